Context: an optimization exercise on an open-source flow, tuned for small area and a short achievable clock period. The choices shown serve that exercise and are no tape-out recipe. At most, simulation tests tie the RTL to the original design; equivalence was not proved. The runs stand in the order in which they began. Some may have run side by side, so a run need not build on the results above it, and the first need not be the original design. Some runs may be left out. An edit can pass the tests and still lose a function that they never use. The RTL of runs 2 and 4 was laid out without a check of its function.

## flow/design.v

```verilog
module int_divider (
    input  wire        clk,
    input  wire        rst,
    input  wire        start,
    input  wire        op_signed,
    input  wire        op_rem,
    input  wire [63:0] a,
    input  wire [63:0] b,
    output reg         done,
    output reg  [63:0] result,
    output reg         ovf,
    output reg         dz
);
    localparam [1:0] S_IDLE   = 2'd0;
    localparam [1:0] S_SETUP  = 2'd1;
    localparam [1:0] S_ITER   = 2'd2;
    localparam [1:0] S_FINISH = 2'd3;
    reg  [1:0]  state;
    reg  [63:0] a_r;
    reg  [63:0] b_r;
    reg         sgn_r;
    reg         rem_r;
    reg  [63:0] rmd;       
    reg  [65:0] dvs;       
    reg  [63:0] quo;       
    reg  [4:0]  iters;     
    reg         neg_q;
    reg         neg_r;
    wire        a_neg = sgn_r & a_r[63];
    wire        b_neg = sgn_r & b_r[63];
    wire [63:0] ua    = a_neg ? (~a_r + 64'd1) : a_r;
    wire [63:0] ub    = b_neg ? (~b_r + 64'd1) : b_r;
    wire        b_zero = (b_r == 64'd0);
    reg  [6:0]  lza;
    reg  [6:0]  lzb;
    integer     i;
    always @* begin
        lza = 7'd64;
        for (i = 0; i < 64; i = i + 1)
            if (ua[i]) lza = 7'd63 - i[6:0];
        lzb = 7'd64;
        for (i = 0; i < 64; i = i + 1)
            if (ub[i]) lzb = 7'd63 - i[6:0];
    end
    wire [6:0]  shamt   = lzb - lza;               
    wire [63:0] ub_al   = ub << shamt[5:0];
    wire [6:0]  qlen    = (b_zero || lza > lzb) ? 7'd0 :
                          (ub_al <= ua)         ? shamt + 7'd1 : shamt;
    wire [6:0]  n_iter  = (qlen + 7'd2) / 7'd3;
    wire [6:0]  top_bit = n_iter * 7'd3 - 7'd1;    
    wire [65:0] dvs0    = {2'b00, ub} << top_bit;
    wire [66:0] d0 = {3'b000, rmd} - {1'b0, dvs};
    wire        q0 = ~d0[66];
    wire [63:0] r0 = q0 ? d0[63:0] : rmd;
    wire [65:0] v0 = dvs >> 1;
    wire [66:0] d1 = {3'b000, r0} - {1'b0, v0};
    wire        q1 = ~d1[66];
    wire [63:0] r1 = q1 ? d1[63:0] : r0;
    wire [65:0] v1 = v0 >> 1;
    wire [66:0] d2 = {3'b000, r1} - {1'b0, v1};
    wire        q2 = ~d2[66];
    wire [63:0] r2 = q2 ? d2[63:0] : r1;
    wire [65:0] v2 = v1 >> 1;
    wire [63:0] q_signed = neg_q ? (~quo + 64'd1) : quo;
    wire [63:0] r_signed = neg_r ? (~rmd + 64'd1) : rmd;
    wire        min_by_m1 = sgn_r && (a_r == 64'h8000_0000_0000_0000) && (b_r == 64'hFFFF_FFFF_FFFF_FFFF);
    always @(posedge clk) begin
        if (rst) begin
            state <= S_IDLE;
            done  <= 1'b0;
        end else begin
            done <= 1'b0;
            case (state)
                S_IDLE: begin
                    if (start) begin
                        a_r   <= a;
                        b_r   <= b;
                        sgn_r <= op_signed;
                        rem_r <= op_rem;
                        state <= S_SETUP;
                    end
                end
                S_SETUP: begin
                    rmd   <= ua;
                    dvs   <= dvs0;
                    quo   <= 64'd0;
                    iters <= n_iter[4:0];
                    neg_q <= a_neg ^ b_neg;
                    neg_r <= a_neg;
                    state <= (n_iter == 7'd0) ? S_FINISH : S_ITER;
                end
                S_ITER: begin
                    rmd   <= r2;
                    dvs   <= v2;
                    quo   <= {quo[60:0], q0, q1, q2};
                    iters <= iters - 5'd1;
                    if (iters == 5'd1)
                        state <= S_FINISH;
                end
                S_FINISH: begin
                    if (b_zero) begin
                        result <= rem_r ? a_r : 64'd0;
                        ovf    <= 1'b0;
                        dz     <= 1'b1;
                    end else begin
                        result <= rem_r ? r_signed : q_signed;
                        ovf    <= ~rem_r & min_by_m1;
                        dz     <= 1'b0;
                    end
                    done  <= 1'b1;
                    state <= S_IDLE;
                end
            endcase
        end
    end
endmodule
```

## flow/run.sh

```bash
#!/bin/bash
# synth_recipe.tcl (not shown) runs the flow's synth.tcl, then flattens the netlist and writes it again
# the make line also repeats each setting of config.mk as NAME=value (left out here)
make -C /OpenROAD-flow-scripts/flow DESIGN_CONFIG=/design/flow/config.mk WORK_HOME=/design/flow/orfs CLKGATE_MAP_FILE= SYNTH_SCRIPT=/design/flow/synth_recipe.tcl finish
```

## flow/config.mk

```make
export PLATFORM = sky130hd
export DESIGN_NAME = int_divider
export DESIGN_NICKNAME = int_divider
export VERILOG_FILES = /design/flow/design.v
export SDC_FILE = /design/flow/constraint.sdc
export NUM_CORES = 4
export LEC_CHECK = 0
export CAP_MARGIN = 20
export CORE_MARGIN = 2
export CORE_UTILIZATION = 40
export SLEW_MARGIN = 20
```

## flow/constraint.sdc

```tcl
create_clock -name core_clock -period 18.0 [get_ports {clk}]
set_input_delay 3.6000 -clock core_clock [delete_from_list [all_inputs] [get_ports {clk}]]
set_output_delay 3.6000 -clock core_clock [all_outputs]
set_load 0.01 [all_outputs]
```

==> results.sh, run 1 <==
export IMPL_drc_errors=0
export IMPL_root_buffer="clkbuf_16"
export IMPL_hold_path_class="flop to flop"
export IMPL_die_w_um=338
export IMPL_drive_gt1_share_pct=12.2
export IMPL_fin_tns_setup_ns=0
export IMPL_die_area_mm2=0.114
export IMPL_drt_iter0_markers=4240
export IMPL_async_flop_share_pct=0
export IMPL_fin_cells=7312
export IMPL_dr_total_vias=44100
export IMPL_yosys_warnings=1
export IMPL_post_synth_top_count_cell="nand2_1"
export IMPL_crit_path_max_fanout=46
export IMPL_place_inst=7214
export IMPL_synth_compound_area_share_pct=23.2
export IMPL_synth_common_cells="nand2_1, o21ai_0, nor2_1"
export IMPL_io_pins=200
export IMPL_yosys_cell_types_count=97
export IMPL_synth_area_per_cell_um2=8.16
export IMPL_finalSetupViolCount=0
export IMPL_min_path_cells=2
export IMPL_antenna_found_initial=6
export IMPL_synth_edf_count=397
export IMPL_endpoint_kind="flop"
export IMPL_holdPathEnd="state[0]"
export IMPL_reg2reg_depth=71
export IMPL_fin_worst_skew_ns=0.0474
export IMPL_cts_sinks=400
export IMPL_synth_comb_area_leader="compound AO/OA/AOI/OAI gates"
export IMPL_tightest_slew_ns=1.16
export IMPL_outcome="complete, no violations"
export IMPL_r2r_start="rmd[0]"
export IMPL_max_freq_mhz=59.0
export IMPL_vias_per_cell=6.03
export IMPL_hold_ws_ns=0.580
export IMPL_synth_ff_type="edfxtp_1"
export IMPL_fin_util_pct=47.3
export IMPL_clk_path_buf_depth=3
export IMPL_syn_inst=5456
export IMPL_worstSetupPathType="flop to flop"
export IMPL_period_needed_ns=16.95
export IMPL_grt_pass1_wl_um=269000
export IMPL_synth_top_area_cell="edfxtp_1"
export IMPL_start_kind="flop"
export IMPL_hold_viol_final=0
export IMPL_drtAntennaViolNets=0
export IMPL_synth_seq_cells=400
export IMPL_slowest_delay_ns=0.58
export IMPL_numCtsBuffers=50
export IMPL_first_global_vias=41700
export IMPL_slowest_stage="buf_4"
export IMPL_clkTransAtPathRegs_ns=0.06
export IMPL_synth_simple_area_share_pct=18.6
export IMPL_holdBufCountCts=0
export IMPL_synth_xor_area_share_pct=9.01
export IMPL_syn_to_final_growth_pct=17.6
export IMPL_htree_num_levels=2
export IMPL_synthMuxAreaShare_pct=9.46
export IMPL_synth_top_area_share_pct=26.8
export IMPL_dp_hpwl_um=150000
export IMPL_grt_start_max_net_pins=93
export IMPL_routedWlPerCell_um=25.3
export IMPL_drv_slew=0
export IMPL_routed_wl_um=185000
export IMPL_routabilityCongestion=1.03
export IMPL_track_usage_pct=31.5
export IMPL_core_area_mm2=0.111
export IMPL_dr_pass1_iters=6
export IMPL_synth_fa_ha_area_share_pct=8.36
export IMPL_clk_latency_ns=0.67
export IMPL_grt_remaining_overflow=0
export IMPL_hp_start="state[0]"
export IMPL_reg2reg_to="rmd[44]"
export IMPL_cts_tree="built"
export IMPL_fin_nets=6208
export IMPL_reg2reg_slack_ns=1.05
export IMPL_synth_fp_nets=5884
export IMPL_max_cap_violations=0
export IMPL_slew_headroom_pct=22.0
export IMPL_ys_top_cells_by_area="edfxtp_1, ha_1, o21ai_0, xor2_1, a21oi_1"
export IMPL_io_buffers=199
export IMPL_synth_area_mm2=0.0445
export IMPL_worstPathRequired_ns=18.32
export IMPL_min_period_over_period_pct=94.2
export IMPL_cp_common_cell="a21oi_1"
export IMPL_initial_core_util_pct=40.3
export IMPL_cp_arrival_ns=17.27
export IMPL_nFillCells=11000
export IMPL_ys_seq_area_share_pct=26.9
export IMPL_fp_row_count=122
export IMPL_die_h_um=338
[kinds of logic (layout without fill, tap and decap cells)]
logic type / count (synthesis) / after routing
muxes: 377 / 377
adders and majority gates: 295 / 295
AOI/OAI and AO/OA: 1672 / 1672
buffers and inverters: 497 / 860
DFF: 400 / 400
xor gates and xnor gates: 453 / 453
and+or+nand+nor: 1762 / 1762
other: 0 / 5
[placed cells by master (no fill, tap or decap), types with 17 or more instances in the layout]
cell type and count:
a211o_1 17, a211oi_1 48, a21boi_0 27, a21o_1 95, a21oi_1 442, a31oi_1 38, and2_1 94, and3_1 43
buf_12 20, buf_4 325, clkbuf_16 51, clkdlybuf4s50_1 199, edfxtp_1 397, ha_1 289, inv_1 220, mux2_2 131
mux2i_1 209, mux4_2 20, nand2_1 585, nand2b_1 56, nand3_1 109, nand4_1 52, nor2_1 477, nor2b_1 33
nor3_1 82, nor4_1 41, o211ai_1 131, o21a_1 36, o21ai_0 480, o21ai_1 28, o21bai_1 21, o22ai_1 36
o31ai_1 75, o41ai_1 25, or2_2 30, or3_1 52, or4_1 41, xnor2_1 178, xor2_1 260
[cell type report]
cell class / instances / area (um2) / share of cell area (%)
Multi-Input combinational cell: 4559 / 31100 / 59.5
Clock inverter: 36 / 368 / 0.703
Tap cell: 1488 / 1860 / 3.56
Timing Repair Buffer: 547 / 4880 / 9.33
Sequential cell: 400 / 12000 / 22.9
Clock buffer: 55 / 1270 / 2.43
Inverter: 222 / 833 / 1.59
Antenna cell: 5 / 12.5 / 0.0239
[metal layers]
metal  GRT usage, %  vias up  part of all wire [%]
li1               -    20900                     -
met1           39.0    21000                    40
met2           52.1     1793                    46
met3           3.54      450                   6.2
met4           19.8        2                   7.4
met5              0        -                0.0054
[through the flow]
| step | area [um2] | setup slack [ns] |
|---|---|---|
| after global routing | 52300 | -0.00680 |
| after global placement | 50300 | -0.505 |
| final | 52300 | 1.05 |
| after detailed placement | 50300 | -0.430 |
| after floorplan | 44500 | 1.18 |
| after CTS | 52000 | 0.0759 |
[critical path, delay by kind of cell, from the launching register on]
kind	cells	cell delay, ns
buf+inv	7	1.40
compound gates	45	9.87
fa+ha+maj	5	1.16
simple gates	11	2.47
flops	1	0.43
mux	3	1.17
[state kept, by name (all words and copies together), names as in the netlist]
signal,count
iters,5
neg_r,1
ovf,1
rem_r,1
sgn_r,1
b_r,64
quo,64
a_r,64
dvs,66
rmd,64
result,64
done,1
dz,1
state,2
neg_q,1
[worst max path at each step]
stage	startpoint	endpoint	slack (ns)
global route	rmd[0]	rmd[59]	-0.007
global placement	rmd[0]	rmd[44]	-0.51
CTS	rmd[0]	rmd[59]	0.08
floorplan	a_r[3]	dvs[49]	1.18
detailed placement	rmd[0]	rmd[44]	-0.43
finish	rmd[0]	rmd[44]	1.05
[what timing repair did]
| item | CTS | global route |
|---|---|---|
| cloned | 0 | 1 |
| pin swaps | 0 | 4 |
| endpoints found under the setup margin | 18 | 131 |
| resized for setup | 6 | 68 |
| setup buffers | 0 | 1 |
Power of run 1 is not shown: default switching activity piles up to over one toggle a cycle in this logic, so the estimate is an artifact.
==> run 2, diff against run 1 <==
==> flow/design.v (replaced) <==
module int_divider (
    input  wire        clk,
    input  wire        rst,
    input  wire        start,
    input  wire        op_signed,
    input  wire        op_rem,
    input  wire [63:0] a,
    input  wire [63:0] b,
    output reg         done,
    output wire [63:0] result,
    output wire        ovf,
    output wire        dz
);
    localparam [2:0] S_IDLE  = 3'd0;
    localparam [2:0] S_SETUP = 3'd1;
    localparam [2:0] S_ITER  = 3'd2;
    localparam [2:0] S_TAIL  = 3'd3;
    localparam [2:0] S_HOLD  = 3'd4;
    reg  [2:0]  state;
    reg  [63:0] rmd;       
    reg  [65:0] dvs;       
    reg         cin;       
    reg  [63:0] quo;       
    reg         sgn_r;
    reg         rem_r;
    reg         an_r;      
    reg         bn_r;      
    reg         ovf_r;
    reg         dz_r;
    reg  [4:0]  cnt;       
    reg         z0;        
    reg         first;     
    reg         cmp_r;     
    wire        setup = (state == S_SETUP);
    wire        fneg = rem_r ? an_r : (an_r ^ bn_r);
    wire [63:0] ng_x = (setup | rem_r) ? rmd : quo;
    wire        ng_s = setup ? an_r : fneg;
    wire [63:0] ng_y = (ng_x ^ {64{ng_s}}) + {63'd0, ng_s};
    assign result = ng_y;
    assign ovf    = ovf_r;
    assign dz     = dz_r;
    wire [63:0] ax     = rmd ^ {64{an_r}};            
    wire        a_pow2 = an_r & ~|(~rmd[63:1] & rmd[62:0]);  
    wire [63:0] bx     = dvs[63:0];                  
    wire        bx_one = &bx;
    wire        b_zero = bx_one & ~bn_r;
    wire        b_pow2 = bn_r & ~|(~bx[63:1] & bx[62:0]);  
    reg  [6:0]  loa;
    reg  [6:0]  lob;
    integer     i;
    always @* begin
        loa = 7'd64;
        for (i = 0; i < 64; i = i + 1)
            if (ax[i]) loa = 7'd63 - i[6:0];
        lob = 7'd64;
        for (i = 0; i < 64; i = i + 1)
            if (!bx[i]) lob = 7'd63 - i[6:0];
    end
    wire [7:0]  sdiff  = {1'b0, lob} - {1'b0, loa} + {7'd0, a_pow2} - {7'd0, b_pow2};
    wire        no_q   = b_zero | sdiff[7];         
    wire [5:0]  shamt  = sdiff[5:0];
    wire [4:0]  m      = shamt / 6'd3;
    wire [1:0]  md     = shamt % 6'd3;
    wire [5:0]  p      = (md == 2'd1) ? shamt + 6'd1 : shamt;
    wire [65:0] dvs0   = ({2'b11, bx} << p) | ~({66{1'b1}} << p) & {66{cin}};
    wire        min_by_m1 = sgn_r & (rmd == 64'h8000_0000_0000_0000) & bx_one & bn_r;
    wire [65:0] d0 = {2'b00, rmd} + dvs + {65'd0, cin};
    wire        q0 = ~d0[65];
    wire [63:0] r0 = q0 ? d0[63:0] : rmd;
    wire [65:0] v0 = {1'b1, dvs[65:1]};
    wire [65:0] d1 = {2'b00, r0} + v0 + {65'd0, cin};
    wire        q1 = ~d1[65];
    wire [63:0] r1 = q1 ? d1[63:0] : r0;
    wire [65:0] v1 = {1'b1, v0[65:1]};
    wire [65:0] d2 = {2'b00, r1} + v1 + {65'd0, cin};
    wire        q2 = ~d2[65];
    wire [63:0] r2 = q2 ? d2[63:0] : r1;
    wire [65:0] v2 = {1'b1, v1[65:1]};
    wire        tail_one = first ? q0 : cmp_r;    
    always @(posedge clk) begin
        if (rst) begin
            state <= S_IDLE;
            done  <= 1'b0;
        end else begin
            done <= 1'b0;
            case (state)
                S_IDLE: begin
                    if (start) begin
                        rmd   <= a;
                        dvs   <= {2'b11, b ^ {64{~(op_signed & b[63])}}};
                        cin   <= ~(op_signed & b[63]);
                        an_r  <= op_signed & a[63];
                        bn_r  <= op_signed & b[63];
                        sgn_r <= op_signed;
                        rem_r <= op_rem;
                        state <= S_SETUP;
                    end
                end
                S_SETUP: begin
                    rmd   <= ng_y;
                    dvs   <= dvs0;
                    quo   <= 64'd0;
                    dz_r  <= b_zero;
                    ovf_r <= ~rem_r & min_by_m1;
                    first <= 1'b1;
                    if (no_q) begin
                        state <= S_HOLD;
                    end else if (md == 2'd0) begin
                        z0    <= 1'b1;
                        cnt   <= m;
                        state <= (m == 5'd0) ? S_TAIL : S_ITER;
                    end else begin
                        z0    <= 1'b0;
                        cnt   <= m + 5'd1;
                        state <= S_ITER;
                    end
                end
                S_ITER: begin
                    rmd   <= r2;
                    dvs   <= v2;
                    quo   <= {quo[60:0], q0, q1, q2};
                    first <= 1'b0;
                    if (first) cmp_r <= q0;
                    cnt   <= cnt - 5'd1;
                    if (cnt == 5'd1)
                        state <= z0 ? S_TAIL : S_HOLD;
                end
                S_TAIL: begin
                    rmd   <= r0;
                    dvs   <= v0;
                    quo   <= {quo[62:0], q0};
                    if (tail_one) begin
                        state <= S_HOLD;
                    end else begin
                        done  <= 1'b1;
                        state <= S_IDLE;
                    end
                end
                default: begin   
                    done  <= 1'b1;
                    state <= S_IDLE;
                end
            endcase
        end
    end
endmodule
==> run 2 against run 1 <==
Compared with the run above:
- wire length is 12% lower
- non-clock buffer count is 236 lower
- first-iteration DRC count grew 9.3%
- register-to-register slack better by 0.44 ns
- worst hold slack improved by 0.0063 ns
- die area down 23%
- cell count is 21% lower
- sequential share of layout area is 6.4 points lower
- clock skew decreased by 0.025 ns
- global-route usage is 4.5 points higher
- via count down 15%
- critical endpoint is now rmd[56]
==> results.sh, run 2 <==
export IMPL_synth_top_area_share_pct=18.3
export IMPL_min_path_cells=2
export IMPL_regArea_mm2=0.00636
export IMPL_worstSetupPathType="flop to flop"
export IMPL_reg2reg_depth=56
export IMPL_track_usage_pct=36.0
export IMPL_io_buffers=199
export IMPL_post_synth_top_count_cell="nor2_1"
export IMPL_numCtsBuffers=35
export IMPL_hold_viol_final=0
export IMPL_clkTransAtPathRegs_ns=0.06
export IMPL_drtAntennaViolNets=0
export IMPL_first_global_vias=34900
export IMPL_yosys_warnings=1
export IMPL_top_register="dvs"
export IMPL_start_kind="flop"
export IMPL_synth_top_area_cell="edfxtp_1"
export IMPL_htree_num_levels=2
export IMPL_dp_hpwl_um=122000
export IMPL_routedWlPerCell_um=28.0
export IMPL_holdPathEnd="cmp_r"
export IMPL_routabilityCongestion=1.03
export IMPL_die_area_mm2=0.0879
export IMPL_fin_worst_skew_ns=0.0221
export IMPL_synth_area_mm2=0.0342
export IMPL_hold_path_class="flop to flop"
export IMPL_slew_headroom_pct=25.7
export IMPL_fin_cells=5806
export IMPL_drc_errors=0
export IMPL_ys_seq_area_share_pct=18.6
export IMPL_cts_sinks=213
export IMPL_synth_seq_cells=213
export IMPL_vias_per_cell=6.46
export IMPL_drt_iter0_markers=4633
export IMPL_grt_pass1_wl_um=235000
export IMPL_core_area_mm2=0.0850
export IMPL_critPathTopFamily="compound AO/OA/AOI/OAI gates"
export IMPL_antenna_found_initial=8
export IMPL_holdBufCountCts=0
export IMPL_multi_input_area_mm2=0.0262
export IMPL_root_buffer="clkbuf_16"
export IMPL_tightest_slew_ns=1.11
export IMPL_cts_tree="built"
export IMPL_drive_gt1_share_pct=6.11
export IMPL_cp_common_cell="o21ai_0"
export IMPL_ys_top_cells_by_area="edfxtp_1, mux2i_1, ha_1, a21oi_1, xnor2_1"
export IMPL_die_w_um=297
export IMPL_async_flop_share_pct=0
export IMPL_synth_ff_type="edfxtp_1"
export IMPL_synth_fp_nets=4949
export IMPL_max_cap_violations=0
export IMPL_final_common_cell="nor2_1"
export IMPL_synth_area_per_cell_um2=7.46
export IMPL_grt_start_max_net_pins=75
export IMPL_post_cts_resized=0
export IMPL_reg2reg_to="rmd[56]"
export IMPL_fin_tns_setup_ns=0
export IMPL_slowest_stage="a2111oi_0"
export IMPL_dr_pass1_iters=6
export IMPL_hp_start="cmp_r"
export IMPL_nFillCells=8710
export IMPL_die_h_um=297
export IMPL_initial_core_util_pct=40.3
export IMPL_synth_edf_count=209
export IMPL_fp_row_count=107
export IMPL_clk_latency_ns=0.59
export IMPL_synth_common_cells="nor2_1, a21oi_1, nand2_1"
export IMPL_min_period_over_period_pct=91.8
export IMPL_routed_wl_um=163000
export IMPL_antenna_cells=0
export IMPL_cts_setup_buffers=0
export IMPL_outcome="complete, no violations"
export IMPL_worstPathRequired_ns=18.34
export IMPL_syn_inst=4590
export IMPL_finalSetupViolCount=0
export IMPL_grt_remaining_overflow=0
export IMPL_io_pins=200
export IMPL_endpoint_kind="flop"
export IMPL_period_needed_ns=16.52
export IMPL_yosys_cell_types_count=99
export IMPL_dr_total_vias=37500
export IMPL_cp_num_buf_inv=3
export IMPL_place_inst=5744
export IMPL_max_freq_mhz=60.5
export IMPL_r2r_start="cin"
export IMPL_cp_arrival_ns=16.85
export IMPL_largest_reg_flops=66
export IMPL_slowest_delay_ns=0.86
export IMPL_crit_path_max_fanout=27
export IMPL_drv_slew=0
export IMPL_final_cell_mix="nor2_1, a21oi_1, nand2_1, o21ai_0, mux2i_1"
export IMPL_rsz0062_at_grt="no"
export IMPL_syn_to_final_growth_pct=12.8
export IMPL_reg_largest_list="dvs (66), quo (64), rmd (64)"
export IMPL_reg2reg_slack_ns=1.48
export IMPL_fin_nets=4996
export IMPL_clk_path_buf_depth=3
export IMPL_crit_path_start="cin"
run 2: layer usage:
layer / vias up / global-route usage (%) / share of wire [%]
met2: 2164 / 53.7 / 42
met5: - / 0 / 0.042
met1: 17900 / 47.7 / 41
met3: 446 / 9.21 / 11
met4: 10 / 18.5 / 5.7
li1: 17000 / - / -
run 2: worst max path at each step:
stage               to  cells past startpoint
2_1_floorplan  rmd[60]                     55
3_3_place_gp   rmd[62]                     56
3_5_place_dp   rmd[56]                     56
4_1_cts        rmd[56]                     56
5_1_grt        rmd[56]                     55
6_report       rmd[56]                     56
run 2: cell families after synthesis:
| kind of cell | share of synthesized area [%] |
|---|---|
| and+or+nand+nor | 19.0 |
| adders and majority gates | 8.46 |
| muxes | 11.2 |
| DFF | 18.6 |
| AOI/OAI and AO/OA | 27.9 |
| buffers and inverters | 5.46 |
| xor gates and xnor gates | 9.31 |
run 2: final cells by class:
type	count	area share (%)
clock buffer	44	2.47
timing repair buffer	311	7.33
inverter	164	1.59
tap	1144	3.71
multi-input combinational	3912	67.9
sequential	213	16.5
clock inverter	18	0.554
run 2: worst min-delay path: stages, from the launching register on:
cell      delay (ns)
edfxtp_1        0.32
mux2i_1         0.10
inv_1           0.06
run 2: per-stage QoR:
stage                     worst slack, ns  hold slack, ns  utilization (%)  instance area (um2)
after floorplan                      5.54           0.535                -                34200
after global placement               2.35           0.564             44.1                37500
after detailed placement             1.89           0.574             44.1                37500
after CTS                            1.79           0.587             45.4                38600
after global routing                0.427           0.630             45.4                38600
final                                1.48           0.586             45.4                38600
Power of run 2 is left out for the same reason.
==> run 3, diff against run 2 <==
==> flow/design.v (replaced) <==
module int_divider (
    input  wire        clk,
    input  wire        rst,
    input  wire        start,
    input  wire        op_signed,
    input  wire        op_rem,
    input  wire [63:0] a,
    input  wire [63:0] b,
    output reg         done,
    output wire [63:0] result,
    output wire        ovf,
    output wire        dz
);
    localparam [2:0] S_IDLE  = 3'd0;
    localparam [2:0] S_SETUP = 3'd1;
    localparam [2:0] S_ITER  = 3'd2;
    localparam [2:0] S_TAIL  = 3'd3;
    localparam [2:0] S_FIN   = 3'd4;
    reg  [2:0]  state;
    reg  [63:0] rmd;       
    reg  [64:0] dvs;       
    reg  [63:0] quo;       
    reg         sgn_r;
    reg         rem_r;
    reg         neg_r;     
    reg         ovf_r;
    reg         dz_r;
    reg  [4:0]  cnt;       
    reg         z0;        
    reg         first;     
    reg         cmp_r;     
    assign result = quo;
    assign ovf    = ovf_r;
    assign dz     = dz_r;
    wire        a_neg = sgn_r & rmd[63];
    wire        b_neg = sgn_r & dvs[63];
    wire [63:0] ua    = a_neg ? (~rmd + 64'd1) : rmd;
    wire [63:0] ub    = b_neg ? (~dvs[63:0] + 64'd1) : dvs[63:0];
    wire        b_zero = (dvs[63:0] == 64'd0);
    reg  [6:0]  lza;
    reg  [6:0]  lzb;
    integer     i;
    always @* begin
        lza = 7'd64;
        for (i = 0; i < 64; i = i + 1)
            if (ua[i]) lza = 7'd63 - i[6:0];
        lzb = 7'd64;
        for (i = 0; i < 64; i = i + 1)
            if (ub[i]) lzb = 7'd63 - i[6:0];
    end
    wire [7:0]  sdiff  = {1'b0, lzb} - {1'b0, lza};
    wire        no_q   = b_zero | sdiff[7];         
    wire [5:0]  shamt  = sdiff[5:0];
    wire [4:0]  m      = shamt / 6'd3;
    wire [1:0]  md     = shamt % 6'd3;
    wire [6:0]  p      = (md == 2'd1) ? {1'b0, shamt} + 7'd1 : {1'b0, shamt};
    wire [64:0] dvs0   = {1'b0, ub} << p;
    wire        min_by_m1 = sgn_r && (rmd == 64'h8000_0000_0000_0000) && (dvs[63:0] == 64'hFFFF_FFFF_FFFF_FFFF);
    wire [65:0] d0 = {2'b00, rmd} - {1'b0, dvs};
    wire        q0 = ~d0[65];
    wire [63:0] r0 = q0 ? d0[63:0] : rmd;
    wire [64:0] v0 = dvs >> 1;
    wire [65:0] d1 = {2'b00, r0} - {1'b0, v0};
    wire        q1 = ~d1[65];
    wire [63:0] r1 = q1 ? d1[63:0] : r0;
    wire [64:0] v1 = v0 >> 1;
    wire [65:0] d2 = {2'b00, r1} - {1'b0, v1};
    wire        q2 = ~d2[65];
    wire [63:0] r2 = q2 ? d2[63:0] : r1;
    wire [64:0] v2 = v1 >> 1;
    wire        tail_one = first ? q0 : cmp_r;    
    wire        fin_step = (state == S_TAIL);
    wire [63:0] fq   = fin_step ? {quo[62:0], q0} : quo;
    wire [63:0] fr   = fin_step ? r0 : rmd;
    wire [63:0] fsel = rem_r ? fr : fq;
    wire [63:0] fres = neg_r ? (~fsel + 64'd1) : fsel;
    always @(posedge clk) begin
        if (rst) begin
            state <= S_IDLE;
            done  <= 1'b0;
        end else begin
            done <= 1'b0;
            case (state)
                S_IDLE: begin
                    if (start) begin
                        rmd   <= a;
                        dvs   <= {1'b0, b};
                        sgn_r <= op_signed;
                        rem_r <= op_rem;
                        state <= S_SETUP;
                    end
                end
                S_SETUP: begin
                    rmd   <= ua;
                    dvs   <= dvs0;
                    quo   <= 64'd0;
                    neg_r <= rem_r ? a_neg : (a_neg ^ b_neg);
                    dz_r  <= b_zero;
                    ovf_r <= ~rem_r & min_by_m1;
                    first <= 1'b1;
                    if (no_q) begin
                        state <= S_FIN;
                    end else if (md == 2'd0) begin
                        z0    <= 1'b1;
                        cnt   <= m;
                        state <= (m == 5'd0) ? S_TAIL : S_ITER;
                    end else begin
                        z0    <= 1'b0;
                        cnt   <= m + 5'd1;
                        state <= S_ITER;
                    end
                end
                S_ITER: begin
                    rmd   <= r2;
                    dvs   <= v2;
                    quo   <= {quo[60:0], q0, q1, q2};
                    first <= 1'b0;
                    if (first) cmp_r <= q0;
                    cnt   <= cnt - 5'd1;
                    if (cnt == 5'd1)
                        state <= z0 ? S_TAIL : S_FIN;
                end
                S_TAIL: begin
                    if (tail_one) begin
                        rmd   <= r0;
                        dvs   <= v0;
                        quo   <= {quo[62:0], q0};
                        state <= S_FIN;
                    end else begin
                        quo   <= fres;
                        done  <= 1'b1;
                        state <= S_IDLE;
                    end
                end
                default: begin   
                    quo   <= fres;
                    done  <= 1'b1;
                    state <= S_IDLE;
                end
            endcase
        end
    end
endmodule
==> run 3 against run 2 <==
Compared with the run above:
- final area rose by 7.5%
- critical endpoint is now rmd[20]
- sequential share of layout area fell by 1.4 points
- register-to-register slack improved by 2.1 ns
- synthesized area rose by 9.1%
- flip-flop and latch count fell by 3
- clock skew rose by 0.030 ns
==> results.sh, run 3 <==
export IMPL_outcome="complete, no violations"
export IMPL_antenna_cells=0
export IMPL_reg2reg_to="rmd[20]"
export IMPL_holdBufCountCts=0
export IMPL_synth_top_area_share_pct=16.6
export IMPL_die_h_um=310
export IMPL_first_global_vias=38800
export IMPL_io_pins=200
export IMPL_post_synth_top_count_cell="nand2_1"
export IMPL_drive_gt1_share_pct=6.08
export IMPL_yosys_cell_types_count=108
export IMPL_clkTransAtPathRegs_ns=0.07
export IMPL_slowest_stage="nor3_1"
export IMPL_synth_fp_nets=5549
export IMPL_io_buffers=199
export IMPL_initial_core_util_pct=40.2
export IMPL_reg_largest_list="dvs (65), quo (64), rmd (64)"
export IMPL_cp_depth=41
export IMPL_dr_pass1_iters=8
export IMPL_slew_headroom_pct=21.5
export IMPL_period_needed_ns=14.40
export IMPL_worstSetupPathType="flop to flop"
export IMPL_cp_num_buf_inv=2
export IMPL_worstPathRequired_ns=18.42
export IMPL_setup_worst_path_end="rmd[20]"
export IMPL_drt_iter0_markers=6278
export IMPL_routedWlPerCell_um=27.2
export IMPL_grt_remaining_overflow=0
export IMPL_synth_top_area_cell="edfxtp_1"
export IMPL_cts_sinks=210
export IMPL_synth_area_per_cell_um2=7.19
export IMPL_finalSetupViolCount=0
export IMPL_ys_seq_area_share_pct=16.8
export IMPL_synth_xor_area_share_pct=8.91
export IMPL_dr_total_vias=42500
export IMPL_synth_comb_area_leader="compound AO/OA/AOI/OAI gates"
export IMPL_r2r_start="dvs[2]"
export IMPL_antenna_found_initial=2
export IMPL_synth_seq_cells=210
export IMPL_die_w_um=310
export IMPL_drtAntennaViolNets=0
export IMPL_regArea_mm2=0.00627
export IMPL_synth_common_cells="nand2_1, a21oi_1, nor2_1"
export IMPL_synth_area_mm2=0.0373
export IMPL_numCtsBuffers=31
export IMPL_cts_tree="built"
export IMPL_track_usage_pct=35.5
export IMPL_crit_path_max_fanout=63
export IMPL_min_period_over_period_pct=80.0
export IMPL_routed_wl_um=176000
export IMPL_vias_per_cell=6.57
export IMPL_syn_to_final_growth_pct=11.2
export IMPL_clk_latency_ns=0.67
export IMPL_grt_pass1_wl_um=257000
export IMPL_ys_top_cells_by_area="edfxtp_1, ha_1, a21oi_1, nand2_1, xnor2_1"
export IMPL_die_area_mm2=0.0958
export IMPL_hold_path_class="flop to flop"
export IMPL_rsz0062_at_grt="no"
export IMPL_grt_start_max_net_pins=97
export IMPL_async_flop_share_pct=0
export IMPL_routabilityCongestion=1.05
export IMPL_slowest_delay_ns=0.85
export IMPL_core_area_mm2=0.0929
export IMPL_start_kind="flop"
export IMPL_synth_edf_count=206
export IMPL_cp_common_cell="o21ai_0"
export IMPL_drv_slew=0
export IMPL_nFillCells=9553
export IMPL_fin_tns_setup_ns=0
export IMPL_synth_fa_ha_area_share_pct=7.45
export IMPL_post_cts_resized=0
export IMPL_htree_num_levels=1
export IMPL_hold_viol_final=0
export IMPL_fin_worst_skew_ns=0.0523
export IMPL_synth_simple_area_share_pct=22.2
export IMPL_critPathTopFamily="compound AO/OA/AOI/OAI gates"
export IMPL_cp_arrival_ns=14.82
export IMPL_crit_path_start="dvs[2]"
export IMPL_fin_nets=5543
export IMPL_clk_path_buf_depth=3
export IMPL_synthMuxAreaShare_pct=7.57
export IMPL_yosys_warnings=1
export IMPL_tightest_slew_ns=1.17
export IMPL_reg2reg_slack_ns=3.60
export IMPL_endpoint_kind="flop"
export IMPL_synth_ff_type="edfxtp_1"
export IMPL_max_freq_mhz=69.4
export IMPL_synth_compound_area_share_pct=31.7
export IMPL_largest_reg_flops=65
export IMPL_root_buffer="clkbuf_16"
export IMPL_fp_row_count=112
export IMPL_max_cap_violations=0
export IMPL_final_common_cell="nand2_1"
export IMPL_reg2reg_depth=41
export IMPL_dp_hpwl_um=139000
export IMPL_cts_setup_buffers=0
export IMPL_top_register="dvs"
export IMPL_multi_input_area_mm2=0.0292
export IMPL_drc_errors=0
export IMPL_final_cell_mix="nand2_1, a21oi_1, nor2_1, o21ai_0, xnor2_1"
export IMPL_syn_inst=5196
==> run 3: cells by family after synthesis <==
logic type               Yosys count
AND/OR/NAND/NOR                 1803
XOR/XNOR                         379
flip-flops                       210
buffers and inverters            510
adder cells (fa/ha/maj)          220
AO/OA/AOI/OAI                   1832
multiplexers                     242
==> run 3: cell type report <==
class | count | area share (%)
Inverter | 189 | 1.71
Tap cell | 1254 | 3.78
Clock buffer | 34 | 1.90
Timing Repair Buffer | 282 | 6.33
Sequential cell | 210 | 15.1
Clock inverter | 22 | 0.762
Multi-Input combinational cell | 4476 | 70.4
==> run 3: how the worst min path moves through the flow <==
stage,cells past startpoint,slack (ns),end,startpoint
2_1_floorplan,2,0.54,state[1],z0
3_3_place_gp,2,0.58,state[1],z0
3_5_place_dp,2,0.59,state[1],z0
4_1_cts,2,0.60,state[1],z0
5_1_grt,2,0.67,state[1],z0
6_report,2,0.61,state[1],z0
==> run 3: through the flow <==
stage | area [um2] | util, % | cells | hold WS, ns | worst slack (ns)
global placement | 40400 | 43.5 | 6411 | 0.577 | 4.22
finish | 41500 | 44.7 | 6467 | 0.610 | 3.60
global route | 41500 | 44.7 | 6467 | 0.666 | 2.77
floorplan | 37300 | - | 5196 | 0.545 | 7.02
CTS | 41500 | 44.7 | 6467 | 0.601 | 3.92
detailed placement | 40400 | 43.5 | 6411 | 0.587 | 3.95
==> run 3: per-layer routing <==
metal / share of wire (%) / vias to the layer above / GRT usage, %
li1: - / 19400 / -
met1: 42 / 20100 / 49.1
met2: 41 / 2632 / 51.7
met3: 11 / 427 / 7.36
met4: 6.2 / 4 / 18.6
met5: 0.019 / - / 0
==> run 3: worst register-to-register path: cells and delay by family, from the launching register on <==
| family | cells | cell delay, ns |
|---|---|---|
| buf+inv | 2 | 1.02 |
| simple gates | 8 | 2.09 |
| compound gates | 27 | 8.86 |
| fa+ha+maj | 4 | 1.45 |
| flops | 1 | 0.78 |
Power of run 3 is left out for the same reason.
==> run 4, diff against run 3 <==
==> flow/design.v (replaced) <==
module int_divider (
    input  wire        clk,
    input  wire        rst,
    input  wire        start,
    input  wire        op_signed,
    input  wire        op_rem,
    input  wire [63:0] a,
    input  wire [63:0] b,
    output reg         done,
    output wire [63:0] result,
    output wire        ovf,
    output wire        dz
);
    localparam [2:0] S_IDLE  = 3'd0;
    localparam [2:0] S_SETUP = 3'd1;
    localparam [2:0] S_ITER  = 3'd2;
    localparam [2:0] S_TAIL  = 3'd3;
    localparam [2:0] S_HOLD  = 3'd4;
    reg  [2:0]  state;
    reg  [63:0] rmd;       
    reg  [65:0] dvs;       
    reg         cin;       
    reg  [63:0] quo;       
    reg         sgn_r;
    reg         rem_r;
    reg         an_r;      
    reg         bn_r;      
    reg         ovf_r;
    reg         dz_r;
    reg  [4:0]  cnt;       
    reg         z0;        
    reg         first;     
    reg         cmp_r;     
    reg  [6:0]  loa;       
    reg  [6:0]  lob;       
    reg         a_pow2;    
    reg         b_pow2;    
    wire        setup = (state == S_SETUP);
    wire        fneg = rem_r ? an_r : (an_r ^ bn_r);
    wire [63:0] ng_x = (setup | rem_r) ? rmd : quo;
    wire        ng_s = setup ? an_r : fneg;
    wire [63:0] ng_y = (ng_x ^ {64{ng_s}}) + {63'd0, ng_s};
    assign result = ng_y;
    assign ovf    = ovf_r;
    assign dz     = dz_r;
    wire        a_neg_in = op_signed & a[63];
    wire        b_neg_in = op_signed & b[63];
    wire [63:0] ax_in    = a ^ {64{a_neg_in}};         
    wire [63:0] bx_in    = b ^ {64{~b_neg_in}};        
    wire        a_pow2_in = a_neg_in & ~|(~a[63:1] & a[62:0]);    
    wire        b_pow2_in = b_neg_in & ~|(~b[63:1] & b[62:0]);    
    reg  [6:0]  loa_in;
    reg  [6:0]  lob_in;
    integer     i;
    always @* begin
        loa_in = 7'd64;
        for (i = 0; i < 64; i = i + 1)
            if (ax_in[i]) loa_in = 7'd63 - i[6:0];
        lob_in = 7'd64;
        for (i = 0; i < 64; i = i + 1)
            if (!bx_in[i]) lob_in = 7'd63 - i[6:0];
    end
    wire [63:0] bx     = dvs[63:0];                  
    wire        bx_one = &bx;
    wire        b_zero = bx_one & ~bn_r;
    wire [7:0]  sdiff  = {1'b0, lob} - {1'b0, loa} + {7'd0, a_pow2} - {7'd0, b_pow2};
    wire        no_q   = b_zero | sdiff[7];         
    wire [5:0]  shamt  = sdiff[5:0];
    reg  [4:0]  m;                                   
    reg  [1:0]  md;                                  
    integer     j;
    always @* begin
        m  = 5'd0;
        md = 2'd0;
        for (j = 0; j < 64; j = j + 1)
            if (shamt == j[5:0]) begin
                m  = j / 3;
                md = j % 3;
            end
    end
    wire [65:0] dvs_s  = ({2'b11, bx} << shamt) | ~({66{1'b1}} << shamt) & {66{cin}};
    wire [65:0] dvs0   = (md == 2'd1) ? {dvs_s[64:0], cin} : dvs_s;
    wire        min_by_m1 = sgn_r & (rmd == 64'h8000_0000_0000_0000) & bx_one & bn_r;
    wire [63:0] s0, s1, s2;
    wire        c0, c1, c2;
    wire [65:0] v0 = {1'b1, dvs[65:1]};
    wire [65:0] v1 = {1'b1, v0[65:1]};
    wire [65:0] v2 = {1'b1, v1[65:1]};
    div_add u_a0 (.x(rmd), .y(dvs[63:0]), .c(cin), .s(s0), .co(c0));
    wire        q0 = c0 & dvs[64];
    wire [63:0] r0 = q0 ? s0 : rmd;
    div_add u_a1 (.x(r0), .y(v0[63:0]), .c(cin), .s(s1), .co(c1));
    wire        q1 = c1;
    wire [63:0] r1 = q1 ? s1 : r0;
    div_add u_a2 (.x(r1), .y(v1[63:0]), .c(cin), .s(s2), .co(c2));
    wire        q2 = c2;
    wire [63:0] r2 = q2 ? s2 : r1;
    wire        tail_one = first ? q0 : cmp_r;    
    always @(posedge clk) begin
        if (rst) begin
            state <= S_IDLE;
            done  <= 1'b0;
        end else begin
            done <= 1'b0;
            case (state)
                S_IDLE: begin
                    if (start) begin
                        rmd   <= a;
                        dvs   <= {2'b11, bx_in};
                        cin   <= ~b_neg_in;
                        an_r  <= a_neg_in;
                        bn_r  <= b_neg_in;
                        loa   <= loa_in;
                        lob   <= lob_in;
                        a_pow2 <= a_pow2_in;
                        b_pow2 <= b_pow2_in;
                        sgn_r <= op_signed;
                        rem_r <= op_rem;
                        state <= S_SETUP;
                    end
                end
                S_SETUP: begin
                    rmd   <= ng_y;
                    dvs   <= dvs0;
                    quo   <= 64'd0;
                    dz_r  <= b_zero;
                    ovf_r <= ~rem_r & min_by_m1;
                    first <= 1'b1;
                    if (no_q) begin
                        state <= S_HOLD;
                    end else if (md == 2'd0) begin
                        z0    <= 1'b1;
                        cnt   <= m;
                        state <= (m == 5'd0) ? S_TAIL : S_ITER;
                    end else begin
                        z0    <= 1'b0;
                        cnt   <= m + 5'd1;
                        state <= S_ITER;
                    end
                end
                S_ITER: begin
                    rmd   <= r2;
                    dvs   <= v2;
                    quo   <= {quo[60:0], q0, q1, q2};
                    first <= 1'b0;
                    if (first) cmp_r <= q0;
                    cnt   <= cnt - 5'd1;
                    if (cnt == 5'd1)
                        state <= z0 ? S_TAIL : S_HOLD;
                end
                S_TAIL: begin
                    rmd   <= r0;
                    dvs   <= v0;
                    quo   <= {quo[62:0], q0};
                    if (tail_one) begin
                        state <= S_HOLD;
                    end else begin
                        done  <= 1'b1;
                        state <= S_IDLE;
                    end
                end
                default: begin   
                    done  <= 1'b1;
                    state <= S_IDLE;
                end
            endcase
        end
    end
endmodule
module div_aoi (input a, input b, input c, output y); assign y = ~(a | (b & c)); endmodule
module div_oai (input a, input b, input c, output y); assign y = ~(a & (b | c)); endmodule
module div_nand (input a, input b, output y); assign y = ~(a & b); endmodule
module div_nor (input a, input b, output y); assign y = ~(a | b); endmodule
module div_inv (input a, output y); assign y = ~a; endmodule
module div_add (input [63:0] x, input [63:0] y, input c, output [63:0] s, output co);
  wire [63:0] p0 = x ^ y;
  wire [63:0] g0 = x & y;
  wire gc = g0[0] | (p0[0] & c);
  wire G0; div_inv uG0 (.a(gc), .y(G0));
  wire G1; div_aoi uG1 (.a(g0[1]), .b(p0[1]), .c(gc), .y(G1));
  wire G2; div_aoi uG2 (.a(g0[2]), .b(p0[2]), .c(g0[1]), .y(G2));
  wire P3; div_nand uP3 (.a(p0[2]), .b(p0[1]), .y(P3));
  wire G4; div_aoi uG4 (.a(g0[3]), .b(p0[3]), .c(g0[2]), .y(G4));
  wire P5; div_nand uP5 (.a(p0[3]), .b(p0[2]), .y(P5));
  wire G6; div_aoi uG6 (.a(g0[4]), .b(p0[4]), .c(g0[3]), .y(G6));
  wire P7; div_nand uP7 (.a(p0[4]), .b(p0[3]), .y(P7));
  wire G8; div_aoi uG8 (.a(g0[5]), .b(p0[5]), .c(g0[4]), .y(G8));
  wire P9; div_nand uP9 (.a(p0[5]), .b(p0[4]), .y(P9));
  wire G10; div_aoi uG10 (.a(g0[6]), .b(p0[6]), .c(g0[5]), .y(G10));
  wire P11; div_nand uP11 (.a(p0[6]), .b(p0[5]), .y(P11));
  wire G12; div_aoi uG12 (.a(g0[7]), .b(p0[7]), .c(g0[6]), .y(G12));
  wire P13; div_nand uP13 (.a(p0[7]), .b(p0[6]), .y(P13));
  wire G14; div_aoi uG14 (.a(g0[8]), .b(p0[8]), .c(g0[7]), .y(G14));
  wire P15; div_nand uP15 (.a(p0[8]), .b(p0[7]), .y(P15));
  wire G16; div_aoi uG16 (.a(g0[9]), .b(p0[9]), .c(g0[8]), .y(G16));
  wire P17; div_nand uP17 (.a(p0[9]), .b(p0[8]), .y(P17));
  wire G18; div_aoi uG18 (.a(g0[10]), .b(p0[10]), .c(g0[9]), .y(G18));
  wire P19; div_nand uP19 (.a(p0[10]), .b(p0[9]), .y(P19));
  wire G20; div_aoi uG20 (.a(g0[11]), .b(p0[11]), .c(g0[10]), .y(G20));
  wire P21; div_nand uP21 (.a(p0[11]), .b(p0[10]), .y(P21));
  wire G22; div_aoi uG22 (.a(g0[12]), .b(p0[12]), .c(g0[11]), .y(G22));
  wire P23; div_nand uP23 (.a(p0[12]), .b(p0[11]), .y(P23));
  wire G24; div_aoi uG24 (.a(g0[13]), .b(p0[13]), .c(g0[12]), .y(G24));
  wire P25; div_nand uP25 (.a(p0[13]), .b(p0[12]), .y(P25));
  wire G26; div_aoi uG26 (.a(g0[14]), .b(p0[14]), .c(g0[13]), .y(G26));
  wire P27; div_nand uP27 (.a(p0[14]), .b(p0[13]), .y(P27));
  wire G28; div_aoi uG28 (.a(g0[15]), .b(p0[15]), .c(g0[14]), .y(G28));
  wire P29; div_nand uP29 (.a(p0[15]), .b(p0[14]), .y(P29));
  wire G30; div_aoi uG30 (.a(g0[16]), .b(p0[16]), .c(g0[15]), .y(G30));
  wire P31; div_nand uP31 (.a(p0[16]), .b(p0[15]), .y(P31));
  wire G32; div_aoi uG32 (.a(g0[17]), .b(p0[17]), .c(g0[16]), .y(G32));
  wire P33; div_nand uP33 (.a(p0[17]), .b(p0[16]), .y(P33));
  wire G34; div_aoi uG34 (.a(g0[18]), .b(p0[18]), .c(g0[17]), .y(G34));
  wire P35; div_nand uP35 (.a(p0[18]), .b(p0[17]), .y(P35));
  wire G36; div_aoi uG36 (.a(g0[19]), .b(p0[19]), .c(g0[18]), .y(G36));
  wire P37; div_nand uP37 (.a(p0[19]), .b(p0[18]), .y(P37));
  wire G38; div_aoi uG38 (.a(g0[20]), .b(p0[20]), .c(g0[19]), .y(G38));
  wire P39; div_nand uP39 (.a(p0[20]), .b(p0[19]), .y(P39));
  wire G40; div_aoi uG40 (.a(g0[21]), .b(p0[21]), .c(g0[20]), .y(G40));
  wire P41; div_nand uP41 (.a(p0[21]), .b(p0[20]), .y(P41));
  wire G42; div_aoi uG42 (.a(g0[22]), .b(p0[22]), .c(g0[21]), .y(G42));
  wire P43; div_nand uP43 (.a(p0[22]), .b(p0[21]), .y(P43));
  wire G44; div_aoi uG44 (.a(g0[23]), .b(p0[23]), .c(g0[22]), .y(G44));
  wire P45; div_nand uP45 (.a(p0[23]), .b(p0[22]), .y(P45));
  wire G46; div_aoi uG46 (.a(g0[24]), .b(p0[24]), .c(g0[23]), .y(G46));
  wire P47; div_nand uP47 (.a(p0[24]), .b(p0[23]), .y(P47));
  wire G48; div_aoi uG48 (.a(g0[25]), .b(p0[25]), .c(g0[24]), .y(G48));
  wire P49; div_nand uP49 (.a(p0[25]), .b(p0[24]), .y(P49));
  wire G50; div_aoi uG50 (.a(g0[26]), .b(p0[26]), .c(g0[25]), .y(G50));
  wire P51; div_nand uP51 (.a(p0[26]), .b(p0[25]), .y(P51));
  wire G52; div_aoi uG52 (.a(g0[27]), .b(p0[27]), .c(g0[26]), .y(G52));
  wire P53; div_nand uP53 (.a(p0[27]), .b(p0[26]), .y(P53));
  wire G54; div_aoi uG54 (.a(g0[28]), .b(p0[28]), .c(g0[27]), .y(G54));
  wire P55; div_nand uP55 (.a(p0[28]), .b(p0[27]), .y(P55));
  wire G56; div_aoi uG56 (.a(g0[29]), .b(p0[29]), .c(g0[28]), .y(G56));
  wire P57; div_nand uP57 (.a(p0[29]), .b(p0[28]), .y(P57));
  wire G58; div_aoi uG58 (.a(g0[30]), .b(p0[30]), .c(g0[29]), .y(G58));
  wire P59; div_nand uP59 (.a(p0[30]), .b(p0[29]), .y(P59));
  wire G60; div_aoi uG60 (.a(g0[31]), .b(p0[31]), .c(g0[30]), .y(G60));
  wire P61; div_nand uP61 (.a(p0[31]), .b(p0[30]), .y(P61));
  wire G62; div_aoi uG62 (.a(g0[32]), .b(p0[32]), .c(g0[31]), .y(G62));
  wire P63; div_nand uP63 (.a(p0[32]), .b(p0[31]), .y(P63));
  wire G64; div_aoi uG64 (.a(g0[33]), .b(p0[33]), .c(g0[32]), .y(G64));
  wire P65; div_nand uP65 (.a(p0[33]), .b(p0[32]), .y(P65));
  wire G66; div_aoi uG66 (.a(g0[34]), .b(p0[34]), .c(g0[33]), .y(G66));
  wire P67; div_nand uP67 (.a(p0[34]), .b(p0[33]), .y(P67));
  wire G68; div_aoi uG68 (.a(g0[35]), .b(p0[35]), .c(g0[34]), .y(G68));
  wire P69; div_nand uP69 (.a(p0[35]), .b(p0[34]), .y(P69));
  wire G70; div_aoi uG70 (.a(g0[36]), .b(p0[36]), .c(g0[35]), .y(G70));
  wire P71; div_nand uP71 (.a(p0[36]), .b(p0[35]), .y(P71));
  wire G72; div_aoi uG72 (.a(g0[37]), .b(p0[37]), .c(g0[36]), .y(G72));
  wire P73; div_nand uP73 (.a(p0[37]), .b(p0[36]), .y(P73));
  wire G74; div_aoi uG74 (.a(g0[38]), .b(p0[38]), .c(g0[37]), .y(G74));
  wire P75; div_nand uP75 (.a(p0[38]), .b(p0[37]), .y(P75));
  wire G76; div_aoi uG76 (.a(g0[39]), .b(p0[39]), .c(g0[38]), .y(G76));
  wire P77; div_nand uP77 (.a(p0[39]), .b(p0[38]), .y(P77));
  wire G78; div_aoi uG78 (.a(g0[40]), .b(p0[40]), .c(g0[39]), .y(G78));
  wire P79; div_nand uP79 (.a(p0[40]), .b(p0[39]), .y(P79));
  wire G80; div_aoi uG80 (.a(g0[41]), .b(p0[41]), .c(g0[40]), .y(G80));
  wire P81; div_nand uP81 (.a(p0[41]), .b(p0[40]), .y(P81));
  wire G82; div_aoi uG82 (.a(g0[42]), .b(p0[42]), .c(g0[41]), .y(G82));
  wire P83; div_nand uP83 (.a(p0[42]), .b(p0[41]), .y(P83));
  wire G84; div_aoi uG84 (.a(g0[43]), .b(p0[43]), .c(g0[42]), .y(G84));
  wire P85; div_nand uP85 (.a(p0[43]), .b(p0[42]), .y(P85));
  wire G86; div_aoi uG86 (.a(g0[44]), .b(p0[44]), .c(g0[43]), .y(G86));
  wire P87; div_nand uP87 (.a(p0[44]), .b(p0[43]), .y(P87));
  wire G88; div_aoi uG88 (.a(g0[45]), .b(p0[45]), .c(g0[44]), .y(G88));
  wire P89; div_nand uP89 (.a(p0[45]), .b(p0[44]), .y(P89));
  wire G90; div_aoi uG90 (.a(g0[46]), .b(p0[46]), .c(g0[45]), .y(G90));
  wire P91; div_nand uP91 (.a(p0[46]), .b(p0[45]), .y(P91));
  wire G92; div_aoi uG92 (.a(g0[47]), .b(p0[47]), .c(g0[46]), .y(G92));
  wire P93; div_nand uP93 (.a(p0[47]), .b(p0[46]), .y(P93));
  wire G94; div_aoi uG94 (.a(g0[48]), .b(p0[48]), .c(g0[47]), .y(G94));
  wire P95; div_nand uP95 (.a(p0[48]), .b(p0[47]), .y(P95));
  wire G96; div_aoi uG96 (.a(g0[49]), .b(p0[49]), .c(g0[48]), .y(G96));
  wire P97; div_nand uP97 (.a(p0[49]), .b(p0[48]), .y(P97));
  wire G98; div_aoi uG98 (.a(g0[50]), .b(p0[50]), .c(g0[49]), .y(G98));
  wire P99; div_nand uP99 (.a(p0[50]), .b(p0[49]), .y(P99));
  wire G100; div_aoi uG100 (.a(g0[51]), .b(p0[51]), .c(g0[50]), .y(G100));
  wire P101; div_nand uP101 (.a(p0[51]), .b(p0[50]), .y(P101));
  wire G102; div_aoi uG102 (.a(g0[52]), .b(p0[52]), .c(g0[51]), .y(G102));
  wire P103; div_nand uP103 (.a(p0[52]), .b(p0[51]), .y(P103));
  wire G104; div_aoi uG104 (.a(g0[53]), .b(p0[53]), .c(g0[52]), .y(G104));
  wire P105; div_nand uP105 (.a(p0[53]), .b(p0[52]), .y(P105));
  wire G106; div_aoi uG106 (.a(g0[54]), .b(p0[54]), .c(g0[53]), .y(G106));
  wire P107; div_nand uP107 (.a(p0[54]), .b(p0[53]), .y(P107));
  wire G108; div_aoi uG108 (.a(g0[55]), .b(p0[55]), .c(g0[54]), .y(G108));
  wire P109; div_nand uP109 (.a(p0[55]), .b(p0[54]), .y(P109));
  wire G110; div_aoi uG110 (.a(g0[56]), .b(p0[56]), .c(g0[55]), .y(G110));
  wire P111; div_nand uP111 (.a(p0[56]), .b(p0[55]), .y(P111));
  wire G112; div_aoi uG112 (.a(g0[57]), .b(p0[57]), .c(g0[56]), .y(G112));
  wire P113; div_nand uP113 (.a(p0[57]), .b(p0[56]), .y(P113));
  wire G114; div_aoi uG114 (.a(g0[58]), .b(p0[58]), .c(g0[57]), .y(G114));
  wire P115; div_nand uP115 (.a(p0[58]), .b(p0[57]), .y(P115));
  wire G116; div_aoi uG116 (.a(g0[59]), .b(p0[59]), .c(g0[58]), .y(G116));
  wire P117; div_nand uP117 (.a(p0[59]), .b(p0[58]), .y(P117));
  wire G118; div_aoi uG118 (.a(g0[60]), .b(p0[60]), .c(g0[59]), .y(G118));
  wire P119; div_nand uP119 (.a(p0[60]), .b(p0[59]), .y(P119));
  wire G120; div_aoi uG120 (.a(g0[61]), .b(p0[61]), .c(g0[60]), .y(G120));
  wire P121; div_nand uP121 (.a(p0[61]), .b(p0[60]), .y(P121));
  wire G122; div_aoi uG122 (.a(g0[62]), .b(p0[62]), .c(g0[61]), .y(G122));
  wire P123; div_nand uP123 (.a(p0[62]), .b(p0[61]), .y(P123));
  wire G124; div_aoi uG124 (.a(g0[63]), .b(p0[63]), .c(g0[62]), .y(G124));
  wire P125; div_nand uP125 (.a(p0[63]), .b(p0[62]), .y(P125));
  wire G126; div_inv uG126 (.a(G0), .y(G126));
  wire G127; div_inv uG127 (.a(G1), .y(G127));
  wire G128; div_oai uG128 (.a(G2), .b(P3), .c(G0), .y(G128));
  wire G129; div_oai uG129 (.a(G4), .b(P5), .c(G1), .y(G129));
  wire G130; div_oai uG130 (.a(G6), .b(P7), .c(G2), .y(G130));
  wire P131; div_nor uP131 (.a(P7), .b(P3), .y(P131));
  wire G132; div_oai uG132 (.a(G8), .b(P9), .c(G4), .y(G132));
  wire P133; div_nor uP133 (.a(P9), .b(P5), .y(P133));
  wire G134; div_oai uG134 (.a(G10), .b(P11), .c(G6), .y(G134));
  wire P135; div_nor uP135 (.a(P11), .b(P7), .y(P135));
  wire G136; div_oai uG136 (.a(G12), .b(P13), .c(G8), .y(G136));
  wire P137; div_nor uP137 (.a(P13), .b(P9), .y(P137));
  wire G138; div_oai uG138 (.a(G14), .b(P15), .c(G10), .y(G138));
  wire P139; div_nor uP139 (.a(P15), .b(P11), .y(P139));
  wire G140; div_oai uG140 (.a(G16), .b(P17), .c(G12), .y(G140));
  wire P141; div_nor uP141 (.a(P17), .b(P13), .y(P141));
  wire G142; div_oai uG142 (.a(G18), .b(P19), .c(G14), .y(G142));
  wire P143; div_nor uP143 (.a(P19), .b(P15), .y(P143));
  wire G144; div_oai uG144 (.a(G20), .b(P21), .c(G16), .y(G144));
  wire P145; div_nor uP145 (.a(P21), .b(P17), .y(P145));
  wire G146; div_oai uG146 (.a(G22), .b(P23), .c(G18), .y(G146));
  wire P147; div_nor uP147 (.a(P23), .b(P19), .y(P147));
  wire G148; div_oai uG148 (.a(G24), .b(P25), .c(G20), .y(G148));
  wire P149; div_nor uP149 (.a(P25), .b(P21), .y(P149));
  wire G150; div_oai uG150 (.a(G26), .b(P27), .c(G22), .y(G150));
  wire P151; div_nor uP151 (.a(P27), .b(P23), .y(P151));
  wire G152; div_oai uG152 (.a(G28), .b(P29), .c(G24), .y(G152));
  wire P153; div_nor uP153 (.a(P29), .b(P25), .y(P153));
  wire G154; div_oai uG154 (.a(G30), .b(P31), .c(G26), .y(G154));
  wire P155; div_nor uP155 (.a(P31), .b(P27), .y(P155));
  wire G156; div_oai uG156 (.a(G32), .b(P33), .c(G28), .y(G156));
  wire P157; div_nor uP157 (.a(P33), .b(P29), .y(P157));
  wire G158; div_oai uG158 (.a(G34), .b(P35), .c(G30), .y(G158));
  wire P159; div_nor uP159 (.a(P35), .b(P31), .y(P159));
  wire G160; div_oai uG160 (.a(G36), .b(P37), .c(G32), .y(G160));
  wire P161; div_nor uP161 (.a(P37), .b(P33), .y(P161));
  wire G162; div_oai uG162 (.a(G38), .b(P39), .c(G34), .y(G162));
  wire P163; div_nor uP163 (.a(P39), .b(P35), .y(P163));
  wire G164; div_oai uG164 (.a(G40), .b(P41), .c(G36), .y(G164));
  wire P165; div_nor uP165 (.a(P41), .b(P37), .y(P165));
  wire G166; div_oai uG166 (.a(G42), .b(P43), .c(G38), .y(G166));
  wire P167; div_nor uP167 (.a(P43), .b(P39), .y(P167));
  wire G168; div_oai uG168 (.a(G44), .b(P45), .c(G40), .y(G168));
  wire P169; div_nor uP169 (.a(P45), .b(P41), .y(P169));
  wire G170; div_oai uG170 (.a(G46), .b(P47), .c(G42), .y(G170));
  wire P171; div_nor uP171 (.a(P47), .b(P43), .y(P171));
  wire G172; div_oai uG172 (.a(G48), .b(P49), .c(G44), .y(G172));
  wire P173; div_nor uP173 (.a(P49), .b(P45), .y(P173));
  wire G174; div_oai uG174 (.a(G50), .b(P51), .c(G46), .y(G174));
  wire P175; div_nor uP175 (.a(P51), .b(P47), .y(P175));
  wire G176; div_oai uG176 (.a(G52), .b(P53), .c(G48), .y(G176));
  wire P177; div_nor uP177 (.a(P53), .b(P49), .y(P177));
  wire G178; div_oai uG178 (.a(G54), .b(P55), .c(G50), .y(G178));
  wire P179; div_nor uP179 (.a(P55), .b(P51), .y(P179));
  wire G180; div_oai uG180 (.a(G56), .b(P57), .c(G52), .y(G180));
  wire P181; div_nor uP181 (.a(P57), .b(P53), .y(P181));
  wire G182; div_oai uG182 (.a(G58), .b(P59), .c(G54), .y(G182));
  wire P183; div_nor uP183 (.a(P59), .b(P55), .y(P183));
  wire G184; div_oai uG184 (.a(G60), .b(P61), .c(G56), .y(G184));
  wire P185; div_nor uP185 (.a(P61), .b(P57), .y(P185));
  wire G186; div_oai uG186 (.a(G62), .b(P63), .c(G58), .y(G186));
  wire P187; div_nor uP187 (.a(P63), .b(P59), .y(P187));
  wire G188; div_oai uG188 (.a(G64), .b(P65), .c(G60), .y(G188));
  wire P189; div_nor uP189 (.a(P65), .b(P61), .y(P189));
  wire G190; div_oai uG190 (.a(G66), .b(P67), .c(G62), .y(G190));
  wire P191; div_nor uP191 (.a(P67), .b(P63), .y(P191));
  wire G192; div_oai uG192 (.a(G68), .b(P69), .c(G64), .y(G192));
  wire P193; div_nor uP193 (.a(P69), .b(P65), .y(P193));
  wire G194; div_oai uG194 (.a(G70), .b(P71), .c(G66), .y(G194));
  wire P195; div_nor uP195 (.a(P71), .b(P67), .y(P195));
  wire G196; div_oai uG196 (.a(G72), .b(P73), .c(G68), .y(G196));
  wire P197; div_nor uP197 (.a(P73), .b(P69), .y(P197));
  wire G198; div_oai uG198 (.a(G74), .b(P75), .c(G70), .y(G198));
  wire P199; div_nor uP199 (.a(P75), .b(P71), .y(P199));
  wire G200; div_oai uG200 (.a(G76), .b(P77), .c(G72), .y(G200));
  wire P201; div_nor uP201 (.a(P77), .b(P73), .y(P201));
  wire G202; div_oai uG202 (.a(G78), .b(P79), .c(G74), .y(G202));
  wire P203; div_nor uP203 (.a(P79), .b(P75), .y(P203));
  wire G204; div_oai uG204 (.a(G80), .b(P81), .c(G76), .y(G204));
  wire P205; div_nor uP205 (.a(P81), .b(P77), .y(P205));
  wire G206; div_oai uG206 (.a(G82), .b(P83), .c(G78), .y(G206));
  wire P207; div_nor uP207 (.a(P83), .b(P79), .y(P207));
  wire G208; div_oai uG208 (.a(G84), .b(P85), .c(G80), .y(G208));
  wire P209; div_nor uP209 (.a(P85), .b(P81), .y(P209));
  wire G210; div_oai uG210 (.a(G86), .b(P87), .c(G82), .y(G210));
  wire P211; div_nor uP211 (.a(P87), .b(P83), .y(P211));
  wire G212; div_oai uG212 (.a(G88), .b(P89), .c(G84), .y(G212));
  wire P213; div_nor uP213 (.a(P89), .b(P85), .y(P213));
  wire G214; div_oai uG214 (.a(G90), .b(P91), .c(G86), .y(G214));
  wire P215; div_nor uP215 (.a(P91), .b(P87), .y(P215));
  wire G216; div_oai uG216 (.a(G92), .b(P93), .c(G88), .y(G216));
  wire P217; div_nor uP217 (.a(P93), .b(P89), .y(P217));
  wire G218; div_oai uG218 (.a(G94), .b(P95), .c(G90), .y(G218));
  wire P219; div_nor uP219 (.a(P95), .b(P91), .y(P219));
  wire G220; div_oai uG220 (.a(G96), .b(P97), .c(G92), .y(G220));
  wire P221; div_nor uP221 (.a(P97), .b(P93), .y(P221));
  wire G222; div_oai uG222 (.a(G98), .b(P99), .c(G94), .y(G222));
  wire P223; div_nor uP223 (.a(P99), .b(P95), .y(P223));
  wire G224; div_oai uG224 (.a(G100), .b(P101), .c(G96), .y(G224));
  wire P225; div_nor uP225 (.a(P101), .b(P97), .y(P225));
  wire G226; div_oai uG226 (.a(G102), .b(P103), .c(G98), .y(G226));
  wire P227; div_nor uP227 (.a(P103), .b(P99), .y(P227));
  wire G228; div_oai uG228 (.a(G104), .b(P105), .c(G100), .y(G228));
  wire P229; div_nor uP229 (.a(P105), .b(P101), .y(P229));
  wire G230; div_oai uG230 (.a(G106), .b(P107), .c(G102), .y(G230));
  wire P231; div_nor uP231 (.a(P107), .b(P103), .y(P231));
  wire G232; div_oai uG232 (.a(G108), .b(P109), .c(G104), .y(G232));
  wire P233; div_nor uP233 (.a(P109), .b(P105), .y(P233));
  wire G234; div_oai uG234 (.a(G110), .b(P111), .c(G106), .y(G234));
  wire P235; div_nor uP235 (.a(P111), .b(P107), .y(P235));
  wire G236; div_oai uG236 (.a(G112), .b(P113), .c(G108), .y(G236));
  wire P237; div_nor uP237 (.a(P113), .b(P109), .y(P237));
  wire G238; div_oai uG238 (.a(G114), .b(P115), .c(G110), .y(G238));
  wire P239; div_nor uP239 (.a(P115), .b(P111), .y(P239));
  wire G240; div_oai uG240 (.a(G116), .b(P117), .c(G112), .y(G240));
  wire P241; div_nor uP241 (.a(P117), .b(P113), .y(P241));
  wire G242; div_oai uG242 (.a(G118), .b(P119), .c(G114), .y(G242));
  wire P243; div_nor uP243 (.a(P119), .b(P115), .y(P243));
  wire G244; div_oai uG244 (.a(G120), .b(P121), .c(G116), .y(G244));
  wire P245; div_nor uP245 (.a(P121), .b(P117), .y(P245));
  wire G246; div_oai uG246 (.a(G122), .b(P123), .c(G118), .y(G246));
  wire P247; div_nor uP247 (.a(P123), .b(P119), .y(P247));
  wire G248; div_oai uG248 (.a(G124), .b(P125), .c(G120), .y(G248));
  wire P249; div_nor uP249 (.a(P125), .b(P121), .y(P249));
  wire G250; div_inv uG250 (.a(G126), .y(G250));
  wire G251; div_inv uG251 (.a(G127), .y(G251));
  wire G252; div_inv uG252 (.a(G128), .y(G252));
  wire G253; div_inv uG253 (.a(G129), .y(G253));
  wire G254; div_aoi uG254 (.a(G130), .b(P131), .c(G126), .y(G254));
  wire G255; div_aoi uG255 (.a(G132), .b(P133), .c(G127), .y(G255));
  wire G256; div_aoi uG256 (.a(G134), .b(P135), .c(G128), .y(G256));
  wire G257; div_aoi uG257 (.a(G136), .b(P137), .c(G129), .y(G257));
  wire G258; div_aoi uG258 (.a(G138), .b(P139), .c(G130), .y(G258));
  wire P259; div_nand uP259 (.a(P139), .b(P131), .y(P259));
  wire G260; div_aoi uG260 (.a(G140), .b(P141), .c(G132), .y(G260));
  wire P261; div_nand uP261 (.a(P141), .b(P133), .y(P261));
  wire G262; div_aoi uG262 (.a(G142), .b(P143), .c(G134), .y(G262));
  wire P263; div_nand uP263 (.a(P143), .b(P135), .y(P263));
  wire G264; div_aoi uG264 (.a(G144), .b(P145), .c(G136), .y(G264));
  wire P265; div_nand uP265 (.a(P145), .b(P137), .y(P265));
  wire G266; div_aoi uG266 (.a(G146), .b(P147), .c(G138), .y(G266));
  wire P267; div_nand uP267 (.a(P147), .b(P139), .y(P267));
  wire G268; div_aoi uG268 (.a(G148), .b(P149), .c(G140), .y(G268));
  wire P269; div_nand uP269 (.a(P149), .b(P141), .y(P269));
  wire G270; div_aoi uG270 (.a(G150), .b(P151), .c(G142), .y(G270));
  wire P271; div_nand uP271 (.a(P151), .b(P143), .y(P271));
  wire G272; div_aoi uG272 (.a(G152), .b(P153), .c(G144), .y(G272));
  wire P273; div_nand uP273 (.a(P153), .b(P145), .y(P273));
  wire G274; div_aoi uG274 (.a(G154), .b(P155), .c(G146), .y(G274));
  wire P275; div_nand uP275 (.a(P155), .b(P147), .y(P275));
  wire G276; div_aoi uG276 (.a(G156), .b(P157), .c(G148), .y(G276));
  wire P277; div_nand uP277 (.a(P157), .b(P149), .y(P277));
  wire G278; div_aoi uG278 (.a(G158), .b(P159), .c(G150), .y(G278));
  wire P279; div_nand uP279 (.a(P159), .b(P151), .y(P279));
  wire G280; div_aoi uG280 (.a(G160), .b(P161), .c(G152), .y(G280));
  wire P281; div_nand uP281 (.a(P161), .b(P153), .y(P281));
  wire G282; div_aoi uG282 (.a(G162), .b(P163), .c(G154), .y(G282));
  wire P283; div_nand uP283 (.a(P163), .b(P155), .y(P283));
  wire G284; div_aoi uG284 (.a(G164), .b(P165), .c(G156), .y(G284));
  wire P285; div_nand uP285 (.a(P165), .b(P157), .y(P285));
  wire G286; div_aoi uG286 (.a(G166), .b(P167), .c(G158), .y(G286));
  wire P287; div_nand uP287 (.a(P167), .b(P159), .y(P287));
  wire G288; div_aoi uG288 (.a(G168), .b(P169), .c(G160), .y(G288));
  wire P289; div_nand uP289 (.a(P169), .b(P161), .y(P289));
  wire G290; div_aoi uG290 (.a(G170), .b(P171), .c(G162), .y(G290));
  wire P291; div_nand uP291 (.a(P171), .b(P163), .y(P291));
  wire G292; div_aoi uG292 (.a(G172), .b(P173), .c(G164), .y(G292));
  wire P293; div_nand uP293 (.a(P173), .b(P165), .y(P293));
  wire G294; div_aoi uG294 (.a(G174), .b(P175), .c(G166), .y(G294));
  wire P295; div_nand uP295 (.a(P175), .b(P167), .y(P295));
  wire G296; div_aoi uG296 (.a(G176), .b(P177), .c(G168), .y(G296));
  wire P297; div_nand uP297 (.a(P177), .b(P169), .y(P297));
  wire G298; div_aoi uG298 (.a(G178), .b(P179), .c(G170), .y(G298));
  wire P299; div_nand uP299 (.a(P179), .b(P171), .y(P299));
  wire G300; div_aoi uG300 (.a(G180), .b(P181), .c(G172), .y(G300));
  wire P301; div_nand uP301 (.a(P181), .b(P173), .y(P301));
  wire G302; div_aoi uG302 (.a(G182), .b(P183), .c(G174), .y(G302));
  wire P303; div_nand uP303 (.a(P183), .b(P175), .y(P303));
  wire G304; div_aoi uG304 (.a(G184), .b(P185), .c(G176), .y(G304));
  wire P305; div_nand uP305 (.a(P185), .b(P177), .y(P305));
  wire G306; div_aoi uG306 (.a(G186), .b(P187), .c(G178), .y(G306));
  wire P307; div_nand uP307 (.a(P187), .b(P179), .y(P307));
  wire G308; div_aoi uG308 (.a(G188), .b(P189), .c(G180), .y(G308));
  wire P309; div_nand uP309 (.a(P189), .b(P181), .y(P309));
  wire G310; div_aoi uG310 (.a(G190), .b(P191), .c(G182), .y(G310));
  wire P311; div_nand uP311 (.a(P191), .b(P183), .y(P311));
  wire G312; div_aoi uG312 (.a(G192), .b(P193), .c(G184), .y(G312));
  wire P313; div_nand uP313 (.a(P193), .b(P185), .y(P313));
  wire G314; div_aoi uG314 (.a(G194), .b(P195), .c(G186), .y(G314));
  wire P315; div_nand uP315 (.a(P195), .b(P187), .y(P315));
  wire G316; div_aoi uG316 (.a(G196), .b(P197), .c(G188), .y(G316));
  wire P317; div_nand uP317 (.a(P197), .b(P189), .y(P317));
  wire G318; div_aoi uG318 (.a(G198), .b(P199), .c(G190), .y(G318));
  wire P319; div_nand uP319 (.a(P199), .b(P191), .y(P319));
  wire G320; div_aoi uG320 (.a(G200), .b(P201), .c(G192), .y(G320));
  wire P321; div_nand uP321 (.a(P201), .b(P193), .y(P321));
  wire G322; div_aoi uG322 (.a(G202), .b(P203), .c(G194), .y(G322));
  wire P323; div_nand uP323 (.a(P203), .b(P195), .y(P323));
  wire G324; div_aoi uG324 (.a(G204), .b(P205), .c(G196), .y(G324));
  wire P325; div_nand uP325 (.a(P205), .b(P197), .y(P325));
  wire G326; div_aoi uG326 (.a(G206), .b(P207), .c(G198), .y(G326));
  wire P327; div_nand uP327 (.a(P207), .b(P199), .y(P327));
  wire G328; div_aoi uG328 (.a(G208), .b(P209), .c(G200), .y(G328));
  wire P329; div_nand uP329 (.a(P209), .b(P201), .y(P329));
  wire G330; div_aoi uG330 (.a(G210), .b(P211), .c(G202), .y(G330));
  wire P331; div_nand uP331 (.a(P211), .b(P203), .y(P331));
  wire G332; div_aoi uG332 (.a(G212), .b(P213), .c(G204), .y(G332));
  wire P333; div_nand uP333 (.a(P213), .b(P205), .y(P333));
  wire G334; div_aoi uG334 (.a(G214), .b(P215), .c(G206), .y(G334));
  wire P335; div_nand uP335 (.a(P215), .b(P207), .y(P335));
  wire G336; div_aoi uG336 (.a(G216), .b(P217), .c(G208), .y(G336));
  wire P337; div_nand uP337 (.a(P217), .b(P209), .y(P337));
  wire G338; div_aoi uG338 (.a(G218), .b(P219), .c(G210), .y(G338));
  wire P339; div_nand uP339 (.a(P219), .b(P211), .y(P339));
  wire G340; div_aoi uG340 (.a(G220), .b(P221), .c(G212), .y(G340));
  wire P341; div_nand uP341 (.a(P221), .b(P213), .y(P341));
  wire G342; div_aoi uG342 (.a(G222), .b(P223), .c(G214), .y(G342));
  wire P343; div_nand uP343 (.a(P223), .b(P215), .y(P343));
  wire G344; div_aoi uG344 (.a(G224), .b(P225), .c(G216), .y(G344));
  wire P345; div_nand uP345 (.a(P225), .b(P217), .y(P345));
  wire G346; div_aoi uG346 (.a(G226), .b(P227), .c(G218), .y(G346));
  wire P347; div_nand uP347 (.a(P227), .b(P219), .y(P347));
  wire G348; div_aoi uG348 (.a(G228), .b(P229), .c(G220), .y(G348));
  wire P349; div_nand uP349 (.a(P229), .b(P221), .y(P349));
  wire G350; div_aoi uG350 (.a(G230), .b(P231), .c(G222), .y(G350));
  wire P351; div_nand uP351 (.a(P231), .b(P223), .y(P351));
  wire G352; div_aoi uG352 (.a(G232), .b(P233), .c(G224), .y(G352));
  wire P353; div_nand uP353 (.a(P233), .b(P225), .y(P353));
  wire G354; div_aoi uG354 (.a(G234), .b(P235), .c(G226), .y(G354));
  wire P355; div_nand uP355 (.a(P235), .b(P227), .y(P355));
  wire G356; div_aoi uG356 (.a(G236), .b(P237), .c(G228), .y(G356));
  wire P357; div_nand uP357 (.a(P237), .b(P229), .y(P357));
  wire G358; div_aoi uG358 (.a(G238), .b(P239), .c(G230), .y(G358));
  wire P359; div_nand uP359 (.a(P239), .b(P231), .y(P359));
  wire G360; div_aoi uG360 (.a(G240), .b(P241), .c(G232), .y(G360));
  wire P361; div_nand uP361 (.a(P241), .b(P233), .y(P361));
  wire G362; div_aoi uG362 (.a(G242), .b(P243), .c(G234), .y(G362));
  wire P363; div_nand uP363 (.a(P243), .b(P235), .y(P363));
  wire G364; div_aoi uG364 (.a(G244), .b(P245), .c(G236), .y(G364));
  wire P365; div_nand uP365 (.a(P245), .b(P237), .y(P365));
  wire G366; div_aoi uG366 (.a(G246), .b(P247), .c(G238), .y(G366));
  wire P367; div_nand uP367 (.a(P247), .b(P239), .y(P367));
  wire G368; div_aoi uG368 (.a(G248), .b(P249), .c(G240), .y(G368));
  wire P369; div_nand uP369 (.a(P249), .b(P241), .y(P369));
  wire G370; div_inv uG370 (.a(G250), .y(G370));
  wire G371; div_inv uG371 (.a(G251), .y(G371));
  wire G372; div_inv uG372 (.a(G252), .y(G372));
  wire G373; div_inv uG373 (.a(G253), .y(G373));
  wire G374; div_inv uG374 (.a(G254), .y(G374));
  wire G375; div_inv uG375 (.a(G255), .y(G375));
  wire G376; div_inv uG376 (.a(G256), .y(G376));
  wire G377; div_inv uG377 (.a(G257), .y(G377));
  wire G378; div_oai uG378 (.a(G258), .b(P259), .c(G250), .y(G378));
  wire G379; div_oai uG379 (.a(G260), .b(P261), .c(G251), .y(G379));
  wire G380; div_oai uG380 (.a(G262), .b(P263), .c(G252), .y(G380));
  wire G381; div_oai uG381 (.a(G264), .b(P265), .c(G253), .y(G381));
  wire G382; div_oai uG382 (.a(G266), .b(P267), .c(G254), .y(G382));
  wire G383; div_oai uG383 (.a(G268), .b(P269), .c(G255), .y(G383));
  wire G384; div_oai uG384 (.a(G270), .b(P271), .c(G256), .y(G384));
  wire G385; div_oai uG385 (.a(G272), .b(P273), .c(G257), .y(G385));
  wire G386; div_oai uG386 (.a(G274), .b(P275), .c(G258), .y(G386));
  wire P387; div_nor uP387 (.a(P275), .b(P259), .y(P387));
  wire G388; div_oai uG388 (.a(G276), .b(P277), .c(G260), .y(G388));
  wire P389; div_nor uP389 (.a(P277), .b(P261), .y(P389));
  wire G390; div_oai uG390 (.a(G278), .b(P279), .c(G262), .y(G390));
  wire P391; div_nor uP391 (.a(P279), .b(P263), .y(P391));
  wire G392; div_oai uG392 (.a(G280), .b(P281), .c(G264), .y(G392));
  wire P393; div_nor uP393 (.a(P281), .b(P265), .y(P393));
  wire G394; div_oai uG394 (.a(G282), .b(P283), .c(G266), .y(G394));
  wire P395; div_nor uP395 (.a(P283), .b(P267), .y(P395));
  wire G396; div_oai uG396 (.a(G284), .b(P285), .c(G268), .y(G396));
  wire P397; div_nor uP397 (.a(P285), .b(P269), .y(P397));
  wire G398; div_oai uG398 (.a(G286), .b(P287), .c(G270), .y(G398));
  wire P399; div_nor uP399 (.a(P287), .b(P271), .y(P399));
  wire G400; div_oai uG400 (.a(G288), .b(P289), .c(G272), .y(G400));
  wire P401; div_nor uP401 (.a(P289), .b(P273), .y(P401));
  wire G402; div_oai uG402 (.a(G290), .b(P291), .c(G274), .y(G402));
  wire P403; div_nor uP403 (.a(P291), .b(P275), .y(P403));
  wire G404; div_oai uG404 (.a(G292), .b(P293), .c(G276), .y(G404));
  wire P405; div_nor uP405 (.a(P293), .b(P277), .y(P405));
  wire G406; div_oai uG406 (.a(G294), .b(P295), .c(G278), .y(G406));
  wire P407; div_nor uP407 (.a(P295), .b(P279), .y(P407));
  wire G408; div_oai uG408 (.a(G296), .b(P297), .c(G280), .y(G408));
  wire P409; div_nor uP409 (.a(P297), .b(P281), .y(P409));
  wire G410; div_oai uG410 (.a(G298), .b(P299), .c(G282), .y(G410));
  wire P411; div_nor uP411 (.a(P299), .b(P283), .y(P411));
  wire G412; div_oai uG412 (.a(G300), .b(P301), .c(G284), .y(G412));
  wire P413; div_nor uP413 (.a(P301), .b(P285), .y(P413));
  wire G414; div_oai uG414 (.a(G302), .b(P303), .c(G286), .y(G414));
  wire P415; div_nor uP415 (.a(P303), .b(P287), .y(P415));
  wire G416; div_oai uG416 (.a(G304), .b(P305), .c(G288), .y(G416));
  wire P417; div_nor uP417 (.a(P305), .b(P289), .y(P417));
  wire G418; div_oai uG418 (.a(G306), .b(P307), .c(G290), .y(G418));
  wire P419; div_nor uP419 (.a(P307), .b(P291), .y(P419));
  wire G420; div_oai uG420 (.a(G308), .b(P309), .c(G292), .y(G420));
  wire P421; div_nor uP421 (.a(P309), .b(P293), .y(P421));
  wire G422; div_oai uG422 (.a(G310), .b(P311), .c(G294), .y(G422));
  wire P423; div_nor uP423 (.a(P311), .b(P295), .y(P423));
  wire G424; div_oai uG424 (.a(G312), .b(P313), .c(G296), .y(G424));
  wire P425; div_nor uP425 (.a(P313), .b(P297), .y(P425));
  wire G426; div_oai uG426 (.a(G314), .b(P315), .c(G298), .y(G426));
  wire P427; div_nor uP427 (.a(P315), .b(P299), .y(P427));
  wire G428; div_oai uG428 (.a(G316), .b(P317), .c(G300), .y(G428));
  wire P429; div_nor uP429 (.a(P317), .b(P301), .y(P429));
  wire G430; div_oai uG430 (.a(G318), .b(P319), .c(G302), .y(G430));
  wire P431; div_nor uP431 (.a(P319), .b(P303), .y(P431));
  wire G432; div_oai uG432 (.a(G320), .b(P321), .c(G304), .y(G432));
  wire P433; div_nor uP433 (.a(P321), .b(P305), .y(P433));
  wire G434; div_oai uG434 (.a(G322), .b(P323), .c(G306), .y(G434));
  wire P435; div_nor uP435 (.a(P323), .b(P307), .y(P435));
  wire G436; div_oai uG436 (.a(G324), .b(P325), .c(G308), .y(G436));
  wire P437; div_nor uP437 (.a(P325), .b(P309), .y(P437));
  wire G438; div_oai uG438 (.a(G326), .b(P327), .c(G310), .y(G438));
  wire P439; div_nor uP439 (.a(P327), .b(P311), .y(P439));
  wire G440; div_oai uG440 (.a(G328), .b(P329), .c(G312), .y(G440));
  wire P441; div_nor uP441 (.a(P329), .b(P313), .y(P441));
  wire G442; div_oai uG442 (.a(G330), .b(P331), .c(G314), .y(G442));
  wire P443; div_nor uP443 (.a(P331), .b(P315), .y(P443));
  wire G444; div_oai uG444 (.a(G332), .b(P333), .c(G316), .y(G444));
  wire P445; div_nor uP445 (.a(P333), .b(P317), .y(P445));
  wire G446; div_oai uG446 (.a(G334), .b(P335), .c(G318), .y(G446));
  wire P447; div_nor uP447 (.a(P335), .b(P319), .y(P447));
  wire G448; div_oai uG448 (.a(G336), .b(P337), .c(G320), .y(G448));
  wire P449; div_nor uP449 (.a(P337), .b(P321), .y(P449));
  wire G450; div_oai uG450 (.a(G338), .b(P339), .c(G322), .y(G450));
  wire P451; div_nor uP451 (.a(P339), .b(P323), .y(P451));
  wire G452; div_oai uG452 (.a(G340), .b(P341), .c(G324), .y(G452));
  wire P453; div_nor uP453 (.a(P341), .b(P325), .y(P453));
  wire G454; div_oai uG454 (.a(G342), .b(P343), .c(G326), .y(G454));
  wire P455; div_nor uP455 (.a(P343), .b(P327), .y(P455));
  wire G456; div_oai uG456 (.a(G344), .b(P345), .c(G328), .y(G456));
  wire P457; div_nor uP457 (.a(P345), .b(P329), .y(P457));
  wire G458; div_oai uG458 (.a(G346), .b(P347), .c(G330), .y(G458));
  wire P459; div_nor uP459 (.a(P347), .b(P331), .y(P459));
  wire G460; div_oai uG460 (.a(G348), .b(P349), .c(G332), .y(G460));
  wire P461; div_nor uP461 (.a(P349), .b(P333), .y(P461));
  wire G462; div_oai uG462 (.a(G350), .b(P351), .c(G334), .y(G462));
  wire P463; div_nor uP463 (.a(P351), .b(P335), .y(P463));
  wire G464; div_oai uG464 (.a(G352), .b(P353), .c(G336), .y(G464));
  wire P465; div_nor uP465 (.a(P353), .b(P337), .y(P465));
  wire G466; div_oai uG466 (.a(G354), .b(P355), .c(G338), .y(G466));
  wire P467; div_nor uP467 (.a(P355), .b(P339), .y(P467));
  wire G468; div_oai uG468 (.a(G356), .b(P357), .c(G340), .y(G468));
  wire P469; div_nor uP469 (.a(P357), .b(P341), .y(P469));
  wire G470; div_oai uG470 (.a(G358), .b(P359), .c(G342), .y(G470));
  wire P471; div_nor uP471 (.a(P359), .b(P343), .y(P471));
  wire G472; div_oai uG472 (.a(G360), .b(P361), .c(G344), .y(G472));
  wire P473; div_nor uP473 (.a(P361), .b(P345), .y(P473));
  wire G474; div_oai uG474 (.a(G362), .b(P363), .c(G346), .y(G474));
  wire P475; div_nor uP475 (.a(P363), .b(P347), .y(P475));
  wire G476; div_oai uG476 (.a(G364), .b(P365), .c(G348), .y(G476));
  wire P477; div_nor uP477 (.a(P365), .b(P349), .y(P477));
  wire G478; div_oai uG478 (.a(G366), .b(P367), .c(G350), .y(G478));
  wire P479; div_nor uP479 (.a(P367), .b(P351), .y(P479));
  wire G480; div_oai uG480 (.a(G368), .b(P369), .c(G352), .y(G480));
  wire P481; div_nor uP481 (.a(P369), .b(P353), .y(P481));
  wire G482; div_inv uG482 (.a(G370), .y(G482));
  wire G483; div_inv uG483 (.a(G371), .y(G483));
  wire G484; div_inv uG484 (.a(G372), .y(G484));
  wire G485; div_inv uG485 (.a(G373), .y(G485));
  wire G486; div_inv uG486 (.a(G374), .y(G486));
  wire G487; div_inv uG487 (.a(G375), .y(G487));
  wire G488; div_inv uG488 (.a(G376), .y(G488));
  wire G489; div_inv uG489 (.a(G377), .y(G489));
  wire G490; div_inv uG490 (.a(G378), .y(G490));
  wire G491; div_inv uG491 (.a(G379), .y(G491));
  wire G492; div_inv uG492 (.a(G380), .y(G492));
  wire G493; div_inv uG493 (.a(G381), .y(G493));
  wire G494; div_inv uG494 (.a(G382), .y(G494));
  wire G495; div_inv uG495 (.a(G383), .y(G495));
  wire G496; div_inv uG496 (.a(G384), .y(G496));
  wire G497; div_inv uG497 (.a(G385), .y(G497));
  wire G498; div_aoi uG498 (.a(G386), .b(P387), .c(G370), .y(G498));
  wire G499; div_aoi uG499 (.a(G388), .b(P389), .c(G371), .y(G499));
  wire G500; div_aoi uG500 (.a(G390), .b(P391), .c(G372), .y(G500));
  wire G501; div_aoi uG501 (.a(G392), .b(P393), .c(G373), .y(G501));
  wire G502; div_aoi uG502 (.a(G394), .b(P395), .c(G374), .y(G502));
  wire G503; div_aoi uG503 (.a(G396), .b(P397), .c(G375), .y(G503));
  wire G504; div_aoi uG504 (.a(G398), .b(P399), .c(G376), .y(G504));
  wire G505; div_aoi uG505 (.a(G400), .b(P401), .c(G377), .y(G505));
  wire G506; div_aoi uG506 (.a(G402), .b(P403), .c(G378), .y(G506));
  wire G507; div_aoi uG507 (.a(G404), .b(P405), .c(G379), .y(G507));
  wire G508; div_aoi uG508 (.a(G406), .b(P407), .c(G380), .y(G508));
  wire G509; div_aoi uG509 (.a(G408), .b(P409), .c(G381), .y(G509));
  wire G510; div_aoi uG510 (.a(G410), .b(P411), .c(G382), .y(G510));
  wire G511; div_aoi uG511 (.a(G412), .b(P413), .c(G383), .y(G511));
  wire G512; div_aoi uG512 (.a(G414), .b(P415), .c(G384), .y(G512));
  wire G513; div_aoi uG513 (.a(G416), .b(P417), .c(G385), .y(G513));
  wire G514; div_aoi uG514 (.a(G418), .b(P419), .c(G386), .y(G514));
  wire P515; div_nand uP515 (.a(P419), .b(P387), .y(P515));
  wire G516; div_aoi uG516 (.a(G420), .b(P421), .c(G388), .y(G516));
  wire P517; div_nand uP517 (.a(P421), .b(P389), .y(P517));
  wire G518; div_aoi uG518 (.a(G422), .b(P423), .c(G390), .y(G518));
  wire P519; div_nand uP519 (.a(P423), .b(P391), .y(P519));
  wire G520; div_aoi uG520 (.a(G424), .b(P425), .c(G392), .y(G520));
  wire P521; div_nand uP521 (.a(P425), .b(P393), .y(P521));
  wire G522; div_aoi uG522 (.a(G426), .b(P427), .c(G394), .y(G522));
  wire P523; div_nand uP523 (.a(P427), .b(P395), .y(P523));
  wire G524; div_aoi uG524 (.a(G428), .b(P429), .c(G396), .y(G524));
  wire P525; div_nand uP525 (.a(P429), .b(P397), .y(P525));
  wire G526; div_aoi uG526 (.a(G430), .b(P431), .c(G398), .y(G526));
  wire P527; div_nand uP527 (.a(P431), .b(P399), .y(P527));
  wire G528; div_aoi uG528 (.a(G432), .b(P433), .c(G400), .y(G528));
  wire P529; div_nand uP529 (.a(P433), .b(P401), .y(P529));
  wire G530; div_aoi uG530 (.a(G434), .b(P435), .c(G402), .y(G530));
  wire P531; div_nand uP531 (.a(P435), .b(P403), .y(P531));
  wire G532; div_aoi uG532 (.a(G436), .b(P437), .c(G404), .y(G532));
  wire P533; div_nand uP533 (.a(P437), .b(P405), .y(P533));
  wire G534; div_aoi uG534 (.a(G438), .b(P439), .c(G406), .y(G534));
  wire P535; div_nand uP535 (.a(P439), .b(P407), .y(P535));
  wire G536; div_aoi uG536 (.a(G440), .b(P441), .c(G408), .y(G536));
  wire P537; div_nand uP537 (.a(P441), .b(P409), .y(P537));
  wire G538; div_aoi uG538 (.a(G442), .b(P443), .c(G410), .y(G538));
  wire P539; div_nand uP539 (.a(P443), .b(P411), .y(P539));
  wire G540; div_aoi uG540 (.a(G444), .b(P445), .c(G412), .y(G540));
  wire P541; div_nand uP541 (.a(P445), .b(P413), .y(P541));
  wire G542; div_aoi uG542 (.a(G446), .b(P447), .c(G414), .y(G542));
  wire P543; div_nand uP543 (.a(P447), .b(P415), .y(P543));
  wire G544; div_aoi uG544 (.a(G448), .b(P449), .c(G416), .y(G544));
  wire P545; div_nand uP545 (.a(P449), .b(P417), .y(P545));
  wire G546; div_aoi uG546 (.a(G450), .b(P451), .c(G418), .y(G546));
  wire P547; div_nand uP547 (.a(P451), .b(P419), .y(P547));
  wire G548; div_aoi uG548 (.a(G452), .b(P453), .c(G420), .y(G548));
  wire P549; div_nand uP549 (.a(P453), .b(P421), .y(P549));
  wire G550; div_aoi uG550 (.a(G454), .b(P455), .c(G422), .y(G550));
  wire P551; div_nand uP551 (.a(P455), .b(P423), .y(P551));
  wire G552; div_aoi uG552 (.a(G456), .b(P457), .c(G424), .y(G552));
  wire P553; div_nand uP553 (.a(P457), .b(P425), .y(P553));
  wire G554; div_aoi uG554 (.a(G458), .b(P459), .c(G426), .y(G554));
  wire P555; div_nand uP555 (.a(P459), .b(P427), .y(P555));
  wire G556; div_aoi uG556 (.a(G460), .b(P461), .c(G428), .y(G556));
  wire P557; div_nand uP557 (.a(P461), .b(P429), .y(P557));
  wire G558; div_aoi uG558 (.a(G462), .b(P463), .c(G430), .y(G558));
  wire P559; div_nand uP559 (.a(P463), .b(P431), .y(P559));
  wire G560; div_aoi uG560 (.a(G464), .b(P465), .c(G432), .y(G560));
  wire P561; div_nand uP561 (.a(P465), .b(P433), .y(P561));
  wire G562; div_aoi uG562 (.a(G466), .b(P467), .c(G434), .y(G562));
  wire P563; div_nand uP563 (.a(P467), .b(P435), .y(P563));
  wire G564; div_aoi uG564 (.a(G468), .b(P469), .c(G436), .y(G564));
  wire P565; div_nand uP565 (.a(P469), .b(P437), .y(P565));
  wire G566; div_aoi uG566 (.a(G470), .b(P471), .c(G438), .y(G566));
  wire P567; div_nand uP567 (.a(P471), .b(P439), .y(P567));
  wire G568; div_aoi uG568 (.a(G472), .b(P473), .c(G440), .y(G568));
  wire P569; div_nand uP569 (.a(P473), .b(P441), .y(P569));
  wire G570; div_aoi uG570 (.a(G474), .b(P475), .c(G442), .y(G570));
  wire P571; div_nand uP571 (.a(P475), .b(P443), .y(P571));
  wire G572; div_aoi uG572 (.a(G476), .b(P477), .c(G444), .y(G572));
  wire P573; div_nand uP573 (.a(P477), .b(P445), .y(P573));
  wire G574; div_aoi uG574 (.a(G478), .b(P479), .c(G446), .y(G574));
  wire P575; div_nand uP575 (.a(P479), .b(P447), .y(P575));
  wire G576; div_aoi uG576 (.a(G480), .b(P481), .c(G448), .y(G576));
  wire P577; div_nand uP577 (.a(P481), .b(P449), .y(P577));
  wire G578; div_inv uG578 (.a(G482), .y(G578));
  wire G579; div_inv uG579 (.a(G483), .y(G579));
  wire G580; div_inv uG580 (.a(G484), .y(G580));
  wire G581; div_inv uG581 (.a(G485), .y(G581));
  wire G582; div_inv uG582 (.a(G486), .y(G582));
  wire G583; div_inv uG583 (.a(G487), .y(G583));
  wire G584; div_inv uG584 (.a(G488), .y(G584));
  wire G585; div_inv uG585 (.a(G489), .y(G585));
  wire G586; div_inv uG586 (.a(G490), .y(G586));
  wire G587; div_inv uG587 (.a(G491), .y(G587));
  wire G588; div_inv uG588 (.a(G492), .y(G588));
  wire G589; div_inv uG589 (.a(G493), .y(G589));
  wire G590; div_inv uG590 (.a(G494), .y(G590));
  wire G591; div_inv uG591 (.a(G495), .y(G591));
  wire G592; div_inv uG592 (.a(G496), .y(G592));
  wire G593; div_inv uG593 (.a(G497), .y(G593));
  wire G594; div_inv uG594 (.a(G498), .y(G594));
  wire G595; div_inv uG595 (.a(G499), .y(G595));
  wire G596; div_inv uG596 (.a(G500), .y(G596));
  wire G597; div_inv uG597 (.a(G501), .y(G597));
  wire G598; div_inv uG598 (.a(G502), .y(G598));
  wire G599; div_inv uG599 (.a(G503), .y(G599));
  wire G600; div_inv uG600 (.a(G504), .y(G600));
  wire G601; div_inv uG601 (.a(G505), .y(G601));
  wire G602; div_inv uG602 (.a(G506), .y(G602));
  wire G603; div_inv uG603 (.a(G507), .y(G603));
  wire G604; div_inv uG604 (.a(G508), .y(G604));
  wire G605; div_inv uG605 (.a(G509), .y(G605));
  wire G606; div_inv uG606 (.a(G510), .y(G606));
  wire G607; div_inv uG607 (.a(G511), .y(G607));
  wire G608; div_inv uG608 (.a(G512), .y(G608));
  wire G609; div_inv uG609 (.a(G513), .y(G609));
  wire G610; div_oai uG610 (.a(G514), .b(P515), .c(G482), .y(G610));
  wire G611; div_oai uG611 (.a(G516), .b(P517), .c(G483), .y(G611));
  wire G612; div_oai uG612 (.a(G518), .b(P519), .c(G484), .y(G612));
  wire G613; div_oai uG613 (.a(G520), .b(P521), .c(G485), .y(G613));
  wire G614; div_oai uG614 (.a(G522), .b(P523), .c(G486), .y(G614));
  wire G615; div_oai uG615 (.a(G524), .b(P525), .c(G487), .y(G615));
  wire G616; div_oai uG616 (.a(G526), .b(P527), .c(G488), .y(G616));
  wire G617; div_oai uG617 (.a(G528), .b(P529), .c(G489), .y(G617));
  wire G618; div_oai uG618 (.a(G530), .b(P531), .c(G490), .y(G618));
  wire G619; div_oai uG619 (.a(G532), .b(P533), .c(G491), .y(G619));
  wire G620; div_oai uG620 (.a(G534), .b(P535), .c(G492), .y(G620));
  wire G621; div_oai uG621 (.a(G536), .b(P537), .c(G493), .y(G621));
  wire G622; div_oai uG622 (.a(G538), .b(P539), .c(G494), .y(G622));
  wire G623; div_oai uG623 (.a(G540), .b(P541), .c(G495), .y(G623));
  wire G624; div_oai uG624 (.a(G542), .b(P543), .c(G496), .y(G624));
  wire G625; div_oai uG625 (.a(G544), .b(P545), .c(G497), .y(G625));
  wire G626; div_oai uG626 (.a(G546), .b(P547), .c(G498), .y(G626));
  wire G627; div_oai uG627 (.a(G548), .b(P549), .c(G499), .y(G627));
  wire G628; div_oai uG628 (.a(G550), .b(P551), .c(G500), .y(G628));
  wire G629; div_oai uG629 (.a(G552), .b(P553), .c(G501), .y(G629));
  wire G630; div_oai uG630 (.a(G554), .b(P555), .c(G502), .y(G630));
  wire G631; div_oai uG631 (.a(G556), .b(P557), .c(G503), .y(G631));
  wire G632; div_oai uG632 (.a(G558), .b(P559), .c(G504), .y(G632));
  wire G633; div_oai uG633 (.a(G560), .b(P561), .c(G505), .y(G633));
  wire G634; div_oai uG634 (.a(G562), .b(P563), .c(G506), .y(G634));
  wire G635; div_oai uG635 (.a(G564), .b(P565), .c(G507), .y(G635));
  wire G636; div_oai uG636 (.a(G566), .b(P567), .c(G508), .y(G636));
  wire G637; div_oai uG637 (.a(G568), .b(P569), .c(G509), .y(G637));
  wire G638; div_oai uG638 (.a(G570), .b(P571), .c(G510), .y(G638));
  wire G639; div_oai uG639 (.a(G572), .b(P573), .c(G511), .y(G639));
  wire G640; div_oai uG640 (.a(G574), .b(P575), .c(G512), .y(G640));
  wire G641; div_oai uG641 (.a(G576), .b(P577), .c(G513), .y(G641));
  assign s = p0 ^ {G640, G639, G638, G637, G636, G635, G634, G633, G632, G631, G630, G629, G628, G627, G626, G625, G624, G623, G622, G621, G620, G619, G618, G617, G616, G615, G614, G613, G612, G611, G610, G609, G608, G607, G606, G605, G604, G603, G602, G601, G600, G599, G598, G597, G596, G595, G594, G593, G592, G591, G590, G589, G588, G587, G586, G585, G584, G583, G582, G581, G580, G579, G578, c};
  assign co = G641;
endmodule
--- a/flow/config.mk
+++ b/flow/config.mk
@@ -9,3 +9,4 @@
 export CORE_MARGIN = 2
 export CORE_UTILIZATION = 40
 export SLEW_MARGIN = 20
+export SYNTH_HIERARCHICAL = 1
==> run 4 against run 3 <==
Compared with the run above:
- fmax increased by 21%
- synthesized area grew 16%
- cell count up 14%
- setup slack better by 2.5 ns
==> results.sh, run 4 <==
export IMPL_outcome="complete, no violations"
export IMPL_post_synth_top_count_cell="nand2_1"
export IMPL_min_period_over_period_pct=66.4
export IMPL_clkTransAtPathRegs_ns=0.06
export IMPL_reg_largest_list="dvs (66), quo (64), rmd (64)"
export IMPL_synth_ff_type="edfxtp_1"
export IMPL_cts_tree="built"
export IMPL_initial_core_util_pct=40.3
export IMPL_max_freq_mhz=83.7
export IMPL_layout_setup_ws_ns=6.05
export IMPL_synth_seq_cells=229
export IMPL_routabilityCongestion=1.22
export IMPL_synth_top_area_share_pct=15.7
export IMPL_fin_tns_setup_ns=0
export IMPL_max_cap_violations=0
export IMPL_yosys_warnings=7
export IMPL_post_cts_resized=0
export IMPL_clk_path_buf_depth=3
export IMPL_dr_pass1_iters=7
export IMPL_synth_common_cells="nand2_1, nor2_1, a21oi_2"
export IMPL_synth_top_area_cell="edfxtp_1"
export IMPL_routed_wl_um=286000
export IMPL_critPathTopFamily="compound AO/OA/AOI/OAI gates"
export IMPL_die_w_um=332
export IMPL_slew_headroom_pct=10.2
export IMPL_die_area_mm2=0.111
export IMPL_endpoint_kind="flop"
export IMPL_grt_pass1_wl_um=384000
export IMPL_r2r_start="dvs[0]"
export IMPL_crit_path_max_fanout=63
export IMPL_worstPathRequired_ns=18.31
export IMPL_slowest_stage="a221oi_1"
export IMPL_htree_num_levels=2
export IMPL_first_global_vias=47400
export IMPL_worstSetupPathType="flop to flop"
export IMPL_holdPathEnd="quo[45]"
export IMPL_holdBufCountCts=0
export IMPL_ys_seq_area_share_pct=15.8
export IMPL_syn_to_final_growth_pct=11.2
export IMPL_top_register="dvs"
export IMPL_drc_errors=0
export IMPL_synth_edf_count=225
export IMPL_largest_reg_flops=66
export IMPL_synth_area_mm2=0.0432
export IMPL_hold_path_class="flop to flop"
export IMPL_crit_path_start="dvs[0]"
export IMPL_place_inst=7322
export IMPL_reg2reg_depth=31
export IMPL_ys_top_cells_by_area="edfxtp_1, a21oi_2, nand2_1, ha_1, nor2_1"
export IMPL_dp_slack_ns=6.92
export IMPL_grt_start_max_net_pins=83
export IMPL_vias_per_cell=7.01
export IMPL_routedWlPerCell_um=38.7
export IMPL_fin_worst_skew_ns=0.0250
export IMPL_drtAntennaViolNets=0
export IMPL_fp_row_count=120
export IMPL_drt_iter0_markers=8986
export IMPL_io_buffers=199
export IMPL_io_pins=200
export IMPL_final_cell_mix="nand2_1, nor2_1, a21oi_2, o21ai_1, a21oi_1"
export IMPL_start_kind="flop"
export IMPL_reg2reg_slack_ns=6.05
export IMPL_async_flop_share_pct=0
export IMPL_finalSetupViolCount=0
export IMPL_synth_area_per_cell_um2=7.29
export IMPL_min_path_cells=1
export IMPL_synth_fp_nets=6268
export IMPL_cp_arrival_ns=12.26
export IMPL_period_needed_ns=11.95
export IMPL_yosys_cell_types_count=109
export IMPL_drv_slew=0
export IMPL_hp_start="quo[42]"
export IMPL_rsz0062_at_grt="no"
export IMPL_drive_gt1_share_pct=16.8
export IMPL_grt_remaining_overflow=0
export IMPL_cts_sinks=229
export IMPL_final_common_cell="nand2_1"
export IMPL_tightest_slew_ns=1.34
export IMPL_syn_inst=5919
export IMPL_root_buffer="clkbuf_16"
export IMPL_numCtsBuffers=35
export IMPL_clk_latency_ns=0.63
export IMPL_fin_nets=6305
export IMPL_hold_viol_final=0
export IMPL_antenna_found_initial=32
export IMPL_fin_cells=7393
export IMPL_cts_setup_buffers=0
export IMPL_fin_util_pct=44.8
export IMPL_slowest_delay_ns=0.97
export IMPL_dr_total_vias=51800
export IMPL_core_area_mm2=0.107
export IMPL_reg2reg_to="rmd[22]"
export IMPL_dp_hpwl_um=226000
export IMPL_die_h_um=332
export IMPL_cp_num_buf_inv=4
export IMPL_track_usage_pct=49.5
export IMPL_cp_common_cell="nand2_1"
## run 4: cell types whose count changed in the layout (fill, tap and decap cells not counted), moves of 79 or more
cell	previous run	this run
nand2_1	639	795
a21oi_2	2	513
mux2_2	54	159
o21ai_0	375	241
nor2_1	496	690
inv_1	185	267
xnor2_1	248	169
o21ai_1	15	450
a21oi_1	524	285
a21o_1	139	10
xor2_1	124	208
## run 4: worst reg2reg max path, delay by kind of cell (launching register included)
family / cells / cell delay (ns)
adders and majority gates: 3 / 1.53
buffers and inverters: 4 / 2.43
muxes: 2 / 1.13
AOI/OAI and AO/OA: 11 / 3.33
DFF: 1 / 0.65
and+or+nand+nor: 11 / 2.57
## run 4: modules after synthesis (local to each module, per instance)
module / area [um2] / cells inside / times used
div_aoi: 8.76 / 1 / 513
div_add: 1360 / 127 / 3
div_oai: 5.00 / 1 / 450
div_nand: 3.75 / 1 / 450
int_divider: 28700 / 3612 / 1
div_nor: 3.75 / 1 / 324
div_inv: 3.75 / 1 / 189
## run 4: cell type report
| class | count | area (um2) |
|---|---|---|
| Multi-Input combinational cell | 5087 | 34200 |
| Tap cell | 1403 | 1760 |
| Clock buffer | 38 | 887 |
| Inverter | 273 | 1020 |
| Clock inverter | 25 | 293 |
| Fill cell | 11200 | 59100 |
| Antenna cell | 8 | 20.0 |
| Sequential cell | 229 | 6840 |
| Timing Repair Buffer | 330 | 2980 |
## run 4: worst max-delay path by stage
| stage | to | slack (ns) | depth (start not counted) |
|---|---|---|---|
| 2_1_floorplan | rmd[21] | 9.24 | 35 |
| 3_3_place_gp | rmd[22] | 6.91 | 32 |
| 3_5_place_dp | rmd[22] | 6.92 | 32 |
| 4_1_cts | rmd[22] | 6.91 | 32 |
| 5_1_grt | rmd[22] | 6.13 | 32 |
| 6_report | rmd[22] | 6.05 | 31 |
## run 4: per-stage QoR
| stage | instance area [um2] | hold slack (ns) |
|---|---|---|
| after floorplan | 43200 | 0.534 |
| final | 48000 | 0.606 |
| after CTS | 47900 | 0.602 |
| after global routing | 48000 | 0.628 |
| after detailed placement | 46800 | 0.574 |
| after global placement | 46800 | 0.575 |
## run 4: kinds of logic after synthesis
logic type,after synthesis,synth area share (%)
muxes,379,10.7
xor gates and xnor gates,387,8.02
AOI/OAI and AO/OA,2085,33.1
buffers and inverters,603,5.39
DFF,229,15.8
and+or+nand+nor,2020,20.5
adders and majority gates,216,6.37
## run 4: per-layer routing
metal | up-vias | global-route usage, % | share of wire (%)
li1 | 21800 | - | -
met1 | 24600 | 59.7 | 36
met2 | 4281 | 68.3 | 39
met3 | 1064 | 18.4 | 14
met4 | 26 | 44.2 | 11
met5 | - | 0 | 0.057
Power of run 4 is left out for the same reason.
==> run 5, diff against run 4 <==
==> flow/design.v (replaced) <==
module int_divider (
    input  wire        clk,
    input  wire        rst,
    input  wire        start,
    input  wire        op_signed,
    input  wire        op_rem,
    input  wire [63:0] a,
    input  wire [63:0] b,
    output reg         done,
    output wire [63:0] result,
    output wire        ovf,
    output wire        dz
);
    localparam [1:0] S_IDLE  = 2'd0;
    localparam [1:0] S_SETUP = 2'd1;
    localparam [1:0] S_ITER  = 2'd2;
    localparam [1:0] S_HOLD  = 2'd3;
    reg  [1:0]  state;
    reg  [63:0] rmd;       
    reg  [66:0] dvs;       
    reg         cin;       
    reg  [63:0] quo;       
    reg         sgn_r;
    reg         rem_r;
    reg         an_r;      
    reg         bn_r;      
    reg         ovf_r;
    reg         dz_r;
    reg  [6:0]  loa;       
    reg  [6:0]  lob;       
    reg         a_pow2;    
    reg         b_pow2;    
    reg  [4:0]  cnt;       
    reg         z0;        
    reg         first;     
    reg         cmp_r;     
    wire        setup = (state == S_SETUP);
    wire        fneg = rem_r ? an_r : (an_r ^ bn_r);
    wire [63:0] ng_x = (setup | rem_r) ? rmd : quo;
    wire        ng_s = setup ? an_r : fneg;
    wire [63:0] ng_y = (ng_x ^ {64{ng_s}}) + {63'd0, ng_s};
    assign result = ng_y;
    assign ovf    = ovf_r;
    assign dz     = dz_r;
    wire        a_neg_in  = op_signed & a[63];
    wire        b_neg_in  = op_signed & b[63];
    wire [63:0] ax_in     = a ^ {64{a_neg_in}};         
    wire [63:0] bx_in     = b ^ {64{~b_neg_in}};        
    wire        a_pow2_in = a_neg_in & ~|(~a[63:1] & a[62:0]);
    wire        b_pow2_in = b_neg_in & ~|(~b[63:1] & b[62:0]);
    reg  [6:0]  loa_in;
    reg  [6:0]  lob_in;
    integer     i;
    always @* begin
        loa_in = 7'd64;
        for (i = 0; i < 64; i = i + 1)
            if (ax_in[i]) loa_in = 7'd63 - i[6:0];
        lob_in = 7'd64;
        for (i = 0; i < 64; i = i + 1)
            if (!bx_in[i]) lob_in = 7'd63 - i[6:0];
    end
    wire [63:0] bx     = dvs[63:0];                  
    wire        bx_one = &bx;
    wire        b_zero = bx_one & ~bn_r;
    wire [7:0]  sdiff  = {1'b0, lob} - {1'b0, loa} + {7'd0, a_pow2} - {7'd0, b_pow2};
    wire        no_q   = b_zero | sdiff[7];         
    wire [5:0]  shamt  = sdiff[5:0];
    reg  [4:0]  m;                                   
    reg         md0;                                 
    integer     j;
    always @* begin
        m   = 5'd0;
        md0 = 1'b0;
        for (j = 0; j < 64; j = j + 1)
            if (shamt == j[5:0]) begin
                m   = j / 3;
                md0 = (j % 3) == 0;
            end
    end
    wire [66:0] bx2    = {3'b111, bx, {2{cin}}} ;   
    wire [66:0] sh3    = m[0] ? {bx2[63:0],  {3{cin}}}  : bx2;
    wire [66:0] sh6    = m[1] ? {sh3[60:0],  {6{cin}}}  : sh3;
    wire [66:0] sh12   = m[2] ? {sh6[54:0],  {12{cin}}} : sh6;
    wire [66:0] sh24   = m[3] ? {sh12[42:0], {24{cin}}} : sh12;
    wire [66:0] dvs0   = m[4] ? {sh24[18:0], {48{cin}}} : sh24;
    wire        min_by_m1 = sgn_r & (rmd == 64'h8000_0000_0000_0000) & bx_one & bn_r;
    wire [63:0] s0, s1, s2;
    wire        c0, c1, c2;
    wire [66:0] v0 = {1'b1, dvs[66:1]};
    wire [66:0] v1 = {1'b1, v0[66:1]};
    wire [66:0] v2 = {1'b1, v1[66:1]};
    div_add u_a0 (.x(rmd), .y(dvs[63:0]), .c(cin), .s(s0), .co(c0));
    wire        q0 = c0 & dvs[64] & dvs[65];
    wire [63:0] r0 = q0 ? s0 : rmd;
    div_add u_a1 (.x(r0), .y(v0[63:0]), .c(cin), .s(s1), .co(c1));
    wire        q1 = c1 & v0[64];
    wire [63:0] r1 = q1 ? s1 : r0;
    div_add u_a2 (.x(r1), .y(v1[63:0]), .c(cin), .s(s2), .co(c2));
    wire        q2 = c2;
    wire [63:0] r2 = q2 ? s2 : r1;
    wire        bit_s = first ? q2 : cmp_r;          
    always @(posedge clk) begin
        if (rst) begin
            state <= S_IDLE;
            done  <= 1'b0;
        end else begin
            done <= 1'b0;
            case (state)
                S_IDLE: begin
                    if (start) begin
                        rmd    <= a;
                        dvs    <= {3'b111, bx_in};
                        cin    <= ~b_neg_in;
                        an_r   <= a_neg_in;
                        bn_r   <= b_neg_in;
                        loa    <= loa_in;
                        lob    <= lob_in;
                        a_pow2 <= a_pow2_in;
                        b_pow2 <= b_pow2_in;
                        sgn_r  <= op_signed;
                        rem_r  <= op_rem;
                        state  <= S_SETUP;
                    end
                end
                S_SETUP: begin
                    rmd   <= ng_y;
                    dvs   <= dvs0;
                    quo   <= 64'd0;
                    dz_r  <= b_zero;
                    ovf_r <= ~rem_r & min_by_m1;
                    first <= 1'b1;
                    z0    <= md0;
                    cnt   <= m + 5'd1;
                    state <= no_q ? S_HOLD : S_ITER;
                end
                S_ITER: begin
                    rmd   <= r2;
                    dvs   <= v2;
                    quo   <= {quo[60:0], q0, q1, q2};
                    first <= 1'b0;
                    if (first) cmp_r <= q2;
                    cnt   <= cnt - 5'd1;
                    if (cnt == 5'd1) begin
                        if (z0 & ~bit_s) begin
                            done  <= 1'b1;
                            state <= S_IDLE;
                        end else begin
                            state <= S_HOLD;
                        end
                    end
                end
                default: begin   
                    done  <= 1'b1;
                    state <= S_IDLE;
                end
            endcase
        end
    end
endmodule
module div_aoi (input a, input b, input c, output y); assign y = ~(a | (b & c)); endmodule
module div_oai (input a, input b, input c, output y); assign y = ~(a & (b | c)); endmodule
module div_nand (input a, input b, output y); assign y = ~(a & b); endmodule
module div_nor (input a, input b, output y); assign y = ~(a | b); endmodule
module div_inv (input a, output y); assign y = ~a; endmodule
module div_xnor (input a, input b, output y); assign y = ~(a ^ b); endmodule
module div_cmaj (input a, input b, input c, output y); assign y = ~((a & b) | (a & c) | (b & c)); endmodule
module div_add (input [63:0] x, input [63:0] y, input c, output [63:0] s, output co);
  wire [63:0] gn0;
  wire [63:0] pn0;
  div_cmaj ug0 (.a(x[0]), .b(y[0]), .c(c), .y(gn0[0]));
  div_xnor up0 (.a(x[0]), .b(y[0]), .y(pn0[0]));
  div_nand ug1 (.a(x[1]), .b(y[1]), .y(gn0[1]));
  div_xnor up1 (.a(x[1]), .b(y[1]), .y(pn0[1]));
  div_nand ug2 (.a(x[2]), .b(y[2]), .y(gn0[2]));
  div_xnor up2 (.a(x[2]), .b(y[2]), .y(pn0[2]));
  div_nand ug3 (.a(x[3]), .b(y[3]), .y(gn0[3]));
  div_xnor up3 (.a(x[3]), .b(y[3]), .y(pn0[3]));
  div_nand ug4 (.a(x[4]), .b(y[4]), .y(gn0[4]));
  div_xnor up4 (.a(x[4]), .b(y[4]), .y(pn0[4]));
  div_nand ug5 (.a(x[5]), .b(y[5]), .y(gn0[5]));
  div_xnor up5 (.a(x[5]), .b(y[5]), .y(pn0[5]));
  div_nand ug6 (.a(x[6]), .b(y[6]), .y(gn0[6]));
  div_xnor up6 (.a(x[6]), .b(y[6]), .y(pn0[6]));
  div_nand ug7 (.a(x[7]), .b(y[7]), .y(gn0[7]));
  div_xnor up7 (.a(x[7]), .b(y[7]), .y(pn0[7]));
  div_nand ug8 (.a(x[8]), .b(y[8]), .y(gn0[8]));
  div_xnor up8 (.a(x[8]), .b(y[8]), .y(pn0[8]));
  div_nand ug9 (.a(x[9]), .b(y[9]), .y(gn0[9]));
  div_xnor up9 (.a(x[9]), .b(y[9]), .y(pn0[9]));
  div_nand ug10 (.a(x[10]), .b(y[10]), .y(gn0[10]));
  div_xnor up10 (.a(x[10]), .b(y[10]), .y(pn0[10]));
  div_nand ug11 (.a(x[11]), .b(y[11]), .y(gn0[11]));
  div_xnor up11 (.a(x[11]), .b(y[11]), .y(pn0[11]));
  div_nand ug12 (.a(x[12]), .b(y[12]), .y(gn0[12]));
  div_xnor up12 (.a(x[12]), .b(y[12]), .y(pn0[12]));
  div_nand ug13 (.a(x[13]), .b(y[13]), .y(gn0[13]));
  div_xnor up13 (.a(x[13]), .b(y[13]), .y(pn0[13]));
  div_nand ug14 (.a(x[14]), .b(y[14]), .y(gn0[14]));
  div_xnor up14 (.a(x[14]), .b(y[14]), .y(pn0[14]));
  div_nand ug15 (.a(x[15]), .b(y[15]), .y(gn0[15]));
  div_xnor up15 (.a(x[15]), .b(y[15]), .y(pn0[15]));
  div_nand ug16 (.a(x[16]), .b(y[16]), .y(gn0[16]));
  div_xnor up16 (.a(x[16]), .b(y[16]), .y(pn0[16]));
  div_nand ug17 (.a(x[17]), .b(y[17]), .y(gn0[17]));
  div_xnor up17 (.a(x[17]), .b(y[17]), .y(pn0[17]));
  div_nand ug18 (.a(x[18]), .b(y[18]), .y(gn0[18]));
  div_xnor up18 (.a(x[18]), .b(y[18]), .y(pn0[18]));
  div_nand ug19 (.a(x[19]), .b(y[19]), .y(gn0[19]));
  div_xnor up19 (.a(x[19]), .b(y[19]), .y(pn0[19]));
  div_nand ug20 (.a(x[20]), .b(y[20]), .y(gn0[20]));
  div_xnor up20 (.a(x[20]), .b(y[20]), .y(pn0[20]));
  div_nand ug21 (.a(x[21]), .b(y[21]), .y(gn0[21]));
  div_xnor up21 (.a(x[21]), .b(y[21]), .y(pn0[21]));
  div_nand ug22 (.a(x[22]), .b(y[22]), .y(gn0[22]));
  div_xnor up22 (.a(x[22]), .b(y[22]), .y(pn0[22]));
  div_nand ug23 (.a(x[23]), .b(y[23]), .y(gn0[23]));
  div_xnor up23 (.a(x[23]), .b(y[23]), .y(pn0[23]));
  div_nand ug24 (.a(x[24]), .b(y[24]), .y(gn0[24]));
  div_xnor up24 (.a(x[24]), .b(y[24]), .y(pn0[24]));
  div_nand ug25 (.a(x[25]), .b(y[25]), .y(gn0[25]));
  div_xnor up25 (.a(x[25]), .b(y[25]), .y(pn0[25]));
  div_nand ug26 (.a(x[26]), .b(y[26]), .y(gn0[26]));
  div_xnor up26 (.a(x[26]), .b(y[26]), .y(pn0[26]));
  div_nand ug27 (.a(x[27]), .b(y[27]), .y(gn0[27]));
  div_xnor up27 (.a(x[27]), .b(y[27]), .y(pn0[27]));
  div_nand ug28 (.a(x[28]), .b(y[28]), .y(gn0[28]));
  div_xnor up28 (.a(x[28]), .b(y[28]), .y(pn0[28]));
  div_nand ug29 (.a(x[29]), .b(y[29]), .y(gn0[29]));
  div_xnor up29 (.a(x[29]), .b(y[29]), .y(pn0[29]));
  div_nand ug30 (.a(x[30]), .b(y[30]), .y(gn0[30]));
  div_xnor up30 (.a(x[30]), .b(y[30]), .y(pn0[30]));
  div_nand ug31 (.a(x[31]), .b(y[31]), .y(gn0[31]));
  div_xnor up31 (.a(x[31]), .b(y[31]), .y(pn0[31]));
  div_nand ug32 (.a(x[32]), .b(y[32]), .y(gn0[32]));
  div_xnor up32 (.a(x[32]), .b(y[32]), .y(pn0[32]));
  div_nand ug33 (.a(x[33]), .b(y[33]), .y(gn0[33]));
  div_xnor up33 (.a(x[33]), .b(y[33]), .y(pn0[33]));
  div_nand ug34 (.a(x[34]), .b(y[34]), .y(gn0[34]));
  div_xnor up34 (.a(x[34]), .b(y[34]), .y(pn0[34]));
  div_nand ug35 (.a(x[35]), .b(y[35]), .y(gn0[35]));
  div_xnor up35 (.a(x[35]), .b(y[35]), .y(pn0[35]));
  div_nand ug36 (.a(x[36]), .b(y[36]), .y(gn0[36]));
  div_xnor up36 (.a(x[36]), .b(y[36]), .y(pn0[36]));
  div_nand ug37 (.a(x[37]), .b(y[37]), .y(gn0[37]));
  div_xnor up37 (.a(x[37]), .b(y[37]), .y(pn0[37]));
  div_nand ug38 (.a(x[38]), .b(y[38]), .y(gn0[38]));
  div_xnor up38 (.a(x[38]), .b(y[38]), .y(pn0[38]));
  div_nand ug39 (.a(x[39]), .b(y[39]), .y(gn0[39]));
  div_xnor up39 (.a(x[39]), .b(y[39]), .y(pn0[39]));
  div_nand ug40 (.a(x[40]), .b(y[40]), .y(gn0[40]));
  div_xnor up40 (.a(x[40]), .b(y[40]), .y(pn0[40]));
  div_nand ug41 (.a(x[41]), .b(y[41]), .y(gn0[41]));
  div_xnor up41 (.a(x[41]), .b(y[41]), .y(pn0[41]));
  div_nand ug42 (.a(x[42]), .b(y[42]), .y(gn0[42]));
  div_xnor up42 (.a(x[42]), .b(y[42]), .y(pn0[42]));
  div_nand ug43 (.a(x[43]), .b(y[43]), .y(gn0[43]));
  div_xnor up43 (.a(x[43]), .b(y[43]), .y(pn0[43]));
  div_nand ug44 (.a(x[44]), .b(y[44]), .y(gn0[44]));
  div_xnor up44 (.a(x[44]), .b(y[44]), .y(pn0[44]));
  div_nand ug45 (.a(x[45]), .b(y[45]), .y(gn0[45]));
  div_xnor up45 (.a(x[45]), .b(y[45]), .y(pn0[45]));
  div_nand ug46 (.a(x[46]), .b(y[46]), .y(gn0[46]));
  div_xnor up46 (.a(x[46]), .b(y[46]), .y(pn0[46]));
  div_nand ug47 (.a(x[47]), .b(y[47]), .y(gn0[47]));
  div_xnor up47 (.a(x[47]), .b(y[47]), .y(pn0[47]));
  div_nand ug48 (.a(x[48]), .b(y[48]), .y(gn0[48]));
  div_xnor up48 (.a(x[48]), .b(y[48]), .y(pn0[48]));
  div_nand ug49 (.a(x[49]), .b(y[49]), .y(gn0[49]));
  div_xnor up49 (.a(x[49]), .b(y[49]), .y(pn0[49]));
  div_nand ug50 (.a(x[50]), .b(y[50]), .y(gn0[50]));
  div_xnor up50 (.a(x[50]), .b(y[50]), .y(pn0[50]));
  div_nand ug51 (.a(x[51]), .b(y[51]), .y(gn0[51]));
  div_xnor up51 (.a(x[51]), .b(y[51]), .y(pn0[51]));
  div_nand ug52 (.a(x[52]), .b(y[52]), .y(gn0[52]));
  div_xnor up52 (.a(x[52]), .b(y[52]), .y(pn0[52]));
  div_nand ug53 (.a(x[53]), .b(y[53]), .y(gn0[53]));
  div_xnor up53 (.a(x[53]), .b(y[53]), .y(pn0[53]));
  div_nand ug54 (.a(x[54]), .b(y[54]), .y(gn0[54]));
  div_xnor up54 (.a(x[54]), .b(y[54]), .y(pn0[54]));
  div_nand ug55 (.a(x[55]), .b(y[55]), .y(gn0[55]));
  div_xnor up55 (.a(x[55]), .b(y[55]), .y(pn0[55]));
  div_nand ug56 (.a(x[56]), .b(y[56]), .y(gn0[56]));
  div_xnor up56 (.a(x[56]), .b(y[56]), .y(pn0[56]));
  div_nand ug57 (.a(x[57]), .b(y[57]), .y(gn0[57]));
  div_xnor up57 (.a(x[57]), .b(y[57]), .y(pn0[57]));
  div_nand ug58 (.a(x[58]), .b(y[58]), .y(gn0[58]));
  div_xnor up58 (.a(x[58]), .b(y[58]), .y(pn0[58]));
  div_nand ug59 (.a(x[59]), .b(y[59]), .y(gn0[59]));
  div_xnor up59 (.a(x[59]), .b(y[59]), .y(pn0[59]));
  div_nand ug60 (.a(x[60]), .b(y[60]), .y(gn0[60]));
  div_xnor up60 (.a(x[60]), .b(y[60]), .y(pn0[60]));
  div_nand ug61 (.a(x[61]), .b(y[61]), .y(gn0[61]));
  div_xnor up61 (.a(x[61]), .b(y[61]), .y(pn0[61]));
  div_nand ug62 (.a(x[62]), .b(y[62]), .y(gn0[62]));
  div_xnor up62 (.a(x[62]), .b(y[62]), .y(pn0[62]));
  div_nand ug63 (.a(x[63]), .b(y[63]), .y(gn0[63]));
  div_xnor up63 (.a(x[63]), .b(y[63]), .y(pn0[63]));
  wire G1; div_oai uG1 (.a(gn0[1]), .b(pn0[1]), .c(gn0[0]), .y(G1));
  wire G2; div_oai uG2 (.a(gn0[3]), .b(pn0[3]), .c(gn0[2]), .y(G2));
  wire P3; div_nor uP3 (.a(pn0[3]), .b(pn0[2]), .y(P3));
  wire G4; div_oai uG4 (.a(gn0[5]), .b(pn0[5]), .c(gn0[4]), .y(G4));
  wire P5; div_nor uP5 (.a(pn0[5]), .b(pn0[4]), .y(P5));
  wire G6; div_oai uG6 (.a(gn0[7]), .b(pn0[7]), .c(gn0[6]), .y(G6));
  wire P7; div_nor uP7 (.a(pn0[7]), .b(pn0[6]), .y(P7));
  wire G8; div_oai uG8 (.a(gn0[9]), .b(pn0[9]), .c(gn0[8]), .y(G8));
  wire P9; div_nor uP9 (.a(pn0[9]), .b(pn0[8]), .y(P9));
  wire G10; div_oai uG10 (.a(gn0[11]), .b(pn0[11]), .c(gn0[10]), .y(G10));
  wire P11; div_nor uP11 (.a(pn0[11]), .b(pn0[10]), .y(P11));
  wire G12; div_oai uG12 (.a(gn0[13]), .b(pn0[13]), .c(gn0[12]), .y(G12));
  wire P13; div_nor uP13 (.a(pn0[13]), .b(pn0[12]), .y(P13));
  wire G14; div_oai uG14 (.a(gn0[15]), .b(pn0[15]), .c(gn0[14]), .y(G14));
  wire P15; div_nor uP15 (.a(pn0[15]), .b(pn0[14]), .y(P15));
  wire G16; div_oai uG16 (.a(gn0[17]), .b(pn0[17]), .c(gn0[16]), .y(G16));
  wire P17; div_nor uP17 (.a(pn0[17]), .b(pn0[16]), .y(P17));
  wire G18; div_oai uG18 (.a(gn0[19]), .b(pn0[19]), .c(gn0[18]), .y(G18));
  wire P19; div_nor uP19 (.a(pn0[19]), .b(pn0[18]), .y(P19));
  wire G20; div_oai uG20 (.a(gn0[21]), .b(pn0[21]), .c(gn0[20]), .y(G20));
  wire P21; div_nor uP21 (.a(pn0[21]), .b(pn0[20]), .y(P21));
  wire G22; div_oai uG22 (.a(gn0[23]), .b(pn0[23]), .c(gn0[22]), .y(G22));
  wire P23; div_nor uP23 (.a(pn0[23]), .b(pn0[22]), .y(P23));
  wire G24; div_oai uG24 (.a(gn0[25]), .b(pn0[25]), .c(gn0[24]), .y(G24));
  wire P25; div_nor uP25 (.a(pn0[25]), .b(pn0[24]), .y(P25));
  wire G26; div_oai uG26 (.a(gn0[27]), .b(pn0[27]), .c(gn0[26]), .y(G26));
  wire P27; div_nor uP27 (.a(pn0[27]), .b(pn0[26]), .y(P27));
  wire G28; div_oai uG28 (.a(gn0[29]), .b(pn0[29]), .c(gn0[28]), .y(G28));
  wire P29; div_nor uP29 (.a(pn0[29]), .b(pn0[28]), .y(P29));
  wire G30; div_oai uG30 (.a(gn0[31]), .b(pn0[31]), .c(gn0[30]), .y(G30));
  wire P31; div_nor uP31 (.a(pn0[31]), .b(pn0[30]), .y(P31));
  wire G32; div_oai uG32 (.a(gn0[33]), .b(pn0[33]), .c(gn0[32]), .y(G32));
  wire P33; div_nor uP33 (.a(pn0[33]), .b(pn0[32]), .y(P33));
  wire G34; div_oai uG34 (.a(gn0[35]), .b(pn0[35]), .c(gn0[34]), .y(G34));
  wire P35; div_nor uP35 (.a(pn0[35]), .b(pn0[34]), .y(P35));
  wire G36; div_oai uG36 (.a(gn0[37]), .b(pn0[37]), .c(gn0[36]), .y(G36));
  wire P37; div_nor uP37 (.a(pn0[37]), .b(pn0[36]), .y(P37));
  wire G38; div_oai uG38 (.a(gn0[39]), .b(pn0[39]), .c(gn0[38]), .y(G38));
  wire P39; div_nor uP39 (.a(pn0[39]), .b(pn0[38]), .y(P39));
  wire G40; div_oai uG40 (.a(gn0[41]), .b(pn0[41]), .c(gn0[40]), .y(G40));
  wire P41; div_nor uP41 (.a(pn0[41]), .b(pn0[40]), .y(P41));
  wire G42; div_oai uG42 (.a(gn0[43]), .b(pn0[43]), .c(gn0[42]), .y(G42));
  wire P43; div_nor uP43 (.a(pn0[43]), .b(pn0[42]), .y(P43));
  wire G44; div_oai uG44 (.a(gn0[45]), .b(pn0[45]), .c(gn0[44]), .y(G44));
  wire P45; div_nor uP45 (.a(pn0[45]), .b(pn0[44]), .y(P45));
  wire G46; div_oai uG46 (.a(gn0[47]), .b(pn0[47]), .c(gn0[46]), .y(G46));
  wire P47; div_nor uP47 (.a(pn0[47]), .b(pn0[46]), .y(P47));
  wire G48; div_oai uG48 (.a(gn0[49]), .b(pn0[49]), .c(gn0[48]), .y(G48));
  wire P49; div_nor uP49 (.a(pn0[49]), .b(pn0[48]), .y(P49));
  wire G50; div_oai uG50 (.a(gn0[51]), .b(pn0[51]), .c(gn0[50]), .y(G50));
  wire P51; div_nor uP51 (.a(pn0[51]), .b(pn0[50]), .y(P51));
  wire G52; div_oai uG52 (.a(gn0[53]), .b(pn0[53]), .c(gn0[52]), .y(G52));
  wire P53; div_nor uP53 (.a(pn0[53]), .b(pn0[52]), .y(P53));
  wire G54; div_oai uG54 (.a(gn0[55]), .b(pn0[55]), .c(gn0[54]), .y(G54));
  wire P55; div_nor uP55 (.a(pn0[55]), .b(pn0[54]), .y(P55));
  wire G56; div_oai uG56 (.a(gn0[57]), .b(pn0[57]), .c(gn0[56]), .y(G56));
  wire P57; div_nor uP57 (.a(pn0[57]), .b(pn0[56]), .y(P57));
  wire G58; div_oai uG58 (.a(gn0[59]), .b(pn0[59]), .c(gn0[58]), .y(G58));
  wire P59; div_nor uP59 (.a(pn0[59]), .b(pn0[58]), .y(P59));
  wire G60; div_oai uG60 (.a(gn0[61]), .b(pn0[61]), .c(gn0[60]), .y(G60));
  wire P61; div_nor uP61 (.a(pn0[61]), .b(pn0[60]), .y(P61));
  wire G62; div_oai uG62 (.a(gn0[63]), .b(pn0[63]), .c(gn0[62]), .y(G62));
  wire P63; div_nor uP63 (.a(pn0[63]), .b(pn0[62]), .y(P63));
  wire G64; div_aoi uG64 (.a(G2), .b(P3), .c(G1), .y(G64));
  wire G65; div_aoi uG65 (.a(G4), .b(P5), .c(G2), .y(G65));
  wire P66; div_nand uP66 (.a(P5), .b(P3), .y(P66));
  wire G67; div_aoi uG67 (.a(G6), .b(P7), .c(G4), .y(G67));
  wire P68; div_nand uP68 (.a(P7), .b(P5), .y(P68));
  wire G69; div_aoi uG69 (.a(G8), .b(P9), .c(G6), .y(G69));
  wire P70; div_nand uP70 (.a(P9), .b(P7), .y(P70));
  wire G71; div_aoi uG71 (.a(G10), .b(P11), .c(G8), .y(G71));
  wire P72; div_nand uP72 (.a(P11), .b(P9), .y(P72));
  wire G73; div_aoi uG73 (.a(G12), .b(P13), .c(G10), .y(G73));
  wire P74; div_nand uP74 (.a(P13), .b(P11), .y(P74));
  wire G75; div_aoi uG75 (.a(G14), .b(P15), .c(G12), .y(G75));
  wire P76; div_nand uP76 (.a(P15), .b(P13), .y(P76));
  wire G77; div_aoi uG77 (.a(G16), .b(P17), .c(G14), .y(G77));
  wire P78; div_nand uP78 (.a(P17), .b(P15), .y(P78));
  wire G79; div_aoi uG79 (.a(G18), .b(P19), .c(G16), .y(G79));
  wire P80; div_nand uP80 (.a(P19), .b(P17), .y(P80));
  wire G81; div_aoi uG81 (.a(G20), .b(P21), .c(G18), .y(G81));
  wire P82; div_nand uP82 (.a(P21), .b(P19), .y(P82));
  wire G83; div_aoi uG83 (.a(G22), .b(P23), .c(G20), .y(G83));
  wire P84; div_nand uP84 (.a(P23), .b(P21), .y(P84));
  wire G85; div_aoi uG85 (.a(G24), .b(P25), .c(G22), .y(G85));
  wire P86; div_nand uP86 (.a(P25), .b(P23), .y(P86));
  wire G87; div_aoi uG87 (.a(G26), .b(P27), .c(G24), .y(G87));
  wire P88; div_nand uP88 (.a(P27), .b(P25), .y(P88));
  wire G89; div_aoi uG89 (.a(G28), .b(P29), .c(G26), .y(G89));
  wire P90; div_nand uP90 (.a(P29), .b(P27), .y(P90));
  wire G91; div_aoi uG91 (.a(G30), .b(P31), .c(G28), .y(G91));
  wire P92; div_nand uP92 (.a(P31), .b(P29), .y(P92));
  wire G93; div_aoi uG93 (.a(G32), .b(P33), .c(G30), .y(G93));
  wire P94; div_nand uP94 (.a(P33), .b(P31), .y(P94));
  wire G95; div_aoi uG95 (.a(G34), .b(P35), .c(G32), .y(G95));
  wire P96; div_nand uP96 (.a(P35), .b(P33), .y(P96));
  wire G97; div_aoi uG97 (.a(G36), .b(P37), .c(G34), .y(G97));
  wire P98; div_nand uP98 (.a(P37), .b(P35), .y(P98));
  wire G99; div_aoi uG99 (.a(G38), .b(P39), .c(G36), .y(G99));
  wire P100; div_nand uP100 (.a(P39), .b(P37), .y(P100));
  wire G101; div_aoi uG101 (.a(G40), .b(P41), .c(G38), .y(G101));
  wire P102; div_nand uP102 (.a(P41), .b(P39), .y(P102));
  wire G103; div_aoi uG103 (.a(G42), .b(P43), .c(G40), .y(G103));
  wire P104; div_nand uP104 (.a(P43), .b(P41), .y(P104));
  wire G105; div_aoi uG105 (.a(G44), .b(P45), .c(G42), .y(G105));
  wire P106; div_nand uP106 (.a(P45), .b(P43), .y(P106));
  wire G107; div_aoi uG107 (.a(G46), .b(P47), .c(G44), .y(G107));
  wire P108; div_nand uP108 (.a(P47), .b(P45), .y(P108));
  wire G109; div_aoi uG109 (.a(G48), .b(P49), .c(G46), .y(G109));
  wire P110; div_nand uP110 (.a(P49), .b(P47), .y(P110));
  wire G111; div_aoi uG111 (.a(G50), .b(P51), .c(G48), .y(G111));
  wire P112; div_nand uP112 (.a(P51), .b(P49), .y(P112));
  wire G113; div_aoi uG113 (.a(G52), .b(P53), .c(G50), .y(G113));
  wire P114; div_nand uP114 (.a(P53), .b(P51), .y(P114));
  wire G115; div_aoi uG115 (.a(G54), .b(P55), .c(G52), .y(G115));
  wire P116; div_nand uP116 (.a(P55), .b(P53), .y(P116));
  wire G117; div_aoi uG117 (.a(G56), .b(P57), .c(G54), .y(G117));
  wire P118; div_nand uP118 (.a(P57), .b(P55), .y(P118));
  wire G119; div_aoi uG119 (.a(G58), .b(P59), .c(G56), .y(G119));
  wire P120; div_nand uP120 (.a(P59), .b(P57), .y(P120));
  wire G121; div_aoi uG121 (.a(G60), .b(P61), .c(G58), .y(G121));
  wire P122; div_nand uP122 (.a(P61), .b(P59), .y(P122));
  wire G123; div_aoi uG123 (.a(G62), .b(P63), .c(G60), .y(G123));
  wire P124; div_nand uP124 (.a(P63), .b(P61), .y(P124));
  wire I125; div_inv uI125 (.a(G1), .y(I125));
  wire G126; div_oai uG126 (.a(G65), .b(P66), .c(I125), .y(G126));
  wire G127; div_oai uG127 (.a(G67), .b(P68), .c(G64), .y(G127));
  wire G128; div_oai uG128 (.a(G69), .b(P70), .c(G65), .y(G128));
  wire P129; div_nor uP129 (.a(P70), .b(P66), .y(P129));
  wire G130; div_oai uG130 (.a(G71), .b(P72), .c(G67), .y(G130));
  wire P131; div_nor uP131 (.a(P72), .b(P68), .y(P131));
  wire G132; div_oai uG132 (.a(G73), .b(P74), .c(G69), .y(G132));
  wire P133; div_nor uP133 (.a(P74), .b(P70), .y(P133));
  wire G134; div_oai uG134 (.a(G75), .b(P76), .c(G71), .y(G134));
  wire P135; div_nor uP135 (.a(P76), .b(P72), .y(P135));
  wire G136; div_oai uG136 (.a(G77), .b(P78), .c(G73), .y(G136));
  wire P137; div_nor uP137 (.a(P78), .b(P74), .y(P137));
  wire G138; div_oai uG138 (.a(G79), .b(P80), .c(G75), .y(G138));
  wire P139; div_nor uP139 (.a(P80), .b(P76), .y(P139));
  wire G140; div_oai uG140 (.a(G81), .b(P82), .c(G77), .y(G140));
  wire P141; div_nor uP141 (.a(P82), .b(P78), .y(P141));
  wire G142; div_oai uG142 (.a(G83), .b(P84), .c(G79), .y(G142));
  wire P143; div_nor uP143 (.a(P84), .b(P80), .y(P143));
  wire G144; div_oai uG144 (.a(G85), .b(P86), .c(G81), .y(G144));
  wire P145; div_nor uP145 (.a(P86), .b(P82), .y(P145));
  wire G146; div_oai uG146 (.a(G87), .b(P88), .c(G83), .y(G146));
  wire P147; div_nor uP147 (.a(P88), .b(P84), .y(P147));
  wire G148; div_oai uG148 (.a(G89), .b(P90), .c(G85), .y(G148));
  wire P149; div_nor uP149 (.a(P90), .b(P86), .y(P149));
  wire G150; div_oai uG150 (.a(G91), .b(P92), .c(G87), .y(G150));
  wire P151; div_nor uP151 (.a(P92), .b(P88), .y(P151));
  wire G152; div_oai uG152 (.a(G93), .b(P94), .c(G89), .y(G152));
  wire P153; div_nor uP153 (.a(P94), .b(P90), .y(P153));
  wire G154; div_oai uG154 (.a(G95), .b(P96), .c(G91), .y(G154));
  wire P155; div_nor uP155 (.a(P96), .b(P92), .y(P155));
  wire G156; div_oai uG156 (.a(G97), .b(P98), .c(G93), .y(G156));
  wire P157; div_nor uP157 (.a(P98), .b(P94), .y(P157));
  wire G158; div_oai uG158 (.a(G99), .b(P100), .c(G95), .y(G158));
  wire P159; div_nor uP159 (.a(P100), .b(P96), .y(P159));
  wire G160; div_oai uG160 (.a(G101), .b(P102), .c(G97), .y(G160));
  wire P161; div_nor uP161 (.a(P102), .b(P98), .y(P161));
  wire G162; div_oai uG162 (.a(G103), .b(P104), .c(G99), .y(G162));
  wire P163; div_nor uP163 (.a(P104), .b(P100), .y(P163));
  wire G164; div_oai uG164 (.a(G105), .b(P106), .c(G101), .y(G164));
  wire P165; div_nor uP165 (.a(P106), .b(P102), .y(P165));
  wire G166; div_oai uG166 (.a(G107), .b(P108), .c(G103), .y(G166));
  wire P167; div_nor uP167 (.a(P108), .b(P104), .y(P167));
  wire G168; div_oai uG168 (.a(G109), .b(P110), .c(G105), .y(G168));
  wire P169; div_nor uP169 (.a(P110), .b(P106), .y(P169));
  wire G170; div_oai uG170 (.a(G111), .b(P112), .c(G107), .y(G170));
  wire P171; div_nor uP171 (.a(P112), .b(P108), .y(P171));
  wire G172; div_oai uG172 (.a(G113), .b(P114), .c(G109), .y(G172));
  wire P173; div_nor uP173 (.a(P114), .b(P110), .y(P173));
  wire G174; div_oai uG174 (.a(G115), .b(P116), .c(G111), .y(G174));
  wire P175; div_nor uP175 (.a(P116), .b(P112), .y(P175));
  wire G176; div_oai uG176 (.a(G117), .b(P118), .c(G113), .y(G176));
  wire P177; div_nor uP177 (.a(P118), .b(P114), .y(P177));
  wire G178; div_oai uG178 (.a(G119), .b(P120), .c(G115), .y(G178));
  wire P179; div_nor uP179 (.a(P120), .b(P116), .y(P179));
  wire G180; div_oai uG180 (.a(G121), .b(P122), .c(G117), .y(G180));
  wire P181; div_nor uP181 (.a(P122), .b(P118), .y(P181));
  wire G182; div_oai uG182 (.a(G123), .b(P124), .c(G119), .y(G182));
  wire P183; div_nor uP183 (.a(P124), .b(P120), .y(P183));
  wire G184; div_aoi uG184 (.a(G128), .b(P129), .c(G1), .y(G184));
  wire I185; div_inv uI185 (.a(G64), .y(I185));
  wire G186; div_aoi uG186 (.a(G130), .b(P131), .c(I185), .y(G186));
  wire G187; div_aoi uG187 (.a(G132), .b(P133), .c(G126), .y(G187));
  wire G188; div_aoi uG188 (.a(G134), .b(P135), .c(G127), .y(G188));
  wire G189; div_aoi uG189 (.a(G136), .b(P137), .c(G128), .y(G189));
  wire P190; div_nand uP190 (.a(P137), .b(P129), .y(P190));
  wire G191; div_aoi uG191 (.a(G138), .b(P139), .c(G130), .y(G191));
  wire P192; div_nand uP192 (.a(P139), .b(P131), .y(P192));
  wire G193; div_aoi uG193 (.a(G140), .b(P141), .c(G132), .y(G193));
  wire P194; div_nand uP194 (.a(P141), .b(P133), .y(P194));
  wire G195; div_aoi uG195 (.a(G142), .b(P143), .c(G134), .y(G195));
  wire P196; div_nand uP196 (.a(P143), .b(P135), .y(P196));
  wire G197; div_aoi uG197 (.a(G144), .b(P145), .c(G136), .y(G197));
  wire P198; div_nand uP198 (.a(P145), .b(P137), .y(P198));
  wire G199; div_aoi uG199 (.a(G146), .b(P147), .c(G138), .y(G199));
  wire P200; div_nand uP200 (.a(P147), .b(P139), .y(P200));
  wire G201; div_aoi uG201 (.a(G148), .b(P149), .c(G140), .y(G201));
  wire P202; div_nand uP202 (.a(P149), .b(P141), .y(P202));
  wire G203; div_aoi uG203 (.a(G150), .b(P151), .c(G142), .y(G203));
  wire P204; div_nand uP204 (.a(P151), .b(P143), .y(P204));
  wire G205; div_aoi uG205 (.a(G152), .b(P153), .c(G144), .y(G205));
  wire P206; div_nand uP206 (.a(P153), .b(P145), .y(P206));
  wire G207; div_aoi uG207 (.a(G154), .b(P155), .c(G146), .y(G207));
  wire P208; div_nand uP208 (.a(P155), .b(P147), .y(P208));
  wire G209; div_aoi uG209 (.a(G156), .b(P157), .c(G148), .y(G209));
  wire P210; div_nand uP210 (.a(P157), .b(P149), .y(P210));
  wire G211; div_aoi uG211 (.a(G158), .b(P159), .c(G150), .y(G211));
  wire P212; div_nand uP212 (.a(P159), .b(P151), .y(P212));
  wire G213; div_aoi uG213 (.a(G160), .b(P161), .c(G152), .y(G213));
  wire P214; div_nand uP214 (.a(P161), .b(P153), .y(P214));
  wire G215; div_aoi uG215 (.a(G162), .b(P163), .c(G154), .y(G215));
  wire P216; div_nand uP216 (.a(P163), .b(P155), .y(P216));
  wire G217; div_aoi uG217 (.a(G164), .b(P165), .c(G156), .y(G217));
  wire P218; div_nand uP218 (.a(P165), .b(P157), .y(P218));
  wire G219; div_aoi uG219 (.a(G166), .b(P167), .c(G158), .y(G219));
  wire P220; div_nand uP220 (.a(P167), .b(P159), .y(P220));
  wire G221; div_aoi uG221 (.a(G168), .b(P169), .c(G160), .y(G221));
  wire P222; div_nand uP222 (.a(P169), .b(P161), .y(P222));
  wire G223; div_aoi uG223 (.a(G170), .b(P171), .c(G162), .y(G223));
  wire P224; div_nand uP224 (.a(P171), .b(P163), .y(P224));
  wire G225; div_aoi uG225 (.a(G172), .b(P173), .c(G164), .y(G225));
  wire P226; div_nand uP226 (.a(P173), .b(P165), .y(P226));
  wire G227; div_aoi uG227 (.a(G174), .b(P175), .c(G166), .y(G227));
  wire P228; div_nand uP228 (.a(P175), .b(P167), .y(P228));
  wire G229; div_aoi uG229 (.a(G176), .b(P177), .c(G168), .y(G229));
  wire P230; div_nand uP230 (.a(P177), .b(P169), .y(P230));
  wire G231; div_aoi uG231 (.a(G178), .b(P179), .c(G170), .y(G231));
  wire P232; div_nand uP232 (.a(P179), .b(P171), .y(P232));
  wire G233; div_aoi uG233 (.a(G180), .b(P181), .c(G172), .y(G233));
  wire P234; div_nand uP234 (.a(P181), .b(P173), .y(P234));
  wire G235; div_aoi uG235 (.a(G182), .b(P183), .c(G174), .y(G235));
  wire P236; div_nand uP236 (.a(P183), .b(P175), .y(P236));
  wire I237; div_inv uI237 (.a(G1), .y(I237));
  wire G238; div_oai uG238 (.a(G189), .b(P190), .c(I237), .y(G238));
  wire G239; div_oai uG239 (.a(G191), .b(P192), .c(G64), .y(G239));
  wire I240; div_inv uI240 (.a(G126), .y(I240));
  wire G241; div_oai uG241 (.a(G193), .b(P194), .c(I240), .y(G241));
  wire I242; div_inv uI242 (.a(G127), .y(I242));
  wire G243; div_oai uG243 (.a(G195), .b(P196), .c(I242), .y(G243));
  wire G244; div_oai uG244 (.a(G197), .b(P198), .c(G184), .y(G244));
  wire G245; div_oai uG245 (.a(G199), .b(P200), .c(G186), .y(G245));
  wire G246; div_oai uG246 (.a(G201), .b(P202), .c(G187), .y(G246));
  wire G247; div_oai uG247 (.a(G203), .b(P204), .c(G188), .y(G247));
  wire G248; div_oai uG248 (.a(G205), .b(P206), .c(G189), .y(G248));
  wire P249; div_nor uP249 (.a(P206), .b(P190), .y(P249));
  wire G250; div_oai uG250 (.a(G207), .b(P208), .c(G191), .y(G250));
  wire P251; div_nor uP251 (.a(P208), .b(P192), .y(P251));
  wire G252; div_oai uG252 (.a(G209), .b(P210), .c(G193), .y(G252));
  wire P253; div_nor uP253 (.a(P210), .b(P194), .y(P253));
  wire G254; div_oai uG254 (.a(G211), .b(P212), .c(G195), .y(G254));
  wire P255; div_nor uP255 (.a(P212), .b(P196), .y(P255));
  wire G256; div_oai uG256 (.a(G213), .b(P214), .c(G197), .y(G256));
  wire P257; div_nor uP257 (.a(P214), .b(P198), .y(P257));
  wire G258; div_oai uG258 (.a(G215), .b(P216), .c(G199), .y(G258));
  wire P259; div_nor uP259 (.a(P216), .b(P200), .y(P259));
  wire G260; div_oai uG260 (.a(G217), .b(P218), .c(G201), .y(G260));
  wire P261; div_nor uP261 (.a(P218), .b(P202), .y(P261));
  wire G262; div_oai uG262 (.a(G219), .b(P220), .c(G203), .y(G262));
  wire P263; div_nor uP263 (.a(P220), .b(P204), .y(P263));
  wire G264; div_oai uG264 (.a(G221), .b(P222), .c(G205), .y(G264));
  wire P265; div_nor uP265 (.a(P222), .b(P206), .y(P265));
  wire G266; div_oai uG266 (.a(G223), .b(P224), .c(G207), .y(G266));
  wire P267; div_nor uP267 (.a(P224), .b(P208), .y(P267));
  wire G268; div_oai uG268 (.a(G225), .b(P226), .c(G209), .y(G268));
  wire P269; div_nor uP269 (.a(P226), .b(P210), .y(P269));
  wire G270; div_oai uG270 (.a(G227), .b(P228), .c(G211), .y(G270));
  wire P271; div_nor uP271 (.a(P228), .b(P212), .y(P271));
  wire G272; div_oai uG272 (.a(G229), .b(P230), .c(G213), .y(G272));
  wire P273; div_nor uP273 (.a(P230), .b(P214), .y(P273));
  wire G274; div_oai uG274 (.a(G231), .b(P232), .c(G215), .y(G274));
  wire P275; div_nor uP275 (.a(P232), .b(P216), .y(P275));
  wire G276; div_oai uG276 (.a(G233), .b(P234), .c(G217), .y(G276));
  wire P277; div_nor uP277 (.a(P234), .b(P218), .y(P277));
  wire G278; div_oai uG278 (.a(G235), .b(P236), .c(G219), .y(G278));
  wire P279; div_nor uP279 (.a(P236), .b(P220), .y(P279));
  wire G280; div_aoi uG280 (.a(G248), .b(P249), .c(G1), .y(G280));
  wire I281; div_inv uI281 (.a(G64), .y(I281));
  wire G282; div_aoi uG282 (.a(G250), .b(P251), .c(I281), .y(G282));
  wire G283; div_aoi uG283 (.a(G252), .b(P253), .c(G126), .y(G283));
  wire G284; div_aoi uG284 (.a(G254), .b(P255), .c(G127), .y(G284));
  wire I285; div_inv uI285 (.a(G184), .y(I285));
  wire G286; div_aoi uG286 (.a(G256), .b(P257), .c(I285), .y(G286));
  wire I287; div_inv uI287 (.a(G186), .y(I287));
  wire G288; div_aoi uG288 (.a(G258), .b(P259), .c(I287), .y(G288));
  wire I289; div_inv uI289 (.a(G187), .y(I289));
  wire G290; div_aoi uG290 (.a(G260), .b(P261), .c(I289), .y(G290));
  wire I291; div_inv uI291 (.a(G188), .y(I291));
  wire G292; div_aoi uG292 (.a(G262), .b(P263), .c(I291), .y(G292));
  wire G293; div_aoi uG293 (.a(G264), .b(P265), .c(G238), .y(G293));
  wire G294; div_aoi uG294 (.a(G266), .b(P267), .c(G239), .y(G294));
  wire G295; div_aoi uG295 (.a(G268), .b(P269), .c(G241), .y(G295));
  wire G296; div_aoi uG296 (.a(G270), .b(P271), .c(G243), .y(G296));
  wire G297; div_aoi uG297 (.a(G272), .b(P273), .c(G244), .y(G297));
  wire G298; div_aoi uG298 (.a(G274), .b(P275), .c(G245), .y(G298));
  wire G299; div_aoi uG299 (.a(G276), .b(P277), .c(G246), .y(G299));
  wire G300; div_aoi uG300 (.a(G278), .b(P279), .c(G247), .y(G300));
  wire I301; div_inv uI301 (.a(G1), .y(I301));
  wire G302; div_oai uG302 (.a(gn0[2]), .b(pn0[2]), .c(I301), .y(G302));
  wire G303; div_oai uG303 (.a(gn0[4]), .b(pn0[4]), .c(G64), .y(G303));
  wire I304; div_inv uI304 (.a(G126), .y(I304));
  wire G305; div_oai uG305 (.a(gn0[6]), .b(pn0[6]), .c(I304), .y(G305));
  wire I306; div_inv uI306 (.a(G127), .y(I306));
  wire G307; div_oai uG307 (.a(gn0[8]), .b(pn0[8]), .c(I306), .y(G307));
  wire G308; div_oai uG308 (.a(gn0[10]), .b(pn0[10]), .c(G184), .y(G308));
  wire G309; div_oai uG309 (.a(gn0[12]), .b(pn0[12]), .c(G186), .y(G309));
  wire G310; div_oai uG310 (.a(gn0[14]), .b(pn0[14]), .c(G187), .y(G310));
  wire G311; div_oai uG311 (.a(gn0[16]), .b(pn0[16]), .c(G188), .y(G311));
  wire I312; div_inv uI312 (.a(G238), .y(I312));
  wire G313; div_oai uG313 (.a(gn0[18]), .b(pn0[18]), .c(I312), .y(G313));
  wire I314; div_inv uI314 (.a(G239), .y(I314));
  wire G315; div_oai uG315 (.a(gn0[20]), .b(pn0[20]), .c(I314), .y(G315));
  wire I316; div_inv uI316 (.a(G241), .y(I316));
  wire G317; div_oai uG317 (.a(gn0[22]), .b(pn0[22]), .c(I316), .y(G317));
  wire I318; div_inv uI318 (.a(G243), .y(I318));
  wire G319; div_oai uG319 (.a(gn0[24]), .b(pn0[24]), .c(I318), .y(G319));
  wire I320; div_inv uI320 (.a(G244), .y(I320));
  wire G321; div_oai uG321 (.a(gn0[26]), .b(pn0[26]), .c(I320), .y(G321));
  wire I322; div_inv uI322 (.a(G245), .y(I322));
  wire G323; div_oai uG323 (.a(gn0[28]), .b(pn0[28]), .c(I322), .y(G323));
  wire I324; div_inv uI324 (.a(G246), .y(I324));
  wire G325; div_oai uG325 (.a(gn0[30]), .b(pn0[30]), .c(I324), .y(G325));
  wire I326; div_inv uI326 (.a(G247), .y(I326));
  wire G327; div_oai uG327 (.a(gn0[32]), .b(pn0[32]), .c(I326), .y(G327));
  wire G328; div_oai uG328 (.a(gn0[34]), .b(pn0[34]), .c(G280), .y(G328));
  wire G329; div_oai uG329 (.a(gn0[36]), .b(pn0[36]), .c(G282), .y(G329));
  wire G330; div_oai uG330 (.a(gn0[38]), .b(pn0[38]), .c(G283), .y(G330));
  wire G331; div_oai uG331 (.a(gn0[40]), .b(pn0[40]), .c(G284), .y(G331));
  wire G332; div_oai uG332 (.a(gn0[42]), .b(pn0[42]), .c(G286), .y(G332));
  wire G333; div_oai uG333 (.a(gn0[44]), .b(pn0[44]), .c(G288), .y(G333));
  wire G334; div_oai uG334 (.a(gn0[46]), .b(pn0[46]), .c(G290), .y(G334));
  wire G335; div_oai uG335 (.a(gn0[48]), .b(pn0[48]), .c(G292), .y(G335));
  wire G336; div_oai uG336 (.a(gn0[50]), .b(pn0[50]), .c(G293), .y(G336));
  wire G337; div_oai uG337 (.a(gn0[52]), .b(pn0[52]), .c(G294), .y(G337));
  wire G338; div_oai uG338 (.a(gn0[54]), .b(pn0[54]), .c(G295), .y(G338));
  wire G339; div_oai uG339 (.a(gn0[56]), .b(pn0[56]), .c(G296), .y(G339));
  wire G340; div_oai uG340 (.a(gn0[58]), .b(pn0[58]), .c(G297), .y(G340));
  wire G341; div_oai uG341 (.a(gn0[60]), .b(pn0[60]), .c(G298), .y(G341));
  wire G342; div_oai uG342 (.a(gn0[62]), .b(pn0[62]), .c(G299), .y(G342));
  assign s = ~pn0 ^ {G342, ~G299, G341, ~G298, G340, ~G297, G339, ~G296, G338, ~G295, G337, ~G294, G336, ~G293, G335, ~G292, G334, ~G290, G333, ~G288, G332, ~G286, G331, ~G284, G330, ~G283, G329, ~G282, G328, ~G280, G327, G247, G325, G246, G323, G245, G321, G244, G319, G243, G317, G241, G315, G239, G313, G238, G311, ~G188, G310, ~G187, G309, ~G186, G308, ~G184, G307, G127, G305, G126, G303, ~G64, G302, G1, ~gn0[0], c};
  assign co = ~G300;
endmodule
==> flow/flow/run.sh (new file) <==
#!/bin/bash
set -euo pipefail
bash standard.sh SETUP_SLACK_MARGIN=10 finish > make_finish.log 2>&1
==> flow/standard.sh (new file) <==
#!/bin/bash
# synth_recipe.tcl (not shown) runs the flow's synth.tcl, then flattens the netlist and writes it again
# the make line also repeats each setting of config.mk as NAME=value (left out here)
make -C /OpenROAD-flow-scripts/flow DESIGN_CONFIG=/design/flow/config.mk WORK_HOME=/design/flow/orfs CLKGATE_MAP_FILE= SYNTH_SCRIPT=/design/flow/synth_recipe.tcl "${@:-finish}"
removed: flow/run.sh
==> run 5 against run 4 <==
Compared with the run above:
- still clean on timing, DRC and antenna
- count of clock-buffer cells in the layout fell by 1
- cell count fell by 16%
- critical endpoint is now result[59]
- non-clock buffer count rose by 129
- largest cell class unchanged
- via count fell by 21%
==> results.sh, run 5 <==
export IMPL_outcome="complete, no violations"
export IMPL_hold_viol_final=0
export IMPL_io_buffers=199
export IMPL_dp_hpwl_um=139000
export IMPL_initial_core_util_pct=40.2
export IMPL_final_common_cell="nand2_1"
export IMPL_final_cell_mix="nand2_1, nor2_1, xnor2_1, o21ai_1, a21oi_1"
export IMPL_reg_largest_list="dvs (67), quo (64), rmd (64)"
export IMPL_synth_area_per_cell_um2=7.19
export IMPL_drtAntennaViolNets=0
export IMPL_largest_reg_flops=67
export IMPL_vias_per_cell=6.53
export IMPL_grt_use_met2_pct=59.3
export IMPL_grt_pass1_wl_um=258000
export IMPL_cp_arrival_ns=4.46
export IMPL_synth_seq_cells=229
export IMPL_synth_edf_count=226
export IMPL_die_area_mm2=0.0891
export IMPL_slew_headroom_pct=25.0
export IMPL_ys_top_cells_by_area="edfxtp_1, xnor2_1, nand2_1, mux2i_1, a21oi_2"
export IMPL_syn_inst=4830
export IMPL_grt_start_max_net_pins=96
export IMPL_async_flop_share_pct=0
export IMPL_die_w_um=299
export IMPL_hold_path_class="flop to flop"
export IMPL_worstPathRequired_ns=14.40
export IMPL_drc_errors=0
export IMPL_track_usage_pct=39.2
export IMPL_root_buffer="clkbuf_16"
export IMPL_post_synth_top_count_cell="nand2_1"
export IMPL_drv_slew=0
export IMPL_cp_cell_sequence="inv_2 > ha_4 > buf_12 > buf_16 > nor3b_4 > buf_6 > xnor2_4 > buf_4 > buf_12 > mux2i_2 > o2111ai_1 > and4b_2 > nand4_4 > buf_4 > o31ai_4 > xnor2_2 > clkdlybuf4s15_2"
export IMPL_synth_top_area_share_pct=19.6
export IMPL_fin_tns_setup_ns=0
export IMPL_slowest_stage="and4b_2"
export IMPL_dr_total_vias=40800
export IMPL_numCtsBuffers=31
export IMPL_min_period_over_period_pct=44.8
export IMPL_fin_worst_skew_ns=0.0241
export IMPL_ys_seq_area_share_pct=19.7
export IMPL_endpoint_kind="primary output"
export IMPL_first_global_vias=37100
export IMPL_synth_top_area_cell="edfxtp_1"
export IMPL_routed_wl_um=186000
export IMPL_routabilityCongestion=1.05
export IMPL_synth_area_mm2=0.0347
export IMPL_drive_gt1_share_pct=19.3
export IMPL_max_freq_mhz=124
export IMPL_htree_num_levels=1
export IMPL_yosys_warnings=7
export IMPL_top_register="dvs"
export IMPL_met1_usage_pct=49.5
export IMPL_worstSetupPathType="flop to primary output"
export IMPL_core_area_mm2=0.0863
export IMPL_cts_sinks=229
export IMPL_crit_path_max_fanout=15
export IMPL_met3_usage_pct=12.9
export IMPL_syn_to_final_growth_pct=22.9
export IMPL_routedWlPerCell_um=29.8
export IMPL_clk_path_buf_depth=3
export IMPL_antenna_found_initial=10
export IMPL_dr_pass1_iters=9
export IMPL_tightest_slew_ns=1.12
export IMPL_period_needed_ns=8.06
export IMPL_drt_iter0_markers=5832
export IMPL_synth_fp_nets=4990
export IMPL_fp_row_count=108
export IMPL_fin_nets=5219
export IMPL_io_pins=200
export IMPL_die_h_um=299
export IMPL_holdBufCountCts=0
export IMPL_synth_common_cells="nand2_1, xnor2_1, nor2_1"
export IMPL_slowest_delay_ns=0.44
export IMPL_synth_ff_type="edfxtp_1"
export IMPL_max_cap_violations=0
export IMPL_finalSetupViolCount=0
export IMPL_top_usage_layer="met2"
export IMPL_rsz0062_at_grt="yes"
export IMPL_clkTransAtPathRegs_ns=0.06
export IMPL_start_kind="flop"
export IMPL_yosys_cell_types_count=100
export IMPL_cts_tree="built"
export IMPL_clk_latency_ns=0.64
export IMPL_grt_remaining_overflow=0
[run 5: changes by cell type in the layout (fill, tap and decap cells not counted), sizes merged, moves of 51 or more]
cell,delta
a22o,-65
mux2i,+71
buf,+124
inv,-51
o21ai,-157
a21oi,-276
and2,+57
xnor2,+340
nand2,-158
mux2,-140
nor2,-190
ha,-186
xor2,-119
[run 5: cells by family after synthesis]
logic type | synth area share (%)
xor+xnor | 15.3
mux | 7.85
flops | 19.7
simple gates | 22.0
fa+ha+maj | 1.04
buf+inv | 5.71
compound gates | 28.4
[run 5: critical path: cells and delay by family (launching register included)]
kind	cells	cell delay, ns
muxes	1	0.29
xor gates and xnor gates	2	0.32
and+or+nand+nor	3	0.82
buffers and inverters	8	1.33
AOI/OAI and AO/OA	2	0.51
DFF	1	0.37
adders and majority gates	1	0.18
[run 5: stage by stage]
stage	hold WS (ns)	utilization (%)	worst slack (ns)	cell area [um2]	cells
floorplan	0.507	-	10.00	34800	4830
global placement	0.531	43.9	6.84	37900	6013
detailed placement	0.538	43.9	6.51	37900	6013
CTS	0.543	47.3	9.87	40800	6174
global route	0.577	49.4	9.89	42600	6239
finish	0.556	49.4	9.94	42600	6241
[run 5: layer usage]
metal | vias up | wire (um)
met5 | - | 104
met4 | 12 | 12500
met3 | 616 | 24300
met2 | 2766 | 78500
met1 | 19500 | 70800
li1 | 17900 | -
[run 5: final cells by class]
class | instances | area (um2)
fill | 8612 | 43700
sequential | 229 | 6850
timing repair buffer | 459 | 4330
clock buffer | 37 | 818
inverter | 225 | 860
tap | 1155 | 1450
timing repair inverter | 1 | 5.00
multi-input combinational | 4112 | 28100
antenna | 2 | 5.00
clock inverter | 21 | 204
[run 5: modules after synthesis (local to each module, per instance)]
module	times used	cell area, um2	cells	flops+latches
int_divider	1	25200	3222	229
div_xnor	192	8.76	1	0
div_nor	225	3.75	1	0
div_nand	351	3.75	1	0
div_inv	63	3.75	1	0
div_cmaj	3	12.5	2	0
div_aoi	225	8.76	1	0
div_oai	351	5.00	1	0
div_add	3	564	65	0
[run 5: path summary, 6_finish.rpt]
| path | start | end | slack [ns] | cells past startpoint |
|---|---|---|---|---|
| max | state[1] | result[59] | 9.94 | 17 |
| min | state[1] | state[1] | 0.56 | 2 |
| min reg2reg | state[1] | state[1] | 0.56 | 2 |
| max reg2reg | rmd[52] | rmd[37] | 10.08 | 35 |
[run 5: timing repair]
item / in CTS / in global routing
gates resized for setup: 271 / 265
pin swaps: 32 / 25
endpoints found under the setup margin: 127 / 120
setup buffers: 96 / 57
gates cloned: 7 / 7
Power of run 5 is left out for the same reason.
==> run 6, diff against run 5 <==
--- a/flow/design.v
+++ b/flow/design.v
@@ -97,7 +97,16 @@
     wire [63:0] r1 = q1 ? s1 : r0;
     div_add u_a2 (.x(r1), .y(v1[63:0]), .c(cin), .s(s2), .co(c2));
     wire        q2 = c2;
-    wire [63:0] r2 = q2 ? s2 : r1;
+    wire        iter  = (state == S_ITER);
+    wire [63:0] rmd_e = iter ? r1 : (setup ? ng_y : a);
+    wire        take2 = iter & q2;
+    wire [63:0] rmd_d;
+    genvar      gi;
+    generate
+        for (gi = 0; gi < 64; gi = gi + 1) begin : g_rmux
+            div_mux2 u_m (.s(take2), .a(s2[gi]), .b(rmd_e[gi]), .y(rmd_d[gi]));
+        end
+    endgenerate
     wire        bit_s = first ? q2 : cmp_r;          
     always @(posedge clk) begin
         if (rst) begin
@@ -108,7 +117,7 @@
             case (state)
                 S_IDLE: begin
                     if (start) begin
-                        rmd    <= a;
+                        rmd    <= rmd_d;
                         dvs    <= {3'b111, bx_in};
                         cin    <= ~b_neg_in;
                         an_r   <= a_neg_in;
@@ -123,7 +132,7 @@
                     end
                 end
                 S_SETUP: begin
-                    rmd   <= ng_y;
+                    rmd   <= rmd_d;
                     dvs   <= dvs0;
                     quo   <= 64'd0;
                     dz_r  <= b_zero;
@@ -134,7 +143,7 @@
                     state <= no_q ? S_HOLD : S_ITER;
                 end
                 S_ITER: begin
-                    rmd   <= r2;
+                    rmd   <= rmd_d;
                     dvs   <= v2;
                     quo   <= {quo[60:0], q0, q1, q2};
                     first <= 1'b0;
@@ -157,6 +166,7 @@
         end
     end
 endmodule
+module div_mux2 (input s, input a, input b, output y); assign y = s ? a : b; endmodule
 module div_aoi (input a, input b, input c, output y); assign y = ~(a | (b & c)); endmodule
 module div_oai (input a, input b, input c, output y); assign y = ~(a & (b | c)); endmodule
 module div_nand (input a, input b, output y); assign y = ~(a & b); endmodule
==> run 6 against run 5 <==
Compared with the run above:
- still clean
- sequential share of layout area decreased by 0.074 points
- cell count decreased by 1.0%
- die area increased by 0.86%
- clock skew increased by 0.017 ns
- non-clock buffer count increased by 24
- critical endpoint is now result[56]
- highest routed layer unchanged
==> results.sh, run 6 <==
export IMPL_outcome="complete, no violations"
export IMPL_synth_top_area_cell="edfxtp_1"
export IMPL_drv_slew=0
export IMPL_holdPathEnd="state[1]"
export IMPL_dr_total_vias=40800
export IMPL_finalSetupViolCount=0
export IMPL_top_register="dvs"
export IMPL_track_usage_pct=42.4
export IMPL_async_flop_share_pct=0
export IMPL_vias_per_cell=6.60
export IMPL_dp_hpwl_um=147000
export IMPL_reg2reg_to="state[0]"
export IMPL_routed_wl_um=200000
export IMPL_ys_seq_area_share_pct=19.6
export IMPL_hp_start="state[1]"
export IMPL_routedWlPerCell_um=32.3
export IMPL_reg2reg_depth=36
export IMPL_cp_num_buf_inv=7
export IMPL_drtAntennaViolNets=0
export IMPL_period_needed_ns=8.03
export IMPL_hold_viol_final=0
export IMPL_first_global_vias=37200
export IMPL_synth_edf_count=226
export IMPL_slowest_delay_ns=0.50
export IMPL_holdBufCountCts=0
export IMPL_synth_top_area_share_pct=19.4
export IMPL_crit_path_max_fanout=13
export IMPL_synth_ff_type="edfxtp_1"
export IMPL_initial_core_util_pct=40.4
export IMPL_cp_cell_sequence="inv_2 > ha_4 > buf_16 > nor2_4 > buf_12 > buf_6 > mux2i_4 > xnor2_2 > nand4_1 > buf_4 > nor3_4 > buf_4 > nand2_2 > or4_1 > and3_2 > xnor2_1 > clkdlybuf4s15_2"
export IMPL_min_path_cells=2
export IMPL_ys_top_cells_by_area="edfxtp_1, xnor2_1, nand2_1, a21oi_2, o21ai_1"
export IMPL_grt_start_max_net_pins=85
export IMPL_antenna_found_initial=16
export IMPL_r2r_start="rmd[32]"
export IMPL_crit_path_start="state[1]"
export IMPL_reg2reg_slack_ns=10.11
export IMPL_cts_sinks=229
export IMPL_largest_reg_flops=67
export IMPL_fin_nets=5148
export IMPL_hold_path_class="flop to flop"
export IMPL_clk_path_buf_depth=3
export IMPL_io_pins=200
export IMPL_routabilityCongestion=1.12
export IMPL_cp_common_cell="buf_4"
export IMPL_syn_inst=4740
export IMPL_final_common_cell="nand2_1"
export IMPL_fp_row_count=108
export IMPL_die_area_mm2=0.0899
export IMPL_yosys_warnings=7
export IMPL_io_buffers=199
export IMPL_final_cell_mix="nand2_1, xnor2_1, nor2_1, o21ai_1, buf_4"
export IMPL_post_synth_top_count_cell="nand2_1"
export IMPL_fin_worst_skew_ns=0.0415
export IMPL_synth_area_per_cell_um2=7.39
export IMPL_root_buffer="clkbuf_16"
export IMPL_synth_fp_nets=4900
export IMPL_tightest_slew_ns=1.26
export IMPL_worstSetupPathType="flop to primary output"
export IMPL_drt_iter0_markers=5366
export IMPL_grt_remaining_overflow=0
export IMPL_die_h_um=300
export IMPL_slew_headroom_pct=13.6
export IMPL_htree_num_levels=2
export IMPL_fin_util_pct=49.4
export IMPL_die_w_um=300
export IMPL_cp_arrival_ns=4.43
export IMPL_reg_largest_list="dvs (67), quo (64), rmd (64)"
export IMPL_max_freq_mhz=125
export IMPL_worstPathRequired_ns=14.40
export IMPL_grt_pass1_wl_um=274000
export IMPL_drc_errors=0
export IMPL_synth_common_cells="nand2_1, xnor2_1, nor2_1"
export IMPL_rsz0062_at_grt="yes"
export IMPL_endpoint_kind="primary output"
export IMPL_synth_seq_cells=229
export IMPL_drive_gt1_share_pct=21.7
export IMPL_min_period_over_period_pct=44.6
export IMPL_cts_tree="built"
export IMPL_clkTransAtPathRegs_ns=0.06
export IMPL_fin_tns_setup_ns=0
export IMPL_yosys_cell_types_count=97
export IMPL_critPathTopFamily="simple AND/OR/NAND/NOR gates"
export IMPL_synth_area_mm2=0.0350
export IMPL_numCtsBuffers=35
export IMPL_slowest_stage="or4_1"
export IMPL_core_area_mm2=0.0868
export IMPL_dr_pass1_iters=6
export IMPL_clk_latency_ns=0.60
export IMPL_syn_to_final_growth_pct=22.4
export IMPL_start_kind="flop"
export IMPL_max_cap_violations=0
## run 6: changes by cell type in the layout (fill, tap and decap cells not counted), sizes merged, moves of 19 or more
| cell | delta |
|---|---|
| a21o | +19 |
| a21oi | -124 |
| a221o | -22 |
| and3 | +32 |
| buf | +19 |
| inv | -70 |
| mux2 | +175 |
| mux2i | -118 |
| nand2b | -29 |
| nand3 | +90 |
| nor2 | -100 |
| o21ai | +52 |
| xnor2 | -19 |
## run 6: stage by stage
stage	hold WS [ns]	cell area [um2]	worst slack (ns)	std cells
final	0.548	42800	9.97	6176
after global routing	0.560	42800	9.89	6166
after CTS	0.546	41400	9.87	6104
after detailed placement	0.543	38200	6.44	5922
after global placement	0.536	38200	6.85	5922
after floorplan	0.504	35100	10.02	4740
## run 6: modules after synthesis, one instance, submodules excluded
module	flops+latches	area, um2	copies in the design	cells
div_nand	0	3.75	351	1
int_divider	229	24500	1	3068
div_xnor	0	8.76	192	1
div_add	0	564	3	65
div_oai	0	5.00	351	1
div_mux2	0	15.0	64	1
div_inv	0	3.75	63	1
div_nor	0	3.75	225	1
div_cmaj	0	12.5	3	2
div_aoi	0	8.76	225	1
## run 6: logic make-up (layout without fill, tap and decap cells)
group,count (synthesis),in the layout,share of synthesized area [%]
xor gates and xnor gates,591,591,14.8
adders and majority gates,27,27,1.03
and+or+nand+nor,1720,1722,22.6
muxes,317,317,10.6
AOI/OAI and AO/OA,1431,1431,26.6
buffers and inverters,425,694,4.89
DFF,229,229,19.6
other,0,10,0
## run 6: repair_timing
item                                    4_1_cts  5_1_grt
endpoints found under the hold margin         0        0
cloned                                       10        2
endpoints found under the setup margin      127      108
pin swaps                                    39       34
gates resized for setup                     212      189
setup buffers                               112       57
## run 6: cell type report
type / count / area, um2
Sequential cell: 229 / 6850
Tap cell: 1155 / 1450
Clock buffer: 38 / 887
Inverter: 151 / 568
Antenna cell: 10 / 25.0
Clock inverter: 22 / 265
Multi-Input combinational cell: 4088 / 28200
Timing Repair Buffer: 483 / 4550
Fill cell: 8748 / 43900
## run 6: worst max-delay path by stage
| stage | to | depth (start not counted) |
|---|---|---|
| 2_1_floorplan | rmd[0] | 36 |
| 3_3_place_gp | rmd[47] | 35 |
| 3_5_place_dp | rmd[54] | 35 |
| 4_1_cts | result[63] | 15 |
| 5_1_grt | state[0] | 36 |
| 6_report | result[56] | 17 |
## run 6: worst register-to-register path, delay by kind of cell, from the launching register on
family / cells / cell delay (ns)
compound gates: 23 / 4.25
xor+xnor: 3 / 0.72
buf+inv: 3 / 0.54
flops: 1 / 0.58
mux: 3 / 1.01
simple gates: 4 / 0.68
## run 6: routing by layer
layer / vias to the layer above / GRT usage [%] / part of all wire (%)
met4: 10 / 33.0 / 9.6
met2: 2804 / 65.3 / 43
met5: - / 0.899 / 0.086
met1: 19400 / 48.9 / 36
met3: 844 / 13.4 / 11
li1: 17800 / - / -
Power of run 6 is left out for the same reason.
==> run 7, diff against run 6 <==
--- a/flow/design.v
+++ b/flow/design.v
@@ -85,26 +85,30 @@
     wire [66:0] dvs0   = m[4] ? {sh24[18:0], {48{cin}}} : sh24;
     wire        min_by_m1 = sgn_r & (rmd == 64'h8000_0000_0000_0000) & bx_one & bn_r;
     wire [63:0] s0, s1, s2;
-    wire        c0, c1, c2;
+    wire [3:0]  c0, c1, c2;
     wire [66:0] v0 = {1'b1, dvs[66:1]};
     wire [66:0] v1 = {1'b1, v0[66:1]};
     wire [66:0] v2 = {1'b1, v1[66:1]};
     div_add u_a0 (.x(rmd), .y(dvs[63:0]), .c(cin), .s(s0), .co(c0));
-    wire        q0 = c0 & dvs[64] & dvs[65];
-    wire [63:0] r0 = q0 ? s0 : rmd;
+    wire [3:0]  q0v = c0 & {4{dvs[64] & dvs[65]}};
+    wire        q0  = q0v[0];
+    wire [63:0] r0  = ({{16{q0v[3]}}, {16{q0v[2]}}, {16{q0v[1]}}, {16{q0v[0]}}} & s0) |
+                      ({{16{~q0v[3]}}, {16{~q0v[2]}}, {16{~q0v[1]}}, {16{~q0v[0]}}} & rmd);
     div_add u_a1 (.x(r0), .y(v0[63:0]), .c(cin), .s(s1), .co(c1));
-    wire        q1 = c1 & v0[64];
-    wire [63:0] r1 = q1 ? s1 : r0;
+    wire [3:0]  q1v = c1 & {4{v0[64]}};
+    wire        q1  = q1v[0];
+    wire [63:0] r1  = ({{16{q1v[3]}}, {16{q1v[2]}}, {16{q1v[1]}}, {16{q1v[0]}}} & s1) |
+                      ({{16{~q1v[3]}}, {16{~q1v[2]}}, {16{~q1v[1]}}, {16{~q1v[0]}}} & r0);
     div_add u_a2 (.x(r1), .y(v1[63:0]), .c(cin), .s(s2), .co(c2));
-    wire        q2 = c2;
+    wire        q2  = c2[0];
     wire        iter  = (state == S_ITER);
     wire [63:0] rmd_e = iter ? r1 : (setup ? ng_y : a);
-    wire        take2 = iter & q2;
+    wire [3:0]  take2 = {4{iter}} & c2;
     wire [63:0] rmd_d;
     genvar      gi;
     generate
         for (gi = 0; gi < 64; gi = gi + 1) begin : g_rmux
-            div_mux2 u_m (.s(take2), .a(s2[gi]), .b(rmd_e[gi]), .y(rmd_d[gi]));
+            div_mux2 u_m (.s(take2[gi / 16]), .a(s2[gi]), .b(rmd_e[gi]), .y(rmd_d[gi]));
         end
     endgenerate
     wire        bit_s = first ? q2 : cmp_r;          
@@ -174,7 +178,7 @@
 module div_inv (input a, output y); assign y = ~a; endmodule
 module div_xnor (input a, input b, output y); assign y = ~(a ^ b); endmodule
 module div_cmaj (input a, input b, input c, output y); assign y = ~((a & b) | (a & c) | (b & c)); endmodule
-module div_add (input [63:0] x, input [63:0] y, input c, output [63:0] s, output co);
+module div_add (input [63:0] x, input [63:0] y, input c, output [63:0] s, output [3:0] co);
   wire [63:0] gn0;
   wire [63:0] pn0;
   div_cmaj ug0 (.a(x[0]), .b(y[0]), .c(c), .y(gn0[0]));
@@ -648,5 +652,11 @@
   wire G341; div_oai uG341 (.a(gn0[60]), .b(pn0[60]), .c(G298), .y(G341));
   wire G342; div_oai uG342 (.a(gn0[62]), .b(pn0[62]), .c(G299), .y(G342));
   assign s = ~pn0 ^ {G342, ~G299, G341, ~G298, G340, ~G297, G339, ~G296, G338, ~G295, G337, ~G294, G336, ~G293, G335, ~G292, G334, ~G290, G333, ~G288, G332, ~G286, G331, ~G284, G330, ~G283, G329, ~G282, G328, ~G280, G327, G247, G325, G246, G323, G245, G321, G244, G319, G243, G317, G241, G315, G239, G313, G238, G311, ~G188, G310, ~G187, G309, ~G186, G308, ~G184, G307, G127, G305, G126, G303, ~G64, G302, G1, ~gn0[0], c};
-  assign co = ~G300;
+  assign co[0] = ~G300;
+  wire D343; div_aoi uD343 (.a(G278), .b(P279), .c(G247), .y(D343));
+  assign co[1] = ~D343;
+  wire D344; div_aoi uD344 (.a(G278), .b(P279), .c(G247), .y(D344));
+  assign co[2] = ~D344;
+  wire D345; div_aoi uD345 (.a(G278), .b(P279), .c(G247), .y(D345));
+  assign co[3] = ~D345;
 endmodule
==> run 7 against run 6 <==
Compared with the run above:
- core utilization decreased by 0.51 points
- fmax fell by 2.9%
- critical path depth fell by 3
- still clean on timing, DRC and antenna
- setup slack lost 0.24 ns
==> results.sh, run 7 <==
export IMPL_outcome="complete, no violations"
export IMPL_reg_largest_list="dvs (67), quo (64), rmd (64)"
export IMPL_die_area_mm2=0.0890
export IMPL_crit_path_start="state[1]"
export IMPL_fin_tns_setup_ns=0
export IMPL_io_pins=200
export IMPL_cp_num_buf_inv=5
export IMPL_synth_top_area_cell="edfxtp_1"
export IMPL_fin_util_pct=48.9
export IMPL_first_global_vias=35300
export IMPL_grt_pass1_wl_um=247000
export IMPL_clkTransAtPathRegs_ns=0.06
export IMPL_track_usage_pct=37.8
export IMPL_start_kind="flop"
export IMPL_ys_top_cells_by_area="edfxtp_1, xnor2_1, nand2_1, mux2i_1, a21oi_2"
export IMPL_initial_core_util_pct=40.5
export IMPL_die_w_um=298
export IMPL_io_buffers=199
export IMPL_fin_nets=5022
export IMPL_core_area_mm2=0.0855
export IMPL_post_synth_top_count_cell="nand2_1"
export IMPL_numCtsBuffers=31
export IMPL_dr_pass1_iters=10
export IMPL_synth_area_mm2=0.0346
export IMPL_synth_ff_type="edfxtp_1"
export IMPL_place_inst=5813
export IMPL_dp_slack_ns=7.00
export IMPL_drc_errors=0
export IMPL_top_register="dvs"
export IMPL_rsz0062_at_grt="yes"
export IMPL_grt_remaining_overflow=0
export IMPL_min_period_over_period_pct=46.0
export IMPL_synth_common_cells="nand2_1, xnor2_1, nor2_1"
export IMPL_synth_top_area_share_pct=19.6
export IMPL_cts_sinks=229
export IMPL_critPathTopFamily="simple AND/OR/NAND/NOR gates"
export IMPL_slew_headroom_pct=16.4
export IMPL_drt_iter0_markers=5011
export IMPL_routabilityCongestion=1.09
export IMPL_yosys_cell_types_count=92
export IMPL_layout_setup_ws_ns=9.73
export IMPL_finalSetupViolCount=0
export IMPL_drv_slew=0
export IMPL_period_needed_ns=8.27
export IMPL_synth_area_per_cell_um2=7.50
export IMPL_reg2reg_depth=36
export IMPL_routedWlPerCell_um=29.5
export IMPL_fp_row_count=107
export IMPL_cts_tree="built"
export IMPL_max_cap_violations=0
export IMPL_async_flop_share_pct=0
export IMPL_yosys_warnings=7
export IMPL_synth_seq_cells=229
export IMPL_final_common_cell="nand2_1"
export IMPL_reg2reg_slack_ns=10.07
export IMPL_dp_hpwl_um=134000
export IMPL_drive_gt1_share_pct=20.0
export IMPL_syn_inst=4616
export IMPL_tightest_slew_ns=1.24
export IMPL_holdBufCountCts=0
export IMPL_htree_num_levels=1
export IMPL_vias_per_cell=6.40
export IMPL_final_cell_mix="nand2_1, xnor2_1, nor2_1, o21ai_1, edfxtp_1"
export IMPL_cp_arrival_ns=4.67
export IMPL_grt_start_max_net_pins=123
export IMPL_clk_latency_ns=0.65
export IMPL_endpoint_kind="primary output"
export IMPL_antenna_found_initial=9
export IMPL_routed_wl_um=178000
export IMPL_dr_total_vias=38600
export IMPL_cp_depth=14
export IMPL_slowest_delay_ns=0.61
export IMPL_worstPathRequired_ns=14.40
export IMPL_setup_worst_path_end="result[56]"
export IMPL_root_buffer="clkbuf_16"
export IMPL_r2r_start="dvs[31]"
export IMPL_synth_edf_count=226
export IMPL_cp_cell_sequence="inv_4 > ha_4 > nor3b_4 > xnor2_4 > buf_12 > buf_4 > xor2_1 > nand2_1 > or4_4 > or3_4 > buf_6 > nor2_4 > xor2_2 > buf_2"
export IMPL_max_freq_mhz=121
export IMPL_fin_cells=6028
export IMPL_hold_viol_final=0
export IMPL_synth_fp_nets=4776
export IMPL_worstSetupPathType="flop to primary output"
export IMPL_fin_worst_skew_ns=0.0585
export IMPL_crit_path_max_fanout=7
export IMPL_reg2reg_to="rmd[63]"
export IMPL_syn_to_final_growth_pct=20.7
export IMPL_largest_reg_flops=67
export IMPL_drtAntennaViolNets=0
export IMPL_slowest_stage="or4_4"
export IMPL_ys_seq_area_share_pct=19.8
export IMPL_die_h_um=298
export IMPL_clk_path_buf_depth=3
export IMPL_hold_path_class="flop to flop"
==> run 7: cell count changes after synthesis, moves of 15 or more <==
| cell | before | now |
|---|---|---|
| nor2_1 | 409 | 434 |
| xor2_1 | 96 | 113 |
| and3_1 | 67 | 40 |
| o21ai_0 | 234 | 198 |
| clkbuf_1 | 201 | 173 |
| a211oi_1 | 51 | 21 |
| nor3_1 | 106 | 68 |
| nand2_1 | 631 | 670 |
| mux2i_1 | 117 | 219 |
| nand3_1 | 187 | 103 |
| o31ai_1 | 28 | 13 |
==> run 7: repair_timing <==
action,in CTS,in global routing
setup endpoints to repair,132,116
pin swaps,33,29
gates resized for setup,200,124
setup buffers,95,55
cloned,9,1
==> run 7: area by class of cell <==
class / instances / area [um2]
antenna: 1 / 2.50
tap: 1144 / 1430
clock buffer: 39 / 836
sequential: 229 / 6850
clock inverter: 15 / 249
fill: 8406 / 43700
timing repair buffer: 445 / 4200
inverter: 158 / 601
multi-input combinational: 3997 / 27600
==> run 7: worst min-delay path by stage <==
stage / startpoint / end / slack [ns] / cells past startpoint
floorplan: state[1] / state[1] / 0.49 / 2
global placement: quo[24] / quo[27] / 0.53 / 1
detailed placement: quo[25] / quo[28] / 0.54 / 1
CTS: quo[25] / quo[28] / 0.55 / 1
global route: quo[25] / quo[28] / 0.58 / 1
finish: state[0] / state[0] / 0.55 / 2
==> run 7: metal layers <==
layer | GRT usage, % | share of wire (%) | vias up
met5 | 0 | 0.012 | -
met4 | 29.2 | 9.5 | 4
met3 | 8.19 | 11 | 743
met2 | 58.7 | 43 | 2634
met1 | 45.6 | 37 | 18100
li1 | - | - | 17100
==> run 7: kinds of logic after synthesis <==
family / count (synthesis) / share of synthesized area [%]
and+or+nand+nor: 1637 / 21.3
AOI/OAI and AO/OA: 1303 / 24.3
xor gates and xnor gates: 601 / 15.3
muxes: 428 / 13.9
buffers and inverters: 391 / 4.41
DFF: 229 / 19.8
adders and majority gates: 27 / 1.04
==> run 7: worst reg2reg max path: cells and delay by family, from the launching register on <==
family / cells / cell delay (ns)
xor gates and xnor gates: 3 / 0.49
muxes: 3 / 0.86
AOI/OAI and AO/OA: 13 / 2.69
buffers and inverters: 8 / 1.35
DFF: 1 / 0.51
and+or+nand+nor: 9 / 1.72
==> run 7: modules after synthesis, one instance, submodules excluded, excerpt <==
module    copies in the design  cells inside  flip-flops and latches
div_nor                    225             1                       0
div_nand                   351             1                       0
div_aoi                    234             1                       0
div_oai                    351             1                       0
div_inv                     63             1                       0
div_mux2                    64             1                       0
div_xnor                   192             1                       0
==> run 7: metrics by stage <==
step / area [um2] / hold WS (ns)
final: 41800 / 0.547
after global routing: 41800 / 0.579
after CTS: 40700 / 0.546
after detailed placement: 38000 / 0.537
after global placement: 38000 / 0.531
after floorplan: 34800 / 0.493
Power of run 7 is left out for the same reason.
==> run 8, diff against run 7 <==
--- a/flow/design.v
+++ b/flow/design.v
@@ -35,9 +35,10 @@
     reg         first;     
     reg         cmp_r;     
     wire        setup = (state == S_SETUP);
-    wire        fneg = rem_r ? an_r : (an_r ^ bn_r);
-    wire [63:0] ng_x = (setup | rem_r) ? rmd : quo;
-    wire        ng_s = setup ? an_r : fneg;
+    reg         ng_r;
+    reg         ns_r;
+    wire [63:0] ng_x = ng_r ? rmd : quo;
+    wire        ng_s = ns_r;
     wire [63:0] ng_y = (ng_x ^ {64{ng_s}}) + {63'd0, ng_s};
     assign result = ng_y;
     assign ovf    = ovf_r;
@@ -132,6 +133,8 @@
                         b_pow2 <= b_pow2_in;
                         sgn_r  <= op_signed;
                         rem_r  <= op_rem;
+                        ng_r   <= 1'b1;
+                        ns_r   <= a_neg_in;
                         state  <= S_SETUP;
                     end
                 end
@@ -142,6 +145,8 @@
                     dz_r  <= b_zero;
                     ovf_r <= ~rem_r & min_by_m1;
                     first <= 1'b1;
+                    ng_r  <= rem_r;
+                    ns_r  <= rem_r ? an_r : (an_r ^ bn_r);
                     z0    <= md0;
                     cnt   <= m + 5'd1;
                     state <= no_q ? S_HOLD : S_ITER;
==> run 8 against run 7 <==
Compared with the run above:
- still clean
- sequential share of layout area grew 0.53 points
- flip-flop and latch count grew 2
- synthesized cell count shrank 2.3%
- worst hold slack lost 0.026 ns
- via count shrank 2.4%
- critical path depth grew 1
- wire length shrank 3.0%
- fmax grew 3.7%
- register-to-register slack gained 0.02 ns
- non-clock buffer count shrank 38
- critical path type unchanged
==> results.sh, run 8 <==
export IMPL_numCtsBuffers=29
export IMPL_synth_top_area_cell="edfxtp_1"
export IMPL_dr_pass1_iters=7
export IMPL_rsz0062_at_grt="yes"
export IMPL_reg_largest_list="dvs (67), quo (64), rmd (64)"
export IMPL_synth_edf_count=228
export IMPL_drtAntennaViolNets=0
export IMPL_synth_fp_nets=4671
export IMPL_die_h_um=297
export IMPL_drc_errors=0
export IMPL_yosys_cell_types_count=101
export IMPL_cp_cell_sequence="buf_12 > buf_12 > clkbuf_16 > mux2i_1 > xnor2_1 > nand4_1 > nor3b_2 > nand2_2 > or4_4 > buf_12 > buf_6 > nor2_4 > mux2i_2 > xnor2_2 > buf_2"
export IMPL_dr_wl_met2_um=74500
export IMPL_ys_seq_area_share_pct=20.1
export IMPL_slew_headroom_pct=17.3
export IMPL_stdcell_area_mm2=0.0408
export IMPL_ys_top_cells_by_area="edfxtp_1, xnor2_1, nand2_1, mux2i_1, a21oi_2"
export IMPL_grt_start_max_net_pins=71
export IMPL_nFillCells=8487
export IMPL_max_freq_mhz=125
export IMPL_wl_met1_um=64300
export IMPL_start_kind="flop"
export IMPL_syn_to_final_growth_pct=19.0
export IMPL_wl_met3_um=18700
export IMPL_root_buffer="clkbuf_16"
export IMPL_synth_area_per_cell_um2=7.61
export IMPL_grt_pass1_wl_um=240000
export IMPL_clkTransAtPathRegs_ns=0.07
export IMPL_io_buffers=199
export IMPL_hold_ws_ns=0.520
export IMPL_routed_wl_um=172000
export IMPL_final_cell_mix="nand2_1, xnor2_1, nor2_1, o21ai_1, edfxtp_1"
export IMPL_place_area_mm2=0.0377
export IMPL_synth_area_mm2=0.0343
export IMPL_period_needed_ns=7.97
export IMPL_grt_remaining_overflow=0
export IMPL_hold_path_class="flop to flop"
export IMPL_finalSetupViolCount=0
export IMPL_async_flop_share_pct=0
export IMPL_slowest_delay_ns=0.66
export IMPL_vias_per_cell=6.38
export IMPL_worstSetupPathType="flop to primary output"
export IMPL_cp_num_buf_inv=6
export IMPL_cp_common_cell="buf_12"
export IMPL_final_common_cell="nand2_1"
export IMPL_tightest_slew_ns=1.24
export IMPL_fp_row_count=107
export IMPL_die_area_mm2=0.0881
export IMPL_outcome="complete, no violations"
export IMPL_htree_num_levels=1
export IMPL_post_synth_top_count_cell="nand2_1"
export IMPL_dp_slack_ns=7.82
export IMPL_dr_total_vias=37700
export IMPL_fin_nets=4892
export IMPL_synth_top_area_share_pct=20.0
export IMPL_synth_ff_type="edfxtp_1"
export IMPL_syn_inst=4510
export IMPL_drt_iter0_markers=4761
export IMPL_core_area_mm2=0.0850
export IMPL_io_pins=200
export IMPL_die_w_um=297
export IMPL_dp_hpwl_um=131000
export IMPL_drv_slew=0
export IMPL_routedWlPerCell_um=29.2
export IMPL_worstPathRequired_ns=14.40
export IMPL_clk_path_buf_depth=3
export IMPL_track_usage_pct=37.0
export IMPL_max_cap_violations=0
export IMPL_fin_worst_skew_ns=0.0551
export IMPL_synth_common_cells="nand2_1, xnor2_1, nor2_1"
export IMPL_critPathTopFamily="simple AND/OR/NAND/NOR gates"
export IMPL_drive_gt1_share_pct=19.5
export IMPL_top_register="dvs"
export IMPL_yosys_warnings=7
export IMPL_cts_tree="built"
export IMPL_hold_viol_final=0
export IMPL_crit_path_max_fanout=11
export IMPL_first_global_vias=34500
export IMPL_slowest_stage="or4_4"
export IMPL_largest_reg_flops=67
export IMPL_clk_latency_ns=0.62
export IMPL_min_period_over_period_pct=44.3
export IMPL_endpoint_kind="primary output"
export IMPL_cp_arrival_ns=4.37
export IMPL_initial_core_util_pct=40.4
export IMPL_synth_seq_cells=231
export IMPL_highest_layer="met5"
export IMPL_routabilityCongestion=1.07
export IMPL_layout_setup_ws_ns=10.03
export IMPL_cts_sinks=231
export IMPL_antenna_found_initial=12
export IMPL_fin_tns_setup_ns=0
-- run 8: cell types whose count changed after synthesis, moves of 17 or more --
cell      before  now
o21ai_0      198  148
xor2_1       113   85
nand3_1      103   77
a221o_1        2   26
o211ai_1      39   15
a21oi_1      164  181
and3_1        40   23
-- run 8: cells by family (layout without fill, tap and decap cells) --
group | count (synthesis) | in the layout | synth area share (%)
AOI/OAI and AO/OA | 1292 | 1292 | 24.7
xor gates and xnor gates | 564 | 564 | 14.5
buffers and inverters | 380 | 622 | 4.45
and+or+nand+nor | 1567 | 1568 | 20.4
muxes | 448 | 448 | 14.7
other | 0 | 4 | 0
DFF | 231 | 231 | 20.1
adders and majority gates | 28 | 28 | 1.09
-- run 8: what timing repair did --
action | in CTS | in global routing
hold buffers | 0 | 0
gates cloned | 4 | 3
setup buffers | 57 | 39
pin swaps | 20 | 20
gates resized for setup | 139 | 139
setup endpoints to repair | 117 | 104
-- run 8: path summary, 6_finish.rpt --
kind / slack (ns) / cells past startpoint / from / endpoint
max reg2reg: 10.09 / 36 / dvs[22] / rmd[15]
max: 10.03 / 15 / ng_r / result[51]
min: 0.52 / 1 / quo[16] / quo[19]
min reg2reg: 0.52 / 1 / quo[16] / quo[19]
-- run 8: per-module statistics from Yosys (local to each module, per instance), excerpt --
module | flip-flops and latches | copies in the design | cells
int_divider | 231 | 1 | 2820
div_add | 0 | 3 | 68
div_xnor | 0 | 192 | 1
div_aoi | 0 | 234 | 1
div_oai | 0 | 351 | 1
div_nand | 0 | 351 | 1
div_inv | 0 | 63 | 1
div_nor | 0 | 225 | 1
-- run 8: cell type report --
cell class,count,area [um2],area share (%)
diodes,4,10.0,0.0245
clock buffers,34,764,1.87
clock inverters,19,229,0.561
inverters,162,623,1.53
multi-input cells,3900,27000,66.3
flip-flops and latches,231,6910,16.9
well taps,1144,1430,3.51
repair buffers,407,3810,9.34
-- run 8: metrics by stage --
step | utilization [%] | std cells
6_report | 48.0 | 5901
5_1_grt | 48.0 | 5897
4_1_cts | 46.9 | 5855
3_5_place_dp | 44.3 | 5741
3_3_place_gp | 44.3 | 5741
2_1_floorplan | - | 4510
-- run 8: layer usage --
metal,global-route usage [%],vias up
met1,45.1,17900
met4,25.9,10
li1,-,16800
met5,0,-
met3,9.19,654
met2,57.2,2338
Power of run 8 is left out for the same reason.
==> run 9, diff against run 8 <==
--- a/flow/design.v
+++ b/flow/design.v
@@ -112,68 +112,85 @@
             div_mux2 u_m (.s(take2[gi / 16]), .a(s2[gi]), .b(rmd_e[gi]), .y(rmd_d[gi]));
         end
     endgenerate
-    wire        bit_s = first ? q2 : cmp_r;          
+    reg  [1:0]  st_n;                                
+    reg         dn_n;                                
+    always @* begin
+        st_n = state;
+        dn_n = 1'b0;
+        case (state)
+            S_IDLE:  if (start) st_n = S_SETUP;
+            S_SETUP: st_n = no_q ? S_HOLD : S_ITER;
+            S_ITER:  if (cnt == 5'd1) begin
+                         if (z0 & ~cmp_r) begin
+                             dn_n = 1'b1;
+                             st_n = S_IDLE;
+                         end else begin
+                             st_n = S_HOLD;
+                         end
+                     end
+            default: begin
+                         dn_n = 1'b1;
+                         st_n = S_IDLE;
+                     end
+        endcase
+    end
+    wire        lastq = iter & (cnt == 5'd1) & z0 & first;
+    wire [1:0]  st_d;
+    wire        dn_d;
+    div_mux2 u_st0 (.s(lastq), .a(q2),  .b(st_n[0]), .y(st_d[0]));   
+    div_mux2 u_st1 (.s(lastq), .a(q2),  .b(st_n[1]), .y(st_d[1]));   
+    div_mux2 u_dn  (.s(lastq), .a(~q2), .b(dn_n),    .y(dn_d));
     always @(posedge clk) begin
         if (rst) begin
             state <= S_IDLE;
             done  <= 1'b0;
         end else begin
-            done <= 1'b0;
-            case (state)
-                S_IDLE: begin
-                    if (start) begin
-                        rmd    <= rmd_d;
-                        dvs    <= {3'b111, bx_in};
-                        cin    <= ~b_neg_in;
-                        an_r   <= a_neg_in;
-                        bn_r   <= b_neg_in;
-                        loa    <= loa_in;
-                        lob    <= lob_in;
-                        a_pow2 <= a_pow2_in;
-                        b_pow2 <= b_pow2_in;
-                        sgn_r  <= op_signed;
-                        rem_r  <= op_rem;
-                        ng_r   <= 1'b1;
-                        ns_r   <= a_neg_in;
-                        state  <= S_SETUP;
-                    end
-                end
-                S_SETUP: begin
-                    rmd   <= rmd_d;
-                    dvs   <= dvs0;
-                    quo   <= 64'd0;
-                    dz_r  <= b_zero;
-                    ovf_r <= ~rem_r & min_by_m1;
-                    first <= 1'b1;
-                    ng_r  <= rem_r;
-                    ns_r  <= rem_r ? an_r : (an_r ^ bn_r);
-                    z0    <= md0;
-                    cnt   <= m + 5'd1;
-                    state <= no_q ? S_HOLD : S_ITER;
-                end
-                S_ITER: begin
-                    rmd   <= rmd_d;
-                    dvs   <= v2;
-                    quo   <= {quo[60:0], q0, q1, q2};
-                    first <= 1'b0;
-                    if (first) cmp_r <= q2;
-                    cnt   <= cnt - 5'd1;
-                    if (cnt == 5'd1) begin
-                        if (z0 & ~bit_s) begin
-                            done  <= 1'b1;
-                            state <= S_IDLE;
-                        end else begin
-                            state <= S_HOLD;
-                        end
-                    end
-                end
-                default: begin   
-                    done  <= 1'b1;
-                    state <= S_IDLE;
-                end
-            endcase
+            state <= st_d;
+            done  <= dn_d;
         end
     end
+    always @(posedge clk) begin
+        case (state)
+            S_IDLE: begin
+                if (start) begin
+                    rmd    <= rmd_d;
+                    dvs    <= {3'b111, bx_in};
+                    cin    <= ~b_neg_in;
+                    an_r   <= a_neg_in;
+                    bn_r   <= b_neg_in;
+                    loa    <= loa_in;
+                    lob    <= lob_in;
+                    a_pow2 <= a_pow2_in;
+                    b_pow2 <= b_pow2_in;
+                    sgn_r  <= op_signed;
+                    rem_r  <= op_rem;
+                    ng_r   <= 1'b1;
+                    ns_r   <= a_neg_in;
+                end
+            end
+            S_SETUP: begin
+                rmd   <= rmd_d;
+                dvs   <= dvs0;
+                quo   <= 64'd0;
+                dz_r  <= b_zero;
+                ovf_r <= ~rem_r & min_by_m1;
+                first <= 1'b1;
+                ng_r  <= rem_r;
+                ns_r  <= rem_r ? an_r : (an_r ^ bn_r);
+                z0    <= md0;
+                cnt   <= m + 5'd1;
+            end
+            S_ITER: begin
+                rmd   <= rmd_d;
+                dvs   <= v2;
+                quo   <= {quo[60:0], q0, q1, q2};
+                first <= 1'b0;
+                if (first) cmp_r <= q2;
+                cnt   <= cnt - 5'd1;
+            end
+            default: ;   
+        endcase
+    end
 endmodule
 module div_mux2 (input s, input a, input b, output y); assign y = s ? a : b; endmodule
 module div_aoi (input a, input b, input c, output y); assign y = ~(a | (b & c)); endmodule
==> run 9 against run 8 <==
Compared with the run above:
- wire length is 5.3% higher
- fmax is 0.47% lower
- still clean on timing, DRC and antenna
- cell count is 1.1% higher
- via count rose by 1.9%
- global-route usage grew 1.6 points
- non-clock buffer count fell by 34
- flip-flop and latch count stayed put
- first-iteration DRC count grew 5.2%
- final area grew 1.1%
- setup slack got worse by 0.038 ns
- clock skew increased by 0.015 ns
==> results.sh, run 9 <==
export IMPL_post_synth_top_count_cell="nand2_1"
export IMPL_worstSetupPathType="flop to primary output"
export IMPL_die_area_mm2=0.0901
export IMPL_synth_top_area_share_pct=19.5
export IMPL_reg_largest_list="dvs (67), quo (64), rmd (64)"
export IMPL_synth_common_cells="nand2_1, xnor2_1, nor2_1"
export IMPL_fin_worst_skew_ns=0.0705
export IMPL_top_usage_layer="met2"
export IMPL_slew_headroom_pct=21.2
export IMPL_synth_edf_count=228
export IMPL_routedWlPerCell_um=30.4
export IMPL_critPathTopFamily="simple AND/OR/NAND/NOR gates"
export IMPL_outcome="complete, no violations"
export IMPL_synth_seq_cells=231
export IMPL_worstPathRequired_ns=14.40
export IMPL_clk_latency_ns=0.66
export IMPL_track_usage_pct=38.6
export IMPL_routabilityCongestion=1.12
export IMPL_initial_core_util_pct=40.4
export IMPL_synth_area_mm2=0.0351
export IMPL_slowest_stage="clkdlybuf4s50_1"
export IMPL_grt_use_met2_pct=61.3
export IMPL_max_cap_violations=0
export IMPL_die_w_um=300
export IMPL_multi_input_area_mm2=0.0277
export IMPL_synth_area_per_cell_um2=7.63
export IMPL_place_area_mm2=0.0384
export IMPL_async_flop_share_pct=0
export IMPL_cts_tree="built"
export IMPL_final_common_cell="nand2_1"
export IMPL_grt_pass1_wl_um=253000
export IMPL_drt_iter0_markers=5010
export IMPL_ys_top_cells_by_area="edfxtp_1, xnor2_1, nand2_1, a21oi_2, mux2i_1"
export IMPL_grt_remaining_overflow=0
export IMPL_htree_num_levels=1
export IMPL_synth_ff_type="edfxtp_1"
export IMPL_hold_viol_final=0
export IMPL_holdBufCountCts=0
export IMPL_met3_usage_pct=9.18
export IMPL_routed_wl_um=182000
export IMPL_dp_slack_ns=7.30
export IMPL_ys_seq_area_share_pct=19.7
export IMPL_cp_num_buf_inv=2
export IMPL_synth_top_area_cell="edfxtp_1"
export IMPL_start_kind="flop"
export IMPL_slowest_delay_ns=0.63
export IMPL_core_area_mm2=0.0869
export IMPL_finalSetupViolCount=0
export IMPL_io_pins=200
export IMPL_dp_hpwl_um=140000
export IMPL_synth_fp_nets=4762
export IMPL_syn_inst=4601
export IMPL_clk_path_buf_depth=3
export IMPL_final_cell_mix="nand2_1, xnor2_1, nor2_1, o21ai_1, edfxtp_1"
export IMPL_layout_setup_ws_ns=9.99
export IMPL_drive_gt1_share_pct=18.8
export IMPL_rsz0062_at_grt="yes"
export IMPL_clkTransAtPathRegs_ns=0.07
export IMPL_numCtsBuffers=31
export IMPL_die_h_um=300
export IMPL_cp_cell_sequence="buf_4 > or2_2 > mux4_2 > nand4b_1 > nor4_2 > and4_2 > nand4_1 > mux2i_1 > xnor2_1 > clkdlybuf4s50_1"
export IMPL_top_register="dvs"
export IMPL_regArea_mm2=0.00691
export IMPL_crit_path_max_fanout=9
export IMPL_first_global_vias=35400
export IMPL_grt_start_max_net_pins=124
export IMPL_endpoint_kind="primary output"
export IMPL_drc_errors=0
export IMPL_io_buffers=199
export IMPL_vias_per_cell=6.43
export IMPL_dr_pass1_iters=6
export IMPL_fp_row_count=108
export IMPL_period_needed_ns=8.01
export IMPL_fin_tns_setup_ns=0
export IMPL_antenna_found_initial=10
export IMPL_yosys_warnings=7
export IMPL_drtAntennaViolNets=0
export IMPL_syn_to_final_growth_pct=17.6
export IMPL_cts_sinks=231
export IMPL_largest_reg_flops=67
export IMPL_cp_arrival_ns=4.41
export IMPL_fin_util_pct=47.5
export IMPL_fin_nets=4946
export IMPL_dr_total_vias=38400
export IMPL_max_freq_mhz=125
export IMPL_root_buffer="clkbuf_16"
export IMPL_yosys_cell_types_count=106
export IMPL_min_period_over_period_pct=44.5
export IMPL_hold_path_class="flop to flop"
export IMPL_stdcell_area_mm2=0.0413
export IMPL_met1_usage_pct=46.1
export IMPL_drv_slew=0
export IMPL_nFillCells=8681
export IMPL_tightest_slew_ns=1.18
-- run 9: kinds of logic after synthesis --
| family | Yosys count | synth area share [%] |
|---|---|---|
| and+or+nand+nor | 1604 | 20.6 |
| AOI/OAI and AO/OA | 1343 | 25.0 |
| xor gates and xnor gates | 571 | 14.4 |
| muxes | 442 | 14.7 |
| buffers and inverters | 382 | 4.48 |
| DFF | 231 | 19.7 |
| adders and majority gates | 28 | 1.06 |
-- run 9: metrics by stage --
| step | instances | hold slack [ns] |
|---|---|---|
| 2_1_floorplan | 4601 | 0.506 |
| 3_3_place_gp | 5833 | 0.528 |
| 3_5_place_dp | 5833 | 0.529 |
| 4_1_cts | 5934 | 0.544 |
| 5_1_grt | 5965 | 0.559 |
| 6_report | 5968 | 0.543 |
-- run 9: final timing paths --
path	depth (start not counted)	to	from	slack, ns
max	10	result[50]	rmd[16]	9.99
min	1	ng_r	rem_r	0.54
max reg2reg	32	rmd[59]	dvs[16]	10.13
min reg2reg	1	ng_r	rem_r	0.54
-- run 9: layer usage --
metal | routed length (um) | vias to the layer above
met1 | 67500 | 18300
met5 | 42 | -
met3 | 18300 | 620
met2 | 80400 | 2377
li1 | - | 17100
met4 | 15200 | 6
-- run 9: area by class of cell --
class,count,area share (%)
multi-input cells,3988,67.1
flip-flops and latches,231,16.7
repair buffers,373,8.56
well taps,1155,3.50
clock buffers,35,1.92
inverters,160,1.48
clock inverters,23,0.727
diodes,3,0.0182
-- run 9: repair_timing --
action                     4_1_cts  5_1_grt
setup endpoints to repair      118       97
cloned                           4        0
resized for setup              110      132
pin swaps                       11       26
setup buffers                   39       31
-- run 9: modules after synthesis (local to each module, per instance) --
| module | area [um2] | times used | cells inside | flip-flops and latches |
|---|---|---|---|---|
| div_oai | 5.00 | 351 | 1 | 0 |
| div_add | 576 | 3 | 68 | 0 |
| int_divider | 24400 | 1 | 2908 | 231 |
| div_cmaj | 12.5 | 3 | 2 | 0 |
| div_aoi | 8.76 | 234 | 1 | 0 |
| div_nand | 3.75 | 351 | 1 | 0 |
| div_nor | 3.75 | 225 | 1 | 0 |
| div_mux2 | 15.0 | 67 | 1 | 0 |
| div_inv | 3.75 | 63 | 1 | 0 |
| div_xnor | 8.76 | 192 | 1 | 0 |
Power of run 9 is left out for the same reason.
==> run 10, diff against run 9 <==
--- a/flow/design.v
+++ b/flow/design.v
@@ -26,10 +26,6 @@
     reg         bn_r;      
     reg         ovf_r;
     reg         dz_r;
-    reg  [6:0]  loa;       
-    reg  [6:0]  lob;       
-    reg         a_pow2;    
-    reg         b_pow2;    
     reg  [4:0]  cnt;       
     reg         z0;        
     reg         first;     
@@ -45,22 +41,22 @@
     assign dz     = dz_r;
     wire        a_neg_in  = op_signed & a[63];
     wire        b_neg_in  = op_signed & b[63];
-    wire [63:0] ax_in     = a ^ {64{a_neg_in}};         
     wire [63:0] bx_in     = b ^ {64{~b_neg_in}};        
-    wire        a_pow2_in = a_neg_in & ~|(~a[63:1] & a[62:0]);
-    wire        b_pow2_in = b_neg_in & ~|(~b[63:1] & b[62:0]);
-    reg  [6:0]  loa_in;
-    reg  [6:0]  lob_in;
+    wire [63:0] ax     = rmd ^ {64{an_r}};           
+    wire [63:0] bx     = dvs[63:0];                  
+    wire        a_pow2 = an_r & ~|(~rmd[63:1] & rmd[62:0]);
+    wire        b_pow2 = bn_r & ~|(~bx[63:1] & bx[62:0]);
+    reg  [6:0]  loa;
+    reg  [6:0]  lob;
     integer     i;
     always @* begin
-        loa_in = 7'd64;
+        loa = 7'd64;
         for (i = 0; i < 64; i = i + 1)
-            if (ax_in[i]) loa_in = 7'd63 - i[6:0];
-        lob_in = 7'd64;
+            if (ax[i]) loa = 7'd63 - i[6:0];
+        lob = 7'd64;
         for (i = 0; i < 64; i = i + 1)
-            if (!bx_in[i]) lob_in = 7'd63 - i[6:0];
+            if (!bx[i]) lob = 7'd63 - i[6:0];
     end
-    wire [63:0] bx     = dvs[63:0];                  
     wire        bx_one = &bx;
     wire        b_zero = bx_one & ~bn_r;
     wire [7:0]  sdiff  = {1'b0, lob} - {1'b0, loa} + {7'd0, a_pow2} - {7'd0, b_pow2};
@@ -158,10 +154,6 @@
                     cin    <= ~b_neg_in;
                     an_r   <= a_neg_in;
                     bn_r   <= b_neg_in;
-                    loa    <= loa_in;
-                    lob    <= lob_in;
-                    a_pow2 <= a_pow2_in;
-                    b_pow2 <= b_pow2_in;
                     sgn_r  <= op_signed;
                     rem_r  <= op_rem;
                     ng_r   <= 1'b1;
==> run 10 against run 9 <==
Compared with the run above:
- setup slack about the same
- worst hold slack got worse by 0.0058 ns
- global-route usage increased by 1.1 points
- count of clock-buffer cells in the layout increased by 4
- still clean
- synthesized area decreased by 6.8%
- flip-flop and latch count decreased by 16
- critical path type is now flop to flop
- critical path depth increased by 16
- register-to-register slack got worse by 0.14 ns
==> results.sh, run 10 <==
export IMPL_die_h_um=290
export IMPL_cp_num_buf_inv=2
export IMPL_slew_headroom_pct=20.0
export IMPL_first_global_vias=34000
export IMPL_synth_top_area_share_pct=19.5
export IMPL_initial_core_util_pct=40.5
export IMPL_htree_num_levels=1
export IMPL_hold_path_class="flop to flop"
export IMPL_synth_area_per_cell_um2=7.58
export IMPL_clk_latency_ns=0.63
export IMPL_routabilityCongestion=1.09
export IMPL_crit_path_start="rmd[0]"
export IMPL_ys_top_cells_by_area="edfxtp_1, xnor2_1, nand2_1, a21oi_2, o21ai_1"
export IMPL_synth_comb_area_leader="compound AO/OA/AOI/OAI gates"
export IMPL_core_area_mm2=0.0808
export IMPL_grt_remaining_overflow=0
export IMPL_root_buffer="clkbuf_16"
export IMPL_drt_iter0_markers=4842
export IMPL_final_common_cell="nand2_1"
export IMPL_cts_sinks=215
export IMPL_final_cell_mix="nand2_1, xnor2_1, nor2_1, o21ai_1, buf_4"
export IMPL_cp_arrival_ns=8.38
export IMPL_synth_seq_cells=215
export IMPL_top_register="dvs"
export IMPL_tightest_slew_ns=1.19
export IMPL_yosys_cell_types_count=99
export IMPL_hold_viol_final=0
export IMPL_fin_worst_skew_ns=0.0437
export IMPL_reg_largest_list="dvs (67), quo (64), rmd (64)"
export IMPL_ys_seq_area_share_pct=19.6
export IMPL_reg2reg_to="dvs[23]"
export IMPL_routedWlPerCell_um=30.9
export IMPL_grt_start_max_net_pins=114
export IMPL_cp_depth=26
export IMPL_syn_to_final_growth_pct=21.9
export IMPL_antenna_found_initial=7
export IMPL_rsz0062_at_grt="yes"
export IMPL_slowest_delay_ns=0.69
export IMPL_cts_tree="built"
export IMPL_crit_path_max_fanout=17
export IMPL_slowest_stage="mux2i_2"
export IMPL_synth_fa_ha_area_share_pct=1.14
export IMPL_max_freq_mhz=125
export IMPL_clk_path_buf_depth=3
export IMPL_synth_simple_area_share_pct=19.9
export IMPL_finalSetupViolCount=0
export IMPL_die_area_mm2=0.0841
export IMPL_clkTransAtPathRegs_ns=0.07
export IMPL_synth_compound_area_share_pct=25.6
export IMPL_synth_common_cells="nand2_1, xnor2_1, nor2_1"
export IMPL_synth_top_area_cell="edfxtp_1"
export IMPL_fin_nets=4756
export IMPL_dr_total_vias=37000
export IMPL_min_path_cells=1
export IMPL_r2r_start="rmd[0]"
export IMPL_routed_wl_um=175000
export IMPL_start_kind="flop"
export IMPL_dr_pass1_iters=7
export IMPL_synth_area_mm2=0.0327
export IMPL_track_usage_pct=39.6
export IMPL_worstSetupPathType="flop to flop"
export IMPL_grt_pass1_wl_um=244000
export IMPL_io_pins=200
export IMPL_min_period_over_period_pct=44.5
export IMPL_synth_ff_type="edfxtp_1"
export IMPL_max_cap_violations=0
export IMPL_async_flop_share_pct=0
export IMPL_vias_per_cell=6.52
export IMPL_reg2reg_depth=26
export IMPL_die_w_um=290
export IMPL_fp_row_count=104
export IMPL_outcome="complete, no violations"
export IMPL_yosys_warnings=7
export IMPL_fin_tns_setup_ns=0
export IMPL_post_synth_top_count_cell="nand2_1"
export IMPL_synth_xor_area_share_pct=15.5
export IMPL_syn_inst=4316
export IMPL_largest_reg_flops=67
export IMPL_dp_hpwl_um=131000
export IMPL_hold_ws_ns=0.537
export IMPL_synthMuxAreaShare_pct=13.7
export IMPL_synth_fp_nets=4477
export IMPL_io_buffers=199
export IMPL_drv_slew=0
export IMPL_drive_gt1_share_pct=22.1
export IMPL_critPathTopFamily="compound AO/OA/AOI/OAI gates"
export IMPL_period_needed_ns=8.01
export IMPL_endpoint_kind="flop"
export IMPL_drc_errors=0
export IMPL_setup_worst_path_end="dvs[23]"
export IMPL_drtAntennaViolNets=0
export IMPL_numCtsBuffers=29
export IMPL_synth_edf_count=212
export IMPL_reg2reg_slack_ns=9.99
export IMPL_worstPathRequired_ns=18.37
[run 10: cell types whose count changed after synthesis, moves of 16 or more]
cell	previous run	this run
o21ai_1	360	380
nand2_1	663	610
o21ai_0	185	163
nand4_1	60	38
a21oi_1	169	120
edfxtp_1	228	212
mux2i_1	204	179
mux4_2	17	0
[run 10: how the worst min path moves through the flow]
stage / start / endpoint / slack (ns)
floorplan: rem_r / ng_r / 0.49
global placement: rem_r / ng_r / 0.50
detailed placement: rem_r / ng_r / 0.51
CTS: rem_r / ng_r / 0.53
global route: rem_r / ng_r / 0.56
finish: rem_r / ng_r / 0.54
[run 10: area by class of cell]
cell class / instances / area, um2
Fill cell: 7978 / 40900
Multi-Input combinational cell: 3739 / 26400
Sequential cell: 215 / 6430
Timing Repair Buffer: 460 / 4240
Tap cell: 1060 / 1330
Clock buffer: 39 / 773
Inverter: 149 / 573
Clock inverter: 13 / 154
Antenna cell: 3 / 7.51
Timing Repair inverter: 1 / 5.00
[run 10: metal layers]
metal | vias to the layer above | GRT usage (%) | wire [um]
met3 | 683 | 9.64 | 18800
met5 | - | 0 | 100
met1 | 17600 | 48.3 | 65900
met2 | 2559 | 61.4 | 75300
met4 | 8 | 28.0 | 15300
li1 | 16200 | - | -
[run 10: Yosys stat by module (local to each module, per instance)]
module | cell area (um2) | copies in the design | flip-flops and latches
int_divider | 22100 | 1 | 215
div_nor | 3.75 | 225 | 0
div_cmaj | 12.5 | 3 | 0
div_oai | 5.00 | 351 | 0
div_add | 576 | 3 | 0
div_mux2 | 15.0 | 67 | 0
div_xnor | 8.76 | 192 | 0
div_nand | 3.75 | 351 | 0
div_inv | 3.75 | 63 | 0
div_aoi | 8.76 | 234 | 0
[run 10: cell families (layout without fill, tap and decap cells)]
| logic type | count (synthesis) | after routing |
|---|---|---|
| other | 0 | 3 |
| XOR/XNOR | 573 | 573 |
| AND/OR/NAND/NOR | 1462 | 1463 |
| adder cells (fa/ha/maj) | 28 | 28 |
| multiplexers | 397 | 397 |
| flip-flops | 215 | 215 |
| buffers and inverters | 363 | 662 |
| AO/OA/AOI/OAI | 1278 | 1278 |
[run 10: stage by stage]
| step | instance area, um2 | utilization, % | worst slack (ns) | std cells |
|---|---|---|---|---|
| after floorplan | 32800 | - | 10.07 | 4316 |
| after global placement | 36100 | 44.7 | 7.63 | 5480 |
| after detailed placement | 36100 | 44.7 | 7.30 | 5480 |
| after CTS | 38400 | 47.5 | 9.95 | 5615 |
| after global routing | 39900 | 49.4 | 9.88 | 5676 |
| final | 39900 | 49.4 | 9.99 | 5679 |
[run 10: timing repair]
| action | 4_1_cts | 5_1_grt |
|---|---|---|
| pin swaps | 19 | 16 |
| setup buffers | 80 | 58 |
| hold buffers | 0 | 0 |
| resized for setup | 135 | 198 |
| gates cloned | 3 | 3 |
| endpoints found under the setup margin | 181 | 164 |
Power of run 10 is left out for the same reason.
==> run 11, diff against run 10 <==
--- a/flow/design.v
+++ b/flow/design.v
@@ -82,30 +82,26 @@
     wire [66:0] dvs0   = m[4] ? {sh24[18:0], {48{cin}}} : sh24;
     wire        min_by_m1 = sgn_r & (rmd == 64'h8000_0000_0000_0000) & bx_one & bn_r;
     wire [63:0] s0, s1, s2;
-    wire [3:0]  c0, c1, c2;
+    wire        c0, c1, c2;
     wire [66:0] v0 = {1'b1, dvs[66:1]};
     wire [66:0] v1 = {1'b1, v0[66:1]};
     wire [66:0] v2 = {1'b1, v1[66:1]};
     div_add u_a0 (.x(rmd), .y(dvs[63:0]), .c(cin), .s(s0), .co(c0));
-    wire [3:0]  q0v = c0 & {4{dvs[64] & dvs[65]}};
-    wire        q0  = q0v[0];
-    wire [63:0] r0  = ({{16{q0v[3]}}, {16{q0v[2]}}, {16{q0v[1]}}, {16{q0v[0]}}} & s0) |
-                      ({{16{~q0v[3]}}, {16{~q0v[2]}}, {16{~q0v[1]}}, {16{~q0v[0]}}} & rmd);
+    wire        q0 = c0 & dvs[64] & dvs[65];
+    wire [63:0] r0 = q0 ? s0 : rmd;
     div_add u_a1 (.x(r0), .y(v0[63:0]), .c(cin), .s(s1), .co(c1));
-    wire [3:0]  q1v = c1 & {4{v0[64]}};
-    wire        q1  = q1v[0];
-    wire [63:0] r1  = ({{16{q1v[3]}}, {16{q1v[2]}}, {16{q1v[1]}}, {16{q1v[0]}}} & s1) |
-                      ({{16{~q1v[3]}}, {16{~q1v[2]}}, {16{~q1v[1]}}, {16{~q1v[0]}}} & r0);
+    wire        q1 = c1 & v0[64];
+    wire [63:0] r1 = q1 ? s1 : r0;
     div_add u_a2 (.x(r1), .y(v1[63:0]), .c(cin), .s(s2), .co(c2));
-    wire        q2  = c2[0];
+    wire        q2 = c2;
     wire        iter  = (state == S_ITER);
     wire [63:0] rmd_e = iter ? r1 : (setup ? ng_y : a);
-    wire [3:0]  take2 = {4{iter}} & c2;
+    wire        take2 = iter & q2;
     wire [63:0] rmd_d;
     genvar      gi;
     generate
         for (gi = 0; gi < 64; gi = gi + 1) begin : g_rmux
-            div_mux2 u_m (.s(take2[gi / 16]), .a(s2[gi]), .b(rmd_e[gi]), .y(rmd_d[gi]));
+            div_mux2 u_m (.s(take2), .a(s2[gi]), .b(rmd_e[gi]), .y(rmd_d[gi]));
         end
     endgenerate
     reg  [1:0]  st_n;                                
@@ -192,7 +188,7 @@
 module div_inv (input a, output y); assign y = ~a; endmodule
 module div_xnor (input a, input b, output y); assign y = ~(a ^ b); endmodule
 module div_cmaj (input a, input b, input c, output y); assign y = ~((a & b) | (a & c) | (b & c)); endmodule
-module div_add (input [63:0] x, input [63:0] y, input c, output [63:0] s, output [3:0] co);
+module div_add (input [63:0] x, input [63:0] y, input c, output [63:0] s, output [0:0] co);
   wire [63:0] gn0;
   wire [63:0] pn0;
   div_cmaj ug0 (.a(x[0]), .b(y[0]), .c(c), .y(gn0[0]));
@@ -667,10 +663,4 @@
   wire G342; div_oai uG342 (.a(gn0[62]), .b(pn0[62]), .c(G299), .y(G342));
   assign s = ~pn0 ^ {G342, ~G299, G341, ~G298, G340, ~G297, G339, ~G296, G338, ~G295, G337, ~G294, G336, ~G293, G335, ~G292, G334, ~G290, G333, ~G288, G332, ~G286, G331, ~G284, G330, ~G283, G329, ~G282, G328, ~G280, G327, G247, G325, G246, G323, G245, G321, G244, G319, G243, G317, G241, G315, G239, G313, G238, G311, ~G188, G310, ~G187, G309, ~G186, G308, ~G184, G307, G127, G305, G126, G303, ~G64, G302, G1, ~gn0[0], c};
   assign co[0] = ~G300;
-  wire D343; div_aoi uD343 (.a(G278), .b(P279), .c(G247), .y(D343));
-  assign co[1] = ~D343;
-  wire D344; div_aoi uD344 (.a(G278), .b(P279), .c(G247), .y(D344));
-  assign co[2] = ~D344;
-  wire D345; div_aoi uD345 (.a(G278), .b(P279), .c(G247), .y(D345));
-  assign co[3] = ~D345;
 endmodule
==> run 11 against run 10 <==
Compared with the run above:
- wire length increased by 2.2%
- fmax increased by 0.23%
- sequential share of layout area decreased by 0.72 points
==> results.sh, run 11 <==
export IMPL_core_area_mm2=0.0833
export IMPL_synth_seq_cells=215
export IMPL_yosys_warnings=7
export IMPL_routabilityCongestion=1.08
export IMPL_grt_start_max_net_pins=73
export IMPL_antenna_found_initial=5
export IMPL_synth_area_per_cell_um2=7.55
export IMPL_crit_path_max_fanout=31
export IMPL_dp_hpwl_um=131000
export IMPL_top_register="dvs"
export IMPL_rsz0062_at_grt="yes"
export IMPL_syn_inst=4438
export IMPL_clkTransAtPathRegs_ns=0.06
export IMPL_cts_tree="built"
export IMPL_io_buffers=199
export IMPL_min_path_cells=1
export IMPL_htree_num_levels=1
export IMPL_synth_top_area_share_pct=19.0
export IMPL_root_buffer="clkbuf_16"
export IMPL_die_h_um=294
export IMPL_routed_wl_um=179000
export IMPL_vias_per_cell=6.55
export IMPL_post_synth_top_count_cell="nand2_1"
export IMPL_holdPathEnd="ng_r"
export IMPL_worstPathRequired_ns=14.40
export IMPL_grt_pass1_wl_um=250000
export IMPL_start_kind="flop"
export IMPL_first_global_vias=35200
export IMPL_cp_arrival_ns=4.39
export IMPL_max_cap_violations=0
export IMPL_reg2reg_to="rmd[58]"
export IMPL_min_period_over_period_pct=44.4
export IMPL_worstSetupPathType="flop to primary output"
export IMPL_numCtsBuffers=29
export IMPL_synth_area_mm2=0.0335
export IMPL_reg2reg_depth=35
export IMPL_synth_fp_nets=4599
export IMPL_fp_row_count=106
export IMPL_ys_top_cells_by_area="edfxtp_1, xnor2_1, nand2_1, a21oi_2, o21ai_1"
export IMPL_synth_edf_count=212
export IMPL_dr_pass1_iters=9
export IMPL_final_cell_mix="nand2_1, xnor2_1, o21ai_1, buf_4, nor2_1"
export IMPL_reg_largest_list="dvs (67), quo (64), rmd (64)"
export IMPL_track_usage_pct=39.8
export IMPL_yosys_cell_types_count=106
export IMPL_endpoint_kind="primary output"
export IMPL_drv_slew=0
export IMPL_io_pins=200
export IMPL_dr_total_vias=38200
export IMPL_synth_ff_type="edfxtp_1"
export IMPL_synth_top_area_cell="edfxtp_1"
export IMPL_drt_iter0_markers=5198
export IMPL_final_common_cell="nand2_1"
export IMPL_period_needed_ns=7.99
export IMPL_drtAntennaViolNets=0
export IMPL_grt_remaining_overflow=0
export IMPL_fin_nets=4889
export IMPL_fin_tns_setup_ns=0
export IMPL_hold_path_class="flop to flop"
export IMPL_ys_seq_area_share_pct=19.2
export IMPL_finalSetupViolCount=0
export IMPL_synth_common_cells="nand2_1, xnor2_1, nor2_1"
export IMPL_tightest_slew_ns=1.12
export IMPL_slew_headroom_pct=24.9
export IMPL_routedWlPerCell_um=30.7
export IMPL_clk_latency_ns=0.64
export IMPL_syn_to_final_growth_pct=24.5
export IMPL_fin_worst_skew_ns=0.0365
export IMPL_die_w_um=294
export IMPL_drive_gt1_share_pct=25.4
export IMPL_die_area_mm2=0.0862
export IMPL_initial_core_util_pct=40.3
export IMPL_hp_start="rem_r"
export IMPL_r2r_start="dvs[42]"
export IMPL_drc_errors=0
export IMPL_clk_path_buf_depth=3
export IMPL_max_freq_mhz=125
export IMPL_cts_sinks=215
export IMPL_outcome="complete, no violations"
export IMPL_hold_viol_final=0
export IMPL_async_flop_share_pct=0
export IMPL_reg2reg_slack_ns=10.11
export IMPL_largest_reg_flops=67
run 11: how the worst max path moves through the flow:
stage                     startpoint    endpoint  slack [ns]
after detailed placement         cin     rmd[58]        7.49
after floorplan                 ng_r  result[34]       10.01
after CTS                       ng_r  result[51]        9.89
final                           ng_r  result[51]       10.01
after global routing         dvs[15]     rmd[40]        9.89
after global placement           cin     rmd[50]        7.71
run 11: worst max-delay path: stages (launching register included):
cell and delay [ns]:
edfxtp_1 0.52, bufbuf_16 0.35, bufbuf_16 0.32, or3_4 0.40, a21oi_2 0.16, o2111ai_1 0.18
nor3_2 0.23, buf_4 0.15, nand3_2 0.14, nor2_4 0.28, o2111ai_1 0.23, xnor2_2 0.23
clkdlybuf4s50_1 0.56
run 11: what timing repair did:
action                     in CTS  in global routing
setup buffers                 153                 44
gates cloned                   13                  1
gates resized for setup       269                188
hold buffers                    0                  0
pin swaps                      33                 38
setup endpoints to repair     178                161
run 11: cell families (layout without fill, tap and decap cells):
kind of cell	Yosys count	count (layout)	synth area share (%)
AOI/OAI and AO/OA	1351	1351	25.9
xor gates and xnor gates	571	571	15.0
adders and majority gates	29	29	1.14
buffers and inverters	399	706	5.00
DFF	215	215	19.2
muxes	396	396	13.8
other	0	2	0
and+or+nand+nor	1477	1482	19.9
run 11: final cells by class:
type / instances / area, um2
multi-input cells: 3829 / 27600
fillers: 8132 / 41500
clock buffers: 32 / 737
well taps: 1080 / 1350
clock inverters: 21 / 275
diodes: 2 / 5.00
inverters: 134 / 512
repair buffers: 519 / 4850
flip-flops and latches: 215 / 6430
run 11: per-stage QoR:
step	utilization (%)	hold slack (ns)	setup WS [ns]	cells	instance area (um2)
after floorplan	-	0.506	10.01	4438	33700
after CTS	48.6	0.535	9.89	5783	40400
after detailed placement	44.1	0.520	7.49	5564	36700
after global placement	44.1	0.515	7.71	5564	36700
final	50.1	0.540	10.01	5832	41800
after global routing	50.1	0.548	9.89	5830	41800
run 11: routing by layer:
metal	share of wire [%]	track usage [%]	up-vias
li1	-	-	16600
met3	10	7.52	676
met5	0.0061	0	-
met4	8.7	27.7	2
met2	43	60.9	2609
met1	38	50.4	18300
run 11: Yosys stat by module (local to each module, per instance):
module | flip-flops and latches | copies in the design
div_inv | 0 | 63
div_cmaj | 0 | 3
div_nor | 0 | 225
int_divider | 215 | 1
div_mux2 | 0 | 67
div_add | 0 | 3
div_aoi | 0 | 225
div_xnor | 0 | 192
div_oai | 0 | 351
div_nand | 0 | 351
Power of run 11 is left out for the same reason.
==> run 12, diff against run 11 <==
--- a/flow/design.v
+++ b/flow/design.v
@@ -187,11 +187,15 @@
 module div_nor (input a, input b, output y); assign y = ~(a | b); endmodule
 module div_inv (input a, output y); assign y = ~a; endmodule
 module div_xnor (input a, input b, output y); assign y = ~(a ^ b); endmodule
-module div_cmaj (input a, input b, input c, output y); assign y = ~((a & b) | (a & c) | (b & c)); endmodule
 module div_add (input [63:0] x, input [63:0] y, input c, output [63:0] s, output [0:0] co);
   wire [63:0] gn0;
   wire [63:0] pn0;
-  div_cmaj ug0 (.a(x[0]), .b(y[0]), .c(c), .y(gn0[0]));
+  wire k1n, k1, k2n, k2;
+  div_nand uk2n (.a(y[0]), .b(c), .y(k2n));
+  div_inv uk2 (.a(k2n), .y(k2));
+  div_nor uk1n (.a(y[0]), .b(c), .y(k1n));
+  div_inv uk1 (.a(k1n), .y(k1));
+  div_aoi ug0 (.a(k2), .b(x[0]), .c(k1), .y(gn0[0]));
   div_xnor up0 (.a(x[0]), .b(y[0]), .y(pn0[0]));
   div_nand ug1 (.a(x[1]), .b(y[1]), .y(gn0[1]));
   div_xnor up1 (.a(x[1]), .b(y[1]), .y(pn0[1]));
==> run 12 against run 11 <==
Compared with the run above:
- still clean
- clock skew shrank 0.0029 ns
- setup slack worse by 0.039 ns
- via count is 1.1% lower
- register-to-register slack got worse by 0.04 ns
- global-route usage shrank 0.52 points
- synthesized area grew 0.10%
- synthesized cell count increased by 0.20%
- first-iteration DRC count is 0.48% lower
- worst hold slack got worse by 0.0010 ns
- largest cell class unchanged
- highest routed layer unchanged
==> results.sh, run 12 <==
export IMPL_syn_inst=4447
export IMPL_cts_tree="built"
export IMPL_core_area_mm2=0.0834
export IMPL_outcome="complete, no violations"
export IMPL_synth_seq_cells=215
export IMPL_drtAntennaViolNets=0
export IMPL_min_period_over_period_pct=44.6
export IMPL_antenna_found_initial=3
export IMPL_yosys_cell_types_count=106
export IMPL_yosys_warnings=7
export IMPL_routed_wl_um=177000
export IMPL_hold_viol_final=0
export IMPL_fin_util_pct=50.3
export IMPL_fp_row_count=106
export IMPL_crit_path_max_fanout=34
export IMPL_vias_per_cell=6.49
export IMPL_ys_top_cells_by_area="edfxtp_1, xnor2_1, nand2_1, a21oi_2, o21ai_1"
export IMPL_numCtsBuffers=30
export IMPL_multi_input_area_mm2=0.0279
export IMPL_hold_path_class="flop to flop"
export IMPL_synth_common_cells="nand2_1, xnor2_1, nor2_1"
export IMPL_worstPathRequired_ns=14.40
export IMPL_io_pins=200
export IMPL_tightest_slew_ns=1.20
export IMPL_reg_largest_list="dvs (67), quo (64), rmd (64)"
export IMPL_endpoint_kind="primary output"
export IMPL_holdBufCountCts=0
export IMPL_grt_start_max_net_pins=141
export IMPL_clk_path_buf_depth=3
export IMPL_min_path_cells=1
export IMPL_drt_iter0_markers=5173
export IMPL_period_needed_ns=8.03
export IMPL_reg2reg_depth=31
export IMPL_routedWlPerCell_um=30.4
export IMPL_clk_latency_ns=0.63
export IMPL_root_buffer="clkbuf_16"
export IMPL_finalSetupViolCount=0
export IMPL_dp_hpwl_um=131000
export IMPL_dr_total_vias=37800
export IMPL_top_register="dvs"
export IMPL_regArea_mm2=0.00643
export IMPL_cp_arrival_ns=4.43
export IMPL_fin_tns_setup_ns=0
export IMPL_max_freq_mhz=124
export IMPL_worstSetupPathType="flop to primary output"
export IMPL_drive_gt1_share_pct=25.0
export IMPL_drc_errors=0
export IMPL_track_usage_pct=39.2
export IMPL_syn_to_final_growth_pct=25.0
export IMPL_htree_num_levels=1
export IMPL_grt_pass1_wl_um=248000
export IMPL_die_h_um=294
export IMPL_post_synth_top_count_cell="nand2_1"
export IMPL_async_flop_share_pct=0
export IMPL_final_cell_mix="nand2_1, xnor2_1, o21ai_1, nor2_1, buf_4"
export IMPL_fin_worst_skew_ns=0.0336
export IMPL_initial_core_util_pct=40.2
export IMPL_largest_reg_flops=67
export IMPL_synth_top_area_cell="edfxtp_1"
export IMPL_synth_ff_type="edfxtp_1"
export IMPL_grt_remaining_overflow=0
export IMPL_synth_top_area_share_pct=19.0
export IMPL_die_w_um=294
export IMPL_die_area_mm2=0.0862
export IMPL_final_common_cell="nand2_1"
export IMPL_cts_sinks=215
export IMPL_clkTransAtPathRegs_ns=0.07
export IMPL_first_global_vias=34400
export IMPL_dr_pass1_iters=6
export IMPL_routabilityCongestion=1.07
export IMPL_ys_seq_area_share_pct=19.1
export IMPL_synth_fp_nets=4608
export IMPL_max_cap_violations=0
export IMPL_synth_edf_count=212
export IMPL_io_buffers=199
export IMPL_start_kind="flop"
export IMPL_drv_slew=0
export IMPL_rsz0062_at_grt="yes"
export IMPL_nFillCells=8180
export IMPL_slew_headroom_pct=19.9
export IMPL_synth_area_per_cell_um2=7.55
export IMPL_synth_area_mm2=0.0336
export IMPL_fin_nets=4882
-- run 12: cell type report --
| class | count | share of cell area, % |
|---|---|---|
| timing repair buffer | 501 | 11.3 |
| sequential | 215 | 15.3 |
| antenna | 4 | 0.0239 |
| clock buffer | 33 | 1.87 |
| tap | 1080 | 3.22 |
| multi-input combinational | 3833 | 66.5 |
| inverter | 140 | 1.31 |
| clock inverter | 22 | 0.531 |
-- run 12: cell families (layout without fill, tap and decap cells) --
family                   Yosys count  in the layout  synth area share [%]
other                              0              4                     0
XOR/XNOR                         571            571                  15.0
adder cells (fa/ha/maj)           29             29                  1.14
multiplexers                     396            396                  13.7
AO/OA/AOI/OAI                   1348           1348                  25.9
buffers and inverters            405            696                  5.06
flip-flops                       215            215                  19.1
AND/OR/NAND/NOR                 1483           1489                  20.0
-- run 12: worst max-delay path: stages, from the launching register on --
cell and delay (ns):
edfxtp_1 0.45, buf_4 0.18, bufbuf_16 0.31, or3_1 0.39, a21oi_1 0.13, o2111a_1 0.31
and4_1 0.35, nand2_2 0.21, nor4_2 0.36, mux2i_1 0.29, xnor2_1 0.20, clkdlybuf4s50_1 0.59
-- run 12: worst paths after layout --
path	from	to	slack, ns
worst max-delay path	ng_r	result[63]	9.97
worst min-delay path	rem_r	ng_r	0.54
worst max register to register	rmd[2]	rmd[59]	10.07
worst min register to register	rem_r	ng_r	0.54
-- run 12: metrics by stage --
stage	cells	setup slack [ns]	instance area (um2)	hold slack, ns
finish	5828	9.97	41900	0.539
global route	5824	9.87	41900	0.559
CTS	5749	9.90	39900	0.539
detailed placement	5584	6.90	36900	0.522
global placement	5584	7.03	36900	0.515
floorplan	4447	10.01	33700	0.506
-- run 12: layer usage --
layer / vias to the layer above / wire, um / GRT usage [%]
li1: 16600 / - / -
met1: 18100 / 68300 / 50.4
met2: 2481 / 75300 / 60.0
met3: 611 / 18400 / 7.45
met4: 4 / 15000 / 26.0
met5: - / 25 / 0
-- run 12: what timing repair did --
action	in CTS	in global routing
gates cloned	10	2
resized for setup	194	264
setup buffers	100	73
setup endpoints to repair	189	165
pin swaps	28	50
-- run 12: modules after synthesis (local to each module, per instance) --
module | area, um2 | copies in the design | cells | flip-flops and latches
div_add | 564 | 3 | 65 | 0
div_aoi | 8.76 | 228 | 1 | 0
div_inv | 3.75 | 69 | 1 | 0
div_mux2 | 15.0 | 67 | 1 | 0
div_nand | 3.75 | 354 | 1 | 0
div_nor | 3.75 | 228 | 1 | 0
div_oai | 5.00 | 351 | 1 | 0
div_xnor | 8.76 | 192 | 1 | 0
int_divider | 23000 | 1 | 2763 | 215
Power of run 12 is left out for the same reason.
==> run 13, diff against run 12 <==
--- a/flow/design.v
+++ b/flow/design.v
@@ -30,6 +30,10 @@
     reg         z0;        
     reg         first;     
     reg         cmp_r;     
+    reg  [6:0]  loa;       
+    reg  [6:0]  lob;       
+    reg         a_pow2;    
+    reg         b_pow2;    
     wire        setup = (state == S_SETUP);
     reg         ng_r;
     reg         ns_r;
@@ -42,21 +46,21 @@
     wire        a_neg_in  = op_signed & a[63];
     wire        b_neg_in  = op_signed & b[63];
     wire [63:0] bx_in     = b ^ {64{~b_neg_in}};        
-    wire [63:0] ax     = rmd ^ {64{an_r}};           
-    wire [63:0] bx     = dvs[63:0];                  
-    wire        a_pow2 = an_r & ~|(~rmd[63:1] & rmd[62:0]);
-    wire        b_pow2 = bn_r & ~|(~bx[63:1] & bx[62:0]);
-    reg  [6:0]  loa;
-    reg  [6:0]  lob;
+    wire [63:0] ax_in     = a ^ {64{a_neg_in}};         
+    wire        a_pow2_in = a_neg_in & ~|(~a[63:1] & a[62:0]);
+    wire        b_pow2_in = b_neg_in & ~|(~b[63:1] & b[62:0]);
+    reg  [6:0]  loa_in;
+    reg  [6:0]  lob_in;
     integer     i;
     always @* begin
-        loa = 7'd64;
+        loa_in = 7'd64;
         for (i = 0; i < 64; i = i + 1)
-            if (ax[i]) loa = 7'd63 - i[6:0];
-        lob = 7'd64;
+            if (ax_in[i]) loa_in = 7'd63 - i[6:0];
+        lob_in = 7'd64;
         for (i = 0; i < 64; i = i + 1)
-            if (!bx[i]) lob = 7'd63 - i[6:0];
+            if (!bx_in[i]) lob_in = 7'd63 - i[6:0];
     end
+    wire [63:0] bx     = dvs[63:0];                  
     wire        bx_one = &bx;
     wire        b_zero = bx_one & ~bn_r;
     wire [7:0]  sdiff  = {1'b0, lob} - {1'b0, loa} + {7'd0, a_pow2} - {7'd0, b_pow2};
@@ -152,6 +156,10 @@
                     bn_r   <= b_neg_in;
                     sgn_r  <= op_signed;
                     rem_r  <= op_rem;
+                    loa    <= loa_in;
+                    lob    <= lob_in;
+                    a_pow2 <= a_pow2_in;
+                    b_pow2 <= b_pow2_in;
                     ng_r   <= 1'b1;
                     ns_r   <= a_neg_in;
                 end
==> run 13 against run 12 <==
Compared with the run above:
- fmax rose by 1.2%
- core utilization decreased by 3.1 points
- final area down 0.57%
- first-iteration DRC count fell by 4.3%
- synthesized area is 6.2% higher
- cell count increased by 5.2%
- flip-flop and latch count rose by 16
- worst hold slack lost 0.0099 ns
- non-clock buffer count is 125 lower
- setup slack better by 0.098 ns
- sequential share of layout area increased by 1.2 points
- die area rose by 6.1%
- largest cell class unchanged
==> results.sh, run 13 <==
export IMPL_synth_seq_cells=231
export IMPL_tightest_slew_ns=1.24
export IMPL_synth_common_cells="nand2_1, xnor2_1, nor2_1"
export IMPL_reg2reg_depth=33
export IMPL_root_buffer="clkbuf_16"
export IMPL_synth_area_mm2=0.0356
export IMPL_synth_top_area_share_pct=19.2
export IMPL_place_inst=6004
export IMPL_period_needed_ns=7.94
export IMPL_synthMuxAreaShare_pct=12.8
export IMPL_max_cap_violations=0
export IMPL_syn_to_final_growth_pct=17.0
export IMPL_first_global_vias=36900
export IMPL_die_w_um=303
export IMPL_synth_top_area_cell="edfxtp_1"
export IMPL_track_usage_pct=39.2
export IMPL_worstPathRequired_ns=18.39
export IMPL_numCtsBuffers=29
export IMPL_start_kind="flop"
export IMPL_ys_top_cells_by_area="edfxtp_1, xnor2_1, nand2_1, a21oi_2, o21ai_1"
export IMPL_clkTransAtPathRegs_ns=0.07
export IMPL_io_buffers=199
export IMPL_vias_per_cell=6.52
export IMPL_synth_simple_area_share_pct=22.1
export IMPL_yosys_cell_types_count=100
export IMPL_reg2reg_slack_ns=10.06
export IMPL_holdPathEnd="quo[7]"
export IMPL_drt_iter0_markers=4948
export IMPL_hp_start="quo[4]"
export IMPL_hold_viol_final=0
export IMPL_max_freq_mhz=126
export IMPL_synth_compound_area_share_pct=25.8
export IMPL_synth_fa_ha_area_share_pct=1.05
export IMPL_clk_latency_ns=0.66
export IMPL_initial_core_util_pct=40.3
export IMPL_r2r_start="dvs[51]"
export IMPL_htree_num_levels=1
export IMPL_yosys_warnings=7
export IMPL_dp_hpwl_um=142000
export IMPL_dr_total_vias=40000
export IMPL_endpoint_kind="flop"
export IMPL_slew_headroom_pct=16.2
export IMPL_reg2reg_to="rmd[51]"
export IMPL_fin_tns_setup_ns=0
export IMPL_crit_path_max_fanout=23
export IMPL_drv_slew=0
export IMPL_final_cell_mix="nand2_1, xnor2_1, nor2_1, o21ai_1, edfxtp_1"
export IMPL_synth_edf_count=228
export IMPL_drc_errors=0
export IMPL_fin_worst_skew_ns=0.0599
export IMPL_final_common_cell="nand2_1"
export IMPL_grt_pass1_wl_um=260000
export IMPL_slowest_stage="o21ai_1"
export IMPL_fin_cells=6133
export IMPL_clk_path_buf_depth=3
export IMPL_antenna_found_initial=14
export IMPL_core_area_mm2=0.0884
export IMPL_drtAntennaViolNets=0
export IMPL_synth_area_per_cell_um2=7.43
export IMPL_synth_comb_area_leader="compound AO/OA/AOI/OAI gates"
export IMPL_worstSetupPathType="flop to flop"
export IMPL_syn_inst=4798
export IMPL_grt_start_max_net_pins=89
export IMPL_routabilityCongestion=1.08
export IMPL_die_h_um=303
export IMPL_drive_gt1_share_pct=18.5
export IMPL_min_period_over_period_pct=44.1
export IMPL_post_synth_top_count_cell="nand2_1"
export IMPL_largest_reg_flops=67
export IMPL_die_area_mm2=0.0915
export IMPL_async_flop_share_pct=0
export IMPL_fin_nets=5102
export IMPL_io_pins=200
export IMPL_min_path_cells=1
export IMPL_routed_wl_um=187000
export IMPL_hold_path_class="flop to flop"
export IMPL_finalSetupViolCount=0
export IMPL_cts_sinks=231
export IMPL_grt_remaining_overflow=0
export IMPL_routedWlPerCell_um=30.5
export IMPL_rsz0062_at_grt="yes"
export IMPL_reg_largest_list="dvs (67), quo (64), rmd (64)"
export IMPL_synth_ff_type="edfxtp_1"
export IMPL_outcome="complete, no violations"
export IMPL_fp_row_count=109
export IMPL_synth_fp_nets=4959
export IMPL_dr_pass1_iters=6
export IMPL_slowest_delay_ns=0.55
export IMPL_synth_xor_area_share_pct=13.8
export IMPL_ys_seq_area_share_pct=19.4
export IMPL_cts_tree="built"
export IMPL_cp_arrival_ns=8.33
export IMPL_top_register="dvs"
[run 13: per-stage QoR]
step | setup WS, ns | area (um2) | util, % | hold slack (ns)
after CTS | 10.03 | 40800 | 46.1 | 0.536
after detailed placement | 7.27 | 39000 | 44.2 | 0.537
after global routing | 9.92 | 41700 | 47.2 | 0.555
final | 10.06 | 41700 | 47.2 | 0.529
after floorplan | 10.00 | 35800 | - | 0.506
after global placement | 7.54 | 39000 | 44.2 | 0.531
[run 13: final cells by class]
class	instances	area, um2
flip-flops and latches	231	6910
well taps	1165	1460
clock inverters	22	201
inverters	165	633
repair buffers	376	3580
diodes	4	10.0
fillers	9012	46700
repair inverters	1	5.00
multi-input cells	4137	28200
clock buffers	32	737
[run 13: cell families after synthesis]
| logic type | after synthesis |
|---|---|
| buffers and inverters | 434 |
| AOI/OAI and AO/OA | 1414 |
| and+or+nand+nor | 1742 |
| DFF | 231 |
| muxes | 395 |
| adders and majority gates | 28 |
| xor gates and xnor gates | 554 |
[run 13: worst max-delay path by stage]
stage / start / endpoint / slack, ns / cells past startpoint
6_report: dvs[51] / rmd[51] / 10.06 / 33
3_5_place_dp: dvs[2] / rmd[63] / 7.27 / 33
3_3_place_gp: dvs[2] / rmd[50] / 7.54 / 33
2_1_floorplan: cin / rmd[0] / 10.00 / 36
4_1_cts: ng_r / result[56] / 10.03 / 12
5_1_grt: rmd[24] / result[62] / 9.92 / 11
[run 13: Yosys stat by module, one instance, submodules excluded]
module / cells / cell area (um2) / flops+latches / times used
int_divider: 3114 / 25100 / 231 / 1
div_nor: 1 / 3.75 / 0 / 228
div_nand: 1 / 3.75 / 0 / 354
div_aoi: 1 / 8.76 / 0 / 228
div_inv: 1 / 3.75 / 0 / 69
div_oai: 1 / 5.00 / 0 / 351
div_add: 65 / 564 / 0 / 3
div_xnor: 1 / 8.76 / 0 / 192
div_mux2: 1 / 15.0 / 0 / 67
[run 13: routing by layer]
layer | share of wire (%) | track usage (%)
met5 | 0.031 | 0
met4 | 9.8 | 32.0
met3 | 10 | 10.5
met2 | 44 | 60.9
met1 | 36 | 45.3
[run 13: critical path, delay by kind of cell, from the launching register on]
kind                   cells  cell delay (ns)
AO/OA/AOI/OAI             13             2.67
AND/OR/NAND/NOR            8             1.55
buffers and inverters      5             0.99
XOR/XNOR                   4             0.88
flip-flops                 1             0.35
multiplexers               3             1.12
[run 13: repair_timing]
action,CTS,global route
endpoints found under the setup margin,113,92
hold buffers,0,0
pin swaps,11,16
gates resized for setup,66,163
setup buffers,40,21
cloned,8,2
Power of run 13 is left out for the same reason.
==> run 14, diff against run 13 <==
==> flow/design.v: back to that of run 10 <==
==> flow/flow/run.sh (replaced) <==
#!/bin/bash
set -euo pipefail
bash standard.sh SETUP_SLACK_MARGIN=10 "BUFFER_PORTS_ARGS=-buffer_cell sky130_fd_sc_hd__buf_1" finish > make_finish.log 2>&1
==> run 14 against run 13 <==
Compared with the run above:
- setup slack lost 0.042 ns
- first-iteration DRC count grew 1.4%
- final area fell by 8.1%
- global-route usage grew 0.13 points
- non-clock buffer count increased by 85
- critical path depth down 9
- fmax shrank 0.52%
- worst hold slack better by 0.0086 ns
- core utilization rose by 0.22 points
- sequential share of layout area rose by 0.21 points
- still clean
- count of clock-buffer cells in the layout is 3 higher
- register-to-register slack got worse by 0.04 ns
==> results.sh, run 14 <==
export IMPL_outcome="complete, no violations"
export IMPL_vias_per_cell=6.50
export IMPL_drive_gt1_share_pct=21.1
export IMPL_cts_sinks=215
export IMPL_dr_wl_met2_um=73600
export IMPL_synth_area_mm2=0.0327
export IMPL_period_needed_ns=7.98
export IMPL_io_buffers=199
export IMPL_nFillCells=8100
export IMPL_syn_to_final_growth_pct=17.0
export IMPL_routed_wl_um=175000
export IMPL_min_period_over_period_pct=44.3
export IMPL_synth_top_area_share_pct=19.5
export IMPL_start_kind="flop"
export IMPL_die_h_um=290
export IMPL_htree_num_levels=1
export IMPL_clk_path_buf_depth=3
export IMPL_die_area_mm2=0.0841
export IMPL_holdPathEnd="ng_r"
export IMPL_final_cell_mix="nand2_1, xnor2_1, nor2_1, o21ai_1, buf_4"
export IMPL_hold_path_class="flop to flop"
export IMPL_holdBufCountCts=0
export IMPL_cts_tree="built"
export IMPL_io_pins=200
export IMPL_worstPathRequired_ns=18.45
export IMPL_cp_arrival_ns=8.43
export IMPL_reg_largest_list="dvs (67), quo (64), rmd (64)"
export IMPL_yosys_cell_types_count=99
export IMPL_initial_core_util_pct=40.5
export IMPL_synth_fp_nets=4477
export IMPL_slowest_delay_ns=0.77
export IMPL_drtAntennaViolNets=0
export IMPL_place_inst=5466
export IMPL_hold_viol_final=0
export IMPL_drv_slew=0
export IMPL_hold_ws_ns=0.538
export IMPL_endpoint_kind="flop"
export IMPL_synth_common_cells="nand2_1, xnor2_1, nor2_1"
export IMPL_layout_setup_ws_ns=10.02
export IMPL_drc_errors=0
export IMPL_dr_pass1_iters=8
export IMPL_finalSetupViolCount=0
export IMPL_synth_area_per_cell_um2=7.58
export IMPL_fin_nets=4757
export IMPL_worstSetupPathType="flop to flop"
export IMPL_largest_reg_flops=67
export IMPL_fp_row_count=104
export IMPL_reg2reg_depth=24
export IMPL_yosys_warnings=7
export IMPL_grt_start_max_net_pins=182
export IMPL_root_buffer="clkbuf_16"
export IMPL_synth_ff_type="edfxtp_1"
export IMPL_syn_inst=4316
export IMPL_grt_pass1_wl_um=241000
export IMPL_core_area_mm2=0.0808
export IMPL_ys_top_cells_by_area="edfxtp_1, xnor2_1, nand2_1, a21oi_2, o21ai_1"
export IMPL_final_common_cell="nand2_1"
export IMPL_routedWlPerCell_um=30.8
export IMPL_routabilityCongestion=1.11
export IMPL_dr_total_vias=36900
export IMPL_fin_tns_setup_ns=0
export IMPL_drt_iter0_markers=5017
export IMPL_synth_seq_cells=215
export IMPL_slew_headroom_pct=16.7
export IMPL_post_synth_top_count_cell="nand2_1"
export IMPL_fin_cells=5682
export IMPL_dp_hpwl_um=130000
export IMPL_antenna_found_initial=6
export IMPL_cp_cell_sequence="buf_4 > or3_1 > a221oi_1 > a21oi_1 > o221ai_1 > a22oi_1 > o21ai_1 > a221oi_1 > o311a_1 > a211o_1 > fa_1 > ha_1 > fa_2 > and3_1 > o21ai_1 > nand2_1 > o211ai_1 > o211ai_1 > buf_4 > o21ai_1 > o22ai_1 > a221oi_1 > nor2_1 > o221ai_1"
export IMPL_tightest_slew_ns=1.25
export IMPL_die_w_um=290
export IMPL_crit_path_max_fanout=8
export IMPL_dp_slack_ns=7.65
export IMPL_track_usage_pct=39.3
export IMPL_synth_edf_count=212
export IMPL_top_register="dvs"
export IMPL_min_path_cells=1
export IMPL_slowest_stage="o21ai_1"
export IMPL_max_freq_mhz=125
export IMPL_first_global_vias=33800
export IMPL_grt_remaining_overflow=0
export IMPL_numCtsBuffers=30
export IMPL_fin_worst_skew_ns=0.0507
export IMPL_highest_layer="met5"
export IMPL_max_cap_violations=0
export IMPL_wl_met3_um=19700
export IMPL_wl_met1_um=64700
export IMPL_synth_top_area_cell="edfxtp_1"
export IMPL_r2r_start="rmd[7]"
export IMPL_clkTransAtPathRegs_ns=0.07
export IMPL_reg2reg_slack_ns=10.02
export IMPL_reg2reg_to="dvs[24]"
export IMPL_async_flop_share_pct=0
export IMPL_hp_start="rem_r"
export IMPL_ys_seq_area_share_pct=19.6
export IMPL_clk_latency_ns=0.65
export IMPL_rsz0062_at_grt="yes"
-- run 14: per-layer routing --
layer	vias up	track usage [%]
met5	-	0.624
met4	4	30.6
met3	740	11.0
met2	2595	59.8
met1	17500	46.8
li1	16100	-
-- run 14: worst max-delay path by stage --
stage / from / slack [ns] / endpoint / cells past startpoint
after floorplan: cin / 10.07 / rmd[0] / 33
after global placement: rmd[0] / 7.84 / rmd[13] / 36
after detailed placement: rmd[0] / 7.65 / rmd[12] / 36
after CTS: dvs[38] / 9.98 / rmd[13] / 34
after global routing: dvs[12] / 9.93 / rmd[13] / 32
final: rmd[7] / 10.02 / dvs[24] / 24
-- run 14: cell families (layout without fill, tap and decap cells) --
group	after synthesis	count (layout)	share of synthesized area, %
buffers and inverters	363	666	4.50
xor gates and xnor gates	573	573	15.5
DFF	215	215	19.6
adders and majority gates	28	28	1.14
other	0	2	0
and+or+nand+nor	1462	1463	19.9
AOI/OAI and AO/OA	1278	1278	25.6
muxes	397	397	13.7
-- run 14: critical path: cells and delay by family, from the launching register on --
family,cells,cell delay (ns)
AND/OR/NAND/NOR,4,1.10
AO/OA/AOI/OAI,15,4.58
adder cells (fa/ha/maj),3,1.16
flip-flops,1,0.51
buffers and inverters,2,0.42
-- run 14: Yosys stat by module (local to each module, per instance), excerpt --
module | times used | flip-flops and latches | cells
div_xnor | 192 | 0 | 1
div_nand | 351 | 0 | 1
div_nor | 225 | 0 | 1
div_inv | 63 | 0 | 1
div_mux2 | 67 | 0 | 1
div_add | 3 | 0 | 68
int_divider | 1 | 215 | 2623
div_oai | 351 | 0 | 1
-- run 14: through the flow --
| stage | util [%] | area, um2 |
|---|---|---|
| 2_1_floorplan | - | 32800 |
| 3_3_place_gp | 43.1 | 34800 |
| 3_5_place_dp | 43.1 | 34800 |
| 4_1_cts | 45.9 | 37100 |
| 5_1_grt | 47.4 | 38300 |
| 6_report | 47.4 | 38300 |
-- run 14: final cells by class --
cell class                 instances  area, um2  share of cell area [%]
multi-input combinational       3739      26000                    67.8
sequential                       215       6430                    16.8
timing repair buffer             461       2950                    7.70
tap                             1060       1330                    3.46
clock buffer                      35        779                    2.04
inverter                         149        571                    1.49
clock inverter                    21        279                   0.728
antenna                            2       5.00                  0.0131
-- run 14: timing repair --
item	4_1_cts	5_1_grt
resized for setup	93	162
endpoints found under the hold margin	0	0
setup buffers	93	61
gates cloned	1	2
pin swaps	10	11
endpoints found under the setup margin	175	159
Power of run 14 is left out for the same reason.
==> run 15, diff against run 14 <==
--- a/flow/config.mk
+++ b/flow/config.mk
@@ -7,6 +7,6 @@
 export LEC_CHECK = 0
 export CAP_MARGIN = 20
 export CORE_MARGIN = 2
-export CORE_UTILIZATION = 40
+export CORE_UTILIZATION = 45
 export SLEW_MARGIN = 20
 export SYNTH_HIERARCHICAL = 1
==> run 15 against run 14 <==
Compared with the run above:
- largest cell class unchanged
- wire length increased by 1.4%
- global-route usage increased by 6.4 points
- core utilization increased by 6.0 points
- critical endpoint is now dvs[41]
- register-to-register slack got worse by 0.05 ns
==> results.sh, run 15 <==
export IMPL_first_global_vias=34600
export IMPL_start_kind="flop"
export IMPL_hp_start="quo[18]"
export IMPL_cts_tree="built"
export IMPL_synth_edf_count=212
export IMPL_endpoint_kind="flop"
export IMPL_routed_wl_um=178000
export IMPL_fin_util_pct=53.4
export IMPL_top_register="dvs"
export IMPL_period_needed_ns=8.03
export IMPL_syn_inst=4316
export IMPL_io_pins=200
export IMPL_synth_area_mm2=0.0327
export IMPL_ys_seq_area_share_pct=19.6
export IMPL_synth_top_area_share_pct=19.5
export IMPL_reg2reg_to="dvs[41]"
export IMPL_cts_sinks=215
export IMPL_ys_top_cells_by_area="edfxtp_1, xnor2_1, nand2_1, a21oi_2, o21ai_1"
export IMPL_dr_pass1_iters=6
export IMPL_io_buffers=199
export IMPL_worstSetupPathType="flop to flop"
export IMPL_fp_row_count=98
export IMPL_die_h_um=274
export IMPL_min_period_over_period_pct=44.6
export IMPL_slowest_delay_ns=0.61
export IMPL_outcome="complete, no violations"
export IMPL_synth_area_per_cell_um2=7.58
export IMPL_finalSetupViolCount=0
export IMPL_drt_iter0_markers=4808
export IMPL_drv_slew=0
export IMPL_slowest_stage="o21ai_0"
export IMPL_final_cell_mix="nand2_1, xnor2_1, nor2_1, o21ai_1, a21oi_2"
export IMPL_largest_reg_flops=67
export IMPL_grt_pass1_wl_um=247000
export IMPL_post_synth_top_count_cell="nand2_1"
export IMPL_async_flop_share_pct=0
export IMPL_reg_largest_list="dvs (67), quo (64), rmd (64)"
export IMPL_vias_per_cell=6.65
export IMPL_cp_arrival_ns=8.50
export IMPL_yosys_warnings=7
export IMPL_routabilityCongestion=1.14
export IMPL_drive_gt1_share_pct=21.5
export IMPL_min_path_cells=1
export IMPL_yosys_cell_types_count=99
export IMPL_antenna_found_initial=6
export IMPL_dr_total_vias=36900
export IMPL_max_cap_violations=0
export IMPL_core_area_mm2=0.0717
export IMPL_root_buffer="clkbuf_16"
export IMPL_clk_latency_ns=0.65
export IMPL_synth_ff_type="edfxtp_1"
export IMPL_holdBufCountCts=0
export IMPL_max_freq_mhz=125
export IMPL_hold_viol_final=0
export IMPL_fin_tns_setup_ns=0
export IMPL_dp_hpwl_um=133000
export IMPL_routedWlPerCell_um=32.0
export IMPL_track_usage_pct=45.7
export IMPL_tightest_slew_ns=1.24
export IMPL_die_area_mm2=0.0749
export IMPL_cp_common_cell="buf_4"
export IMPL_synth_top_area_cell="edfxtp_1"
export IMPL_initial_core_util_pct=45.6
export IMPL_clkTransAtPathRegs_ns=0.07
export IMPL_antenna_cells=0
export IMPL_drc_errors=0
export IMPL_crit_path_max_fanout=11
export IMPL_hold_path_class="flop to flop"
export IMPL_synth_common_cells="nand2_1, xnor2_1, nor2_1"
export IMPL_numCtsBuffers=31
export IMPL_r2r_start="rmd[6]"
export IMPL_reg2reg_depth=26
export IMPL_clk_path_buf_depth=3
export IMPL_critPathTopFamily="compound AO/OA/AOI/OAI gates"
export IMPL_die_w_um=274
export IMPL_final_common_cell="nand2_1"
export IMPL_grt_remaining_overflow=0
export IMPL_grt_start_max_net_pins=89
export IMPL_slew_headroom_pct=16.6
export IMPL_drtAntennaViolNets=0
export IMPL_fin_nets=4736
export IMPL_synth_seq_cells=215
export IMPL_worstPathRequired_ns=18.48
export IMPL_htree_num_levels=1
export IMPL_rsz0062_at_grt="yes"
export IMPL_reg2reg_slack_ns=9.97
export IMPL_holdPathEnd="quo[21]"
export IMPL_synth_fp_nets=4477
export IMPL_syn_to_final_growth_pct=17.0
export IMPL_fin_worst_skew_ns=0.0371
export IMPL_cp_num_buf_inv=4
-- run 15: worst max-delay path by stage --
| stage | start | to | slack [ns] | cells past startpoint |
|---|---|---|---|---|
| floorplan | cin | rmd[0] | 10.07 | 33 |
| global placement | cin | rmd[15] | 7.68 | 36 |
| detailed placement | cin | rmd[10] | 7.36 | 36 |
| CTS | dvs[16] | rmd[13] | 10.00 | 36 |
| global route | rmd[0] | result[48] | 9.94 | 15 |
| finish | rmd[6] | dvs[41] | 9.97 | 26 |
-- run 15: routing by layer --
metal | vias up | GRT usage [%] | share of wire [%] | routed length, um
li1 | 16100 | - | - | -
met1 | 17600 | 53.5 | 36 | 63800
met2 | 2518 | 70.9 | 43 | 76500
met3 | 749 | 11.8 | 11 | 19600
met4 | 0 | 36.5 | 10 | 17700
met5 | - | 0 | 0 | 0
-- run 15: cells by family (layout without fill, tap and decap cells) --
logic type                 Yosys count  after routing  share of synthesized area (%)
and+or+nand+nor                   1462           1463                           19.9
AOI/OAI and AO/OA                 1278           1278                           25.6
xor gates and xnor gates           573            573                           15.5
muxes                              397            397                           13.7
buffers and inverters              363            645                           4.50
DFF                                215            215                           19.6
adders and majority gates           28             28                           1.14
-- run 15: timing repair --
item,4_1_cts,5_1_grt
gates cloned,3,1
setup buffers,96,23
endpoints found under the setup margin,178,153
pin swaps,12,13
resized for setup,122,184
-- run 15: per-stage QoR --
step	cells	area [um2]	hold WS, ns	setup slack (ns)
final	5549	38300	0.527	9.97
after global routing	5549	38300	0.563	9.94
after CTS	5525	37200	0.529	10.00
after detailed placement	5369	34700	0.520	7.36
after global placement	5369	34700	0.518	7.68
after floorplan	4316	32800	0.495	10.07
-- run 15: layout make-up --
cell class                      count  area (um2)
Clock buffer                       33         783
Multi-Input combinational cell   3739       26300
Sequential cell                   215        6430
Tap cell                          950        1190
Inverter                          149         569
Fill cell                        7097       33500
Clock inverter                     24         293
Timing Repair Buffer              439        2750
-- run 15: per-module statistics from Yosys, one instance, submodules excluded --
module | area (um2) | copies in the design | cells | flops+latches
int_divider | 22100 | 1 | 2623 | 215
div_add | 576 | 3 | 68 | 0
div_mux2 | 15.0 | 67 | 1 | 0
div_cmaj | 12.5 | 3 | 2 | 0
div_aoi | 8.76 | 234 | 1 | 0
div_xnor | 8.76 | 192 | 1 | 0
div_oai | 5.00 | 351 | 1 | 0
div_inv | 3.75 | 63 | 1 | 0
div_nand | 3.75 | 351 | 1 | 0
div_nor | 3.75 | 225 | 1 | 0
Power of run 15 is left out for the same reason.
==> run 16, diff against run 15 <==
==> flow/flow/run.sh (replaced) <==
#!/bin/bash
set -euo pipefail
bash standard.sh SETUP_SLACK_MARGIN=9.5 "BUFFER_PORTS_ARGS=-buffer_cell sky130_fd_sc_hd__buf_1" finish > make_finish.log 2>&1
--- a/flow/config.mk
+++ b/flow/config.mk
@@ -7,6 +7,6 @@
 export LEC_CHECK = 0
 export CAP_MARGIN = 20
 export CORE_MARGIN = 2
-export CORE_UTILIZATION = 45
+export CORE_UTILIZATION = 40
 export SLEW_MARGIN = 20
 export SYNTH_HIERARCHICAL = 1
==> run 16 against run 15 <==
Compared with the run above:
- still clean on timing, DRC and antenna
- worst hold slack gained 0.023 ns
- final area shrank 3.9%
- sequential share of layout area grew 0.68 points
- wire length shrank 4.9%
- non-clock buffer count shrank 64
- core utilization shrank 7.8 points
- die area grew 12%
- via count shrank 2.5%
- synthesized cell count is the same
- highest routed layer is now met5
==> results.sh, run 16 <==
export IMPL_outcome="complete, no violations"
export IMPL_ys_seq_area_share_pct=19.6
export IMPL_dr_total_vias=36000
export IMPL_fin_tns_setup_ns=0
export IMPL_fp_row_count=104
export IMPL_htree_num_levels=1
export IMPL_routed_wl_um=169000
export IMPL_crit_path_start="rmd[0]"
export IMPL_first_global_vias=33300
export IMPL_setup_worst_path_end="dvs[38]"
export IMPL_r2r_start="rmd[0]"
export IMPL_worstPathRequired_ns=18.35
export IMPL_worstSetupPathType="flop to flop"
export IMPL_die_area_mm2=0.0841
export IMPL_yosys_cell_types_count=99
export IMPL_numCtsBuffers=30
export IMPL_syn_to_final_growth_pct=12.4
export IMPL_synth_fp_nets=4477
export IMPL_max_freq_mhz=118
export IMPL_ys_top_cells_by_area="edfxtp_1, xnor2_1, nand2_1, a21oi_2, o21ai_1"
export IMPL_slew_headroom_pct=21.5
export IMPL_die_w_um=290
export IMPL_fin_nets=4671
export IMPL_dr_pass1_iters=9
export IMPL_fin_worst_skew_ns=0.0404
export IMPL_tightest_slew_ns=1.17
export IMPL_synth_top_area_cell="edfxtp_1"
export IMPL_grt_pass1_wl_um=236000
export IMPL_top_register="dvs"
export IMPL_largest_reg_flops=67
export IMPL_drv_slew=0
export IMPL_synth_common_cells="nand2_1, xnor2_1, nor2_1"
export IMPL_crit_path_max_fanout=46
export IMPL_synth_area_mm2=0.0327
export IMPL_rsz0062_at_grt="yes"
export IMPL_dp_hpwl_um=129000
export IMPL_clkTransAtPathRegs_ns=0.07
export IMPL_period_needed_ns=8.44
export IMPL_initial_core_util_pct=40.5
export IMPL_grt_start_max_net_pins=87
export IMPL_min_period_over_period_pct=46.9
export IMPL_synth_ff_type="edfxtp_1"
export IMPL_routedWlPerCell_um=30.2
export IMPL_vias_per_cell=6.44
export IMPL_drt_iter0_markers=4439
export IMPL_routabilityCongestion=1.07
export IMPL_holdBufCountCts=0
export IMPL_die_h_um=290
export IMPL_clk_path_buf_depth=3
export IMPL_io_buffers=199
export IMPL_yosys_warnings=7
export IMPL_dp_slack_ns=6.97
export IMPL_antenna_found_initial=5
export IMPL_reg_largest_list="dvs (67), quo (64), rmd (64)"
export IMPL_synth_seq_cells=215
export IMPL_post_synth_top_count_cell="nand2_1"
export IMPL_drc_errors=0
export IMPL_start_kind="flop"
export IMPL_final_cell_mix="nand2_1, xnor2_1, nor2_1, o21ai_1, a21oi_2"
export IMPL_reg2reg_slack_ns=9.56
export IMPL_track_usage_pct=38.2
export IMPL_async_flop_share_pct=0
export IMPL_synth_edf_count=212
export IMPL_max_cap_violations=0
export IMPL_io_pins=200
export IMPL_clk_latency_ns=0.63
export IMPL_final_common_cell="nand2_1"
export IMPL_cts_tree="built"
export IMPL_cts_sinks=215
export IMPL_layout_setup_ws_ns=9.56
export IMPL_grt_remaining_overflow=0
export IMPL_drtAntennaViolNets=0
export IMPL_hold_path_class="flop to flop"
export IMPL_drive_gt1_share_pct=17.0
export IMPL_cp_arrival_ns=8.79
export IMPL_synth_top_area_share_pct=19.5
export IMPL_endpoint_kind="flop"
export IMPL_core_area_mm2=0.0808
export IMPL_syn_inst=4316
export IMPL_reg2reg_depth=25
export IMPL_hold_viol_final=0
export IMPL_finalSetupViolCount=0
export IMPL_synth_area_per_cell_um2=7.58
export IMPL_root_buffer="clkbuf_16"
export IMPL_reg2reg_to="dvs[38]"
[run 16: cell types whose count changed in the layout (fill, tap and decap cells not counted), moves of 7 or more]
| cell | change |
|---|---|
| o21ai_2 | -13 |
| o21ai_4 | -9 |
| nor2_2 | -45 |
| mux2i_1 | +13 |
| mux2i_2 | -9 |
| nor2_1 | +51 |
| xnor2_2 | -42 |
| buf_6 | -7 |
| a21oi_4 | -9 |
| buf_4 | -53 |
| xnor2_1 | +43 |
| o21ai_1 | +21 |
[run 16: routing by layer]
metal / up-vias / share of wire (%) / GRT usage (%)
met3: 661 / 11 / 8.60
met1: 17000 / 38 / 47.0
met4: 4 / 8.5 / 26.1
li1: 16000 / - / -
met5: - / 0.031 / 0
met2: 2336 / 43 / 59.5
[run 16: cell families (layout without fill, tap and decap cells)]
logic type               count (synthesis)  count (layout)  synth area share, %
AO/OA/AOI/OAI                         1278            1278                 25.6
adder cells (fa/ha/maj)                 28              28                 1.14
other                                    0               1                    0
multiplexers                           397             397                 13.7
buffers and inverters                  363             580                 4.50
XOR/XNOR                               573             573                 15.5
flip-flops                             215             215                 19.6
AND/OR/NAND/NOR                       1462            1463                 19.9
[run 16: per-stage QoR]
step                      instance area, um2  hold slack (ns)  cells  util (%)
after floorplan                        32700            0.495   4316         -
after global placement                 34800            0.525   5478      43.1
after detailed placement               34800            0.531   5478      43.1
after CTS                              36500            0.550   5582      45.1
after global routing                   36800            0.573   5594      45.5
final                                  36800            0.550   5595      45.5
[run 16: area by class of cell]
class	count	area, um2
sequential	215	6430
antenna	1	2.50
timing repair buffer	375	2160
fill	8290	44000
inverter	149	564
tap	1060	1330
clock inverter	21	228
multi-input combinational	3739	25300
clock buffer	35	811
[run 16: critical path, stage by stage (launching register included)]
cell and delay, ns:
edfxtp_1 0.59, nand2b_1 0.24, a21oi_1 0.20, a211oi_1 0.07
o21ai_0 0.19, o221ai_1 0.19, a22oi_1 0.28, o22ai_1 0.13
o2bb2ai_1 0.20, a2111oi_1 0.44, nor2_2 0.20, fa_1 0.42
fa_1 0.50, ha_1 0.25, fa_2 0.45, and3_1 0.24
or3_1 0.43, nand2_1 0.49, o211ai_1 0.18, o211ai_1 0.57
nor2_4 0.08, inv_6 0.42, mux2i_2 0.43, mux2i_1 0.31
o211ai_1 0.49, o211ai_1 0.15
[run 16: per-module statistics from Yosys (local to each module, per instance)]
| module | area, um2 | cells inside | flip-flops and latches |
|---|---|---|---|
| div_inv | 3.75 | 1 | 0 |
| div_oai | 5.00 | 1 | 0 |
| div_nor | 3.75 | 1 | 0 |
| int_divider | 22100 | 2623 | 215 |
| div_mux2 | 15.0 | 1 | 0 |
| div_nand | 3.75 | 1 | 0 |
| div_add | 576 | 68 | 0 |
| div_xnor | 8.76 | 1 | 0 |
| div_cmaj | 12.5 | 2 | 0 |
| div_aoi | 8.76 | 1 | 0 |
[run 16: how the worst min path moves through the flow]
| stage | startpoint | end | slack [ns] | cells after the start |
|---|---|---|---|---|
| after detailed placement | rem_r | ng_r | 0.53 | 1 |
| after CTS | rem_r | ng_r | 0.55 | 1 |
| final | rem_r | ng_r | 0.55 | 1 |
| after floorplan | rem_r | ng_r | 0.49 | 1 |
| after global placement | rem_r | ng_r | 0.52 | 1 |
| after global routing | quo[25] | quo[28] | 0.57 | 1 |
[run 16: timing repair]
item | 4_1_cts | 5_1_grt
setup buffers | 47 | 11
endpoints found under the hold margin | 0 | 0
gates cloned | 1 | 0
resized for setup | 41 | 52
endpoints found under the setup margin | 160 | 121
pin swaps | 4 | 4
Power of run 16 is left out for the same reason.
==> run 17, diff against run 16 <==
--- a/flow/design.v
+++ b/flow/design.v
@@ -145,12 +145,14 @@
             done  <= dn_d;
         end
     end
+    always @(posedge clk)
+        dvs <= (state == S_SETUP) ? dvs0 :
+               (state == S_ITER)  ? v2   : {3'b111, bx_in};
     always @(posedge clk) begin
         case (state)
             S_IDLE: begin
                 if (start) begin
                     rmd    <= rmd_d;
-                    dvs    <= {3'b111, bx_in};
                     cin    <= ~b_neg_in;
                     an_r   <= a_neg_in;
                     bn_r   <= b_neg_in;
@@ -162,7 +164,6 @@
             end
             S_SETUP: begin
                 rmd   <= rmd_d;
-                dvs   <= dvs0;
                 quo   <= 64'd0;
                 dz_r  <= b_zero;
                 ovf_r <= ~rem_r & min_by_m1;
@@ -174,7 +175,6 @@
             end
             S_ITER: begin
                 rmd   <= rmd_d;
-                dvs   <= v2;
                 quo   <= {quo[60:0], q0, q1, q2};
                 first <= 1'b0;
                 if (first) cmp_r <= q2;
==> flow/flow/run.sh (replaced) <==
#!/bin/bash
set -euo pipefail
bash standard.sh SETUP_SLACK_MARGIN=10 "BUFFER_PORTS_ARGS=-buffer_cell sky130_fd_sc_hd__buf_1" finish > make_finish.log 2>&1
==> run 17 against run 16 <==
Compared with the run above:
- cell count is 3.3% higher
- setup slack better by 0.46 ns
- flip-flop and latch count did not move
- die area up 0.50%
- critical path depth is the same
- synthesized cell count grew 2.9%
- core utilization is 1.5 points higher
- wire length up 6.6%
- first-iteration DRC count is 21% higher
- sequential share of layout area is 2.4 points lower
- via count grew 5.7%
- count of clock-buffer cells in the layout down 2
- critical path type unchanged
- critical endpoint is now dvs[62]
==> results.sh, run 17 <==
export IMPL_outcome="complete, no violations"
export IMPL_drv_slew=0
export IMPL_routedWlPerCell_um=31.2
export IMPL_reg_largest_list="dvs (67), quo (64), rmd (64)"
export IMPL_clk_latency_ns=0.66
export IMPL_dr_total_vias=38000
export IMPL_r2r_start="rmd[1]"
export IMPL_reg2reg_depth=25
export IMPL_async_flop_share_pct=0
export IMPL_drt_iter0_markers=5384
export IMPL_period_needed_ns=7.98
export IMPL_root_buffer="clkbuf_16"
export IMPL_ys_top_cells_by_area="edfxtp_1, xnor2_1, nand2_1, a21oi_2, o21ai_1"
export IMPL_fin_nets=4844
export IMPL_synth_common_cells="nand2_1, xnor2_1, nor2_1"
export IMPL_reg2reg_slack_ns=10.02
export IMPL_die_w_um=291
export IMPL_fin_worst_skew_ns=0.0564
export IMPL_endpoint_kind="flop"
export IMPL_holdPathEnd="quo[41]"
export IMPL_drive_gt1_share_pct=21.0
export IMPL_initial_core_util_pct=40.3
export IMPL_max_freq_mhz=125
export IMPL_reg2reg_to="dvs[62]"
export IMPL_routed_wl_um=180000
export IMPL_tightest_slew_ns=1.20
export IMPL_min_path_cells=1
export IMPL_syn_inst=4442
export IMPL_core_area_mm2=0.0817
export IMPL_clkTransAtPathRegs_ns=0.07
export IMPL_io_buffers=199
export IMPL_dp_hpwl_um=133000
export IMPL_track_usage_pct=40.2
export IMPL_die_h_um=291
export IMPL_grt_pass1_wl_um=250000
export IMPL_vias_per_cell=6.59
export IMPL_nFillCells=8323
export IMPL_hold_path_class="flop to flop"
export IMPL_final_cell_mix="nand2_1, xnor2_1, nor2_1, o21ai_1, buf_4"
export IMPL_synth_area_per_cell_um2=7.40
export IMPL_fp_row_count=105
export IMPL_syn_to_final_growth_pct=16.7
export IMPL_finalSetupViolCount=0
export IMPL_final_common_cell="nand2_1"
export IMPL_first_global_vias=35400
export IMPL_start_kind="flop"
export IMPL_cts_sinks=215
export IMPL_grt_start_max_net_pins=90
export IMPL_drc_errors=0
export IMPL_synth_area_mm2=0.0329
export IMPL_holdBufCountCts=0
export IMPL_top_register="dvs"
export IMPL_min_period_over_period_pct=44.3
export IMPL_hold_viol_final=0
export IMPL_routabilityCongestion=1.06
export IMPL_synth_top_area_cell="edfxtp_1"
export IMPL_slew_headroom_pct=19.9
export IMPL_synth_fp_nets=4603
export IMPL_synth_top_area_share_pct=13.2
export IMPL_crit_path_max_fanout=43
export IMPL_synth_seq_cells=215
export IMPL_drtAntennaViolNets=0
export IMPL_slowest_delay_ns=0.56
export IMPL_clk_path_buf_depth=3
export IMPL_htree_num_levels=1
export IMPL_synth_edf_count=145
export IMPL_hp_start="quo[38]"
export IMPL_max_cap_violations=0
export IMPL_worstPathRequired_ns=18.53
export IMPL_io_pins=200
export IMPL_ys_seq_area_share_pct=17.5
export IMPL_post_synth_top_count_cell="nand2_1"
export IMPL_antenna_found_initial=8
export IMPL_cts_tree="built"
export IMPL_yosys_cell_types_count=100
export IMPL_numCtsBuffers=30
export IMPL_largest_reg_flops=67
export IMPL_cp_arrival_ns=8.51
export IMPL_synth_ff_type="edfxtp_1"
export IMPL_rsz0062_at_grt="yes"
export IMPL_yosys_warnings=7
export IMPL_dr_pass1_iters=7
export IMPL_grt_remaining_overflow=0
export IMPL_fin_tns_setup_ns=0
export IMPL_worstSetupPathType="flop to flop"
export IMPL_slowest_stage="fa_2"
export IMPL_die_area_mm2=0.0845
run 17: critical path, delay by kind of cell (launching register included):
family | cells | cell delay, ns
AOI/OAI and AO/OA | 14 | 3.82
and+or+nand+nor | 4 | 0.91
adders and majority gates | 4 | 1.79
buffers and inverters | 3 | 0.82
DFF | 1 | 0.45
run 17: cell type report:
class	count	area [um2]	share of cell area [%]
antenna	1	2.50	0.00652
clock buffer	33	762	1.98
clock inverter	22	277	0.720
inverter	153	593	1.54
multi-input combinational	3820	26700	69.5
sequential	215	5790	15.1
tap	1070	1340	3.49
timing repair buffer	463	2940	7.66
run 17: cell families after synthesis:
logic type,after synthesis,share of synthesized area (%)
simple gates,1461,20.3
compound gates,1434,29.1
buf+inv,407,4.96
mux,338,11.9
flops,215,17.5
xor+xnor,559,15.1
fa+ha+maj,28,1.13
run 17: what timing repair did:
action	4_1_cts	5_1_grt
endpoints found under the setup margin	186	148
pin swaps	7	22
endpoints found under the hold margin	0	0
cloned	1	6
setup buffers	100	39
gates resized for setup	128	140
run 17: metrics by stage:
| step | utilization, % | cell area, um2 | worst slack (ns) | instances | hold slack (ns) |
|---|---|---|---|---|---|
| 2_1_floorplan | - | 32900 | 10.05 | 4442 | 0.506 |
| 3_3_place_gp | 42.8 | 34900 | 7.49 | 5575 | 0.528 |
| 3_5_place_dp | 42.8 | 34900 | 7.21 | 5575 | 0.539 |
| 4_1_cts | 45.7 | 37400 | 10.0 | 5731 | 0.552 |
| 5_1_grt | 47.0 | 38400 | 9.95 | 5776 | 0.577 |
| 6_report | 47.0 | 38400 | 10.02 | 5777 | 0.555 |
run 17: how the worst max path moves through the flow:
stage | slack (ns) | endpoint | startpoint | cells past startpoint
floorplan | 10.05 | rmd[0] | cin | 33
global placement | 7.49 | rmd[15] | cin | 36
global route | 9.95 | dvs[46] | rmd[1] | 26
CTS | 10.0 | rmd[13] | rmd[0] | 36
finish | 10.02 | dvs[62] | rmd[1] | 25
detailed placement | 7.21 | rmd[13] | cin | 36
run 17: per-module statistics from Yosys, one instance, submodules excluded:
module / area [um2] / flip-flops and latches / cells / times used
div_cmaj: 12.5 / 0 / 2 / 3
div_add: 576 / 0 / 68 / 3
div_inv: 3.75 / 0 / 1 / 63
div_mux2: 15.0 / 0 / 1 / 67
div_nand: 3.75 / 0 / 1 / 351
div_aoi: 8.76 / 0 / 1 / 234
int_divider: 22200 / 215 / 2749 / 1
div_nor: 3.75 / 0 / 1 / 225
div_oai: 5.00 / 0 / 1 / 351
div_xnor: 8.76 / 0 / 1 / 192
run 17: layer usage:
metal	up-vias	wire [um]	track usage, %	part of all wire, %
met5	-	44	0	0.024
met4	6	16700	28.2	9.3
met3	788	21000	10.9	12
met2	2585	76100	62.1	42
met1	18000	66200	48.5	37
li1	16700	-	-	-
Power of run 17 is left out for the same reason.

re-timing with driven ports:
How much do the figures lean on ideal ports? The routed layouts below were timed once more, with nothing changed but the port constraints. Step 1: set_driving_cell puts a clkbuf_16 on clk and a buf_2 on each other input, an assumption about the parent block. Step 2 times the ports against the registers' clock, not the clock port: input delays grow and output delays shrink by t, the midpoint of the rising clock arrivals with the driver on. Three values: ideal ports, drivers, drivers and shift; two values: the first two.
run	t (ns)	setup slack, ns	hold WS [ns]	latest minus earliest clock arrival (ns)	worst slew at a driven data input, ns
run 1	0.728	1.048 / 1.048 / 1.048	0.580 / 0.580 / 0.580	0.051 / 0.051	0.08
run 2	0.649	1.483 / 1.483 / 1.483	0.586 / 0.586 / 0.586	0.024 / 0.024	0.08
run 3	0.719	3.601 / 3.601 / 3.601	0.610 / 0.610 / 0.610	0.052 / 0.052	0.07
run 4	0.700	6.052 / 6.052 / 6.052	0.606 / 0.606 / 0.606	0.028 / 0.028	0.08
run 5	0.700	9.936 / 9.865 / 10.012	0.556 / 0.556 / 0.556	0.024 / 0.025	0.07
run 6	0.650	9.969 / 9.899 / 9.500	0.548 / 0.548 / 0.548	0.042 / 0.042	0.08
run 7	0.694	9.728 / 9.654 / 9.575	0.547 / 0.547 / 0.547	0.059 / 0.060	0.08
run 8	0.660	10.026 / 9.961 / 9.552	0.520 / 0.520 / 0.520	0.058 / 0.058	0.05
run 9	0.695	9.988 / 9.916 / 9.550	0.543 / 0.543 / 0.543	0.071 / 0.070	0.07
run 10	0.678	9.988 / 9.978 / 9.988	0.537 / 0.537 / 0.537	0.043 / 0.044	0.06
run 11	0.697	10.006 / 9.933 / 10.109	0.540 / 0.540 / 0.540	0.036 / 0.036	0.05
run 12	0.679	9.966 / 9.896 / 10.072	0.539 / 0.539 / 0.539	0.033 / 0.033	0.07
run 13	0.694	10.065 / 9.996 / 9.484	0.529 / 0.529 / 0.529	0.060 / 0.060	0.08
run 14	0.697	10.023 / 10.023 / 10.023	0.538 / 0.538 / 0.538	0.051 / 0.051	0.07
run 15	0.698	9.975 / 9.975 / 9.975	0.527 / 0.527 / 0.527	0.037 / 0.037	0.05
run 16	0.678	9.559 / 9.559 / 9.559	0.550 / 0.550 / 0.550	0.041 / 0.040	0.07
run 17	0.700	10.023 / 9.968 / 10.023	0.555 / 0.555 / 0.555	0.056 / 0.056	0.05
After both steps every run listed still meets setup and hold. The setup slack of run 13, which loses most, moves by -0.069 ns with the drivers and by -0.581 ns with both steps.
